What follows belongs to an exercise in optimizing a design on an open flow for small area and a short achievable clock period; a production flow would make more cautious choices. At most, simulation tests tie the RTL to the original design; equivalence was not proved. The runs stand in the order in which they began. Some may have run side by side, so a run need not build on the results above it, and the first need not be the original design. Not every run is shown, and edits may drop behaviour that the tests do not exercise. No functional check of the RTL was part of runs 2 and 4 to 9.

==> flow/design.v <==
module tim_domain (
    input  wire        clk,
    input  wire        rst,
    input  wire        cmd_hit,
    input  wire [2:0]  cmd_op,
    input  wire [77:0] cmd_data,
    output reg  [47:0] sec,
    output reg  [29:0] ns,
    output reg  [31:0] frac,
    output reg  [31:0] rate,
    output reg         valid,
    output reg         hold,
    output reg  [61:0] slew,
    output reg  [31:0] steps,
    output reg  [31:0] jumps_refused,
    output reg  [31:0] hold_refused
);
    localparam [2:0] OP_RATE   = 3'd0;
    localparam [2:0] OP_ADJ    = 3'd1;
    localparam [2:0] OP_SET    = 3'd2;
    localparam [2:0] OP_RESUME = 3'd3;
    localparam [2:0] OP_FORCE  = 3'd4;
    localparam [2:0] OP_THRESH = 3'd5;
    localparam [2:0] OP_SLEW   = 3'd6;
    localparam signed [31:0] RATE_MAX = 32'sd8589935;
    localparam signed [31:0] RATE_MIN = -32'sd8589935;
    reg  [19:0] thresh_us;
    reg  [11:0] slew_ppm;
    reg         pend_set;
    reg  [77:0] pend_data;
    wire [19:0] thr_us_eff = (thresh_us == 20'd0) ? 20'd1 : thresh_us;
    wire [29:0] thr_ns     = thr_us_eff * 30'd1000;
    wire [11:0] ppm_eff    = (slew_ppm == 12'd0)   ? 12'd1 :
                             (slew_ppm > 12'd1000) ? 12'd1000 : slew_ppm;
    wire [23:0] slew_step  = ppm_eff * 24'd8590;
    wire [61:0] absorb  = (slew > {38'd0, slew_step}) ? {38'd0, slew_step} : slew;
    wire [61:0] slew_a  = slew - absorb;                  
    wire signed [63:0] eff_rate = $signed({{32{rate[31]}}, rate}) - $signed({2'b00, absorb});
    wire signed [63:0] inc      = 64'sd8589934592 + eff_rate;    
    wire [47:0] set_sec = cmd_data[77:30];
    wire [29:0] set_ns  = cmd_data[29:0];
    wire signed [79:0] delta_adj = {{48{cmd_data[31]}}, cmd_data[31:0]};
    wire signed [79:0] delta_set =
        ($signed({32'd0, set_sec}) - $signed({32'd0, sec})) * 80'sd1000000000 +
        ($signed({50'd0, set_ns}) - $signed({50'd0, ns}));
    wire signed [79:0] delta = (cmd_op == OP_SET) ? delta_set : delta_adj;
    wire signed [111:0] delta_u  = {delta, 32'd0};
    wire signed [111:0] thr_u    = $signed({50'd0, thr_ns, 32'd0});
    wire signed [111:0] slew_a_w = $signed({50'd0, slew_a});
    wire refuse = (delta > $signed({50'd0, thr_ns})) ||
                  (delta < 0 && (slew_a_w - delta_u) > thr_u);
    wire signed [111:0] cancel_w = (delta_u < slew_a_w) ? delta_u : slew_a_w;
    wire signed [111:0] fwd_step = delta_u - cancel_w;    
    wire signed [71:0]  force_step = {{8{pend_data[31]}}, pend_data[31:0], 32'd0};
    reg  signed [71:0]  step_u;
    reg                 do_load;      
    reg  [77:0]         load_val;
    wire signed [71:0]  sum = $signed({10'd0, ns, frac}) + {{8{inc[63]}}, inc} + step_u;
    wire signed [39:0]  sum_ns = sum[71:32];
    reg  signed [39:0] ns_n;
    reg  signed [49:0] sec_adj;
    always @* begin
        if (sum_ns >= 40'sd3000000000) begin
            ns_n    = sum_ns - 40'sd3000000000;
            sec_adj = 50'sd3;
        end else if (sum_ns >= 40'sd2000000000) begin
            ns_n    = sum_ns - 40'sd2000000000;
            sec_adj = 50'sd2;
        end else if (sum_ns >= 40'sd1000000000) begin
            ns_n    = sum_ns - 40'sd1000000000;
            sec_adj = 50'sd1;
        end else if (sum_ns >= 40'sd0) begin
            ns_n    = sum_ns;
            sec_adj = 50'sd0;
        end else if (sum_ns >= -40'sd1000000000) begin
            ns_n    = sum_ns + 40'sd1000000000;
            sec_adj = -50'sd1;
        end else if (sum_ns >= -40'sd2000000000) begin
            ns_n    = sum_ns + 40'sd2000000000;
            sec_adj = -50'sd2;
        end else begin
            ns_n    = sum_ns + 40'sd3000000000;
            sec_adj = -50'sd3;
        end
    end
    wire [47:0] sec_n = sec + sec_adj[47:0];
    reg         n_valid, n_hold, n_pend_set;
    reg  [77:0] n_pend_data;
    reg  [61:0] n_slew;
    reg  [31:0] n_rate;
    reg         inc_steps, inc_jref, inc_href;
    always @* begin
        step_u      = 72'sd0;
        do_load     = 1'b0;
        load_val    = cmd_data;
        n_valid     = valid;
        n_hold      = hold;
        n_pend_set  = pend_set;
        n_pend_data = pend_data;
        n_slew      = slew_a;
        n_rate      = rate;
        inc_steps   = 1'b0;
        inc_jref    = 1'b0;
        inc_href    = 1'b0;
        if (cmd_hit) begin
            case (cmd_op)
                OP_RATE: begin
                    if (hold)
                        inc_href = 1'b1;
                    else if ($signed(cmd_data[31:0]) > RATE_MAX)
                        n_rate = RATE_MAX;
                    else if ($signed(cmd_data[31:0]) < RATE_MIN)
                        n_rate = RATE_MIN;
                    else
                        n_rate = cmd_data[31:0];
                end
                OP_ADJ, OP_SET: begin
                    if (!valid) begin
                        if (cmd_op == OP_SET) begin
                            do_load   = 1'b1;
                            n_valid   = 1'b1;
                            inc_steps = 1'b1;
                        end
                    end else if (hold) begin
                        inc_href = 1'b1;
                    end else if (refuse) begin
                        n_hold      = 1'b1;
                        n_pend_set  = (cmd_op == OP_SET);
                        n_pend_data = cmd_data;
                        inc_jref    = 1'b1;
                    end else if (delta >= 0) begin
                        n_slew = slew_a - cancel_w[61:0];
                        if (fwd_step > 0) begin
                            step_u    = fwd_step[71:0];
                            inc_steps = 1'b1;
                        end
                    end else begin
                        n_slew = slew_a - delta_u[61:0];
                    end
                end
                OP_RESUME: begin
                    n_hold = 1'b0;
                end
                OP_FORCE: begin
                    if (hold) begin
                        n_hold    = 1'b0;
                        inc_steps = 1'b1;
                        if (pend_set) begin
                            do_load  = 1'b1;
                            load_val = pend_data;
                            n_slew   = 62'd0;
                        end else begin
                            step_u = force_step;
                        end
                    end
                end
                default: ;
            endcase
        end
    end
    always @(posedge clk) begin
        if (rst) begin
            sec           <= 48'd0;
            ns            <= 30'd0;
            frac          <= 32'd0;
            rate          <= 32'd0;
            valid         <= 1'b0;
            hold          <= 1'b0;
            slew          <= 62'd0;
            steps         <= 32'd0;
            jumps_refused <= 32'd0;
            hold_refused  <= 32'd0;
            thresh_us     <= 20'd1000;
            slew_ppm      <= 12'd200;
            pend_set      <= 1'b0;
            pend_data     <= 78'd0;
        end else begin
            if (do_load) begin
                sec  <= load_val[77:30];
                ns   <= load_val[29:0];
                frac <= 32'd0;
            end else begin
                sec  <= sec_n;
                ns   <= ns_n[29:0];
                frac <= sum[31:0];
            end
            rate      <= n_rate;
            valid     <= n_valid;
            hold      <= n_hold;
            slew      <= n_slew;
            pend_set  <= n_pend_set;
            pend_data <= n_pend_data;
            if (inc_steps && steps != 32'hffffffff)
                steps <= steps + 32'd1;
            if (inc_jref && jumps_refused != 32'hffffffff)
                jumps_refused <= jumps_refused + 32'd1;
            if (inc_href && hold_refused != 32'hffffffff)
                hold_refused <= hold_refused + 32'd1;
            if (cmd_hit && cmd_op == OP_THRESH)
                thresh_us <= cmd_data[19:0];
            if (cmd_hit && cmd_op == OP_SLEW)
                slew_ppm <= cmd_data[11:0];
        end
    end
endmodule
module tim_domains (
    input  wire        clk,
    input  wire        rst,             
    input  wire        cmd_valid,
    input  wire [2:0]  cmd_op,
    input  wire        cmd_dom,
    input  wire [77:0] cmd_data,
    input  wire        rd_dom,
    output wire [47:0] rd_sec,
    output wire [29:0] rd_ns,
    output wire [31:0] rd_frac,
    output wire [31:0] rd_rate,
    output wire        rd_valid,
    output wire        rd_holdover,
    output wire        rd_slewing,
    output wire [23:0] rd_slew_left,    
    output wire [31:0] rd_steps,
    output wire [31:0] rd_jumps_refused,
    output wire [31:0] rd_hold_refused
);
    localparam ND = 2;
    wire [47:0] sec   [0:ND-1];
    wire [29:0] ns    [0:ND-1];
    wire [31:0] frac  [0:ND-1];
    wire [31:0] rate  [0:ND-1];
    wire        valid [0:ND-1];
    wire        hold  [0:ND-1];
    wire [61:0] slew  [0:ND-1];
    wire [31:0] steps [0:ND-1];
    wire [31:0] jref  [0:ND-1];
    wire [31:0] href  [0:ND-1];
    genvar d;
    generate
        for (d = 0; d < ND; d = d + 1) begin : dom
            tim_domain u_dom (
                .clk           (clk),
                .rst           (rst),
                .cmd_hit       (cmd_valid && cmd_dom == d),
                .cmd_op        (cmd_op),
                .cmd_data      (cmd_data),
                .sec           (sec[d]),
                .ns            (ns[d]),
                .frac          (frac[d]),
                .rate          (rate[d]),
                .valid         (valid[d]),
                .hold          (hold[d]),
                .slew          (slew[d]),
                .steps         (steps[d]),
                .jumps_refused (jref[d]),
                .hold_refused  (href[d])
            );
        end
    endgenerate
    wire [62:0] slew_sel = {1'b0, slew[rd_dom]} + 63'h3fffffffff;    
    assign rd_sec           = sec[rd_dom];
    assign rd_ns            = ns[rd_dom];
    assign rd_frac          = frac[rd_dom];
    assign rd_rate          = rate[rd_dom];
    assign rd_valid         = valid[rd_dom];
    assign rd_holdover      = hold[rd_dom];
    assign rd_slewing       = slew[rd_dom] != 62'd0;
    assign rd_slew_left     = slew_sel[61:38];
    assign rd_steps         = steps[rd_dom];
    assign rd_jumps_refused = jref[rd_dom];
    assign rd_hold_refused  = href[rd_dom];
endmodule
==> flow/run.sh <==
#!/bin/bash
# synth_recipe.tcl (not shown) runs the flow's synth.tcl, then flattens the netlist and writes it again
# the make line also repeats each setting of config.mk as NAME=value (left out here)
make -C /OpenROAD-flow-scripts/flow DESIGN_CONFIG=/design/flow/config.mk WORK_HOME=/design/flow/orfs CLKGATE_MAP_FILE= SYNTH_SCRIPT=/design/flow/synth_recipe.tcl finish
==> flow/config.mk <==
export PLATFORM = sky130hd
export DESIGN_NAME = tim_domains
export DESIGN_NICKNAME = tim_domains
export VERILOG_FILES = /design/flow/design.v
export SDC_FILE = /design/flow/constraint.sdc
export NUM_CORES = 4
export LEC_CHECK = 0
export CAP_MARGIN = 20
export CORE_MARGIN = 2
export CORE_UTILIZATION = 40
export SLEW_MARGIN = 20
==> flow/constraint.sdc <==
create_clock -name core_clock -period 45.0 [get_ports {clk}]
set_input_delay 9.0000 -clock core_clock [delete_from_list [all_inputs] [get_ports {clk}]]
set_output_delay 9.0000 -clock core_clock [all_outputs]
set_load 0.01 [all_outputs]
==> results.toml, run 1 <==
[outcome]
status = "timing/DRC/antenna clean"

[synthesis]
synth_cell_type_count = 140
synth_edf_count = 0
async_flop_share = 0
synth_most_common_cell = "inv_1"
synth_top_area_cell = "fa_1"
synth-main-ff-cell = "dfxtp_1"
netlist_top_cells_area = "fa_1 17%, ha_1 16%, dfxtp_1 10%"
synthCells = 20800
yosysTopAreaCellShare = 0.175
ys_seq_elements = 826
ys_warn_count = 2
syn_area_sq_mm = 0.162
syn_avg_cell_area_sq_um = 7.78
ys_top_cells_by_count = "2536 x inv_1, 2017 x ha_1, 1908 x nor2_1, 1773 x nand2_1, 1586 x a21oi_1"
ys_seq_area_frac = 0.102

[hold_path]
hold_path_class = "register to register"

[sta]
finalSetupViolCount = 0
finalMaxSlewViolations = 0
finClkSkew_ps = 122
fin_crit_ps = 43280
hold_violations = 0
min_period_over_period = 0.962
timing.slew.headroom = 0.125
rsz0062_at_grt = "yes"
fmax_mhz = 23.1
worst_pin_slew_ps = 1300
setup_ws_ps = 1720

[floorplanning]
dieArea_sq_mm = 0.409
ios = 351
dieWidth_um = 640
rows = 233
start_util = 0.402
coreArea_sq_mm = 0.403
fp.dieH_um = 640

[final_layout]
final_cell_area_sq_mm = 0.177
nets = 24500
nFillCells = 41100
areaGrowthSynthToFinish_pct = 9.74
drive_above_1_share = 0.0544
utilization = 0.441
stdcell_count = 26500

[clock_tree]
h-tree-depth = 3
clock_sinks = 826
insertion_delay_ps = 960
cts_root_buf = "clkbuf_16"
cts_buffer_depth = 4
clk_pin_slew_ps = 60
cts_tree = "done"
cts_hold_buf = 0
cts_made_buffers = 115

[grt]
grt_max_degree = 141
grt.overflow.total = 0
grt_pass1_wl_mm = 1020
antenna_found_initial = 46
grtUsageTotal = 0.333
first_global_vias = 150000

[detailed_routing]
viasPerCell = 5.91
avgRoutedWirePerCell_um = 26.5
wl_mm = 702
antenna_left = 0
drtIter0Drc = 15700
drc = 0
vias = 157000
first_pass_iters = 9

[placement]
gp_congestion = 1.11
pre_cts_slack_ps = -1650
dp_cells = 26300
io_buffers = 350
hpwl_mm = 585
post_dp_cell_area_sq_mm = 0.173

[worst_setup_path]
slowest_delay_ps = 630
crit_path_frequent_cell = "o21ai_0"
critPathCaptureType = "register"
cp_top_family = "compound AO/OA/AOI/OAI gates"
crit_path_start_kind = "input pin"
path_class = "input pin to register"
worst_path_max_delay_cell = "xnor2_1"
cp_num_buf_inv = 12
cp.required_ps = 45820
crit_path_max_fanout = 44
cp_data_arrival_time_ps = 44110

[run]
timing.max_cap.violations = 0
-- repair_timing --
| item | in CTS | in global routing |
|---|---|---|
| setup endpoints to repair | 12 | 63 |
| cloned | 0 | 1 |
| pin swaps | 0 | 8 |
| setup buffers | 0 | 15 |
| resized for setup | 11 | 120 |
-- worst reg2reg max path, delay by kind of cell (launching register included) --
family / cells / cell delay [ps]
compound gates: 68 / 16490
simple gates: 46 / 12240
fa+ha+maj: 14 / 5450
buf+inv: 16 / 2580
xor+xnor: 4 / 1080
flops: 1 / 320
-- flip-flops by register name, indices dropped and copies added (netlist names) --
register / cells
dom.u_dom.hold: 2
dom.u_dom.pend_data: 156
dom.u_dom.slew: 124
dom.u_dom.thresh_us: 40
dom.u_dom.sec: 96
dom.u_dom.jumps_refused: 64
dom.u_dom.hold_refused: 64
dom.u_dom.slew_ppm: 24
dom.u_dom.ns: 60
dom.u_dom.valid: 2
dom.u_dom.pend_set: 2
dom.u_dom.steps: 64
dom.u_dom.frac: 64
dom.u_dom.rate: 64
-- metal layers --
| layer | track usage | routed length, um | vias up |
|---|---|---|---|
| li1 | - | - | 72600 |
| met1 | 0.443 | 298000 | 75900 |
| met2 | 0.502 | 293000 | 6690 |
| met3 | 0.0635 | 60300 | 1480 |
| met4 | 0.195 | 50800 | 22 |
| met5 | 0 | 151 | - |
-- final cells by class --
cell class / instances / area, sq um / area share
diodes: 23 / 57.6 / 0.000324
repair buffers: 757 / 6620 / 0.0373
clock buffers: 156 / 3280 / 0.0185
well taps: 5405 / 6760 / 0.0381
inverters: 2538 / 9530 / 0.0537
multi-input cells: 16700 / 134000 / 0.755
clock inverters: 53 / 654 / 0.00369
flip-flops and latches: 826 / 16500 / 0.0932
-- logic make-up (layout without fill, tap and decap cells) --
group                      count (synthesis)  count (layout)  synth area share
adders and majority gates               3433            3433             0.331
xor gates and xnor gates                1257            1257            0.0685
AOI/OAI and AO/OA                       5234            5235             0.209
other                                      2             117         0.0000465
and+or+nand+nor                         6328            6328             0.186
buffers and inverters                   3296            3504            0.0772
DFF                                      826             826             0.102
muxes                                    395             395            0.0257
-- path summary, 6_finish.rpt --
check | cells past startpoint | slack (ps) | startpoint | end
max | 136 | 1720 | cmd_data[31] | dom[1].u_dom.sec[47]
min | 2 | 460 | dom[0].u_dom.pend_data[56] | dom[0].u_dom.sec[26]
min reg2reg | 2 | 460 | dom[0].u_dom.pend_data[56] | dom[0].u_dom.sec[26]
max reg2reg | 148 | 6790 | dom[1].u_dom.slew_ppm[0] | dom[1].u_dom.sec[47]
-- metrics by stage --
| stage | setup TNS (ps) | hold slack, ps |
|---|---|---|
| after detailed placement | -17850 | 454 |
| after global routing | -94.4 | 486 |
| final | 0 | 462 |
| after CTS | 0 | 463 |
| after floorplan | 0 | 435 |
| after global placement | -25460 | 450 |
-- layout by cell type (no fill, tap or decap), types with 131 or more instances in the layout --
master           count
inv_1             2532
nor3_1             421
nand3_1            507
clkdlybuf4s50_1    345
ha_1              2015
nand2b_1           187
nor2_1            1895
mux2i_1            242
nor4_1             131
nand2_1           1768
o21ai_0           1067
a31oi_1            164
nor2b_1            159
o21bai_1           145
xnor2_1            801
a21o_1             529
buf_4              397
dfxtp_1            826
and2_1             148
and3_1             228
a211oi_1           168
o21a_1             161
or3_1              168
a21oi_1           1573
fa_1              1412
nand4_1            231
xor2_1             433
mux2_2             145
Power of run 1 is not shown: default switching activity piles up to over one toggle a cycle in this logic, so the estimate is an artifact.
==> run 2, diff against run 1 <==
==> flow/design.v (replaced) <==
module tim_domain (
    input  wire        clk,
    input  wire        rst,
    input  wire        w_time,        
    input  wire [47:0] x_sec,
    input  wire [29:0] x_ns,
    input  wire [31:0] x_frac,
    input  wire        w_slew,        
    input  wire [61:0] x_slew,
    input  wire        w_rate,
    input  wire [24:0] x_rate,
    input  wire        w_valid,
    input  wire        w_hold,
    input  wire        x_hold,
    input  wire        w_pend,
    input  wire        x_pend_set,
    input  wire [77:0] x_pend_data,
    input  wire        w_thr,
    input  wire [19:0] x_thr,
    input  wire        w_sstep,
    input  wire [22:0] x_sstep,
    input  wire        w_steps,
    input  wire        w_jref,
    input  wire        w_href,
    input  wire [31:0] x_cnt,
    output reg  [47:0] sec,
    output reg  [29:0] ns,
    output reg  [31:0] frac,
    output reg  [24:0] rate,          
    output reg         valid,
    output reg         hold,
    output reg  [61:0] slew,
    output reg  [31:0] steps,
    output reg  [31:0] jumps_refused,
    output reg  [31:0] hold_refused,
    output reg  [19:0] thresh_us,
    output reg         pend_set,
    output reg  [77:0] pend_data,
    output wire [61:0] adv,           
    output wire [61:0] slew_a,        
    output wire [23:0] slew_ceil,     
    output wire        slew_nz
);
    reg  [22:0] sstep;
    wire [23:0] s_full = {sstep, 1'b0};
    wire        s_less = (slew[61:24] != 38'd0) || (slew[23:0] > s_full);
    wire [23:0] absorb = s_less ? s_full : slew[23:0];
    assign slew_a = slew - {38'd0, absorb};
    wire [34:0] inc = 35'h200000000 + {{10{rate[24]}}, rate} - {11'd0, absorb};
    assign adv = {ns, frac} + {27'd0, inc};
    wire        wrap   = (adv[61:34] == 28'd250000000);
    wire [29:0] adv_ns = wrap ? {28'd0, adv[33:32]} : adv[61:32];
    assign slew_ceil = slew[61:38] + {23'd0, slew[37:0] != 38'd0};
    assign slew_nz   = slew != 62'd0;
    always @(posedge clk) begin
        if (rst) begin
            sec           <= 48'd0;
            ns            <= 30'd0;
            frac          <= 32'd0;
            rate          <= 25'd0;
            valid         <= 1'b0;
            hold          <= 1'b0;
            slew          <= 62'd0;
            steps         <= 32'd0;
            jumps_refused <= 32'd0;
            hold_refused  <= 32'd0;
            thresh_us     <= 20'd1000;
            sstep         <= 23'd859000;     
        end else begin
            if (w_time) begin
                sec  <= x_sec;
                ns   <= x_ns;
                frac <= x_frac;
            end else begin
                sec  <= sec + {47'd0, wrap};
                ns   <= adv_ns;
                frac <= adv[31:0];
            end
            slew <= w_slew ? x_slew : slew_a;
            if (w_rate)  rate          <= x_rate;
            if (w_valid) valid         <= 1'b1;
            if (w_hold)  hold          <= x_hold;
            if (w_steps) steps         <= x_cnt;
            if (w_jref)  jumps_refused <= x_cnt;
            if (w_href)  hold_refused  <= x_cnt;
            if (w_thr)   thresh_us     <= x_thr;
            if (w_sstep) sstep         <= x_sstep;
        end
    end
    always @(posedge clk) begin
        if (w_pend && !rst) begin
            pend_set  <= x_pend_set;
            pend_data <= x_pend_data;
        end
    end
endmodule
module tim_domains (
    input  wire        clk,
    input  wire        rst,             
    input  wire        cmd_valid,
    input  wire [2:0]  cmd_op,
    input  wire        cmd_dom,
    input  wire [77:0] cmd_data,
    input  wire        rd_dom,
    output wire [47:0] rd_sec,
    output wire [29:0] rd_ns,
    output wire [31:0] rd_frac,
    output wire [31:0] rd_rate,
    output wire        rd_valid,
    output wire        rd_holdover,
    output wire        rd_slewing,
    output wire [23:0] rd_slew_left,    
    output wire [31:0] rd_steps,
    output wire [31:0] rd_jumps_refused,
    output wire [31:0] rd_hold_refused
);
    localparam [2:0] OP_RATE   = 3'd0;
    localparam [2:0] OP_ADJ    = 3'd1;
    localparam [2:0] OP_SET    = 3'd2;
    localparam [2:0] OP_RESUME = 3'd3;
    localparam [2:0] OP_FORCE  = 3'd4;
    localparam [2:0] OP_THRESH = 3'd5;
    localparam [2:0] OP_SLEW   = 3'd6;
    localparam signed [31:0] RATE_MAX = 32'sd8589935;
    localparam signed [31:0] RATE_MIN = -32'sd8589935;
    wire [47:0] sec   [0:1];
    wire [29:0] ns    [0:1];
    wire [31:0] frac  [0:1];
    wire [24:0] rate  [0:1];
    wire        valid [0:1];
    wire        hold  [0:1];
    wire [61:0] slew  [0:1];
    wire [31:0] steps [0:1];
    wire [31:0] jref  [0:1];
    wire [31:0] href  [0:1];
    wire [19:0] thr   [0:1];
    wire        pset  [0:1];
    wire [77:0] pdata [0:1];
    wire [61:0] adv   [0:1];
    wire [61:0] slewa [0:1];
    wire [23:0] sceil [0:1];
    wire        snz   [0:1];
    wire        w_time, w_slew, w_rate, w_valid, w_hold, w_pend;
    wire        w_thr, w_sstep, w_steps, w_jref, w_href;
    wire [47:0] x_sec;
    wire [29:0] x_ns;
    wire [31:0] x_frac;
    wire [61:0] x_slew;
    wire [24:0] x_rate;
    wire        x_hold;
    wire [22:0] x_sstep;
    wire [31:0] x_cnt;
    genvar d;
    generate
        for (d = 0; d < 2; d = d + 1) begin : dom
            wire hit = cmd_valid && (cmd_dom == d);
            tim_domain u_dom (
                .clk           (clk),
                .rst           (rst),
                .w_time        (hit && w_time),
                .x_sec         (x_sec),
                .x_ns          (x_ns),
                .x_frac        (x_frac),
                .w_slew        (hit && w_slew),
                .x_slew        (x_slew),
                .w_rate        (hit && w_rate),
                .x_rate        (x_rate),
                .w_valid       (hit && w_valid),
                .w_hold        (hit && w_hold),
                .x_hold        (x_hold),
                .w_pend        (hit && w_pend),
                .x_pend_set    (cmd_op == OP_SET),
                .x_pend_data   (cmd_data),
                .w_thr         (hit && w_thr),
                .x_thr         (cmd_data[19:0]),
                .w_sstep       (hit && w_sstep),
                .x_sstep       (x_sstep),
                .w_steps       (hit && w_steps),
                .w_jref        (hit && w_jref),
                .w_href        (hit && w_href),
                .x_cnt         (x_cnt),
                .sec           (sec[d]),
                .ns            (ns[d]),
                .frac          (frac[d]),
                .rate          (rate[d]),
                .valid         (valid[d]),
                .hold          (hold[d]),
                .slew          (slew[d]),
                .steps         (steps[d]),
                .jumps_refused (jref[d]),
                .hold_refused  (href[d]),
                .thresh_us     (thr[d]),
                .pend_set      (pset[d]),
                .pend_data     (pdata[d]),
                .adv           (adv[d]),
                .slew_a        (slewa[d]),
                .slew_ceil     (sceil[d]),
                .slew_nz       (snz[d])
            );
        end
    endgenerate
    wire        c       = cmd_dom;
    wire [47:0] sec_c   = sec[c];
    wire [29:0] ns_c    = ns[c];
    wire        valid_c = valid[c];
    wire        hold_c  = hold[c];
    wire [19:0] thr_c   = thr[c];
    wire        pset_c  = pset[c];
    wire [77:0] pdata_c = pdata[c];
    wire [61:0] adv_c   = adv[c];
    wire [61:0] slewa_c = slewa[c];
    wire is_rate  = cmd_op == OP_RATE;
    wire is_adj   = cmd_op == OP_ADJ;
    wire is_set   = cmd_op == OP_SET;
    wire is_res   = cmd_op == OP_RESUME;
    wire is_force = cmd_op == OP_FORCE;
    wire is_thr   = cmd_op == OP_THRESH;
    wire is_slew  = cmd_op == OP_SLEW;
    wire is_jump  = is_adj || is_set;
    wire [29:0] thr_ns = ((thr_c == 20'd0) ? 20'd1 : thr_c) * 30'd1000;
    wire [29:0] H      = slewa_c[61:32];
    wire [31:0] L      = slewa_c[31:0];
    wire        Lnz    = L != 32'd0;
    wire [47:0] set_sec = cmd_data[77:30];
    wire [29:0] set_ns  = cmd_data[29:0];
    wire [48:0] dsec = {1'b0, set_sec} - {1'b0, sec_c};
    wire        near = ($signed(dsec) >= -49'sd2) && ($signed(dsec) <= 49'sd2);
    wire [30:0] dns  = {1'b0, set_ns} - {1'b0, ns_c};
    reg  [32:0] dsec_ns;
    always @* begin
        case (dsec[2:0])
            3'd1:    dsec_ns = 33'sd1000000000;
            3'd2:    dsec_ns = 33'sd2000000000;
            3'd7:    dsec_ns = -33'sd1000000000;
            3'd6:    dsec_ns = -33'sd2000000000;
            default: dsec_ns = 33'sd0;
        endcase
    end
    wire signed [32:0] delta_set = $signed({{2{dns[30]}}, dns}) + $signed(dsec_ns);
    wire signed [32:0] delta     = is_set ? delta_set : $signed({cmd_data[31], cmd_data[31:0]});
    wire signed [33:0] hd = $signed({4'd0, H}) - $signed({delta[32], delta});     
    wire refuse = (is_set && !near) ||
                  (delta > $signed({3'd0, thr_ns})) ||
                  (delta[32] && (hd > $signed({4'd0, thr_ns - {29'd0, Lnz}})));
    wire stepcase = hd[33];
    wire jump_ok  = is_jump && valid_c && !hold_c && !refuse;
    wire jump_ref = is_jump && valid_c && !hold_c && refuse;
    wire forcing  = is_force && hold_c;
    wire fadj     = forcing && !pset_c;
    wire fset     = forcing && pset_c;
    wire load0    = is_set && !valid_c;
    wire [62:0] p  = {1'b0, adv_c} - (fadj ? 63'd0 : {1'b0, slewa_c});
    wire signed [33:0] q =
        fadj   ? $signed({{2{pdata_c[31]}}, pdata_c[31:0]}) :
        is_set ? $signed({{3{dns[30]}}, dns}) :
                 $signed({{2{cmd_data[31]}}, cmd_data[31:0]});
    wire signed [33:0] s = $signed(p[62:32]) + q;
    reg  [2:0]         k;
    reg  signed [33:0] kns;
    always @* begin
        if      (s >= 34'sd3000000000)  begin k = 3'd3; kns = 34'sd3000000000;  end
        else if (s >= 34'sd2000000000)  begin k = 3'd2; kns = 34'sd2000000000;  end
        else if (s >= 34'sd1000000000)  begin k = 3'd1; kns = 34'sd1000000000;  end
        else if (s >= 34'sd0)           begin k = 3'd0; kns = 34'sd0;           end
        else if (s >= -34'sd1000000000) begin k = 3'd7; kns = -34'sd1000000000; end
        else if (s >= -34'sd2000000000) begin k = 3'd6; kns = -34'sd2000000000; end
        else                            begin k = 3'd5; kns = -34'sd3000000000; end
    end
    wire [33:0] st_full = s - kns;
    wire [29:0] st_ns   = st_full[29:0];
    wire [3:0]  st_k   = {k[2], k} + ((is_set && !fadj) ? dsec[3:0] : 4'd0);
    wire [47:0] st_sec = sec_c + {{44{st_k[3]}}, st_k};
    wire        loading = load0 || fset;
    wire [77:0] ld      = fset ? pdata_c : cmd_data;
    assign w_time = loading || fadj || (jump_ok && stepcase);
    assign x_sec  = loading ? ld[77:30] : st_sec;
    assign x_ns   = loading ? ld[29:0]  : st_ns;
    assign x_frac = loading ? 32'd0     : p[31:0];
    assign w_slew = jump_ok || fset;
    assign x_slew = (fset || stepcase) ? 62'd0 : {hd[29:0], L};
    wire signed [31:0] rate_in = cmd_data[31:0];
    assign w_rate = is_rate && !hold_c;
    assign x_rate = (rate_in > RATE_MAX) ? RATE_MAX[24:0] :
                    (rate_in < RATE_MIN) ? RATE_MIN[24:0] : rate_in[24:0];
    assign w_valid = load0;
    assign w_hold  = jump_ref || is_res || is_force;
    assign x_hold  = jump_ref;
    assign w_pend  = jump_ref;
    assign w_thr   = is_thr;
    wire [11:0] ppm_in  = cmd_data[11:0];
    wire [9:0]  ppm_eff = (ppm_in == 12'd0) ? 10'd1 : (ppm_in > 12'd1000) ? 10'd1000 : ppm_in[9:0];
    assign w_sstep = is_slew;
    assign x_sstep = ppm_eff * 23'd4295;
    wire inc_href  = hold_c && (is_rate || (is_jump && valid_c));
    wire inc_steps = load0 || forcing || (jump_ok && stepcase);
    wire [31:0] cnt = (hold_c && !is_force) ? href[c] :
                      (jump_ref) ? jref[c] : steps[c];
    assign x_cnt   = cnt + {31'd0, cnt != 32'hffffffff};
    assign w_steps = inc_steps;
    assign w_jref  = jump_ref;
    assign w_href  = inc_href;
    assign rd_sec           = sec[rd_dom];
    assign rd_ns            = ns[rd_dom];
    assign rd_frac          = frac[rd_dom];
    assign rd_rate          = {{7{rate[rd_dom][24]}}, rate[rd_dom]};
    assign rd_valid         = valid[rd_dom];
    assign rd_holdover      = hold[rd_dom];
    assign rd_slewing       = snz[rd_dom];
    assign rd_slew_left     = sceil[rd_dom];
    assign rd_steps         = steps[rd_dom];
    assign rd_jumps_refused = jref[rd_dom];
    assign rd_hold_refused  = href[rd_dom];
endmodule
==> results.toml, run 2 <==
[detailed_routing]
vias = 76400
drc = 0
viasPerCell = 5.96
avgRoutedWirePerCell_um = 25.0
drtIter0Drc = 7501
antenna_left = 0
wl_mm = 321
first_pass_iters = 7

[floorplanning]
dieWidth_um = 449
coreArea_sq_mm = 0.197
rows = 163
ios = 351
fp.dieH_um = 449
start_util = 0.402
dieArea_sq_mm = 0.202

[sta]
finClkSkew_ps = 61.9
rsz0062_at_grt = "no"
finalMaxSlewViolations = 0
fin_crit_ps = 26000
timing.slew.headroom = 0.167
hold_violations = 0
min_period_over_period = 0.578
fmax_mhz = 38.5
finalSetupViolCount = 0
finalSetupTns_ps = 0
worst_pin_slew_ps = 1240
setup_ws_ps = 19000

[clock_tree]
clk_pin_slew_ps = 60
h-tree-depth = 3
cts_tree = "done"
cts_made_buffers = 106
cts_resized = 0
insertion_delay_ps = 820
cts_hold_buf = 0
cts_root_buf = "clkbuf_16"
clock_sinks = 834
postCtsSetupRepairBufs = 0
cts_buffer_depth = 3

[placement]
hpwl_mm = 247
gp_congestion = 1.00
io_buffers = 350
pre_cts_slack_ps = 18950
post_dp_cell_area_sq_mm = 0.0852

[final_layout]
final_cell_area_sq_mm = 0.0889
areaGrowthSynthToFinish_pct = 12.2
drive_above_1_share = 0.0784
utilization = 0.451
multi_input_area_sq_mm = 0.0576
seq_area_sq_mm = 0.0183
final_cell_mix = "1198 x nor2_1, 884 x nand2_1, 787 x a21oi_1, 706 x ha_1, 676 x dfxtp_1"
largest_reg_flops = 156
nets = 11000
reg.largest.list = "dom.u_dom.pend_data x156, dom.u_dom.slew x124, dom.u_dom.sec x96"
top_register = "dom.u_dom.pend_data"
nFillCells = 19700
layout_commonest_cell = "nor2_1"

[worst_setup_path]
worst_path_max_delay_cell = "o41ai_1"
critPathCaptureType = "register"
crit_path_frequent_cell = "a21oi_1"
slowest_delay_ps = 750
crit_path_max_fanout = 67
crit_path_start_kind = "input pin"
cp.required_ps = 45710
path_class = "input pin to register"
cp_data_arrival_time_ps = 26710

[synthesis]
ys_seq_area_frac = 0.231
synthCells = 9973
syn_avg_cell_area_sq_um = 7.94
synth_edf_count = 158
ys_warn_count = 2
synth_top_area_cell = "dfxtp_1"
synth-main-ff-cell = "dfxtp_1"
synth_most_common_cell = "nor2_1"
syn_area_sq_mm = 0.0792
yosysTopAreaCellShare = 0.171
ys_seq_elements = 834
synth_cell_type_count = 113
async_flop_share = 0
netlist_top_cells_area = "dfxtp_1 17%, ha_1 11%, edfxtp_1 6.0%"
ys_top_cells_by_count = "1210 x nor2_1, 889 x nand2_1, 789 x a21oi_1, 706 x ha_1, 676 x dfxtp_1"

[grt]
grt_pass1_wl_mm = 471
grt.overflow.total = 0
antenna_found_initial = 21
grtUsageTotal = 0.305
first_global_vias = 72100
grt_max_degree = 154

[outcome]
status = "timing/DRC/antenna clean"

[hold_path]
hold_path_class = "register to register"

[run]
timing.max_cap.violations = 0
run 2: metrics by stage:
step,hold WS [ps],std cells
6_report,453,12800
5_1_grt,471,12800
4_1_cts,454,12800
3_5_place_dp,444,12600
3_3_place_gp,439,12600
2_1_floorplan,432,9974
run 2: metal layers:
| layer | part of all wire | vias up | track usage |
|---|---|---|---|
| met5 | 0.000087 | - | 0 |
| met4 | 0.058 | 4 | 0.159 |
| met3 | 0.071 | 601 | 0.0424 |
| met2 | 0.44 | 2913 | 0.480 |
| met1 | 0.43 | 36800 | 0.404 |
| li1 | - | 36100 | - |
run 2: final timing paths:
path	slack, ps	startpoint	to	depth (start not counted)
max	19000	cmd_dom	dom[0].u_dom.sec[40]	62
min	450	dom[0].u_dom.thresh_us[18]	dom[0].u_dom.thresh_us[18]	2
max reg2reg	20480	dom[0].u_dom.slew[41]	dom[0].u_dom.sec[40]	92
min reg2reg	450	dom[0].u_dom.thresh_us[18]	dom[0].u_dom.thresh_us[18]	2
run 2: area by class of cell:
cell class,count,area share
timing repair buffer,470,0.0501
antenna,19,0.000535
sequential,834,0.206
tap,2640,0.0372
clock buffer,147,0.0340
clock inverter,50,0.00639
multi-input combinational,8209,0.648
inverter,440,0.0186
run 2: cells by family after synthesis:
kind of cell / synth area share
fa+ha+maj: 0.140
mux: 0.0939
simple gates: 0.205
flops: 0.231
other cells: 0.0000473
xor+xnor: 0.0828
compound gates: 0.202
buf+inv: 0.0454
run 2: critical path: cells and delay by family:
kind	cells	cell delay [ps]
buffers and inverters	3	1490
AND/OR/NAND/NOR	10	2290
XOR/XNOR	5	840
multiplexers	1	590
AO/OA/AOI/OAI	39	10810
adder cells (fa/ha/maj)	4	1260
Power of run 2 is left out for the same reason.
==> run 3, diff against run 2 <==
==> flow/design.v (replaced) <==
module tim_domain (
    input  wire        clk,
    input  wire        rst,
    input  wire        w_time,        
    input  wire [47:0] x_sec,
    input  wire [29:0] x_ns,
    input  wire [31:0] x_frac,
    input  wire        w_slew,        
    input  wire [61:0] x_slew,
    input  wire        w_rate,
    input  wire [24:0] x_rate,
    input  wire        w_valid,
    input  wire        w_hold,
    input  wire        x_hold,
    input  wire        w_pend,
    input  wire        x_pend_set,
    input  wire [77:0] x_pend_data,
    input  wire        w_thr,
    input  wire [26:0] x_thr,
    input  wire        w_sstep,
    input  wire [22:0] x_sstep,
    input  wire        w_steps,
    input  wire        w_href,
    input  wire [31:0] x_cnt_a,       
    input  wire        w_jref,
    input  wire [31:0] x_cnt_b,       
    output reg  [47:0] sec,
    output reg  [29:0] ns,
    output reg  [31:0] frac,
    output reg  [24:0] rate,          
    output reg         valid,
    output reg         hold,
    output reg  [61:0] slew,
    output reg  [31:0] steps,
    output reg  [31:0] jumps_refused,
    output reg  [31:0] hold_refused,
    output reg  [26:0] thr125,        
    output reg         pend_set,
    output reg  [77:0] pend_data,
    output wire [61:0] slew_a,        
    output wire [31:0] adv_frac,      
    output wire [1:0]  adv_e,         
    output wire [31:0] p2_frac,       
    output wire [31:0] p2_r,          
    output wire [23:0] slew_ceil,     
    output wire        slew_nz
);
    reg  [22:0] sstep;
    wire [23:0] s_full = {sstep, 1'b0};
    wire [23:0] sl_lo;
    wire        sl_ge;                                   
    td_add #(.W(24), .ARCH(1)) u_slo (.a(slew[23:0]), .b(~s_full), .ci(1'b1), .s(sl_lo), .co(sl_ge));
    wire        sl_hz = (slew[61:24] == 38'd0);
    wire        sl_lt = sl_hz && !sl_ge;                 
    reg  [37:0] sl_hi;
    reg         bw;
    integer     i;
    always @* begin
        bw = !sl_ge;
        for (i = 0; i < 38; i = i + 1) begin
            sl_hi[i] = slew[24 + i] ^ bw;
            bw       = bw & !slew[24 + i];
        end
    end
    assign slew_a = sl_lt ? 62'd0 : {sl_hi, sl_lo};
    wire [23:0] absorb = sl_lt ? slew[23:0] : s_full;
    wire [33:0] f_x = {2'b00, frac};
    wire [33:0] f_y = {{9{rate[24]}}, rate};
    wire [33:0] f_z = ~{10'd0, absorb};
    wire [33:0] f_s = f_x ^ f_y ^ f_z;
    wire [33:0] f_c = {(f_x[32:0] & f_y[32:0]) | (f_x[32:0] & f_z[32:0]) | (f_y[32:0] & f_z[32:0]), 1'b1};
    wire [33:0] f;
    td_add #(.W(34), .ARCH(1)) u_f (.a(f_s), .b(f_c), .ci(1'b0), .s(f), .co());
    assign adv_frac = f[31:0];
    assign adv_e    = 2'd2 + f[33:32];
    wire [2:0]  ns_lo = {1'b0, ns[1:0]} + {1'b0, adv_e};
    wire        wrap  = ns_lo[2] && (ns[29:2] == 28'd249999999);
    reg  [27:0] ns_up;
    reg  [47:0] sec_up;
    reg         cy1, cy2;
    integer     i1, i2;
    always @* begin
        cy1 = ns_lo[2];
        for (i1 = 0; i1 < 28; i1 = i1 + 1) begin
            ns_up[i1] = ns[2 + i1] ^ cy1;
            cy1       = cy1 & ns[2 + i1];
        end
    end
    always @* begin
        cy2 = wrap;
        for (i2 = 0; i2 < 48; i2 = i2 + 1) begin
            sec_up[i2] = sec[i2] ^ cy2;
            cy2        = cy2 & sec[i2];
        end
    end
    wire [29:0] adv_ns = wrap ? {28'd0, ns_lo[1:0]} : {ns_up, ns_lo[1:0]};
    wire [33:0] g_x = {2'b00, frac};
    wire [33:0] g_y = {{9{rate[24]}}, rate};
    wire [33:0] g_z = ~{2'b00, slew[31:0]};
    wire [33:0] g_s = g_x ^ g_y ^ g_z;
    wire [33:0] g_c = {(g_x[32:0] & g_y[32:0]) | (g_x[32:0] & g_z[32:0]) | (g_y[32:0] & g_z[32:0]), 1'b1};
    wire [33:0] g;
    td_add #(.W(34), .ARCH(1)) u_g (.a(g_s), .b(g_c), .ci(1'b0), .s(g), .co());
    assign p2_frac = g[31:0];
    wire [31:0] nh    = ~{2'b00, slew[61:32]};
    wire [2:0]  r_add = 3'd3 + {g[33], g[33:32]};
    wire [3:0]  r_lo  = {1'b0, nh[2:0]} + {1'b0, r_add};
    reg  [28:0] nh_up;
    reg         cy3;
    integer     i3;
    always @* begin
        cy3 = 1'b1;
        for (i3 = 0; i3 < 29; i3 = i3 + 1) begin
            nh_up[i3] = nh[3 + i3] ^ cy3;
            cy3       = cy3 & nh[3 + i3];
        end
    end
    assign p2_r = {r_lo[3] ? nh_up : nh[31:3], r_lo[2:0]};
    reg  [23:0] ceil_up;
    reg         cy4;
    integer     i4;
    always @* begin
        cy4 = slew[37:0] != 38'd0;
        for (i4 = 0; i4 < 24; i4 = i4 + 1) begin
            ceil_up[i4] = slew[38 + i4] ^ cy4;
            cy4         = cy4 & slew[38 + i4];
        end
    end
    assign slew_ceil = ceil_up;
    assign slew_nz   = slew != 62'd0;
    always @(posedge clk) begin
        if (rst) begin
            sec           <= 48'd0;
            ns            <= 30'd0;
            frac          <= 32'd0;
            rate          <= 25'd0;
            valid         <= 1'b0;
            hold          <= 1'b0;
            slew          <= 62'd0;
            steps         <= 32'd0;
            jumps_refused <= 32'd0;
            hold_refused  <= 32'd0;
            thr125        <= 27'd125000;     
            sstep         <= 23'd859000;     
        end else begin
            if (w_time) begin
                sec  <= x_sec;
                ns   <= x_ns;
                frac <= x_frac;
            end else begin
                sec  <= sec_up;
                ns   <= adv_ns;
                frac <= adv_frac;
            end
            slew <= w_slew ? x_slew : slew_a;
            if (w_rate)  rate          <= x_rate;
            if (w_valid) valid         <= 1'b1;
            if (w_hold)  hold          <= x_hold;
            if (w_steps) steps         <= x_cnt_a;
            if (w_href)  hold_refused  <= x_cnt_a;
            if (w_jref)  jumps_refused <= x_cnt_b;
            if (w_thr)   thr125        <= x_thr;
            if (w_sstep) sstep         <= x_sstep;
        end
    end
    always @(posedge clk) begin
        if (w_pend && !rst) begin
            pend_set  <= x_pend_set;
            pend_data <= x_pend_data;
        end
    end
endmodule
module td_add #(
    parameter W    = 8,
    parameter ARCH = 1
) (
    input  wire [W-1:0] a,
    input  wire [W-1:0] b,
    input  wire         ci,
    output wire [W-1:0] s,
    output wire         co
);
    generate
        if (ARCH == 2) begin : g_tool
            assign {co, s} = {1'b0, a} + {1'b0, b} + {{W{1'b0}}, ci};
        end else if (ARCH == 0) begin : g_ripple
            reg [W-1:0] sr;
            reg         c;
            integer     i;
            always @* begin
                c = ci;
                for (i = 0; i < W; i = i + 1) begin
                    sr[i] = a[i] ^ b[i] ^ c;
                    c     = (a[i] & b[i]) | (c & (a[i] ^ b[i]));
                end
            end
            assign s  = sr;
            assign co = c;
        end else begin : g_bk
            reg [W-1:0] gg, pp, p0;
            integer     l, i;
            always @* begin
                p0 = a ^ b;
                gg = a & b;
                pp = p0;
                gg[0] = gg[0] | (pp[0] & ci);
                for (l = 0; (1 << l) < W; l = l + 1)
                    for (i = 0; i < W; i = i + 1)
                        if (((i + 1) % (1 << (l + 1))) == 0) begin
                            gg[i] = gg[i] | (pp[i] & gg[i - (1 << l)]);
                            pp[i] = pp[i] & pp[i - (1 << l)];
                        end
                for (l = 20; l >= 0; l = l - 1)
                    if ((2 << l) < W)
                        for (i = 0; i < W; i = i + 1)
                            if (i >= (2 << l) && ((i + 1) % (2 << l)) == (1 << l)) begin
                                gg[i] = gg[i] | (pp[i] & gg[i - (1 << l)]);
                                pp[i] = pp[i] & pp[i - (1 << l)];
                            end
            end
            assign s  = p0 ^ {gg[W-2:0], ci};
            assign co = gg[W-1];
        end
    endgenerate
endmodule
module tim_domains (
    input  wire        clk,
    input  wire        rst,             
    input  wire        cmd_valid,
    input  wire [2:0]  cmd_op,
    input  wire        cmd_dom,
    input  wire [77:0] cmd_data,
    input  wire        rd_dom,
    output wire [47:0] rd_sec,
    output wire [29:0] rd_ns,
    output wire [31:0] rd_frac,
    output wire [31:0] rd_rate,
    output wire        rd_valid,
    output wire        rd_holdover,
    output wire        rd_slewing,
    output wire [23:0] rd_slew_left,    
    output wire [31:0] rd_steps,
    output wire [31:0] rd_jumps_refused,
    output wire [31:0] rd_hold_refused
);
    localparam [2:0] OP_RATE   = 3'd0;
    localparam [2:0] OP_ADJ    = 3'd1;
    localparam [2:0] OP_SET    = 3'd2;
    localparam [2:0] OP_RESUME = 3'd3;
    localparam [2:0] OP_FORCE  = 3'd4;
    localparam [2:0] OP_THRESH = 3'd5;
    localparam [2:0] OP_SLEW   = 3'd6;
    localparam [31:0] RATE_MIN    = -32'sd8589935;
    localparam [30:0] RATE_MIN_LO = RATE_MIN[30:0];
    wire [47:0] sec   [0:1];
    wire [29:0] ns    [0:1];
    wire [31:0] frac  [0:1];
    wire [24:0] rate  [0:1];
    wire        valid [0:1];
    wire        hold  [0:1];
    wire [61:0] slew  [0:1];
    wire [31:0] steps [0:1];
    wire [31:0] jref  [0:1];
    wire [31:0] href  [0:1];
    wire [26:0] thr   [0:1];
    wire        pset  [0:1];
    wire [77:0] pdata [0:1];
    wire [61:0] slewa [0:1];
    wire [31:0] afrac [0:1];
    wire [1:0]  ae    [0:1];
    wire [31:0] pfrac [0:1];
    wire [31:0] pr    [0:1];
    wire [23:0] sceil [0:1];
    wire        snz   [0:1];
    wire        w_time, w_slew, w_rate, w_valid, w_hold, w_pend;
    wire        w_thr, w_sstep, w_steps, w_jref, w_href;
    wire [47:0] x_sec;
    wire [29:0] x_ns;
    wire [31:0] x_frac;
    wire [61:0] x_slew;
    wire [24:0] x_rate;
    wire        x_hold;
    wire [26:0] x_thr;
    wire [22:0] x_sstep;
    wire [31:0] x_cnt_a, x_cnt_b;
    genvar d;
    generate
        for (d = 0; d < 2; d = d + 1) begin : dom
            wire hit = cmd_valid && (cmd_dom == d);
            tim_domain u_dom (
                .clk           (clk),
                .rst           (rst),
                .w_time        (hit && w_time),
                .x_sec         (x_sec),
                .x_ns          (x_ns),
                .x_frac        (x_frac),
                .w_slew        (hit && w_slew),
                .x_slew        (x_slew),
                .w_rate        (hit && w_rate),
                .x_rate        (x_rate),
                .w_valid       (hit && w_valid),
                .w_hold        (hit && w_hold),
                .x_hold        (x_hold),
                .w_pend        (hit && w_pend),
                .x_pend_set    (cmd_op == OP_SET),
                .x_pend_data   (cmd_data),
                .w_thr         (hit && w_thr),
                .x_thr         (x_thr),
                .w_sstep       (hit && w_sstep),
                .x_sstep       (x_sstep),
                .w_steps       (hit && w_steps),
                .w_href        (hit && w_href),
                .x_cnt_a       (x_cnt_a),
                .w_jref        (hit && w_jref),
                .x_cnt_b       (x_cnt_b),
                .sec           (sec[d]),
                .ns            (ns[d]),
                .frac          (frac[d]),
                .rate          (rate[d]),
                .valid         (valid[d]),
                .hold          (hold[d]),
                .slew          (slew[d]),
                .steps         (steps[d]),
                .jumps_refused (jref[d]),
                .hold_refused  (href[d]),
                .thr125        (thr[d]),
                .pend_set      (pset[d]),
                .pend_data     (pdata[d]),
                .slew_a        (slewa[d]),
                .adv_frac      (afrac[d]),
                .adv_e         (ae[d]),
                .p2_frac       (pfrac[d]),
                .p2_r          (pr[d]),
                .slew_ceil     (sceil[d]),
                .slew_nz       (snz[d])
            );
        end
    endgenerate
    wire        c       = cmd_dom;
    wire [47:0] sec_c   = sec[c];
    wire [29:0] ns_c    = ns[c];
    wire        valid_c = valid[c];
    wire        hold_c  = hold[c];
    wire [29:0] thr_c   = {thr[c], 3'd0};
    wire        pset_c  = pset[c];
    wire [77:0] pdata_c = pdata[c];
    wire [61:0] slewa_c = slewa[c];
    wire is_rate  = cmd_op == OP_RATE;
    wire is_adj   = cmd_op == OP_ADJ;
    wire is_set   = cmd_op == OP_SET;
    wire is_res   = cmd_op == OP_RESUME;
    wire is_force = cmd_op == OP_FORCE;
    wire is_thr   = cmd_op == OP_THRESH;
    wire is_slew  = cmd_op == OP_SLEW;
    wire is_jump  = is_adj || is_set;
    wire [29:0] H   = slewa_c[61:32];
    wire [31:0] L   = slewa_c[31:0];
    wire        Lnz = L != 32'd0;
    wire [47:0] set_sec = cmd_data[77:30];
    wire [29:0] set_ns  = cmd_data[29:0];
    wire [48:0] dsec;
    td_add #(.W(49), .ARCH(1)) u_dsec (.a({1'b0, set_sec}), .b(~{1'b0, sec_c}), .ci(1'b1), .s(dsec), .co());
    wire near = ((dsec[48:2] == 47'd0) && (dsec[1:0] != 2'd3)) ||
                ((dsec[48:2] == {47{1'b1}}) && dsec[1]);
    wire [2:0]  dsl = set_sec[2:0] - sec_c[2:0];
    reg  [34:0] kd;
    always @* begin
        case (dsl)
            3'd1:    kd = 35'd1000000000;
            3'd2:    kd = 35'd2000000000;
            3'd7:    kd = -35'sd1000000000;
            3'd6:    kd = -35'sd2000000000;
            default: kd = 35'd0;
        endcase
    end
    wire [34:0] ds_x = {5'd0, set_ns};
    wire [34:0] ds_y = ~{5'd0, ns_c};
    wire [34:0] ds_s = ds_x ^ ds_y ^ kd;
    wire [34:0] ds_c = {(ds_x[33:0] & ds_y[33:0]) | (ds_x[33:0] & kd[33:0]) | (ds_y[33:0] & kd[33:0]), 1'b1};
    wire [34:0] dset;
    td_add #(.W(35), .ARCH(1)) u_dset (.a(ds_s), .b(ds_c), .ci(1'b0), .s(dset), .co());
    wire [34:0] delta = is_set ? dset : {{3{cmd_data[31]}}, cmd_data[31:0]};
    wire [34:0] c1s;
    td_add #(.W(35), .ARCH(1)) u_c1 (.a(delta), .b(~{5'd0, thr_c}), .ci(1'b0), .s(c1s), .co());
    wire [34:0] hd;
    td_add #(.W(35), .ARCH(1)) u_hd (.a({5'd0, H}), .b(~delta), .ci(1'b1), .s(hd), .co());
    wire [34:0] c2_x = delta;
    wire [34:0] c2_y = {5'd0, thr_c};
    wire [34:0] c2_z = ~{5'd0, H};
    wire [34:0] c2_s = c2_x ^ c2_y ^ c2_z;
    wire [34:0] c2_c = {(c2_x[33:0] & c2_y[33:0]) | (c2_x[33:0] & c2_z[33:0]) | (c2_y[33:0] & c2_z[33:0]), !Lnz};
    wire [34:0] c2r;
    td_add #(.W(35), .ARCH(1)) u_c2 (.a(c2_s), .b(c2_c), .ci(1'b0), .s(c2r), .co());
    wire refuse   = (is_set && !near) || !c1s[34] || (delta[34] && c2r[34]);
    wire stepcase = hd[34];
    wire jump_ok  = is_jump && valid_c && !hold_c && !refuse;
    wire jump_ref = is_jump && valid_c && !hold_c && refuse;
    wire forcing  = is_force && hold_c;
    wire fadj     = forcing && !pset_c;
    wire fset     = forcing && pset_c;
    wire load0    = is_set && !valid_c;
    wire [34:0] s_x = is_set ? 35'd0 : {5'd0, ns_c};
    wire [34:0] s_y = is_force ? {{3{pdata_c[31]}}, pdata_c[31:0]} :
                      is_set   ? {5'd0, set_ns} :
                                 {{3{cmd_data[31]}}, cmd_data[31:0]};
    wire [34:0] s_z = is_force ? {33'd0, ae[c]} : {{3{pr[c][31]}}, pr[c]};
    wire [34:0] s_s = s_x ^ s_y ^ s_z;
    wire [34:0] s_c = {(s_x[33:0] & s_y[33:0]) | (s_x[33:0] & s_z[33:0]) | (s_y[33:0] & s_z[33:0]), 1'b0};
    wire [34:0] s;
    td_add #(.W(35), .ARCH(1)) u_s (.a(s_s), .b(s_c), .ci(1'b0), .s(s), .co());
    function ge_c(input [34:0] x, input [34:0] cst);
        integer n;
        begin
            ge_c = 1'b1;
            for (n = 0; n < 35; n = n + 1)
                ge_c = cst[n] ? (x[n] & ge_c) : (x[n] | ge_c);
        end
    endfunction
    wire [34:0] s_u  = {~s[34], s[33:0]};
    wire ge_p3 = ge_c(s_u, 35'd3000000000 ^ (35'd1 << 34));
    wire ge_p2 = ge_c(s_u, 35'd2000000000 ^ (35'd1 << 34));
    wire ge_p1 = ge_c(s_u, 35'd1000000000 ^ (35'd1 << 34));
    wire ge_0  = !s[34];
    wire ge_m1 = ge_c(s_u, (-35'sd1000000000) ^ (35'd1 << 34));
    wire ge_m2 = ge_c(s_u, (-35'sd2000000000) ^ (35'd1 << 34));
    reg  [3:0]  k;
    always @* begin
        if      (ge_p3) k = 4'd3;
        else if (ge_p2) k = 4'd2;
        else if (ge_p1) k = 4'd1;
        else if (ge_0)  k = 4'd0;
        else if (ge_m1) k = 4'd15;
        else if (ge_m2) k = 4'd14;
        else            k = 4'd13;
    end
    reg  [29:0] kns;
    always @* begin
        case (k)
            4'd3:    kns = 30'h0d2fa200;   
            4'd2:    kns = 30'h08ca6c00;
            4'd1:    kns = 30'h04653600;
            4'd15:   kns = 30'h3b9aca00;
            4'd14:   kns = 30'h37359400;
            4'd13:   kns = 30'h32d05e00;
            default: kns = 30'd0;
        endcase
    end
    wire [29:0] st_ns;
    td_add #(.W(30), .ARCH(1)) u_stns (.a(s[29:0]), .b(kns), .ci(1'b0), .s(st_ns), .co());
    wire [3:0]  kk    = k + (is_set ? dsec[3:0] : 4'd0);
    wire [4:0]  sl5   = {2'b00, sec_c[2:0]} + {kk[3], kk};
    wire        up1   = !sl5[4] && sl5[3];
    wire        dn1   = sl5[4];
    reg  [44:0] sec_hi;
    reg         ao, az;
    integer     j1;
    always @* begin
        ao = up1;
        az = dn1;
        for (j1 = 0; j1 < 45; j1 = j1 + 1) begin
            sec_hi[j1] = sec_c[3 + j1] ^ (ao | az);
            ao         = ao & sec_c[3 + j1];
            az         = az & !sec_c[3 + j1];
        end
    end
    wire [47:0] st_sec = {sec_hi, sl5[2:0]};
    wire        loading = load0 || fset;
    wire [77:0] ld      = fset ? pdata_c : cmd_data;
    assign w_time = loading || fadj || (jump_ok && stepcase);
    assign x_sec  = loading ? ld[77:30] : st_sec;
    assign x_ns   = loading ? ld[29:0]  : st_ns;
    assign x_frac = loading ? 32'd0     : (is_force ? afrac[c] : pfrac[c]);
    assign w_slew = jump_ok || fset;
    assign x_slew = (fset || stepcase) ? 62'd0 : {hd[29:0], L};
    wire [31:0] rate_in = cmd_data[31:0];
    wire rate_hi = !rate_in[31] && ge_c({4'd0, rate_in[30:0]}, 35'd8589936);
    wire rate_lo =  rate_in[31] && !ge_c({4'd0, rate_in[30:0]}, {4'd0, RATE_MIN_LO});
    assign w_rate = is_rate && !hold_c;
    assign x_rate = rate_hi ? 25'd8589935 : rate_lo ? -25'sd8589935 : rate_in[24:0];
    assign w_valid = load0;
    assign w_hold  = jump_ref || is_res || is_force;
    assign x_hold  = jump_ref;
    assign w_pend  = jump_ref;
    wire [19:0] thr_in  = (cmd_data[19:0] == 20'd0) ? 20'd1 : cmd_data[19:0];
    assign w_thr   = is_thr;
    assign x_thr   = {thr_in, 7'd0} - {5'd0, thr_in, 2'd0} + {7'd0, thr_in};     
    wire [11:0] ppm_in  = cmd_data[11:0];
    wire [9:0]  ppm_eff = (ppm_in == 12'd0) ? 10'd1 : (ppm_in > 12'd1000) ? 10'd1000 : ppm_in[9:0];
    assign w_sstep = is_slew;
    assign x_sstep = ppm_eff * 23'd4295;
    wire inc_href  = hold_c && (is_rate || (is_jump && valid_c));
    wire inc_steps = load0 || forcing || (jump_ok && stepcase);
    wire [31:0] cnt_a = (hold_c && !is_force) ? href[c] : steps[c];
    wire [31:0] cnt_b = jref[c];
    reg  [31:0] inc_a, inc_b;
    reg         ca, cb;
    integer     j2;
    always @* begin
        ca = 1'b1;
        cb = 1'b1;
        for (j2 = 0; j2 < 32; j2 = j2 + 1) begin
            inc_a[j2] = cnt_a[j2] ^ ca;
            ca        = ca & cnt_a[j2];
            inc_b[j2] = cnt_b[j2] ^ cb;
            cb        = cb & cnt_b[j2];
        end
    end
    assign x_cnt_a = ca ? cnt_a : inc_a;           
    assign x_cnt_b = cb ? cnt_b : inc_b;
    assign w_steps = inc_steps;
    assign w_jref  = jump_ref;
    assign w_href  = inc_href;
    assign rd_sec           = sec[rd_dom];
    assign rd_ns            = ns[rd_dom];
    assign rd_frac          = frac[rd_dom];
    assign rd_rate          = {{7{rate[rd_dom][24]}}, rate[rd_dom]};
    assign rd_valid         = valid[rd_dom];
    assign rd_holdover      = hold[rd_dom];
    assign rd_slewing       = snz[rd_dom];
    assign rd_slew_left     = sceil[rd_dom];
    assign rd_steps         = steps[rd_dom];
    assign rd_jumps_refused = jref[rd_dom];
    assign rd_hold_refused  = href[rd_dom];
endmodule
==> results.toml, run 3 <==
[floorplanning]
fp.dieH_um = 432
rows = 157
coreArea_sq_mm = 0.182
ios = 351
dieWidth_um = 432
start_util = 0.402
dieArea_sq_mm = 0.187

[grt]
grt.overflow.total = 0
grtUsageTotal = 0.267
grt_max_degree = 185
first_global_vias = 59900
grt_pass1_wl_mm = 379
antenna_found_initial = 16

[worst_setup_path]
critPathCaptureType = "register"
worst_path_max_delay_cell = "buf_4"
ff2ff_setup_slack_ps = 24990
crit_path_start = "cmd_dom"
crit_path_start_kind = "input pin"
cp.required_ps = 45610
cp_data_arrival_time_ps = 22250
crit_path_frequent_cell = "a21oi_1"
slowest_delay_ps = 730
path_class = "input pin to register"
r2r_end = "dom[0].u_dom.sec[46]"
crit_path_max_fanout = 72
crit_path_end = "dom[0].u_dom.ns[29]"
reg2reg_from = "dom[0].u_dom.slew[43]"
reg2reg_depth = 77

[synthesis]
async_flop_share = 0
synth_cell_type_count = 95
ys_seq_area_frac = 0.253
synthCells = 8038
syn_area_sq_mm = 0.0733
synth_top_area_cell = "dfxtp_1"
synth_edf_count = 158
synth-main-ff-cell = "dfxtp_1"
syn_avg_cell_area_sq_um = 9.12
synth_most_common_cell = "ha_1"
netlist_top_cells_area = "dfxtp_1 19%, ha_1 17%, fa_1 11%"
ys_seq_elements = 848
ys_top_cells_by_count = "967 x ha_1, 828 x inv_1, 690 x dfxtp_1, 644 x nor2_1, 631 x nand2_1"
ys_warn_count = 7
yosysTopAreaCellShare = 0.188

[clock_tree]
insertion_delay_ps = 760
postCtsSetupRepairBufs = 0
cts_hold_buf = 0
cts_made_buffers = 102
cts_buffer_depth = 3
cts_root_buf = "clkbuf_16"
cts_tree = "done"
clk_pin_slew_ps = 70
cts_resized = 0
clock_sinks = 848
h-tree-depth = 3

[placement]
hpwl_mm = 196
io_buffers = 350
dp_cells = 10500
post_dp_cell_area_sq_mm = 0.0791
gp_congestion = 0.959

[final_layout]
top_register = "dom.u_dom.pend_data"
nFillCells = 17400
layout_commonest_cell = "ha_1"
nets = 9639
drive_above_1_share = 0.0872
final_cell_area_sq_mm = 0.0827
largest_reg_flops = 156
reg.largest.list = "dom.u_dom.pend_data x156, dom.u_dom.slew x124, dom.u_dom.sec x96"
areaGrowthSynthToFinish_pct = 12.8
stdcell_count = 10700
final_cell_mix = "967 x ha_1, 828 x inv_1, 690 x dfxtp_1, 631 x nor2_1, 627 x nand2_1"

[detailed_routing]
drc = 0
vias = 60100
wl_mm = 253
antenna_left = 0
viasPerCell = 5.64
drtIter0Drc = 4493
avgRoutedWirePerCell_um = 23.7
first_pass_iters = 6

[outcome]
status = "timing/DRC/antenna clean"

[sta]
finalSetupTns_ps = 0
rsz0062_at_grt = "no"
fmax_mhz = 46.2
timing.slew.headroom = 0.117
finalMaxSlewViolations = 0
worst_pin_slew_ps = 1320
hold_violations = 0
min_period_over_period = 0.481
finalSetupViolCount = 0
finClkSkew_ps = 62.1
fin_crit_ps = 21640

[run]
timing.max_cap.violations = 0

[hold_path]
hold_path_class = "register to register"
## run 3: cell type report
cell class / instances / area (sq um) / share of cell area
multi-input cells: 5950 / 50100 / 0.606
flip-flops and latches: 848 / 18600 / 0.224
repair buffers: 454 / 4330 / 0.0523
inverters: 832 / 3120 / 0.0378
well taps: 2385 / 2980 / 0.0361
clock buffers: 138 / 2910 / 0.0352
clock inverters: 50 / 678 / 0.00820
diodes: 8 / 20.0 / 0.000242
## run 3: how the worst min path moves through the flow
stage / to / cells past startpoint / start
2_1_floorplan: dom[0].u_dom.thr125[19] / 2 / dom[0].u_dom.thr125[19]
3_3_place_gp: dom[1].u_dom.sstep[20] / 2 / dom[1].u_dom.sstep[20]
3_5_place_dp: dom[0].u_dom.thr125[19] / 2 / dom[0].u_dom.thr125[19]
4_1_cts: dom[0].u_dom.thr125[19] / 2 / dom[0].u_dom.thr125[19]
5_1_grt: dom[0].u_dom.thr125[14] / 1 / dom[0].u_dom.thr125[14]
6_report: dom[0].u_dom.thr125[10] / 2 / dom[0].u_dom.thr125[10]
## run 3: worst max-delay path: cells and delay by family
family,cells,cell delay (ps)
AO/OA/AOI/OAI,26,6130
buffers and inverters,6,2910
adder cells (fa/ha/maj),6,1830
XOR/XNOR,3,620
AND/OR/NAND/NOR,9,1150
multiplexers,1,440
## run 3: logic make-up after synthesis
group | share of synthesized area
AO/OA/AOI/OAI | 0.151
XOR/XNOR | 0.0309
adder cells (fa/ha/maj) | 0.274
buffers and inverters | 0.0658
flip-flops | 0.253
multiplexers | 0.0968
AND/OR/NAND/NOR | 0.128
## run 3: metal layers
metal	share of wire	wire, um	up-vias	global-route usage
met5	0.00011	27	-	0
met4	0.062	15600	4	0.147
met3	0.053	13500	498	0.0342
met2	0.46	116000	1903	0.433
met1	0.43	108000	29300	0.343
li1	-	-	28400	-
## run 3: metrics by stage
| stage | setup WS, ps | utilization | hold slack [ps] |
|---|---|---|---|
| after global routing | 22520 | 0.453 | 469 |
| after global placement | 22870 | 0.433 | 440 |
| final | 23360 | 0.453 | 455 |
| after detailed placement | 22730 | 0.433 | 445 |
| after CTS | 23500 | 0.453 | 454 |
| after floorplan | 21740 | - | 431 |
Power of run 3 is left out for the same reason.
==> run 4, diff against run 3 <==
--- a/flow/design.v
+++ b/flow/design.v
@@ -4,9 +4,11 @@
     input  wire        w_time,        
     input  wire [47:0] x_sec,
     input  wire [29:0] x_ns,
-    input  wire [31:0] x_frac,
+    input  wire        w_load,        
+    input  wire        w_pstep,       
     input  wire        w_slew,        
-    input  wire [61:0] x_slew,
+    input  wire        x_slew_zero,
+    input  wire [29:0] x_slew_hi,
     input  wire        w_rate,
     input  wire [24:0] x_rate,
     input  wire        w_valid,
@@ -21,9 +23,8 @@
     input  wire [22:0] x_sstep,
     input  wire        w_steps,
     input  wire        w_href,
-    input  wire [31:0] x_cnt_a,       
     input  wire        w_jref,
-    input  wire [31:0] x_cnt_b,       
+    input  wire [31:0] x_cnt,
     output reg  [47:0] sec,
     output reg  [29:0] ns,
     output reg  [31:0] frac,
@@ -38,6 +39,7 @@
     output reg         pend_set,
     output reg  [77:0] pend_data,
     output wire [61:0] slew_a,        
+    output wire        slew_a_lnz,    
     output wire [31:0] adv_frac,      
     output wire [1:0]  adv_e,         
     output wire [31:0] p2_frac,       
@@ -63,6 +65,7 @@
         end
     end
     assign slew_a = sl_lt ? 62'd0 : {sl_hi, sl_lo};
+    assign slew_a_lnz = slew_a[31:0] != 32'd0;
     wire [23:0] absorb = sl_lt ? slew[23:0] : s_full;
     wire [33:0] f_x = {2'b00, frac};
     wire [33:0] f_y = {{9{rate[24]}}, rate};
@@ -146,19 +149,19 @@
             if (w_time) begin
                 sec  <= x_sec;
                 ns   <= x_ns;
-                frac <= x_frac;
             end else begin
                 sec  <= sec_up;
                 ns   <= adv_ns;
-                frac <= adv_frac;
             end
-            slew <= w_slew ? x_slew : slew_a;
+            frac <= w_load ? 32'd0 : w_pstep ? p2_frac : adv_frac;
+            slew[61:32] <= w_slew ? x_slew_hi : slew_a[61:32];
+            slew[31:0]  <= (w_slew && x_slew_zero) ? 32'd0 : slew_a[31:0];
             if (w_rate)  rate          <= x_rate;
             if (w_valid) valid         <= 1'b1;
             if (w_hold)  hold          <= x_hold;
-            if (w_steps) steps         <= x_cnt_a;
-            if (w_href)  hold_refused  <= x_cnt_a;
-            if (w_jref)  jumps_refused <= x_cnt_b;
+            if (w_steps) steps         <= x_cnt;
+            if (w_href)  hold_refused  <= x_cnt;
+            if (w_jref)  jumps_refused <= x_cnt;
             if (w_thr)   thr125        <= x_thr;
             if (w_sstep) sstep         <= x_sstep;
         end
@@ -266,23 +269,22 @@
     wire        pset  [0:1];
     wire [77:0] pdata [0:1];
     wire [61:0] slewa [0:1];
-    wire [31:0] afrac [0:1];
+    wire        lnz   [0:1];
     wire [1:0]  ae    [0:1];
-    wire [31:0] pfrac [0:1];
     wire [31:0] pr    [0:1];
     wire [23:0] sceil [0:1];
     wire        snz   [0:1];
-    wire        w_time, w_slew, w_rate, w_valid, w_hold, w_pend;
+    wire        w_time, w_load, w_pstep, w_slew, w_rate, w_valid, w_hold, w_pend;
     wire        w_thr, w_sstep, w_steps, w_jref, w_href;
     wire [47:0] x_sec;
     wire [29:0] x_ns;
-    wire [31:0] x_frac;
-    wire [61:0] x_slew;
+    wire        x_slew_zero;
+    wire [29:0] x_slew_hi;
     wire [24:0] x_rate;
     wire        x_hold;
     wire [26:0] x_thr;
     wire [22:0] x_sstep;
-    wire [31:0] x_cnt_a, x_cnt_b;
+    wire [31:0] x_cnt;
     genvar d;
     generate
         for (d = 0; d < 2; d = d + 1) begin : dom
@@ -293,9 +295,11 @@
                 .w_time        (hit && w_time),
                 .x_sec         (x_sec),
                 .x_ns          (x_ns),
-                .x_frac        (x_frac),
+                .w_load        (hit && w_load),
+                .w_pstep       (hit && w_pstep),
                 .w_slew        (hit && w_slew),
-                .x_slew        (x_slew),
+                .x_slew_zero   (x_slew_zero),
+                .x_slew_hi     (x_slew_hi),
                 .w_rate        (hit && w_rate),
                 .x_rate        (x_rate),
                 .w_valid       (hit && w_valid),
@@ -310,9 +314,8 @@
                 .x_sstep       (x_sstep),
                 .w_steps       (hit && w_steps),
                 .w_href        (hit && w_href),
-                .x_cnt_a       (x_cnt_a),
                 .w_jref        (hit && w_jref),
-                .x_cnt_b       (x_cnt_b),
+                .x_cnt         (x_cnt),
                 .sec           (sec[d]),
                 .ns            (ns[d]),
                 .frac          (frac[d]),
@@ -327,9 +330,10 @@
                 .pend_set      (pset[d]),
                 .pend_data     (pdata[d]),
                 .slew_a        (slewa[d]),
-                .adv_frac      (afrac[d]),
+                .slew_a_lnz    (lnz[d]),
+                .adv_frac      (),
                 .adv_e         (ae[d]),
-                .p2_frac       (pfrac[d]),
+                .p2_frac       (),
                 .p2_r          (pr[d]),
                 .slew_ceil     (sceil[d]),
                 .slew_nz       (snz[d])
@@ -344,7 +348,8 @@
     wire [29:0] thr_c   = {thr[c], 3'd0};
     wire        pset_c  = pset[c];
     wire [77:0] pdata_c = pdata[c];
-    wire [61:0] slewa_c = slewa[c];
+    wire [29:0] H       = slewa[c][61:32];
+    wire        Lnz     = lnz[c];
     wire is_rate  = cmd_op == OP_RATE;
     wire is_adj   = cmd_op == OP_ADJ;
     wire is_set   = cmd_op == OP_SET;
@@ -353,9 +358,6 @@
     wire is_thr   = cmd_op == OP_THRESH;
     wire is_slew  = cmd_op == OP_SLEW;
     wire is_jump  = is_adj || is_set;
-    wire [29:0] H   = slewa_c[61:32];
-    wire [31:0] L   = slewa_c[31:0];
-    wire        Lnz = L != 32'd0;
     wire [47:0] set_sec = cmd_data[77:30];
     wire [29:0] set_ns  = cmd_data[29:0];
     wire [48:0] dsec;
@@ -373,56 +375,61 @@
             default: kd = 35'd0;
         endcase
     end
-    wire [34:0] ds_x = {5'd0, set_ns};
-    wire [34:0] ds_y = ~{5'd0, ns_c};
-    wire [34:0] ds_s = ds_x ^ ds_y ^ kd;
-    wire [34:0] ds_c = {(ds_x[33:0] & ds_y[33:0]) | (ds_x[33:0] & kd[33:0]) | (ds_y[33:0] & kd[33:0]), 1'b1};
-    wire [34:0] dset;
-    td_add #(.W(35), .ARCH(1)) u_dset (.a(ds_s), .b(ds_c), .ci(1'b0), .s(dset), .co());
-    wire [34:0] delta = is_set ? dset : {{3{cmd_data[31]}}, cmd_data[31:0]};
-    wire [34:0] c1s;
-    td_add #(.W(35), .ARCH(1)) u_c1 (.a(delta), .b(~{5'd0, thr_c}), .ci(1'b0), .s(c1s), .co());
-    wire [34:0] hd;
-    td_add #(.W(35), .ARCH(1)) u_hd (.a({5'd0, H}), .b(~delta), .ci(1'b1), .s(hd), .co());
-    wire [34:0] c2_x = delta;
-    wire [34:0] c2_y = {5'd0, thr_c};
-    wire [34:0] c2_z = ~{5'd0, H};
-    wire [34:0] c2_s = c2_x ^ c2_y ^ c2_z;
-    wire [34:0] c2_c = {(c2_x[33:0] & c2_y[33:0]) | (c2_x[33:0] & c2_z[33:0]) | (c2_y[33:0] & c2_z[33:0]), !Lnz};
-    wire [34:0] c2r;
-    td_add #(.W(35), .ARCH(1)) u_c2 (.a(c2_s), .b(c2_c), .ci(1'b0), .s(c2r), .co());
-    wire refuse   = (is_set && !near) || !c1s[34] || (delta[34] && c2r[34]);
-    wire stepcase = hd[34];
+    wire [32:0] ds_x = {3'd0, set_ns};
+    wire [32:0] ds_y = ~{3'd0, ns_c};
+    wire [32:0] ds_k = kd[32:0];
+    wire [32:0] ds_s = ds_x ^ ds_y ^ ds_k;
+    wire [32:0] ds_c = {(ds_x[31:0] & ds_y[31:0]) | (ds_x[31:0] & ds_k[31:0]) | (ds_y[31:0] & ds_k[31:0]), 1'b1};
+    wire [32:0] dset;
+    td_add #(.W(33), .ARCH(1)) u_dset (.a(ds_s), .b(ds_c), .ci(1'b0), .s(dset), .co());
+    wire [32:0] delta = is_set ? dset : {cmd_data[31], cmd_data[31:0]};
+    wire        d_neg = delta[32];
+    wire        d_big = delta[32:30] != 3'd0;        
+    wire        c1lo;
+    td_add #(.W(30), .ARCH(1)) u_c1 (.a(delta[29:0]), .b(~thr_c), .ci(1'b0), .s(), .co(c1lo));
+    wire        c1 = !d_neg && (d_big || c1lo);
+    wire [29:0] hd;
+    wire        hd_ge;                                
+    td_add #(.W(30), .ARCH(1)) u_hd (.a(H), .b(~delta[29:0]), .ci(1'b1), .s(hd), .co(hd_ge));
+    wire        stepcase = !d_neg && (d_big || !hd_ge);
+    wire [32:0] c2_x = delta;
+    wire [32:0] c2_y = {3'd0, thr_c};
+    wire [32:0] c2_z = ~{3'd0, H};
+    wire [32:0] c2_s = c2_x ^ c2_y ^ c2_z;
+    wire [32:0] c2_c = {(c2_x[31:0] & c2_y[31:0]) | (c2_x[31:0] & c2_z[31:0]) | (c2_y[31:0] & c2_z[31:0]), !Lnz};
+    wire [32:0] c2r;
+    td_add #(.W(33), .ARCH(1)) u_c2 (.a(c2_s), .b(c2_c), .ci(1'b0), .s(c2r), .co());
+    wire refuse   = (is_set && !near) || c1 || (d_neg && c2r[32]);
     wire jump_ok  = is_jump && valid_c && !hold_c && !refuse;
     wire jump_ref = is_jump && valid_c && !hold_c && refuse;
     wire forcing  = is_force && hold_c;
     wire fadj     = forcing && !pset_c;
     wire fset     = forcing && pset_c;
     wire load0    = is_set && !valid_c;
-    wire [34:0] s_x = is_set ? 35'd0 : {5'd0, ns_c};
-    wire [34:0] s_y = is_force ? {{3{pdata_c[31]}}, pdata_c[31:0]} :
-                      is_set   ? {5'd0, set_ns} :
-                                 {{3{cmd_data[31]}}, cmd_data[31:0]};
-    wire [34:0] s_z = is_force ? {33'd0, ae[c]} : {{3{pr[c][31]}}, pr[c]};
-    wire [34:0] s_s = s_x ^ s_y ^ s_z;
-    wire [34:0] s_c = {(s_x[33:0] & s_y[33:0]) | (s_x[33:0] & s_z[33:0]) | (s_y[33:0] & s_z[33:0]), 1'b0};
-    wire [34:0] s;
-    td_add #(.W(35), .ARCH(1)) u_s (.a(s_s), .b(s_c), .ci(1'b0), .s(s), .co());
-    function ge_c(input [34:0] x, input [34:0] cst);
+    wire [32:0] s_x = is_set ? 33'd0 : {3'd0, ns_c};
+    wire [32:0] s_y = is_force ? {pdata_c[31], pdata_c[31:0]} :
+                      is_set   ? {3'd0, set_ns} :
+                                 {cmd_data[31], cmd_data[31:0]};
+    wire [32:0] s_z = is_force ? {31'd0, ae[c]} : {pr[c][31], pr[c]};
+    wire [32:0] s_s = s_x ^ s_y ^ s_z;
+    wire [32:0] s_c = {(s_x[31:0] & s_y[31:0]) | (s_x[31:0] & s_z[31:0]) | (s_y[31:0] & s_z[31:0]), 1'b0};
+    wire [32:0] s;
+    td_add #(.W(33), .ARCH(1)) u_s (.a(s_s), .b(s_c), .ci(1'b0), .s(s), .co());
+    function ge_c(input [32:0] x, input [32:0] cst);
         integer n;
         begin
             ge_c = 1'b1;
-            for (n = 0; n < 35; n = n + 1)
+            for (n = 0; n < 33; n = n + 1)
                 ge_c = cst[n] ? (x[n] & ge_c) : (x[n] | ge_c);
         end
     endfunction
-    wire [34:0] s_u  = {~s[34], s[33:0]};
-    wire ge_p3 = ge_c(s_u, 35'd3000000000 ^ (35'd1 << 34));
-    wire ge_p2 = ge_c(s_u, 35'd2000000000 ^ (35'd1 << 34));
-    wire ge_p1 = ge_c(s_u, 35'd1000000000 ^ (35'd1 << 34));
-    wire ge_0  = !s[34];
-    wire ge_m1 = ge_c(s_u, (-35'sd1000000000) ^ (35'd1 << 34));
-    wire ge_m2 = ge_c(s_u, (-35'sd2000000000) ^ (35'd1 << 34));
+    wire [32:0] s_u  = {~s[32], s[31:0]};
+    wire ge_p3 = ge_c(s_u, 33'd3000000000 ^ (33'd1 << 32));
+    wire ge_p2 = ge_c(s_u, 33'd2000000000 ^ (33'd1 << 32));
+    wire ge_p1 = ge_c(s_u, 33'd1000000000 ^ (33'd1 << 32));
+    wire ge_0  = !s[32];
+    wire ge_m1 = ge_c(s_u, (-33'sd1000000000) ^ (33'd1 << 32));
+    wire ge_m2 = ge_c(s_u, (-33'sd2000000000) ^ (33'd1 << 32));
     reg  [3:0]  k;
     always @* begin
         if      (ge_p3) k = 4'd3;
@@ -466,15 +473,17 @@
     wire [47:0] st_sec = {sec_hi, sl5[2:0]};
     wire        loading = load0 || fset;
     wire [77:0] ld      = fset ? pdata_c : cmd_data;
-    assign w_time = loading || fadj || (jump_ok && stepcase);
-    assign x_sec  = loading ? ld[77:30] : st_sec;
-    assign x_ns   = loading ? ld[29:0]  : st_ns;
-    assign x_frac = loading ? 32'd0     : (is_force ? afrac[c] : pfrac[c]);
-    assign w_slew = jump_ok || fset;
-    assign x_slew = (fset || stepcase) ? 62'd0 : {hd[29:0], L};
+    assign w_time  = loading || fadj || (jump_ok && stepcase);
+    assign w_load  = loading;
+    assign w_pstep = jump_ok && stepcase;
+    assign x_sec   = loading ? ld[77:30] : st_sec;
+    assign x_ns    = loading ? ld[29:0]  : st_ns;
+    assign w_slew      = jump_ok || fset;
+    assign x_slew_zero = fset || stepcase;
+    assign x_slew_hi   = x_slew_zero ? 30'd0 : hd;
     wire [31:0] rate_in = cmd_data[31:0];
-    wire rate_hi = !rate_in[31] && ge_c({4'd0, rate_in[30:0]}, 35'd8589936);
-    wire rate_lo =  rate_in[31] && !ge_c({4'd0, rate_in[30:0]}, {4'd0, RATE_MIN_LO});
+    wire rate_hi = !rate_in[31] && ge_c({2'd0, rate_in[30:0]}, 33'd8589936);
+    wire rate_lo =  rate_in[31] && !ge_c({2'd0, rate_in[30:0]}, {2'd0, RATE_MIN_LO});
     assign w_rate = is_rate && !hold_c;
     assign x_rate = rate_hi ? 25'd8589935 : rate_lo ? -25'sd8589935 : rate_in[24:0];
     assign w_valid = load0;
@@ -490,23 +499,11 @@
     assign x_sstep = ppm_eff * 23'd4295;
     wire inc_href  = hold_c && (is_rate || (is_jump && valid_c));
     wire inc_steps = load0 || forcing || (jump_ok && stepcase);
-    wire [31:0] cnt_a = (hold_c && !is_force) ? href[c] : steps[c];
-    wire [31:0] cnt_b = jref[c];
-    reg  [31:0] inc_a, inc_b;
-    reg         ca, cb;
-    integer     j2;
-    always @* begin
-        ca = 1'b1;
-        cb = 1'b1;
-        for (j2 = 0; j2 < 32; j2 = j2 + 1) begin
-            inc_a[j2] = cnt_a[j2] ^ ca;
-            ca        = ca & cnt_a[j2];
-            inc_b[j2] = cnt_b[j2] ^ cb;
-            cb        = cb & cnt_b[j2];
-        end
-    end
-    assign x_cnt_a = ca ? cnt_a : inc_a;           
-    assign x_cnt_b = cb ? cnt_b : inc_b;
+    wire [31:0] cnt = jump_ref ? jref[c] : (hold_c && !is_force) ? href[c] : steps[c];
+    wire [31:0] cnt_inc;
+    wire        cnt_full;
+    td_add #(.W(32), .ARCH(1)) u_cnt (.a(cnt), .b(32'd0), .ci(1'b1), .s(cnt_inc), .co(cnt_full));
+    assign x_cnt   = cnt_full ? cnt : cnt_inc;      
     assign w_steps = inc_steps;
     assign w_jref  = jump_ref;
     assign w_href  = inc_href;
==> flow/config.mk (replaced) <==
export PLATFORM = sky130hd
export DESIGN_NAME = tim_domains
export DESIGN_NICKNAME = tim_domains
export VERILOG_FILES = /design/flow/design.v
export SDC_FILE = /design/flow/constraint.sdc
export NUM_CORES = 4
export LEC_CHECK = 0
export CAP_MARGIN = 85
export CORE_MARGIN = 2
export CORE_UTILIZATION = 60
export SLEW_MARGIN = 85
==> results.toml, run 4 <==
[sta]
worst_pin_slew_ps = 510
finClkSkew_ps = 59.1
fin_crit_ps = 28920
finalMaxSlewViolations = 0
rsz0062_at_grt = "no"
finalSetupTns_ps = 0
min_period_over_period = 0.643
finalSetupViolCount = 0
timing.slew.headroom = 0.660
fmax_mhz = 34.6
hold_violations = 0

[synthesis]
synth_edf_count = 158
synth_cell_type_count = 100
ys_seq_area_frac = 0.254
ys_seq_elements = 848
syn_area_sq_mm = 0.0730
synth-main-ff-cell = "dfxtp_1"
synth_most_common_cell = "nor2_1"
ys_warn_count = 8
yosysTopAreaCellShare = 0.189
netlist_top_cells_area = "dfxtp_1 19%, ha_1 16%, fa_1 11%"
synthCells = 8226
synth_top_area_cell = "dfxtp_1"
syn_avg_cell_area_sq_um = 8.87
ys_top_cells_by_count = "941 x nor2_1, 919 x ha_1, 827 x inv_1, 690 x dfxtp_1, 571 x nand2_1"
async_flop_share = 0

[clock_tree]
clk_pin_slew_ps = 60
insertion_delay_ps = 760
cts_buffer_depth = 3
cts_tree = "done"
cts_root_buf = "clkbuf_16"
cts_made_buffers = 96
cts_resized = 0
clock_sinks = 848
h-tree-depth = 3
postCtsSetupRepairBufs = 0
cts_hold_buf = 0

[detailed_routing]
vias = 70400
viasPerCell = 6.44
first_pass_iters = 6
top_layer = "met5"
route.met2.wl_mm = 128
drtIter0Drc = 7472
avgRoutedWirePerCell_um = 25.8
antenna_left = 0
wl_mm = 283
met3_length_mm = 27.8
wl_met1_mm = 106
drc = 0

[grt]
grtUsageTotal = 0.420
first_global_vias = 69200
grt_max_degree = 32
antenna_found_initial = 23
grt.overflow.total = 0
grt_pass1_wl_mm = 407

[floorplanning]
start_util = 0.607
coreArea_sq_mm = 0.120
ios = 351
rows = 127
fp.dieH_um = 353
dieArea_sq_mm = 0.124
dieWidth_um = 353

[worst_setup_path]
cp_top_family = "buffers and inverters"
path_class = "register to register"
cp.required_ps = 45680
critPathCaptureType = "register"
cp_data_arrival_time_ps = 29600
crit_path_frequent_cell = "clkdlybuf4s50_1"
crit_path_start_kind = "register"
worst_path_max_delay_cell = "clkdlybuf4s50_1"
crit_path_max_fanout = 22
cp_num_buf_inv = 38
slowest_delay_ps = 560

[outcome]
status = "timing/DRC/antenna clean"

[final_layout]
nFillCells = 6459
reg.largest.list = "dom.u_dom.pend_data x156, dom.u_dom.slew x124, dom.u_dom.sec x96"
multi_input_area_sq_mm = 0.0608
layout_commonest_cell = "ha_1"
final_cell_mix = "848 x ha_1, 803 x nor2_1, 739 x inv_1, 547 x dfxtp_1, 546 x nand2_1"
nets = 10600
largest_reg_flops = 156
top_register = "dom.u_dom.pend_data"
areaGrowthSynthToFinish_pct = 38.9
seq_area_sq_mm = 0.0187
utilization = 0.843
drive_above_1_share = 0.301

[placement]
gp_congestion = 1.00
hpwl_mm = 214
io_buffers = 350

[hold_path]
hold_path_class = "register to register"

[run]
timing.max_cap.violations = 0
run 4: cell types whose count changed in the layout (fill, tap and decap cells not counted), sizes merged, moves of 70 or more:
cell	delta
clkbuf	+81
a211oi	+92
o22ai	-70
buf	+592
nor2	+299
o21ai	-132
a21oi	+135
clkdlybuf4s50	+124
run 4: path summary, 6_finish.rpt:
| kind | from | end | slack [ps] | depth (start not counted) |
|---|---|---|---|---|
| worst max-delay path | dom[0].u_dom.sstep[1] | dom[0].u_dom.sec[33] | 16080 | 97 |
| worst min-delay path | dom[0].u_dom.sstep[20] | dom[0].u_dom.sstep[20] | 460 | 2 |
| worst max register to register | dom[0].u_dom.sstep[1] | dom[0].u_dom.sec[33] | 16080 | 97 |
| worst min register to register | dom[0].u_dom.sstep[20] | dom[0].u_dom.sstep[20] | 460 | 2 |
run 4: final cells by class:
| type | count | share of cell area |
|---|---|---|
| Clock inverter | 46 | 0.00640 |
| Inverter | 829 | 0.0313 |
| Timing Repair Buffer | 1340 | 0.129 |
| Sequential cell | 848 | 0.185 |
| Tap cell | 1612 | 0.0199 |
| Clock buffer | 135 | 0.0280 |
| Antenna cell | 12 | 0.000296 |
| Multi-Input combinational cell | 6122 | 0.600 |
run 4: per-layer routing:
metal  up-vias  track usage
met4        22        0.234
met1     34300        0.538
li1      30700            -
met2      4131        0.670
met3      1280       0.0793
met5         -            0
run 4: cell families (layout without fill, tap and decap cells):
kind of cell / Yosys count / count (layout) / share of synthesized area
AND/OR/NAND/NOR: 2269 / 2269 / 0.142
AO/OA/AOI/OAI: 1710 / 1710 / 0.151
adder cells (fa/ha/maj): 1318 / 1318 / 0.267
buffers and inverters: 1256 / 2350 / 0.0669
flip-flops: 848 / 848 / 0.254
multiplexers: 555 / 555 / 0.0866
XOR/XNOR: 270 / 270 / 0.0325
other: 0 / 12 / 0
run 4: tightest hold or removal path, cell delays in order, from the launching register on:
cell and delay [ps]:
dfxtp_1 310, nand2_1 50, a21oi_1 50
run 4: metrics by stage:
step | cells | cell area, sq um | worst slack, ps | hold WS [ps]
CTS | 10800 | 97500 | 19390 | 456
detailed placement | 10600 | 94000 | 19600 | 448
finish | 10900 | 101000 | 16080 | 459
floorplan | 8226 | 73000 | 21510 | 432
global placement | 9870 | 77800 | 22820 | 441
global route | 10900 | 101000 | 15380 | 479
Power of run 4 is left out for the same reason.
==> run 5, diff against run 4 <==
==> flow/config.mk (replaced) <==
export PLATFORM = sky130hd
export DESIGN_NAME = tim_domains
export DESIGN_NICKNAME = tim_domains
export VERILOG_FILES = /design/flow/design.v
export SDC_FILE = /design/flow/constraint.sdc
export NUM_CORES = 4
export LEC_CHECK = 0
export CAP_MARGIN = 70
export CORE_MARGIN = 2
export CORE_UTILIZATION = 40
export SLEW_MARGIN = 70
==> results.toml, run 5 <==
[outcome]
status = "timing/DRC/antenna clean"

[detailed_routing]
wl_mm = 263
drtIter0Drc = 4816
viasPerCell = 5.66
avgRoutedWirePerCell_um = 24.0
first_pass_iters = 6
drc = 0
vias = 61900
antenna_left = 0

[worst_setup_path]
cp.required_ps = 36000
cp_num_buf_inv = 7
crit_path_frequent_cell = "buf_8"
crit_path_max_fanout = 43
critPathCaptureType = "primary output"
path_class = "input pin to primary output"
worst_path_max_delay_cell = "clkdlybuf4s50_1"
slowest_delay_ps = 500
crit_chain = "buf_8 -> buf_12 -> buf_8 -> buf_8 -> buf_8 -> buf_12 -> mux2_2 -> clkdlybuf4s50_1"
cp_top_family = "buffers and inverters"
cp_data_arrival_time_ps = 11210
crit_path_start_kind = "input pin"

[clock_tree]
postCtsSetupRepairBufs = 0
insertion_delay_ps = 780
cts_buffer_depth = 3
cts_tree = "done"
cts_hold_buf = 0
clock_sinks = 848
cts_made_buffers = 104
cts_root_buf = "clkbuf_16"
cts_resized = 0
clk_pin_slew_ps = 50
h-tree-depth = 3

[final_layout]
final_cell_mix = "921 x nor2_1, 919 x ha_1, 818 x inv_1, 690 x dfxtp_1, 565 x nand2_1"
reg.largest.list = "dom.u_dom.pend_data x156, dom.u_dom.slew x124, dom.u_dom.sec x96"
drive_above_1_share = 0.125
layout_commonest_cell = "nor2_1"
nFillCells = 16900
largest_reg_flops = 156
areaGrowthSynthToFinish_pct = 18.2
nets = 9868
top_register = "dom.u_dom.pend_data"

[placement]
gp_congestion = 0.971
hpwl_mm = 208
io_buffers = 350

[floorplanning]
coreArea_sq_mm = 0.181
dieArea_sq_mm = 0.186
ios = 351
rows = 156
start_util = 0.403
dieWidth_um = 431
fp.dieH_um = 431

[synthesis]
async_flop_share = 0
netlist_top_cells_area = "dfxtp_1 19%, ha_1 16%, fa_1 11%"
ys_seq_area_frac = 0.254
ys_top_cells_by_count = "941 x nor2_1, 919 x ha_1, 827 x inv_1, 690 x dfxtp_1, 571 x nand2_1"
synth_top_area_cell = "dfxtp_1"
syn_avg_cell_area_sq_um = 8.87
yosysTopAreaCellShare = 0.189
synth_edf_count = 158
synth_most_common_cell = "nor2_1"
ys_warn_count = 8
synth_cell_type_count = 100
synth-main-ff-cell = "dfxtp_1"
syn_area_sq_mm = 0.0730
synthCells = 8226
ys_seq_elements = 848

[grt]
grtUsageMet3 = 0.0392
grt_pass1_wl_mm = 393
grt.overflow.total = 0
grt_max_degree = 76
grtUsageTotal = 0.278
grt_use_met1 = 0.349
use_met2 = 0.463
first_global_vias = 61700
antenna_found_initial = 27
grt.busiest_layer = "met2"

[sta]
fmax_mhz = 49.5
rsz0062_at_grt = "no"
hold_violations = 0
finalSetupViolCount = 0
min_period_over_period = 0.449
timing.slew.headroom = 0.682
fin_crit_ps = 20210
finalSetupTns_ps = 0
finalMaxSlewViolations = 0
worst_pin_slew_ps = 471
finClkSkew_ps = 76.0

[hold_path]
hold_path_class = "register to register"

[run]
timing.max_cap.violations = 0
[run 5: area by class of cell]
type                            instances  area [sq um]  share of cell area
Sequential cell                       848         18600               0.215
Multi-Input combinational cell       6122         51700               0.599
Timing Repair Buffer                  560          6240              0.0724
Clock buffer                          136          2950              0.0342
Clock inverter                         55           689             0.00799
Antenna cell                           20          50.0            0.000580
Tap cell                             2370          2970              0.0344
Inverter                              829          3110              0.0361
[run 5: worst paths after layout]
path         cells after the start                endpoint  slack [ps]              startpoint
min                              2  dom[0].u_dom.thr125[1]         450  dom[0].u_dom.thr125[1]
max reg2reg                     86    dom[0].u_dom.sec[47]       25050    dom[0].u_dom.slew[2]
max                              8               rd_ns[23]       24790                  rd_dom
min reg2reg                      2  dom[0].u_dom.thr125[1]         450  dom[0].u_dom.thr125[1]
[run 5: metrics by stage]
stage,cell area [sq um],hold slack (ps),setup slack (ps),std cells,utilization
after detailed placement,82000,446,23890,10700,0.453
after global placement,78700,441,23110,10600,0.435
final,86300,453,24790,10900,0.477
after global routing,86300,469,24090,10900,0.477
after floorplan,73000,432,21510,8226,-
after CTS,85700,454,24710,10900,0.474
[run 5: kinds of logic after synthesis]
family                     after synthesis  share of synthesized area
buffers and inverters                 1256                     0.0669
adders and majority gates             1318                      0.267
AOI/OAI and AO/OA                     1710                      0.151
DFF                                    848                      0.254
xor gates and xnor gates               270                     0.0325
muxes                                  555                     0.0866
and+or+nand+nor                       2269                      0.142
[run 5: routing by layer]
layer  part of all wire  vias up
met4              0.057       14
met5            0.00035        -
met2               0.47     2162
met1               0.41    30100
met3              0.060      540
li1                   -    29100
[run 5: worst reg2reg max path, delay by kind of cell (launching register included)]
family | cells | cell delay [ps]
AO/OA/AOI/OAI | 21 | 4730
XOR/XNOR | 1 | 150
adder cells (fa/ha/maj) | 53 | 12320
buffers and inverters | 6 | 1090
flip-flops | 1 | 440
AND/OR/NAND/NOR | 5 | 1100
Power of run 5 is left out for the same reason.
==> run 6, diff against run 5 <==
--- a/flow/design.v
+++ b/flow/design.v
@@ -1,17 +1,18 @@
 module tim_domain (
     input  wire        clk,
-    input  wire        rst,
+    input  wire        rst,           
     input  wire        w_time,        
     input  wire [47:0] x_sec,
     input  wire [29:0] x_ns,
     input  wire        w_load,        
     input  wire        w_pstep,       
     input  wire        w_slew,        
-    input  wire        x_slew_zero,
     input  wire [29:0] x_slew_hi,
+    input  wire        w_slew_lo0,    
     input  wire        w_rate,
     input  wire [24:0] x_rate,
     input  wire        w_valid,
+    input  wire        x_valid,
     input  wire        w_hold,
     input  wire        x_hold,
     input  wire        w_pend,
@@ -132,39 +133,24 @@
     assign slew_ceil = ceil_up;
     assign slew_nz   = slew != 62'd0;
     always @(posedge clk) begin
-        if (rst) begin
-            sec           <= 48'd0;
-            ns            <= 30'd0;
-            frac          <= 32'd0;
-            rate          <= 25'd0;
-            valid         <= 1'b0;
-            hold          <= 1'b0;
-            slew          <= 62'd0;
-            steps         <= 32'd0;
-            jumps_refused <= 32'd0;
-            hold_refused  <= 32'd0;
-            thr125        <= 27'd125000;     
-            sstep         <= 23'd859000;     
+        if (w_time) begin
+            sec <= x_sec;
+            ns  <= x_ns;
         end else begin
-            if (w_time) begin
-                sec  <= x_sec;
-                ns   <= x_ns;
-            end else begin
-                sec  <= sec_up;
-                ns   <= adv_ns;
-            end
-            frac <= w_load ? 32'd0 : w_pstep ? p2_frac : adv_frac;
-            slew[61:32] <= w_slew ? x_slew_hi : slew_a[61:32];
-            slew[31:0]  <= (w_slew && x_slew_zero) ? 32'd0 : slew_a[31:0];
-            if (w_rate)  rate          <= x_rate;
-            if (w_valid) valid         <= 1'b1;
-            if (w_hold)  hold          <= x_hold;
-            if (w_steps) steps         <= x_cnt;
-            if (w_href)  hold_refused  <= x_cnt;
-            if (w_jref)  jumps_refused <= x_cnt;
-            if (w_thr)   thr125        <= x_thr;
-            if (w_sstep) sstep         <= x_sstep;
+            sec <= sec_up;
+            ns  <= adv_ns;
         end
+        frac        <= w_load ? 32'd0 : w_pstep ? p2_frac : adv_frac;
+        slew[61:32] <= w_slew ? x_slew_hi : slew_a[61:32];
+        slew[31:0]  <= w_slew_lo0 ? 32'd0 : slew_a[31:0];
+        if (w_rate)  rate          <= x_rate;
+        if (w_valid) valid         <= x_valid;
+        if (w_hold)  hold          <= x_hold;
+        if (w_steps) steps         <= x_cnt;
+        if (w_href)  hold_refused  <= x_cnt;
+        if (w_jref)  jumps_refused <= x_cnt;
+        if (w_thr)   thr125        <= x_thr;
+        if (w_sstep) sstep         <= x_sstep;
     end
     always @(posedge clk) begin
         if (w_pend && !rst) begin
@@ -280,6 +266,7 @@
     wire [29:0] x_ns;
     wire        x_slew_zero;
     wire [29:0] x_slew_hi;
+    wire        x_valid;
     wire [24:0] x_rate;
     wire        x_hold;
     wire [26:0] x_thr;
@@ -292,29 +279,30 @@
             tim_domain u_dom (
                 .clk           (clk),
                 .rst           (rst),
-                .w_time        (hit && w_time),
+                .w_time        (rst || (hit && w_time)),
                 .x_sec         (x_sec),
                 .x_ns          (x_ns),
-                .w_load        (hit && w_load),
+                .w_load        (rst || (hit && w_load)),
                 .w_pstep       (hit && w_pstep),
-                .w_slew        (hit && w_slew),
-                .x_slew_zero   (x_slew_zero),
+                .w_slew        (rst || (hit && w_slew)),
                 .x_slew_hi     (x_slew_hi),
-                .w_rate        (hit && w_rate),
+                .w_slew_lo0    (rst || (hit && w_slew && x_slew_zero)),
+                .w_rate        (rst || (hit && w_rate)),
                 .x_rate        (x_rate),
-                .w_valid       (hit && w_valid),
-                .w_hold        (hit && w_hold),
+                .w_valid       (rst || (hit && w_valid)),
+                .x_valid       (x_valid),
+                .w_hold        (rst || (hit && w_hold)),
                 .x_hold        (x_hold),
                 .w_pend        (hit && w_pend),
                 .x_pend_set    (cmd_op == OP_SET),
                 .x_pend_data   (cmd_data),
-                .w_thr         (hit && w_thr),
+                .w_thr         (rst || (hit && w_thr)),
                 .x_thr         (x_thr),
-                .w_sstep       (hit && w_sstep),
+                .w_sstep       (rst || (hit && w_sstep)),
                 .x_sstep       (x_sstep),
-                .w_steps       (hit && w_steps),
-                .w_href        (hit && w_href),
-                .w_jref        (hit && w_jref),
+                .w_steps       (rst || (hit && w_steps)),
+                .w_href        (rst || (hit && w_href)),
+                .w_jref        (rst || (hit && w_jref)),
                 .x_cnt         (x_cnt),
                 .sec           (sec[d]),
                 .ns            (ns[d]),
@@ -476,34 +464,37 @@
     assign w_time  = loading || fadj || (jump_ok && stepcase);
     assign w_load  = loading;
     assign w_pstep = jump_ok && stepcase;
-    assign x_sec   = loading ? ld[77:30] : st_sec;
-    assign x_ns    = loading ? ld[29:0]  : st_ns;
+    assign x_sec   = {48{!rst}} & (loading ? ld[77:30] : st_sec);
+    assign x_ns    = {30{!rst}} & (loading ? ld[29:0]  : st_ns);
     assign w_slew      = jump_ok || fset;
     assign x_slew_zero = fset || stepcase;
-    assign x_slew_hi   = x_slew_zero ? 30'd0 : hd;
+    assign x_slew_hi   = {30{!(x_slew_zero || rst)}} & hd;
     wire [31:0] rate_in = cmd_data[31:0];
     wire rate_hi = !rate_in[31] && ge_c({2'd0, rate_in[30:0]}, 33'd8589936);
     wire rate_lo =  rate_in[31] && !ge_c({2'd0, rate_in[30:0]}, {2'd0, RATE_MIN_LO});
     assign w_rate = is_rate && !hold_c;
-    assign x_rate = rate_hi ? 25'd8589935 : rate_lo ? -25'sd8589935 : rate_in[24:0];
+    assign x_rate = {25{!rst}} & (rate_hi ? 25'd8589935 : rate_lo ? -25'sd8589935 : rate_in[24:0]);
     assign w_valid = load0;
+    assign x_valid = !rst;
     assign w_hold  = jump_ref || is_res || is_force;
-    assign x_hold  = jump_ref;
+    assign x_hold  = jump_ref && !rst;
     assign w_pend  = jump_ref;
     wire [19:0] thr_in  = (cmd_data[19:0] == 20'd0) ? 20'd1 : cmd_data[19:0];
     assign w_thr   = is_thr;
-    assign x_thr   = {thr_in, 7'd0} - {5'd0, thr_in, 2'd0} + {7'd0, thr_in};     
+    wire [26:0] thr125 = {thr_in, 7'd0} - {5'd0, thr_in, 2'd0} + {7'd0, thr_in};     
+    assign x_thr   = ({27{!rst}} & thr125) | ({27{rst}} & 27'd125000);             
     wire [11:0] ppm_in  = cmd_data[11:0];
     wire [9:0]  ppm_eff = (ppm_in == 12'd0) ? 10'd1 : (ppm_in > 12'd1000) ? 10'd1000 : ppm_in[9:0];
     assign w_sstep = is_slew;
-    assign x_sstep = ppm_eff * 23'd4295;
+    wire [22:0] sstep_in = ppm_eff * 23'd4295;
+    assign x_sstep = ({23{!rst}} & sstep_in) | ({23{rst}} & 23'd859000);           
     wire inc_href  = hold_c && (is_rate || (is_jump && valid_c));
     wire inc_steps = load0 || forcing || (jump_ok && stepcase);
     wire [31:0] cnt = jump_ref ? jref[c] : (hold_c && !is_force) ? href[c] : steps[c];
     wire [31:0] cnt_inc;
     wire        cnt_full;
     td_add #(.W(32), .ARCH(1)) u_cnt (.a(cnt), .b(32'd0), .ci(1'b1), .s(cnt_inc), .co(cnt_full));
-    assign x_cnt   = cnt_full ? cnt : cnt_inc;      
+    assign x_cnt   = {32{!rst}} & (cnt_full ? cnt : cnt_inc);      
     assign w_steps = inc_steps;
     assign w_jref  = jump_ref;
     assign w_href  = inc_href;
==> flow/config.mk (replaced) <==
export PLATFORM = sky130hd
export DESIGN_NAME = tim_domains
export DESIGN_NICKNAME = tim_domains
export VERILOG_FILES = /design/flow/design.v
export SDC_FILE = /design/flow/constraint.sdc
export NUM_CORES = 4
export LEC_CHECK = 0
export CAP_MARGIN = 40
export CORE_MARGIN = 2
export CORE_UTILIZATION = 45
export SLEW_MARGIN = 60
==> results.toml, run 6 <==
[outcome]
status = "timing/DRC/antenna clean"

[detailed_routing]
viasPerCell = 5.71
first_pass_iters = 6
avgRoutedWirePerCell_um = 23.9
wl_mm = 233
drc = 0
vias = 55600
drtIter0Drc = 4070
antenna_left = 0

[hold_path]
hold_path_class = "register to register"
worstHoldPathCells = 1

[worst_setup_path]
ff2ff_setup_slack_ps = 25360
critPathCaptureType = "register"
reg2reg_depth = 83
worst_path_max_delay_cell = "fa_1"
crit_path_start = "cmd_dom"
path_class = "input pin to register"
cp.required_ps = 45530
slowest_delay_ps = 790
crit_path_frequent_cell = "fa_1"
cp_data_arrival_time_ps = 22780
reg2reg_from = "dom[1].u_dom.slew[2]"
r2r_end = "dom[1].u_dom.sec[47]"
crit_path_max_fanout = 36
crit_path_start_kind = "input pin"
crit_path_end = "dom[1].u_dom.steps[27]"

[grt]
grt_max_degree = 97
grt.busiest_layer = "met2"
grtUsageMet3 = 0.0599
grt_pass1_wl_mm = 350
first_global_vias = 56100
grt_use_met1 = 0.384
use_met2 = 0.453
grt.overflow.total = 0
antenna_found_initial = 31
grtUsageTotal = 0.284

[final_layout]
layout_commonest_cell = "ha_1"
drive_above_1_share = 0.104
top_register = "dom.u_dom.pend_data"
areaGrowthSynthToFinish_pct = 14.6
nFillCells = 14400
nets = 8967
largest_reg_flops = 156
reg.largest.list = "dom.u_dom.pend_data x156, dom.u_dom.slew x124, dom.u_dom.sec x96"
final_cell_mix = "919 x ha_1, 881 x inv_1, 504 x edfxtp_1, 460 x nor2_1, 439 x nand2_1"

[floorplanning]
coreArea_sq_mm = 0.159
fp.dieH_um = 404
dieArea_sq_mm = 0.163
start_util = 0.453
ios = 351
dieWidth_um = 404
rows = 146

[clock_tree]
cts_resized = 0
clock_sinks = 848
clk_pin_slew_ps = 60
cts_buffer_depth = 3
cts_hold_buf = 0
postCtsSetupRepairBufs = 0
cts_made_buffers = 101
insertion_delay_ps = 810
cts_tree = "done"
h-tree-depth = 3
cts_root_buf = "clkbuf_16"

[placement]
hpwl_mm = 183
io_buffers = 350
gp_congestion = 0.932

[synthesis]
synth-main-ff-cell = "edfxtp_1"
ys_warn_count = 8
synth_cell_type_count = 94
synth_comb_area_leader = "adder cells"
yosysTopAreaCellShare = 0.211
synthCells = 7311
ys_seq_area_frac = 0.306
synth_edf_count = 504
netlist_top_cells_area = "edfxtp_1 21%, ha_1 16%, fa_1 11%"
synthXorXnorAreaFrac = 0.0297
ys_top_cells_by_count = "919 x ha_1, 882 x inv_1, 504 x edfxtp_1, 466 x nor2_1, 446 x nand2_1"
synth_top_area_cell = "edfxtp_1"
synth_most_common_cell = "ha_1"
synth_compound_area_frac = 0.130
syn_avg_cell_area_sq_um = 9.83
ys_seq_elements = 848
async_flop_share = 0
syn_area_sq_mm = 0.0719
synth_simple_gate_area_frac = 0.112
synth_fa_ha_area_frac = 0.271
synth_mux_area_frac = 0.0848

[sta]
finalSetupViolCount = 0
fin_crit_ps = 22250
finalSetupTns_ps = 0
rsz0062_at_grt = "no"
hold_violations = 0
worst_pin_slew_ps = 664
min_period_over_period = 0.494
timing.slew.headroom = 0.556
finalMaxSlewViolations = 0
finClkSkew_ps = 134
fmax_mhz = 44.9

[run]
timing.max_cap.violations = 0
## run 6: changes by cell type in the layout (fill, tap and decap cells not counted), moves of 134 or more
cell      delta
edfxtp_1   +346
a211oi_1   -215
nor2_1     -461
dfxtp_1    -346
o21ai_0    +134
nand3_1    +153
a21oi_1    -203
## run 6: area by class of cell
type / instances / area, sq um / share of cell area
clock buffer: 126 / 2700 / 0.0328
inverter: 884 / 3330 / 0.0404
multi-input combinational: 5248 / 46100 / 0.560
sequential: 848 / 22000 / 0.267
timing repair buffer: 481 / 4830 / 0.0586
antenna: 7 / 17.5 / 0.000213
tap: 2072 / 2590 / 0.0315
clock inverter: 64 / 777 / 0.00943
## run 6: cells by family (layout without fill, tap and decap cells)
group	Yosys count	count (layout)
AND/OR/NAND/NOR	1702	1702
AO/OA/AOI/OAI	1466	1466
adder cells (fa/ha/maj)	1318	1318
buffers and inverters	1215	1555
flip-flops	848	848
multiplexers	519	519
XOR/XNOR	243	243
other	0	7
## run 6: layer usage
layer / up-vias / share of wire
met5: - / 0.0012
met4: 40 / 0.037
met3: 396 / 0.079
met2: 1787 / 0.45
met1: 27100 / 0.43
li1: 26200 / -
## run 6: worst min-delay path by stage
stage                               from                   end  slack [ps]
floorplan           dom[0].u_dom.slew[0]  dom[0].u_dom.slew[0]         500
global placement    dom[0].u_dom.slew[0]  dom[0].u_dom.slew[0]         560
detailed placement  dom[0].u_dom.slew[0]  dom[0].u_dom.slew[0]         570
CTS                 dom[0].u_dom.slew[0]  dom[0].u_dom.slew[0]         590
global route        dom[0].u_dom.slew[0]  dom[0].u_dom.slew[0]         610
finish              dom[0].u_dom.slew[0]  dom[0].u_dom.slew[0]         590
## run 6: through the flow
stage | utilization | hold WS [ps] | std cells | instance area [sq um] | setup slack (ps)
finish | 0.520 | 595 | 9730 | 82400 | 22750
global placement | 0.489 | 563 | 9504 | 77600 | 20970
global route | 0.519 | 612 | 9726 | 82400 | 21830
floorplan | - | 497 | 7311 | 71900 | 18770
detailed placement | 0.496 | 572 | 9529 | 78700 | 21490
CTS | 0.518 | 594 | 9719 | 82100 | 22260
## run 6: critical path, delay by kind of cell
kind	cells	cell delay [ps]
AO/OA/AOI/OAI	15	3790
adder cells (fa/ha/maj)	9	3450
buffers and inverters	10	1990
multiplexers	3	880
AND/OR/NAND/NOR	16	3590
Power of run 6 is left out for the same reason.
==> run 7, diff against run 6 <==
==> flow/config.mk (replaced) <==
export PLATFORM = sky130hd
export DESIGN_NAME = tim_domains
export DESIGN_NICKNAME = tim_domains
export VERILOG_FILES = /design/flow/design.v
export SDC_FILE = /design/flow/constraint.sdc
export NUM_CORES = 4
export LEC_CHECK = 0
export CAP_MARGIN = 70
export CORE_MARGIN = 2
export CORE_UTILIZATION = 40
export SLEW_MARGIN = 70
==> results.toml, run 7 <==
[outcome]
status = "timing/DRC/antenna clean"

[worst_setup_path]
path_class = "input pin to register"
r2r_end = "dom[1].u_dom.sec[47]"
cp.required_ps = 45540
crit_path_max_fanout = 30
critPathCaptureType = "register"
cp_data_arrival_time_ps = 21910
reg2reg_from = "dom[1].u_dom.slew[2]"
slowest_delay_ps = 720
ff2ff_setup_slack_ps = 25790
reg2reg_depth = 84
crit_path_start_kind = "input pin"
worst_path_max_delay_cell = "fa_2"

[final_layout]
top_register = "dom.u_dom.pend_data"
largest_reg_flops = 156
reg.largest.list = "dom.u_dom.pend_data x156, dom.u_dom.slew x124, dom.u_dom.sec x96"
nets = 9019
layout_commonest_cell = "ha_1"
final_cell_mix = "919 x ha_1, 876 x inv_1, 504 x edfxtp_1, 458 x nor2_1, 440 x nand2_1"
areaGrowthSynthToFinish_pct = 17.2
drive_above_1_share = 0.123

[synthesis]
synth_edf_count = 504
synth_most_common_cell = "ha_1"
synthCells = 7311
syn_area_sq_mm = 0.0719
ys_warn_count = 8
synth-main-ff-cell = "edfxtp_1"
ys_seq_area_frac = 0.306
yosysTopAreaCellShare = 0.211
synth_cell_type_count = 94
synth_top_area_cell = "edfxtp_1"
async_flop_share = 0
syn_avg_cell_area_sq_um = 9.83
ys_seq_elements = 848
ys_top_cells_by_count = "919 x ha_1, 882 x inv_1, 504 x edfxtp_1, 466 x nor2_1, 446 x nand2_1"
netlist_top_cells_area = "edfxtp_1 21%, ha_1 16%, fa_1 11%"

[floorplanning]
dieWidth_um = 428
rows = 155
dieArea_sq_mm = 0.183
fp.dieH_um = 428
ios = 351
coreArea_sq_mm = 0.178
start_util = 0.403

[grt]
grt.overflow.total = 0
antenna_found_initial = 25
first_global_vias = 56500
grtUsageTotal = 0.252
grt_pass1_wl_mm = 352
grt_max_degree = 64

[placement]
hpwl_mm = 187
gp_congestion = 0.932
io_buffers = 350

[detailed_routing]
avgRoutedWirePerCell_um = 23.3
wl_mm = 235
drc = 0
vias = 56300
first_pass_iters = 6
viasPerCell = 5.59
drtIter0Drc = 4293
antenna_left = 0

[sta]
timing.slew.headroom = 0.676
worst_pin_slew_ps = 473
fin_crit_ps = 21370
min_period_over_period = 0.475
finClkSkew_ps = 61.0
rsz0062_at_grt = "no"
fmax_mhz = 46.8
finalSetupTns_ps = 0
hold_violations = 0
finalSetupViolCount = 0
finalMaxSlewViolations = 0

[clock_tree]
postCtsSetupRepairBufs = 0
clk_pin_slew_ps = 70
cts_tree = "done"
clock_sinks = 848
h-tree-depth = 3
cts_resized = 0
cts_made_buffers = 103
cts_root_buf = "clkbuf_16"
cts_hold_buf = 0
insertion_delay_ps = 780
cts_buffer_depth = 3

[run]
timing.max_cap.violations = 0

[hold_path]
worstHoldPathCells = 1
holdPathEnd = "dom[1].u_dom.slew[0]"
hold_path_class = "register to register"
hp-start = "dom[1].u_dom.slew[0]"
-- run 7: cell types whose count changed in the layout (fill, tap and decap cells not counted), moves of 13 or more --
cell	before	now
buf_2	16	35
buf_1	1	16
buf_4	69	56
mux2i_4	4	19
buf_8	12	31
o21ai_2	11	27
a21oi_1	236	220
buf_12	7	29
buf_6	28	15
o21ai_0	368	354
mux2i_1	196	183
-- run 7: final cells by class --
| class | count | area, sq um |
|---|---|---|
| antenna | 15 | 37.5 |
| clock buffer | 129 | 2780 |
| clock inverter | 61 | 689 |
| fill | 16400 | 94200 |
| inverter | 884 | 3340 |
| multi-input combinational | 5248 | 46900 |
| sequential | 848 | 22000 |
| tap | 2355 | 2950 |
| timing repair buffer | 531 | 5580 |
-- run 7: stage by stage --
| stage | instances | worst slack [ps] | util | hold slack, ps | area (sq um) |
|---|---|---|---|---|---|
| 2_1_floorplan | 7311 | 18770 | - | 497 | 71900 |
| 3_3_place_gp | 9782 | 21090 | 0.436 | 587 | 77900 |
| 3_5_place_dp | 9860 | 22690 | 0.451 | 594 | 80400 |
| 4_1_cts | 10100 | 23460 | 0.470 | 605 | 83800 |
| 5_1_grt | 10100 | 22820 | 0.472 | 625 | 84300 |
| 6_report | 10100 | 23630 | 0.472 | 612 | 84300 |
-- run 7: kinds of logic after synthesis --
family	count (synthesis)	share of synthesized area
AO/OA/AOI/OAI	1466	0.130
XOR/XNOR	243	0.0297
adder cells (fa/ha/maj)	1318	0.271
buffers and inverters	1215	0.0658
flip-flops	848	0.306
multiplexers	519	0.0848
AND/OR/NAND/NOR	1702	0.112
-- run 7: worst max path at each step --
stage | startpoint | to | cells past startpoint
after floorplan | cmd_dom | dom[0].u_dom.pend_data[0] | 49
after CTS | cmd_dom | dom[1].u_dom.jumps_refused[27] | 50
after detailed placement | cmd_dom | dom[0].u_dom.hold_refused[27] | 50
after global routing | cmd_dom | dom[1].u_dom.jumps_refused[27] | 52
after global placement | cmd_data[30] | dom[0].u_dom.hold_refused[27] | 50
final | cmd_dom | dom[1].u_dom.jumps_refused[27] | 52
-- run 7: routing by layer --
| layer | vias up | part of all wire | global-route usage | routed length, um |
|---|---|---|---|---|
| li1 | 26400 | - | - | - |
| met1 | 27600 | 0.43 | 0.333 | 100000 |
| met2 | 1870 | 0.46 | 0.408 | 108000 |
| met3 | 408 | 0.065 | 0.0393 | 15200 |
| met4 | 6 | 0.048 | 0.108 | 11400 |
| met5 | - | 0.00017 | 0 | 41 |
-- run 7: critical path: cells and delay by family --
family                     cells  cell delay (ps)
buffers and inverters          8             1340
and+or+nand+nor               16             3280
muxes                          3             1070
AOI/OAI and AO/OA             15             3530
adders and majority gates      9             3390
xor gates and xnor gates       1              170
Power of run 7 is left out for the same reason.
==> run 8, diff against run 7 <==
--- a/flow/design.v
+++ b/flow/design.v
@@ -24,8 +24,9 @@
     input  wire [22:0] x_sstep,
     input  wire        w_steps,
     input  wire        w_href,
+    input  wire [31:0] x_cnt_a,       
     input  wire        w_jref,
-    input  wire [31:0] x_cnt,
+    input  wire [31:0] x_cnt_b,       
     output reg  [47:0] sec,
     output reg  [29:0] ns,
     output reg  [31:0] frac,
@@ -146,9 +147,9 @@
         if (w_rate)  rate          <= x_rate;
         if (w_valid) valid         <= x_valid;
         if (w_hold)  hold          <= x_hold;
-        if (w_steps) steps         <= x_cnt;
-        if (w_href)  hold_refused  <= x_cnt;
-        if (w_jref)  jumps_refused <= x_cnt;
+        if (w_steps) steps         <= x_cnt_a;
+        if (w_href)  hold_refused  <= x_cnt_a;
+        if (w_jref)  jumps_refused <= x_cnt_b;
         if (w_thr)   thr125        <= x_thr;
         if (w_sstep) sstep         <= x_sstep;
     end
@@ -271,7 +272,7 @@
     wire        x_hold;
     wire [26:0] x_thr;
     wire [22:0] x_sstep;
-    wire [31:0] x_cnt;
+    wire [31:0] x_cnt_a, x_cnt_b;
     genvar d;
     generate
         for (d = 0; d < 2; d = d + 1) begin : dom
@@ -302,8 +303,9 @@
                 .x_sstep       (x_sstep),
                 .w_steps       (rst || (hit && w_steps)),
                 .w_href        (rst || (hit && w_href)),
+                .x_cnt_a       (x_cnt_a),
                 .w_jref        (rst || (hit && w_jref)),
-                .x_cnt         (x_cnt),
+                .x_cnt_b       (x_cnt_b),
                 .sec           (sec[d]),
                 .ns            (ns[d]),
                 .frac          (frac[d]),
@@ -490,11 +492,14 @@
     assign x_sstep = ({23{!rst}} & sstep_in) | ({23{rst}} & 23'd859000);           
     wire inc_href  = hold_c && (is_rate || (is_jump && valid_c));
     wire inc_steps = load0 || forcing || (jump_ok && stepcase);
-    wire [31:0] cnt = jump_ref ? jref[c] : (hold_c && !is_force) ? href[c] : steps[c];
-    wire [31:0] cnt_inc;
-    wire        cnt_full;
-    td_add #(.W(32), .ARCH(1)) u_cnt (.a(cnt), .b(32'd0), .ci(1'b1), .s(cnt_inc), .co(cnt_full));
-    assign x_cnt   = {32{!rst}} & (cnt_full ? cnt : cnt_inc);      
+    wire [31:0] cnt_a = (hold_c && !is_force) ? href[c] : steps[c];
+    wire [31:0] cnt_b = jref[c];
+    wire [31:0] inc_a, inc_b;
+    wire        full_a, full_b;
+    td_add #(.W(32), .ARCH(1)) u_cnta (.a(cnt_a), .b(32'd0), .ci(1'b1), .s(inc_a), .co(full_a));
+    td_add #(.W(32), .ARCH(1)) u_cntb (.a(cnt_b), .b(32'd0), .ci(1'b1), .s(inc_b), .co(full_b));
+    assign x_cnt_a = {32{!rst}} & (full_a ? cnt_a : inc_a);
+    assign x_cnt_b = {32{!rst}} & (full_b ? cnt_b : inc_b);
     assign w_steps = inc_steps;
     assign w_jref  = jump_ref;
     assign w_href  = inc_href;
--- a/flow/config.mk
+++ b/flow/config.mk
@@ -5,7 +5,7 @@
 export SDC_FILE = /design/flow/constraint.sdc
 export NUM_CORES = 4
 export LEC_CHECK = 0
-export CAP_MARGIN = 70
+export CAP_MARGIN = 20
 export CORE_MARGIN = 2
 export CORE_UTILIZATION = 40
-export SLEW_MARGIN = 70
+export SLEW_MARGIN = 20
==> results.toml, run 8 <==
[grt]
grt_pass1_wl_mm = 354
grt.overflow.total = 0
first_global_vias = 56100
grt_max_degree = 128
antenna_found_initial = 18
grtUsageTotal = 0.253

[sta]
timing.slew.headroom = 0.257
rsz0062_at_grt = "no"
hold_violations = 0
finalSetupTns_ps = 0
finalSetupViolCount = 0
fmax_mhz = 46.5
finalMaxSlewViolations = 0
worst_pin_slew_ps = 1100
min_period_over_period = 0.478
fin_crit_ps = 21500
finClkSkew_ps = 58.9

[final_layout]
areaGrowthSynthToFinish_pct = 13.3
drive_above_1_share = 0.0892
largest_reg_flops = 156
nFillCells = 16800
nets = 9046
layout_commonest_cell = "ha_1"
reg.largest.list = "dom.u_dom.pend_data x156, dom.u_dom.slew x124, dom.u_dom.sec x96"
top_register = "dom.u_dom.pend_data"
final_cell_mix = "935 x ha_1, 880 x inv_1, 580 x nor2_1, 504 x edfxtp_1, 433 x nand2_1"

[clock_tree]
postCtsSetupRepairBufs = 0
clk_pin_slew_ps = 60
cts_root_buf = "clkbuf_16"
insertion_delay_ps = 770
cts_hold_buf = 0
cts_made_buffers = 102
h-tree-depth = 3
cts_buffer_depth = 3
cts_resized = 0
cts_tree = "done"
clock_sinks = 848

[detailed_routing]
wl_mm = 238
viasPerCell = 5.55
antenna_left = 0
avgRoutedWirePerCell_um = 23.6
drtIter0Drc = 4166
drc = 0
vias = 55900
first_pass_iters = 6

[synthesis]
ys_seq_area_frac = 0.306
netlist_top_cells_area = "edfxtp_1 21%, ha_1 16%, fa_1 11%"
ys_seq_elements = 848
synth-main-ff-cell = "edfxtp_1"
syn_area_sq_mm = 0.0720
synth_most_common_cell = "ha_1"
synthCells = 7396
ys_warn_count = 8
syn_avg_cell_area_sq_um = 9.74
synth_top_area_cell = "edfxtp_1"
ys_top_cells_by_count = "935 x ha_1, 881 x inv_1, 582 x nor2_1, 504 x edfxtp_1, 437 x nand2_1"
yosysTopAreaCellShare = 0.210
synth_cell_type_count = 97
synth_edf_count = 504
async_flop_share = 0

[worst_setup_path]
r2r_end = "dom[1].u_dom.ns[29]"
critPathCaptureType = "register"
cp_data_arrival_time_ps = 22160
crit_path_start_kind = "input pin"
slowest_delay_ps = 750
crit_path_start = "cmd_op[1]"
path_class = "input pin to register"
ff2ff_setup_slack_ps = 24090
worst_path_max_delay_cell = "or3b_2"
crit_path_max_fanout = 50
reg2reg_from = "dom[0].u_dom.sstep[1]"
crit_path_frequent_cell = "a21o_1"
cp.required_ps = 45660
reg2reg_depth = 76

[hold_path]
holdPathEnd = "dom[1].u_dom.slew[0]"
hp-start = "dom[1].u_dom.slew[0]"
worstHoldPathCells = 1
hold_path_class = "register to register"

[floorplanning]
dieArea_sq_mm = 0.183
fp.dieH_um = 428
start_util = 0.403
coreArea_sq_mm = 0.179
dieWidth_um = 428
rows = 155
ios = 351

[placement]
io_buffers = 350
hpwl_mm = 184
gp_congestion = 0.943

[run]
timing.max_cap.violations = 0

[outcome]
status = "timing/DRC/antenna clean"
run 8: cell count changes after synthesis, sizes merged, moves of 20 or more:
cell	delta
nor2	+117
o31ai	-49
a21oi	+46
o21ai	-36
mux2i	-33
o31a	-30
o2bb2ai	+29
o22ai	+25
o21a	-21
or2	+21
nor3	+20
run 8: area by class of cell:
cell class                 instances  area (sq um)  share of cell area
multi-input combinational       5337         45400               0.557
sequential                       848         22000               0.270
timing repair buffer             455          4340              0.0532
inverter                         883          3320              0.0407
clock buffer                     145          3010              0.0368
tap                             2355          2950              0.0361
clock inverter                    49           519             0.00636
antenna                           11          27.5            0.000337
run 8: worst max-delay path, delay by kind of cell:
family | cells | cell delay, ps
and+or+nand+nor | 12 | 2720
xor gates and xnor gates | 3 | 730
muxes | 1 | 200
AOI/OAI and AO/OA | 23 | 6060
buffers and inverters | 4 | 1250
adders and majority gates | 6 | 2150
run 8: cells by family after synthesis:
kind of cell / synth area share
compound gates: 0.126
xor+xnor: 0.0322
fa+ha+maj: 0.273
buf+inv: 0.0664
flops: 0.306
mux: 0.0760
simple gates: 0.121
run 8: worst max-delay path by stage:
stage | cells past startpoint | slack (ps) | endpoint
after floorplan | 43 | 20200 | dom[0].u_dom.pend_data[0]
after global placement | 49 | 22900 | dom[1].u_dom.ns[29]
after detailed placement | 49 | 22910 | dom[0].u_dom.ns[29]
after CTS | 49 | 23660 | dom[0].u_dom.ns[29]
after global routing | 50 | 22310 | dom[0].u_dom.ns[29]
final | 49 | 23500 | dom[1].u_dom.ns[29]
run 8: per-layer routing:
metal,routed length (um),vias up,global-route usage,part of all wire
met5,56,-,0,0.00024
met4,9790,10,0.101,0.041
met3,13100,342,0.0339,0.055
met2,111000,1624,0.419,0.47
met1,103000,27500,0.334,0.44
li1,-,26400,-,-
run 8: metrics by stage:
stage	setup WS [ps]	utilization	area, sq um	hold slack (ps)	instances
after floorplan	20200	-	72000	475	7396
after detailed placement	22910	0.437	78000	561	9878
after global placement	22900	0.437	78000	551	9878
after global routing	22310	0.457	81600	593	10100
final	23500	0.457	81600	571	10100
after CTS	23660	0.457	81600	575	10100
Power of run 8 is left out for the same reason.
==> run 9, diff against run 8 <==
--- a/flow/config.mk
+++ b/flow/config.mk
@@ -5,7 +5,7 @@
 export SDC_FILE = /design/flow/constraint.sdc
 export NUM_CORES = 4
 export LEC_CHECK = 0
-export CAP_MARGIN = 20
+export CAP_MARGIN = 70
 export CORE_MARGIN = 2
 export CORE_UTILIZATION = 40
-export SLEW_MARGIN = 20
+export SLEW_MARGIN = 70
==> results.toml, run 9 <==
[outcome]
status = "timing/DRC/antenna clean"

[detailed_routing]
avgRoutedWirePerCell_um = 23.6
first_pass_iters = 6
drc = 0
vias = 56700
wl_mm = 240
drtIter0Drc = 4437
viasPerCell = 5.58
antenna_left = 0

[sta]
finalSetupTns_ps = 0
fin_crit_ps = 20370
hold_violations = 0
rsz0062_at_grt = "no"
finalSetupViolCount = 0
fmax_mhz = 49.1
finalMaxSlewViolations = 0
min_period_over_period = 0.453
finClkSkew_ps = 37.3
timing.slew.headroom = 0.645
worst_pin_slew_ps = 528
setup_ws_ps = 24630

[synthesis]
syn_avg_cell_area_sq_um = 9.74
ys_top_cells_by_count = "935 x ha_1, 881 x inv_1, 582 x nor2_1, 504 x edfxtp_1, 437 x nand2_1"
ys_seq_area_frac = 0.306
synthXorXnorAreaFrac = 0.0322
ys_seq_elements = 848
yosysTopAreaCellShare = 0.210
synth_edf_count = 504
synth_mux_area_frac = 0.0760
synth_fa_ha_area_frac = 0.273
synth_compound_area_frac = 0.126
netlist_top_cells_area = "edfxtp_1 21%, ha_1 16%, fa_1 11%"
synthCells = 7396
ys_warn_count = 8
synth_cell_type_count = 97
synth_most_common_cell = "ha_1"
synth_top_area_cell = "edfxtp_1"
synth_simple_gate_area_frac = 0.121
syn_area_sq_mm = 0.0720
synth-main-ff-cell = "edfxtp_1"
async_flop_share = 0
synth_comb_area_leader = "adder cells"

[floorplanning]
start_util = 0.403
dieArea_sq_mm = 0.183
fp.dieH_um = 428
coreArea_sq_mm = 0.179
ios = 351
dieWidth_um = 428
rows = 155

[placement]
post_dp_cell_area_sq_mm = 0.0805
hpwl_mm = 189
io_buffers = 350
pre_cts_slack_ps = 23830
gp_congestion = 0.943

[worst_setup_path]
ff2ff_setup_slack_ps = 25790
crit_path_frequent_cell = "nor2_1"
crit_path_max_fanout = 50
crit_path_start = "cmd_op[2]"
crit_path_start_kind = "input pin"
path_class = "input pin to register"
r2r_end = "dom[0].u_dom.sec[47]"
critPathCaptureType = "register"
slowest_delay_ps = 710
cp_data_arrival_time_ps = 21050
crit_path_end = "dom[0].u_dom.ns[29]"
reg2reg_from = "dom[0].u_dom.sstep[1]"
reg2reg_depth = 84
worst_path_max_delay_cell = "clkdlybuf4s50_1"
cp.required_ps = 45680

[clock_tree]
cts_root_buf = "clkbuf_16"
clock_sinks = 848
cts_hold_buf = 0
cts_resized = 0
h-tree-depth = 3
insertion_delay_ps = 770
postCtsSetupRepairBufs = 0
cts_buffer_depth = 3
cts_tree = "done"
cts_made_buffers = 103
clk_pin_slew_ps = 60

[final_layout]
final_cell_area_sq_mm = 0.0848
nets = 9129
utilization = 0.475
largest_reg_flops = 156
drive_above_1_share = 0.132
areaGrowthSynthToFinish_pct = 17.7
top_register = "dom.u_dom.pend_data"
final_cell_mix = "933 x ha_1, 876 x inv_1, 571 x nor2_1, 504 x edfxtp_1, 433 x nand2_1"
layout_commonest_cell = "ha_1"
reg.largest.list = "dom.u_dom.pend_data x156, dom.u_dom.slew x124, dom.u_dom.sec x96"

[run]
timing.max_cap.violations = 0

[grt]
grt_max_degree = 76
grt.overflow.total = 0
antenna_found_initial = 19
grt_pass1_wl_mm = 358
grtUsageTotal = 0.256
first_global_vias = 57100

[hold_path]
hp-start = "dom[1].u_dom.slew[0]"
hold_path_class = "register to register"
run 9: cell counts after synthesis:
Identical to the previous run, type by type.
run 9: how the worst min path moves through the flow:
stage,to,slack [ps],cells after the start
final,dom[1].u_dom.slew[0],580,1
after global placement,dom[1].u_dom.slew[0],550,1
after CTS,dom[1].u_dom.slew[0],570,1
after global routing,dom[1].u_dom.slew[0],590,1
after detailed placement,dom[1].u_dom.slew[0],560,1
after floorplan,dom[0].u_dom.slew[0],480,2
run 9: worst max-delay path, delay by kind of cell:
kind                       cells  cell delay (ps)
AOI/OAI and AO/OA             22             4980
adders and majority gates      6             2380
xor gates and xnor gates       2              350
muxes                          2              470
and+or+nand+nor               15             2290
buffers and inverters          6             1560
run 9: kinds of logic (layout without fill, tap and decap cells):
group | after synthesis | after routing
AND/OR/NAND/NOR | 1842 | 1842
AO/OA/AOI/OAI | 1426 | 1426
adder cells (fa/ha/maj) | 1334 | 1334
buffers and inverters | 1211 | 1616
flip-flops | 848 | 848
multiplexers | 472 | 472
XOR/XNOR | 263 | 263
other | 0 | 8
run 9: routing by layer:
layer / vias to the layer above / track usage / wire length [um]
met4: 14 / 0.109 / 10700
met2: 1743 / 0.422 / 112000
met1: 27900 / 0.338 / 103000
met5: - / 0 / 92
li1: 26600 / - / -
met3: 394 / 0.0340 / 13900
run 9: area by class of cell:
class / instances / area [sq um]
fillers: 16500 / 93800
multi-input cells: 5337 / 47200
flip-flops and latches: 848 / 22000
repair buffers: 537 / 5640
inverters: 883 / 3330
well taps: 2355 / 2950
clock buffers: 135 / 2910
clock inverters: 61 / 751
diodes: 8 / 20.0
run 9: metrics by stage:
step	std cells	hold slack [ps]
2_1_floorplan	7396	475
4_1_cts	10100	574
3_3_place_gp	9878	551
5_1_grt	10200	591
3_5_place_dp	9952	564
6_report	10200	576
Power of run 9 is left out for the same reason.
==> run 10, diff against run 9 <==
==> flow/design.v: back to that of run 3 <==
==> results.toml, run 10 <==
[outcome]
status = "timing/DRC/antenna clean"

[final_layout]
top_register = "dom.u_dom.pend_data"
nets = 9725
drive_above_1_share = 0.125
reg.largest.list = "dom.u_dom.pend_data x156, dom.u_dom.slew x124, dom.u_dom.sec x96"
nFillCells = 17100
areaGrowthSynthToFinish_pct = 17.1
final_cell_mix = "967 x ha_1, 813 x inv_1, 685 x dfxtp_1, 626 x nor2_1, 622 x nand2_1"
layout_commonest_cell = "ha_1"
largest_reg_flops = 156

[grt]
grt_pass1_wl_mm = 382
grtUsageTotal = 0.269
antenna_found_initial = 14
first_global_vias = 60900
grt_max_degree = 68
grt.overflow.total = 0

[sta]
finalSetupViolCount = 0
finClkSkew_ps = 82.6
rsz0062_at_grt = "no"
min_period_over_period = 0.446
worst_pin_slew_ps = 458
hold_violations = 0
finalMaxSlewViolations = 0
fmax_mhz = 49.8
finalSetupTns_ps = 0
timing.slew.headroom = 0.688
fin_crit_ps = 20060

[detailed_routing]
drc = 0
avgRoutedWirePerCell_um = 23.7
viasPerCell = 5.63
drtIter0Drc = 4375
antenna_left = 0
wl_mm = 255
first_pass_iters = 5
vias = 60600

[synthesis]
synth_simple_gate_area_frac = 0.128
yosysTopAreaCellShare = 0.188
synth_comb_area_leader = "adder cells"
synthCells = 8038
ys_seq_area_frac = 0.253
ys_seq_elements = 848
synth_cell_type_count = 95
synth_top_area_cell = "dfxtp_1"
synth_edf_count = 158
synth_fa_ha_area_frac = 0.274
syn_avg_cell_area_sq_um = 9.12
synthXorXnorAreaFrac = 0.0309
async_flop_share = 0
ys_warn_count = 7
synth_most_common_cell = "ha_1"
syn_area_sq_mm = 0.0733
netlist_top_cells_area = "dfxtp_1 19%, ha_1 17%, fa_1 11%"
synth-main-ff-cell = "dfxtp_1"
ys_top_cells_by_count = "967 x ha_1, 828 x inv_1, 690 x dfxtp_1, 644 x nor2_1, 631 x nand2_1"
synth_mux_area_frac = 0.0968
synth_compound_area_frac = 0.151

[floorplanning]
dieWidth_um = 432
start_util = 0.402
ios = 351
rows = 157
coreArea_sq_mm = 0.182
fp.dieH_um = 432
dieArea_sq_mm = 0.187

[clock_tree]
insertion_delay_ps = 760
cts_root_buf = "clkbuf_16"
cts_hold_buf = 0
clock_sinks = 848
h-tree-depth = 3
postCtsSetupRepairBufs = 0
cts_made_buffers = 105
cts_buffer_depth = 3
cts_resized = 0
clk_pin_slew_ps = 50
cts_tree = "done"

[worst_setup_path]
cp_num_buf_inv = 6
critPathCaptureType = "primary output"
path_class = "input pin to primary output"
crit_chain = "buf_8 -> buf_8 -> buf_8 -> buf_12 -> buf_12 -> mux2_2 -> clkdlybuf4s50_1"
cp_top_family = "buffers and inverters"
crit_path_frequent_cell = "buf_8"
reg2reg_depth = 84
crit_path_max_fanout = 46
cp.required_ps = 36000
crit_path_start_kind = "input pin"
cp_data_arrival_time_ps = 11060
cp.depth = 7
slowest_delay_ps = 480
worst_path_max_delay_cell = "clkdlybuf4s50_1"

[placement]
gp_congestion = 0.959
hpwl_mm = 203
io_buffers = 350

[run]
timing.max_cap.violations = 0

[hold_path]
worstHoldPathCells = 2
hold_path_class = "register to register"
-- run 10: cell types whose count changed after synthesis, moves of 67 or more --
cell	previous run	this run
clkbuf_1	230	297
mux2i_1	190	271
a211oi_1	142	259
nand2_1	437	631
a21oi_1	298	372
nand3_1	245	98
dfxtp_1	344	690
edfxtp_1	504	158
-- run 10: metal layers --
layer  vias up  track usage  part of all wire
met5         -            0          0.000067
met4         2        0.148             0.062
met3       521       0.0291             0.053
met2      1921        0.443              0.46
met1     29500        0.345              0.42
li1      28600            -                 -
-- run 10: final cells by class --
cell class / instances / area [sq um] / area share
multi-input combinational: 5950 / 51700 / 0.602
antenna: 4 / 10.0 / 0.000117
timing repair buffer: 537 / 5910 / 0.0688
clock buffer: 132 / 2860 / 0.0333
inverter: 832 / 3130 / 0.0364
clock inverter: 66 / 749 / 0.00873
tap: 2385 / 2980 / 0.0348
sequential: 848 / 18600 / 0.216
-- run 10: stage by stage --
| step | util | std cells | hold WS [ps] | setup WS [ps] | cell area, sq um |
|---|---|---|---|---|---|
| 3_3_place_gp | 0.433 | 10500 | 440 | 22870 | 79100 |
| 6_report | 0.470 | 10800 | 454 | 24940 | 85900 |
| 2_1_floorplan | - | 8038 | 431 | 21740 | 73300 |
| 3_5_place_dp | 0.448 | 10500 | 445 | 24260 | 81700 |
| 5_1_grt | 0.470 | 10800 | 471 | 24270 | 85800 |
| 4_1_cts | 0.468 | 10700 | 453 | 24950 | 85300 |
-- run 10: logic make-up after synthesis --
kind of cell	Yosys count
and+or+nand+nor	2003
AOI/OAI and AO/OA	1711
adders and majority gates	1366
buffers and inverters	1240
DFF	848
muxes	613
xor gates and xnor gates	257
-- run 10: path summary, 6_finish.rpt --
| check | from | to | slack [ps] |
|---|---|---|---|
| setup / recovery | rd_dom | rd_slew_left[12] | 24940 |
| hold / removal | dom[0].u_dom.thr125[7] | dom[0].u_dom.thr125[7] | 450 |
| hold reg to reg | dom[0].u_dom.thr125[7] | dom[0].u_dom.thr125[7] | 450 |
| setup reg to reg | dom[1].u_dom.slew[2] | dom[1].u_dom.sec[47] | 25810 |
-- run 10: worst min-delay path, delay by kind of cell (launching register included) --
family | cells | cell delay [ps]
flip-flops | 1 | 300
AO/OA/AOI/OAI | 1 | 50
AND/OR/NAND/NOR | 1 | 50
Power of run 10 is left out for the same reason.
==> run 11, diff against run 10 <==
--- a/flow/design.v
+++ b/flow/design.v
@@ -1,15 +1,18 @@
 module tim_domain (
     input  wire        clk,
-    input  wire        rst,
+    input  wire        rst,           
     input  wire        w_time,        
     input  wire [47:0] x_sec,
     input  wire [29:0] x_ns,
-    input  wire [31:0] x_frac,
+    input  wire        w_load,        
+    input  wire        w_pstep,       
     input  wire        w_slew,        
-    input  wire [61:0] x_slew,
+    input  wire [29:0] x_slew_hi,
+    input  wire        w_slew_lo0,    
     input  wire        w_rate,
     input  wire [24:0] x_rate,
     input  wire        w_valid,
+    input  wire        x_valid,
     input  wire        w_hold,
     input  wire        x_hold,
     input  wire        w_pend,
@@ -38,6 +41,7 @@
     output reg         pend_set,
     output reg  [77:0] pend_data,
     output wire [61:0] slew_a,        
+    output wire        slew_a_lnz,    
     output wire [31:0] adv_frac,      
     output wire [1:0]  adv_e,         
     output wire [31:0] p2_frac,       
@@ -63,6 +67,7 @@
         end
     end
     assign slew_a = sl_lt ? 62'd0 : {sl_hi, sl_lo};
+    assign slew_a_lnz = slew_a[31:0] != 32'd0;
     wire [23:0] absorb = sl_lt ? slew[23:0] : s_full;
     wire [33:0] f_x = {2'b00, frac};
     wire [33:0] f_y = {{9{rate[24]}}, rate};
@@ -94,16 +99,11 @@
         end
     end
     wire [29:0] adv_ns = wrap ? {28'd0, ns_lo[1:0]} : {ns_up, ns_lo[1:0]};
-    wire [33:0] g_x = {2'b00, frac};
-    wire [33:0] g_y = {{9{rate[24]}}, rate};
-    wire [33:0] g_z = ~{2'b00, slew[31:0]};
-    wire [33:0] g_s = g_x ^ g_y ^ g_z;
-    wire [33:0] g_c = {(g_x[32:0] & g_y[32:0]) | (g_x[32:0] & g_z[32:0]) | (g_y[32:0] & g_z[32:0]), 1'b1};
-    wire [33:0] g;
-    td_add #(.W(34), .ARCH(1)) u_g (.a(g_s), .b(g_c), .ci(1'b0), .s(g), .co());
-    assign p2_frac = g[31:0];
+    wire        p2_nb;                                    
+    td_add #(.W(32), .ARCH(1)) u_p2 (.a(f[31:0]), .b(~slew_a[31:0]), .ci(1'b1), .s(p2_frac), .co(p2_nb));
+    wire        bl    = !sl_lt && (slew[31:24] == 8'd0) && !sl_ge;
     wire [31:0] nh    = ~{2'b00, slew[61:32]};
-    wire [2:0]  r_add = 3'd3 + {g[33], g[33:32]};
+    wire [2:0]  r_add = 3'd3 + {f[33], f[33:32]} + {2'd0, bl} - {2'd0, !p2_nb};
     wire [3:0]  r_lo  = {1'b0, nh[2:0]} + {1'b0, r_add};
     reg  [28:0] nh_up;
     reg         cy3;
@@ -129,39 +129,24 @@
     assign slew_ceil = ceil_up;
     assign slew_nz   = slew != 62'd0;
     always @(posedge clk) begin
-        if (rst) begin
-            sec           <= 48'd0;
-            ns            <= 30'd0;
-            frac          <= 32'd0;
-            rate          <= 25'd0;
-            valid         <= 1'b0;
-            hold          <= 1'b0;
-            slew          <= 62'd0;
-            steps         <= 32'd0;
-            jumps_refused <= 32'd0;
-            hold_refused  <= 32'd0;
-            thr125        <= 27'd125000;     
-            sstep         <= 23'd859000;     
+        if (w_time) begin
+            sec <= x_sec;
+            ns  <= x_ns;
         end else begin
-            if (w_time) begin
-                sec  <= x_sec;
-                ns   <= x_ns;
-                frac <= x_frac;
-            end else begin
-                sec  <= sec_up;
-                ns   <= adv_ns;
-                frac <= adv_frac;
-            end
-            slew <= w_slew ? x_slew : slew_a;
-            if (w_rate)  rate          <= x_rate;
-            if (w_valid) valid         <= 1'b1;
-            if (w_hold)  hold          <= x_hold;
-            if (w_steps) steps         <= x_cnt_a;
-            if (w_href)  hold_refused  <= x_cnt_a;
-            if (w_jref)  jumps_refused <= x_cnt_b;
-            if (w_thr)   thr125        <= x_thr;
-            if (w_sstep) sstep         <= x_sstep;
+            sec <= sec_up;
+            ns  <= adv_ns;
         end
+        frac        <= w_load ? 32'd0 : w_pstep ? p2_frac : adv_frac;
+        slew[61:32] <= w_slew ? x_slew_hi : slew_a[61:32];
+        slew[31:0]  <= w_slew_lo0 ? 32'd0 : slew_a[31:0];
+        if (w_rate)  rate          <= x_rate;
+        if (w_valid) valid         <= x_valid;
+        if (w_hold)  hold          <= x_hold;
+        if (w_steps) steps         <= x_cnt_a;
+        if (w_href)  hold_refused  <= x_cnt_a;
+        if (w_jref)  jumps_refused <= x_cnt_b;
+        if (w_thr)   thr125        <= x_thr;
+        if (w_sstep) sstep         <= x_sstep;
     end
     always @(posedge clk) begin
         if (w_pend && !rst) begin
@@ -266,18 +251,18 @@
     wire        pset  [0:1];
     wire [77:0] pdata [0:1];
     wire [61:0] slewa [0:1];
-    wire [31:0] afrac [0:1];
+    wire        lnz   [0:1];
     wire [1:0]  ae    [0:1];
-    wire [31:0] pfrac [0:1];
     wire [31:0] pr    [0:1];
     wire [23:0] sceil [0:1];
     wire        snz   [0:1];
-    wire        w_time, w_slew, w_rate, w_valid, w_hold, w_pend;
+    wire        w_time, w_load, w_pstep, w_slew, w_rate, w_valid, w_hold, w_pend;
     wire        w_thr, w_sstep, w_steps, w_jref, w_href;
     wire [47:0] x_sec;
     wire [29:0] x_ns;
-    wire [31:0] x_frac;
-    wire [61:0] x_slew;
+    wire        x_slew_zero;
+    wire [29:0] x_slew_hi;
+    wire        x_valid;
     wire [24:0] x_rate;
     wire        x_hold;
     wire [26:0] x_thr;
@@ -290,28 +275,31 @@
             tim_domain u_dom (
                 .clk           (clk),
                 .rst           (rst),
-                .w_time        (hit && w_time),
+                .w_time        (rst || (hit && w_time)),
                 .x_sec         (x_sec),
                 .x_ns          (x_ns),
-                .x_frac        (x_frac),
-                .w_slew        (hit && w_slew),
-                .x_slew        (x_slew),
-                .w_rate        (hit && w_rate),
+                .w_load        (rst || (hit && w_load)),
+                .w_pstep       (hit && w_pstep),
+                .w_slew        (rst || (hit && w_slew)),
+                .x_slew_hi     (x_slew_hi),
+                .w_slew_lo0    (rst || (hit && w_slew && x_slew_zero)),
+                .w_rate        (rst || (hit && w_rate)),
                 .x_rate        (x_rate),
-                .w_valid       (hit && w_valid),
-                .w_hold        (hit && w_hold),
+                .w_valid       (rst || (hit && w_valid)),
+                .x_valid       (x_valid),
+                .w_hold        (rst || (hit && w_hold)),
                 .x_hold        (x_hold),
                 .w_pend        (hit && w_pend),
                 .x_pend_set    (cmd_op == OP_SET),
                 .x_pend_data   (cmd_data),
-                .w_thr         (hit && w_thr),
+                .w_thr         (rst || (hit && w_thr)),
                 .x_thr         (x_thr),
-                .w_sstep       (hit && w_sstep),
+                .w_sstep       (rst || (hit && w_sstep)),
                 .x_sstep       (x_sstep),
-                .w_steps       (hit && w_steps),
-                .w_href        (hit && w_href),
+                .w_steps       (rst || (hit && w_steps)),
+                .w_href        (rst || (hit && w_href)),
                 .x_cnt_a       (x_cnt_a),
-                .w_jref        (hit && w_jref),
+                .w_jref        (rst || (hit && w_jref)),
                 .x_cnt_b       (x_cnt_b),
                 .sec           (sec[d]),
                 .ns            (ns[d]),
@@ -327,9 +315,10 @@
                 .pend_set      (pset[d]),
                 .pend_data     (pdata[d]),
                 .slew_a        (slewa[d]),
-                .adv_frac      (afrac[d]),
+                .slew_a_lnz    (lnz[d]),
+                .adv_frac      (),
                 .adv_e         (ae[d]),
-                .p2_frac       (pfrac[d]),
+                .p2_frac       (),
                 .p2_r          (pr[d]),
                 .slew_ceil     (sceil[d]),
                 .slew_nz       (snz[d])
@@ -344,7 +333,8 @@
     wire [29:0] thr_c   = {thr[c], 3'd0};
     wire        pset_c  = pset[c];
     wire [77:0] pdata_c = pdata[c];
-    wire [61:0] slewa_c = slewa[c];
+    wire [29:0] H       = slewa[c][61:32];
+    wire        Lnz     = lnz[c];
     wire is_rate  = cmd_op == OP_RATE;
     wire is_adj   = cmd_op == OP_ADJ;
     wire is_set   = cmd_op == OP_SET;
@@ -353,9 +343,6 @@
     wire is_thr   = cmd_op == OP_THRESH;
     wire is_slew  = cmd_op == OP_SLEW;
     wire is_jump  = is_adj || is_set;
-    wire [29:0] H   = slewa_c[61:32];
-    wire [31:0] L   = slewa_c[31:0];
-    wire        Lnz = L != 32'd0;
     wire [47:0] set_sec = cmd_data[77:30];
     wire [29:0] set_ns  = cmd_data[29:0];
     wire [48:0] dsec;
@@ -373,56 +360,61 @@
             default: kd = 35'd0;
         endcase
     end
-    wire [34:0] ds_x = {5'd0, set_ns};
-    wire [34:0] ds_y = ~{5'd0, ns_c};
-    wire [34:0] ds_s = ds_x ^ ds_y ^ kd;
-    wire [34:0] ds_c = {(ds_x[33:0] & ds_y[33:0]) | (ds_x[33:0] & kd[33:0]) | (ds_y[33:0] & kd[33:0]), 1'b1};
-    wire [34:0] dset;
-    td_add #(.W(35), .ARCH(1)) u_dset (.a(ds_s), .b(ds_c), .ci(1'b0), .s(dset), .co());
-    wire [34:0] delta = is_set ? dset : {{3{cmd_data[31]}}, cmd_data[31:0]};
-    wire [34:0] c1s;
-    td_add #(.W(35), .ARCH(1)) u_c1 (.a(delta), .b(~{5'd0, thr_c}), .ci(1'b0), .s(c1s), .co());
-    wire [34:0] hd;
-    td_add #(.W(35), .ARCH(1)) u_hd (.a({5'd0, H}), .b(~delta), .ci(1'b1), .s(hd), .co());
-    wire [34:0] c2_x = delta;
-    wire [34:0] c2_y = {5'd0, thr_c};
-    wire [34:0] c2_z = ~{5'd0, H};
-    wire [34:0] c2_s = c2_x ^ c2_y ^ c2_z;
-    wire [34:0] c2_c = {(c2_x[33:0] & c2_y[33:0]) | (c2_x[33:0] & c2_z[33:0]) | (c2_y[33:0] & c2_z[33:0]), !Lnz};
-    wire [34:0] c2r;
-    td_add #(.W(35), .ARCH(1)) u_c2 (.a(c2_s), .b(c2_c), .ci(1'b0), .s(c2r), .co());
-    wire refuse   = (is_set && !near) || !c1s[34] || (delta[34] && c2r[34]);
-    wire stepcase = hd[34];
+    wire [32:0] ds_x = {3'd0, set_ns};
+    wire [32:0] ds_y = ~{3'd0, ns_c};
+    wire [32:0] ds_k = kd[32:0];
+    wire [32:0] ds_s = ds_x ^ ds_y ^ ds_k;
+    wire [32:0] ds_c = {(ds_x[31:0] & ds_y[31:0]) | (ds_x[31:0] & ds_k[31:0]) | (ds_y[31:0] & ds_k[31:0]), 1'b1};
+    wire [32:0] dset;
+    td_add #(.W(33), .ARCH(1)) u_dset (.a(ds_s), .b(ds_c), .ci(1'b0), .s(dset), .co());
+    wire [32:0] delta = is_set ? dset : {cmd_data[31], cmd_data[31:0]};
+    wire        d_neg = delta[32];
+    wire        d_big = delta[32:30] != 3'd0;        
+    wire        c1lo;
+    td_add #(.W(30), .ARCH(1)) u_c1 (.a(delta[29:0]), .b(~thr_c), .ci(1'b0), .s(), .co(c1lo));
+    wire        c1 = !d_neg && (d_big || c1lo);
+    wire [29:0] hd;
+    wire        hd_ge;                                
+    td_add #(.W(30), .ARCH(1)) u_hd (.a(H), .b(~delta[29:0]), .ci(1'b1), .s(hd), .co(hd_ge));
+    wire        stepcase = !d_neg && (d_big || !hd_ge);
+    wire [32:0] c2_x = delta;
+    wire [32:0] c2_y = {3'd0, thr_c};
+    wire [32:0] c2_z = ~{3'd0, H};
+    wire [32:0] c2_s = c2_x ^ c2_y ^ c2_z;
+    wire [32:0] c2_c = {(c2_x[31:0] & c2_y[31:0]) | (c2_x[31:0] & c2_z[31:0]) | (c2_y[31:0] & c2_z[31:0]), !Lnz};
+    wire [32:0] c2r;
+    td_add #(.W(33), .ARCH(1)) u_c2 (.a(c2_s), .b(c2_c), .ci(1'b0), .s(c2r), .co());
+    wire refuse   = (is_set && !near) || c1 || (d_neg && c2r[32]);
     wire jump_ok  = is_jump && valid_c && !hold_c && !refuse;
     wire jump_ref = is_jump && valid_c && !hold_c && refuse;
     wire forcing  = is_force && hold_c;
     wire fadj     = forcing && !pset_c;
     wire fset     = forcing && pset_c;
     wire load0    = is_set && !valid_c;
-    wire [34:0] s_x = is_set ? 35'd0 : {5'd0, ns_c};
-    wire [34:0] s_y = is_force ? {{3{pdata_c[31]}}, pdata_c[31:0]} :
-                      is_set   ? {5'd0, set_ns} :
-                                 {{3{cmd_data[31]}}, cmd_data[31:0]};
-    wire [34:0] s_z = is_force ? {33'd0, ae[c]} : {{3{pr[c][31]}}, pr[c]};
-    wire [34:0] s_s = s_x ^ s_y ^ s_z;
-    wire [34:0] s_c = {(s_x[33:0] & s_y[33:0]) | (s_x[33:0] & s_z[33:0]) | (s_y[33:0] & s_z[33:0]), 1'b0};
-    wire [34:0] s;
-    td_add #(.W(35), .ARCH(1)) u_s (.a(s_s), .b(s_c), .ci(1'b0), .s(s), .co());
-    function ge_c(input [34:0] x, input [34:0] cst);
+    wire [32:0] s_x = is_set ? 33'd0 : {3'd0, ns_c};
+    wire [32:0] s_y = is_force ? {pdata_c[31], pdata_c[31:0]} :
+                      is_set   ? {3'd0, set_ns} :
+                                 {cmd_data[31], cmd_data[31:0]};
+    wire [32:0] s_z = is_force ? {31'd0, ae[c]} : {pr[c][31], pr[c]};
+    wire [32:0] s_s = s_x ^ s_y ^ s_z;
+    wire [32:0] s_c = {(s_x[31:0] & s_y[31:0]) | (s_x[31:0] & s_z[31:0]) | (s_y[31:0] & s_z[31:0]), 1'b0};
+    wire [32:0] s;
+    td_add #(.W(33), .ARCH(1)) u_s (.a(s_s), .b(s_c), .ci(1'b0), .s(s), .co());
+    function ge_c(input [32:0] x, input [32:0] cst);
         integer n;
         begin
             ge_c = 1'b1;
-            for (n = 0; n < 35; n = n + 1)
+            for (n = 0; n < 33; n = n + 1)
                 ge_c = cst[n] ? (x[n] & ge_c) : (x[n] | ge_c);
         end
     endfunction
-    wire [34:0] s_u  = {~s[34], s[33:0]};
-    wire ge_p3 = ge_c(s_u, 35'd3000000000 ^ (35'd1 << 34));
-    wire ge_p2 = ge_c(s_u, 35'd2000000000 ^ (35'd1 << 34));
-    wire ge_p1 = ge_c(s_u, 35'd1000000000 ^ (35'd1 << 34));
-    wire ge_0  = !s[34];
-    wire ge_m1 = ge_c(s_u, (-35'sd1000000000) ^ (35'd1 << 34));
-    wire ge_m2 = ge_c(s_u, (-35'sd2000000000) ^ (35'd1 << 34));
+    wire [32:0] s_u  = {~s[32], s[31:0]};
+    wire ge_p3 = ge_c(s_u, 33'd3000000000 ^ (33'd1 << 32));
+    wire ge_p2 = ge_c(s_u, 33'd2000000000 ^ (33'd1 << 32));
+    wire ge_p1 = ge_c(s_u, 33'd1000000000 ^ (33'd1 << 32));
+    wire ge_0  = !s[32];
+    wire ge_m1 = ge_c(s_u, (-33'sd1000000000) ^ (33'd1 << 32));
+    wire ge_m2 = ge_c(s_u, (-33'sd2000000000) ^ (33'd1 << 32));
     reg  [3:0]  k;
     always @* begin
         if      (ge_p3) k = 4'd3;
@@ -466,47 +458,43 @@
     wire [47:0] st_sec = {sec_hi, sl5[2:0]};
     wire        loading = load0 || fset;
     wire [77:0] ld      = fset ? pdata_c : cmd_data;
-    assign w_time = loading || fadj || (jump_ok && stepcase);
-    assign x_sec  = loading ? ld[77:30] : st_sec;
-    assign x_ns   = loading ? ld[29:0]  : st_ns;
-    assign x_frac = loading ? 32'd0     : (is_force ? afrac[c] : pfrac[c]);
-    assign w_slew = jump_ok || fset;
-    assign x_slew = (fset || stepcase) ? 62'd0 : {hd[29:0], L};
+    assign w_time  = loading || fadj || (jump_ok && stepcase);
+    assign w_load  = loading;
+    assign w_pstep = jump_ok && stepcase;
+    assign x_sec   = {48{!rst}} & (loading ? ld[77:30] : st_sec);
+    assign x_ns    = {30{!rst}} & (loading ? ld[29:0]  : st_ns);
+    assign w_slew      = jump_ok || fset;
+    assign x_slew_zero = fset || stepcase;
+    assign x_slew_hi   = {30{!(x_slew_zero || rst)}} & hd;
     wire [31:0] rate_in = cmd_data[31:0];
-    wire rate_hi = !rate_in[31] && ge_c({4'd0, rate_in[30:0]}, 35'd8589936);
-    wire rate_lo =  rate_in[31] && !ge_c({4'd0, rate_in[30:0]}, {4'd0, RATE_MIN_LO});
+    wire rate_hi = !rate_in[31] && ge_c({2'd0, rate_in[30:0]}, 33'd8589936);
+    wire rate_lo =  rate_in[31] && !ge_c({2'd0, rate_in[30:0]}, {2'd0, RATE_MIN_LO});
     assign w_rate = is_rate && !hold_c;
-    assign x_rate = rate_hi ? 25'd8589935 : rate_lo ? -25'sd8589935 : rate_in[24:0];
+    assign x_rate = {25{!rst}} & (rate_hi ? 25'd8589935 : rate_lo ? -25'sd8589935 : rate_in[24:0]);
     assign w_valid = load0;
+    assign x_valid = !rst;
     assign w_hold  = jump_ref || is_res || is_force;
-    assign x_hold  = jump_ref;
+    assign x_hold  = jump_ref && !rst;
     assign w_pend  = jump_ref;
     wire [19:0] thr_in  = (cmd_data[19:0] == 20'd0) ? 20'd1 : cmd_data[19:0];
     assign w_thr   = is_thr;
-    assign x_thr   = {thr_in, 7'd0} - {5'd0, thr_in, 2'd0} + {7'd0, thr_in};     
+    wire [26:0] thr125 = {thr_in, 7'd0} - {5'd0, thr_in, 2'd0} + {7'd0, thr_in};     
+    assign x_thr   = ({27{!rst}} & thr125) | ({27{rst}} & 27'd125000);             
     wire [11:0] ppm_in  = cmd_data[11:0];
     wire [9:0]  ppm_eff = (ppm_in == 12'd0) ? 10'd1 : (ppm_in > 12'd1000) ? 10'd1000 : ppm_in[9:0];
     assign w_sstep = is_slew;
-    assign x_sstep = ppm_eff * 23'd4295;
+    wire [22:0] sstep_in = ppm_eff * 23'd4295;
+    assign x_sstep = ({23{!rst}} & sstep_in) | ({23{rst}} & 23'd859000);           
     wire inc_href  = hold_c && (is_rate || (is_jump && valid_c));
     wire inc_steps = load0 || forcing || (jump_ok && stepcase);
     wire [31:0] cnt_a = (hold_c && !is_force) ? href[c] : steps[c];
     wire [31:0] cnt_b = jref[c];
-    reg  [31:0] inc_a, inc_b;
-    reg         ca, cb;
-    integer     j2;
-    always @* begin
-        ca = 1'b1;
-        cb = 1'b1;
-        for (j2 = 0; j2 < 32; j2 = j2 + 1) begin
-            inc_a[j2] = cnt_a[j2] ^ ca;
-            ca        = ca & cnt_a[j2];
-            inc_b[j2] = cnt_b[j2] ^ cb;
-            cb        = cb & cnt_b[j2];
-        end
-    end
-    assign x_cnt_a = ca ? cnt_a : inc_a;           
-    assign x_cnt_b = cb ? cnt_b : inc_b;
+    wire [31:0] inc_a, inc_b;
+    wire        full_a, full_b;
+    td_add #(.W(32), .ARCH(1)) u_cnta (.a(cnt_a), .b(32'd0), .ci(1'b1), .s(inc_a), .co(full_a));
+    td_add #(.W(32), .ARCH(1)) u_cntb (.a(cnt_b), .b(32'd0), .ci(1'b1), .s(inc_b), .co(full_b));
+    assign x_cnt_a = {32{!rst}} & (full_a ? cnt_a : inc_a);
+    assign x_cnt_b = {32{!rst}} & (full_b ? cnt_b : inc_b);
     assign w_steps = inc_steps;
     assign w_jref  = jump_ref;
     assign w_href  = inc_href;
==> results.toml, run 11 <==
[worst_setup_path]
crit_path_frequent_cell = "buf_12"
crit_path_max_fanout = 35
cp_data_arrival_time_ps = 11730
worst_path_max_delay_cell = "clkdlybuf4s50_1"
slowest_delay_ps = 550
cp.required_ps = 36000
crit_chain = "buf_8 -> buf_12 -> buf_12 -> buf_8 -> buf_12 -> buf_8 -> buf_12 -> mux2_2 -> clkdlybuf4s50_1"
path_class = "input pin to primary output"
crit_path_start_kind = "input pin"
critPathCaptureType = "primary output"

[floorplanning]
fp.dieH_um = 425
start_util = 0.402
coreArea_sq_mm = 0.176
dieArea_sq_mm = 0.181
ios = 351
dieWidth_um = 425
rows = 154

[final_layout]
largest_reg_flops = 156
drive_above_1_share = 0.133
areaGrowthSynthToFinish_pct = 17.0
reg.largest.list = "dom.u_dom.pend_data x156, dom.u_dom.slew x124, dom.u_dom.sec x96"
nets = 8810
top_register = "dom.u_dom.pend_data"
final_cell_mix = "935 x ha_1, 828 x inv_1, 514 x nor2_1, 504 x edfxtp_1, 389 x nand2_1"
layout_commonest_cell = "ha_1"

[synthesis]
syn_area_sq_mm = 0.0708
synth_edf_count = 504
yosysTopAreaCellShare = 0.214
ys_seq_elements = 848
synth-main-ff-cell = "edfxtp_1"
synth_top_area_cell = "edfxtp_1"
ys_warn_count = 8
syn_avg_cell_area_sq_um = 9.92
synth_most_common_cell = "ha_1"
synthCells = 7145
ys_seq_area_frac = 0.311
async_flop_share = 0
netlist_top_cells_area = "edfxtp_1 21%, ha_1 17%, dfxtp_1 9.7%"
synth_cell_type_count = 113
ys_top_cells_by_count = "937 x ha_1, 831 x inv_1, 526 x nor2_1, 504 x edfxtp_1, 398 x nand2_1"

[clock_tree]
clk_pin_slew_ps = 60
cts_root_buf = "clkbuf_16"
h-tree-depth = 3
cts_resized = 0
clock_sinks = 848
cts_buffer_depth = 3
cts_tree = "done"
postCtsSetupRepairBufs = 0
cts_hold_buf = 0
insertion_delay_ps = 770
cts_made_buffers = 102

[detailed_routing]
antenna_left = 0
drc = 0
vias = 55300
wl_mm = 234
avgRoutedWirePerCell_um = 23.7
viasPerCell = 5.60
drtIter0Drc = 4430
first_pass_iters = 5

[sta]
worst_pin_slew_ps = 492
finalSetupTns_ps = 0
fin_crit_ps = 20730
finClkSkew_ps = 71.7
finalSetupViolCount = 0
timing.slew.headroom = 0.671
hold_violations = 0
rsz0062_at_grt = "no"
finalMaxSlewViolations = 0
min_period_over_period = 0.461
fmax_mhz = 48.2

[grt]
grtUsageMet3 = 0.0363
antenna_found_initial = 24
grt_use_met1 = 0.343
grtUsageTotal = 0.255
grt_max_degree = 55
use_met2 = 0.417
grt_pass1_wl_mm = 350
first_global_vias = 55500
grt.busiest_layer = "met2"
grt.overflow.total = 0

[outcome]
status = "timing/DRC/antenna clean"

[run]
timing.max_cap.violations = 0

[placement]
io_buffers = 350
hpwl_mm = 186
gp_congestion = 0.967

[hold_path]
hold_path_class = "register to register"
[run 11: changes by cell type after synthesis, moves of 83 or more]
| cell | delta |
|---|---|
| o21ai_0 | -120 |
| edfxtp_1 | +346 |
| dfxtp_1 | -346 |
| nand3_1 | +108 |
| nor2_1 | -118 |
| clkbuf_1 | -83 |
| nand2_1 | -233 |
| a211oi_1 | -98 |
| mux2i_1 | -90 |
[run 11: logic make-up after synthesis]
kind of cell	after synthesis	synth area share
DFF	848	0.311
muxes	529	0.0875
AOI/OAI and AO/OA	1374	0.128
xor gates and xnor gates	258	0.0321
buffers and inverters	1150	0.0638
adders and majority gates	1271	0.260
and+or+nand+nor	1715	0.118
[run 11: cell type report]
cell class              count  area, sq um
flip-flops and latches    848        22000
inverters                 836         3150
well taps                2340         2930
diodes                     10         25.0
multi-input cells        5147        46000
clock inverters            52          517
clock buffers             139         2850
fillers                 16500        93300
repair buffers            518         5360
[run 11: per-layer routing]
metal	vias to the layer above	wire, um	share of wire
li1	26000	-	-
met1	27200	103000	0.44
met2	1743	109000	0.46
met3	347	13800	0.059
met4	12	8760	0.037
met5	-	80	0.00034
[run 11: worst paths after layout]
check | start | to | slack, ps | cells after the start
setup / recovery | rd_dom | rd_ns[1] | 24270 | 9
hold / removal | dom[0].u_dom.slew[0] | dom[0].u_dom.slew[0] | 620 | 2
setup reg to reg | dom[1].u_dom.sstep[1] | dom[1].u_dom.ns[29] | 24710 | 92
hold reg to reg | dom[0].u_dom.slew[0] | dom[0].u_dom.slew[0] | 620 | 2
[run 11: critical path: cells and delay by family]
family / cells / cell delay [ps]
buf+inv: 8 / 2170
mux: 1 / 440
[run 11: metrics by stage]
step | hold slack, ps | utilization | cells | cell area (sq um) | worst slack (ps)
2_1_floorplan | 464 | - | 7145 | 70800 | 20290
3_3_place_gp | 592 | 0.436 | 9616 | 76800 | 23490
3_5_place_dp | 600 | 0.450 | 9683 | 79200 | 24250
6_report | 616 | 0.471 | 9890 | 82900 | 24270
5_1_grt | 646 | 0.470 | 9889 | 82900 | 23370
4_1_cts | 615 | 0.469 | 9874 | 82500 | 24230
Power of run 11 is left out for the same reason.
==> run 12, diff against run 11 <==
==> flow/flow/run.sh (new file) <==
#!/bin/bash
# The standard layout (standard.sh, all steps, its own synthesis), with
# one change: the buffer that ORFS puts on every input and output port is a
# plain sky130_fd_sc_hd__buf_2 rather than the cell buffer_ports picks by
# itself (a clkdlybuf4s50_1 delay buffer, 0.5 ns on every port). The clock,
# its period and all constraints are the standard flow's, unchanged. make's output goes
# to standard.log, each tool's to orfs/logs/.
set -euo pipefail
bash standard.sh "BUFFER_PORTS_ARGS=-buffer_cell sky130_fd_sc_hd__buf_2" finish > standard.log 2>&1
==> flow/standard.sh (new file) <==
#!/bin/bash
# synth_recipe.tcl (not shown) runs the flow's synth.tcl, then flattens the netlist and writes it again
# the make line also repeats each setting of config.mk as NAME=value (left out here)
make -C /OpenROAD-flow-scripts/flow DESIGN_CONFIG=/design/flow/config.mk WORK_HOME=/design/flow/orfs CLKGATE_MAP_FILE= SYNTH_SCRIPT=/design/flow/synth_recipe.tcl "${@:-finish}"
removed: flow/run.sh
==> results.toml, run 12 <==
[sta]
finClkSkew_ps = 33.3
finalSetupTns_ps = 0
fmax_mhz = 49.3
timing.slew.headroom = 0.666
rsz0062_at_grt = "no"
worst_pin_slew_ps = 497
fin_crit_ps = 20300
min_period_over_period = 0.451
hold_violations = 0
finalSetupViolCount = 0
finalMaxSlewViolations = 0

[clock_tree]
cts_buffer_depth = 3
insertion_delay_ps = 750
cts_hold_buf = 0
clock_sinks = 848
cts_root_buf = "clkbuf_16"
cts_made_buffers = 101
h-tree-depth = 3
postCtsSetupRepairBufs = 0
clk_pin_slew_ps = 60
cts_tree = "done"
cts_resized = 0

[placement]
io_buffers = 350
gp_congestion = 0.975
hpwl_mm = 185

[synthesis]
synth_top_area_cell = "edfxtp_1"
synthXorXnorAreaFrac = 0.0321
synth-main-ff-cell = "edfxtp_1"
synth_fa_ha_area_frac = 0.260
synthCells = 7145
synth_compound_area_frac = 0.128
netlist_top_cells_area = "edfxtp_1 21%, ha_1 17%, dfxtp_1 9.7%"
synth_edf_count = 504
yosysTopAreaCellShare = 0.214
syn_avg_cell_area_sq_um = 9.92
ys_seq_elements = 848
synth_simple_gate_area_frac = 0.118
synth_most_common_cell = "ha_1"
async_flop_share = 0
ys_top_cells_by_count = "937 x ha_1, 831 x inv_1, 526 x nor2_1, 504 x edfxtp_1, 398 x nand2_1"
ys_seq_area_frac = 0.311
ys_warn_count = 8
synth_mux_area_frac = 0.0875
syn_area_sq_mm = 0.0708
synth_comb_area_leader = "adder cells"
synth_cell_type_count = 113

[floorplanning]
fp.dieH_um = 425
start_util = 0.402
rows = 154
coreArea_sq_mm = 0.176
dieWidth_um = 425
ios = 351
dieArea_sq_mm = 0.181

[final_layout]
top_register = "dom.u_dom.pend_data"
areaGrowthSynthToFinish_pct = 14.7
nets = 8799
reg.largest.list = "dom.u_dom.pend_data x156, dom.u_dom.slew x124, dom.u_dom.sec x96"
largest_reg_flops = 156
final_cell_mix = "935 x ha_1, 826 x inv_1, 514 x nor2_1, 504 x edfxtp_1, 388 x nand2_1"
drive_above_1_share = 0.176
layout_commonest_cell = "ha_1"
nFillCells = 16600

[worst_setup_path]
crit_path_start_kind = "register"
cp_data_arrival_time_ps = 21000
cp_num_buf_inv = 7
path_class = "register to register"
cp.required_ps = 45690
slowest_delay_ps = 530
crit_path_frequent_cell = "a21oi_1"
worst_path_max_delay_cell = "fa_1"
crit_path_max_fanout = 54
critPathCaptureType = "register"
cp_top_family = "compound AO/OA/AOI/OAI gates"

[grt]
grt.overflow.total = 0
grt_pass1_wl_mm = 350
grt_max_degree = 75
first_global_vias = 55100
antenna_found_initial = 27
grtUsageTotal = 0.255

[detailed_routing]
wl_mm = 234
first_pass_iters = 6
drc = 0
vias = 55600
antenna_left = 0
avgRoutedWirePerCell_um = 23.7
drtIter0Drc = 4571
viasPerCell = 5.63

[hold_path]
hold_path_class = "register to register"

[run]
timing.max_cap.violations = 0

[outcome]
status = "timing/DRC/antenna clean"
[run 12: cells by family (layout without fill, tap and decap cells)]
logic type,count (synthesis),after routing
AOI/OAI and AO/OA,1374,1374
xor gates and xnor gates,258,258
adders and majority gates,1271,1271
buffers and inverters,1150,1536
DFF,848,848
muxes,529,529
other,0,15
and+or+nand+nor,1715,1715
[run 12: metrics by stage]
stage	hold slack (ps)	std cells	util	cell area [sq um]	worst slack [ps]
6_report	598	9886	0.461	81300	24700
5_1_grt	627	9882	0.461	81300	23270
4_1_cts	597	9858	0.458	80700	24710
3_5_place_dp	586	9666	0.439	77300	24630
3_3_place_gp	589	9604	0.426	75000	23450
2_1_floorplan	464	7145	-	70800	20290
[run 12: final timing paths]
kind | start | endpoint | slack (ps) | depth (start not counted)
setup / recovery | dom[1].u_dom.sstep[1] | dom[0].u_dom.ns[29] | 24700 | 91
hold / removal | dom[0].u_dom.sec[47] | dom[0].u_dom.sec[47] | 600 | 2
setup reg to reg | dom[1].u_dom.sstep[1] | dom[0].u_dom.ns[29] | 24700 | 91
hold reg to reg | dom[0].u_dom.sec[47] | dom[0].u_dom.sec[47] | 600 | 2
[run 12: final cells by class]
type	instances	area, sq um	area share
repair buffers	508	3650	0.0449
inverters	836	3150	0.0388
diodes	15	37.5	0.000462
clock buffers	127	2760	0.0339
flip-flops and latches	848	22000	0.271
clock inverters	65	702	0.00864
well taps	2340	2930	0.0360
multi-input cells	5147	46000	0.566
[run 12: per-layer routing]
layer / GRT usage / vias to the layer above / wire, um
li1: - / 26000 / -
met1: 0.347 / 27500 / 102000
met2: 0.409 / 1841 / 108000
met3: 0.0354 / 352 / 15300
met4: 0.0968 / 14 / 8990
met5: 0 / - / 90
[run 12: worst reg2reg max path, delay by kind of cell (launching register included)]
| family | cells | cell delay [ps] |
|---|---|---|
| and+or+nand+nor | 22 | 3480 |
| adders and majority gates | 14 | 5080 |
| DFF | 1 | 370 |
| xor gates and xnor gates | 4 | 730 |
| buffers and inverters | 7 | 1200 |
| AOI/OAI and AO/OA | 44 | 9370 |
Power of run 12 is left out for the same reason.
==> run 13, diff against run 12 <==
==> flow/flow/run.sh (replaced) <==
#!/bin/bash
# The standard layout (standard.sh, all steps, its own synthesis), with
# two changes:
# - the buffer that ORFS puts on every input and output port is a plain
#   sky130_fd_sc_hd__buf_2 rather than the cell buffer_ports picks by itself
#   (a clkdlybuf4s50_1 delay buffer, 0.5 ns on every port);
# - ORFS's timing repair aims for SETUP_SLACK_MARGIN ns of setup slack on
#   the worst path (TNS_END_PERCENT 0: the worst path only), so that it also
#   shortens the paths that set the achieved period.
# The clock, its period and all constraints are the standard flow's, unchanged. make's
# output goes to standard.log, each tool's to orfs/logs/.
set -euo pipefail
bash standard.sh "BUFFER_PORTS_ARGS=-buffer_cell sky130_fd_sc_hd__buf_2" \
    SETUP_SLACK_MARGIN=26 TNS_END_PERCENT=0 finish > standard.log 2>&1
==> results.toml, run 13 <==
[sta]
fmax_mhz = 51.9
hold_violations = 0
finalSetupTns_ps = 0
finClkSkew_ps = 34.5
timing.slew.headroom = 0.666
min_period_over_period = 0.428
finalMaxSlewViolations = 0
finalSetupViolCount = 0
rsz0062_at_grt = "yes"
fin_crit_ps = 19250
worst_pin_slew_ps = 500

[synthesis]
ys_seq_elements = 848
synth-main-ff-cell = "edfxtp_1"
synth_most_common_cell = "ha_1"
yosysTopAreaCellShare = 0.214
ys_top_cells_by_count = "937 x ha_1, 831 x inv_1, 526 x nor2_1, 504 x edfxtp_1, 398 x nand2_1"
ys_seq_area_frac = 0.311
syn_area_sq_mm = 0.0708
syn_avg_cell_area_sq_um = 9.92
synthCells = 7145
netlist_top_cells_area = "edfxtp_1 21%, ha_1 17%, dfxtp_1 9.7%"
synth_top_area_cell = "edfxtp_1"
synth_cell_type_count = 113
synth_edf_count = 504
async_flop_share = 0
ys_warn_count = 8

[run]
timing.max_cap.violations = 0

[worst_setup_path]
crit_chain = "buf_12 -> buf_16 -> buf_16 -> buf_12 -> buf_16 -> mux2_4 -> buf_6"
worst_path_max_delay_cell = "mux2_4"
crit_path_frequent_cell = "buf_16"
reg2reg_from = "dom[0].u_dom.sstep[1]"
ff2ff_setup_slack_ps = 26540
slowest_delay_ps = 370
reg2reg_depth = 87
path_class = "input pin to primary output"
cp_top_family = "buffers and inverters"
cp_data_arrival_time_ps = 10250
crit_path_max_fanout = 8
critPathCaptureType = "primary output"
crit_path_start = "rd_dom"
crit_path_start_kind = "input pin"
r2r_end = "dom[1].u_dom.ns[23]"
cp.required_ps = 36000
cp_num_buf_inv = 6

[floorplanning]
fp.dieH_um = 425
ios = 351
rows = 154
dieArea_sq_mm = 0.181
dieWidth_um = 425
coreArea_sq_mm = 0.176
start_util = 0.402

[final_layout]
largest_reg_flops = 156
top_register = "dom.u_dom.pend_data"
final_cell_mix = "921 x ha_1, 816 x inv_1, 507 x nor2_1, 504 x edfxtp_1, 387 x nand2_1"
layout_commonest_cell = "ha_1"
nets = 8856
areaGrowthSynthToFinish_pct = 17.0
nFillCells = 16400
reg.largest.list = "dom.u_dom.pend_data x156, dom.u_dom.slew x124, dom.u_dom.sec x96"
stdcell_count = 9941
drive_above_1_share = 0.198

[grt]
grt_use_met1 = 0.330
grt_max_degree = 66
grt.busiest_layer = "met2"
grtUsageMet3 = 0.0363
antenna_found_initial = 31
grtUsageTotal = 0.255
use_met2 = 0.421
grt_pass1_wl_mm = 349
grt.overflow.total = 0
first_global_vias = 55600

[clock_tree]
cts_hold_buf = 0
h-tree-depth = 3
insertion_delay_ps = 750
cts_root_buf = "clkbuf_16"
cts_made_buffers = 99
clk_pin_slew_ps = 70
cts_buffer_depth = 3
cts_tree = "done"
clock_sinks = 848

[placement]
gp_congestion = 0.971
io_buffers = 350
dp_cells = 9665
hpwl_mm = 182

[detailed_routing]
viasPerCell = 5.60
avgRoutedWirePerCell_um = 23.8
antenna_left = 0
drc = 0
drtIter0Drc = 3722
first_pass_iters = 5
vias = 55600
wl_mm = 236

[hold_path]
hp-start = "dom[1].u_dom.sec[47]"
worstHoldPathCells = 2
hold_path_class = "register to register"
holdPathEnd = "dom[1].u_dom.sec[47]"

[outcome]
status = "timing/DRC/antenna clean"
## run 13: cell counts after synthesis
Identical to the previous run, type by type.
## run 13: per-layer routing
metal  vias to the layer above  wire [um]
met5                         -        131
met4                        20      11000
met3                       439      14000
met2                      1733     112000
met1                     27400      99400
li1                      26100          -
## run 13: area by class of cell
type | count | area (sq um) | area share
Clock buffer | 126 | 2710 | 0.0327
Inverter | 836 | 3150 | 0.0380
Timing Repair Buffer | 567 | 4660 | 0.0561
Clock inverter | 60 | 703 | 0.00848
Antenna cell | 17 | 42.5 | 0.000513
Tap cell | 2340 | 2930 | 0.0353
Multi-Input combinational cell | 5147 | 46700 | 0.563
Sequential cell | 848 | 22000 | 0.266
## run 13: worst max path at each step
stage | endpoint | cells past startpoint | slack [ps]
after floorplan | dom[0].u_dom.pend_data[0] | 46 | 25380
after global placement | rd_slew_left[19] | 6 | 23630
after detailed placement | dom[1].u_dom.ns[29] | 53 | 24910
after CTS | rd_valid | 7 | 25760
after global routing | dom[0].u_dom.ns[29] | 91 | 25650
final | rd_valid | 7 | 25750
## run 13: timing repair
item | 4_1_cts | 5_1_grt
gates resized for setup | 68 | 96
gates cloned | 12 | 6
pin swaps | 12 | 82
setup buffers | 16 | 35
endpoints found under the setup margin | 248 | 378
## run 13: worst reg2reg max path: cells and delay by family, from the launching register on
family | cells | cell delay (ps)
xor+xnor | 3 | 540
compound gates | 43 | 8620
simple gates | 16 | 2270
fa+ha+maj | 14 | 4890
buf+inv | 10 | 1290
mux | 1 | 330
flops | 1 | 410
## run 13: through the flow
step                      hold slack [ps]  cell area, sq um   util  setup WS [ps]
after floorplan                       464             71100      -          25380
after global placement                591             75100  0.426          23630
after detailed placement              584             77300  0.439          24910
after CTS                             597             81600  0.463          25760
after global routing                  644             82900  0.471          25650
final                                 599             82900  0.471          25750
## run 13: cells by family after synthesis
kind of cell / Yosys count / synth area share
buffers and inverters: 1150 / 0.0638
DFF: 848 / 0.311
adders and majority gates: 1271 / 0.260
muxes: 529 / 0.0875
and+or+nand+nor: 1715 / 0.118
AOI/OAI and AO/OA: 1374 / 0.128
xor gates and xnor gates: 258 / 0.0321
Power of run 13 is left out for the same reason.
==> run 14, diff against run 13 <==
==> flow/config.mk (replaced) <==
export PLATFORM = sky130hd
export DESIGN_NAME = tim_domains
export DESIGN_NICKNAME = tim_domains
export VERILOG_FILES = /design/flow/design.v
export SDC_FILE = /design/flow/constraint.sdc
export NUM_CORES = 4
export LEC_CHECK = 0
export CAP_MARGIN = 20
export CORE_MARGIN = 2
export CORE_UTILIZATION = 50
export SLEW_MARGIN = 20
==> results.toml, run 14 <==
[sta]
finalSetupTns_ps = 0
finalMaxSlewViolations = 0
finClkSkew_ps = 68.3
finalSetupViolCount = 0
timing.slew.headroom = 0.258
min_period_over_period = 0.426
rsz0062_at_grt = "yes"
fmax_mhz = 52.1
fin_crit_ps = 19190
hold_violations = 0
worst_pin_slew_ps = 1110

[synthesis]
synth_most_common_cell = "ha_1"
synth_mux_area_frac = 0.0875
synthCells = 7145
syn_area_sq_mm = 0.0708
synth_compound_area_frac = 0.128
ys_seq_area_frac = 0.311
ys_warn_count = 8
synthXorXnorAreaFrac = 0.0321
yosysTopAreaCellShare = 0.214
synth_edf_count = 504
syn_avg_cell_area_sq_um = 9.92
synth_simple_gate_area_frac = 0.118
ys_top_cells_by_count = "937 x ha_1, 831 x inv_1, 526 x nor2_1, 504 x edfxtp_1, 398 x nand2_1"
netlist_top_cells_area = "edfxtp_1 21%, ha_1 17%, dfxtp_1 9.7%"
synth_fa_ha_area_frac = 0.260
synth_cell_type_count = 113
ys_seq_elements = 848
synth-main-ff-cell = "edfxtp_1"
synth_top_area_cell = "edfxtp_1"
synth_comb_area_leader = "adder cells"
async_flop_share = 0

[final_layout]
areaGrowthSynthToFinish_pct = 13.1
layout_commonest_cell = "ha_1"
nets = 8794
final_cell_mix = "923 x ha_1, 818 x inv_1, 512 x nor2_1, 504 x edfxtp_1, 394 x nand2_1"
top_register = "dom.u_dom.pend_data"
reg.largest.list = "dom.u_dom.pend_data x156, dom.u_dom.slew x124, dom.u_dom.sec x96"
drive_above_1_share = 0.170
largest_reg_flops = 156

[detailed_routing]
viasPerCell = 5.96
wl_mm = 238
antenna_left = 0
first_pass_iters = 5
vias = 56200
drtIter0Drc = 5191
avgRoutedWirePerCell_um = 25.2
drc = 0

[placement]
gp_congestion = 0.971
io_buffers = 350
hpwl_mm = 178

[clock_tree]
cts_hold_buf = 0
h-tree-depth = 3
clock_sinks = 848
clk_pin_slew_ps = 60
insertion_delay_ps = 760
cts_buffer_depth = 3
cts_made_buffers = 104
cts_root_buf = "clkbuf_16"
cts_tree = "done"

[worst_setup_path]
crit_path_start_kind = "input pin"
cp_data_arrival_time_ps = 10190
crit_path_max_fanout = 49
cp.required_ps = 36000
path_class = "input pin to primary output"
critPathCaptureType = "primary output"

[grt]
grtUsageMet3 = 0.0485
grtUsageTotal = 0.319
use_met2 = 0.495
grt_use_met1 = 0.456
grt_pass1_wl_mm = 349
grt.overflow.total = 0
grt_max_degree = 93
grt.busiest_layer = "met2"
antenna_found_initial = 27
first_global_vias = 54700

[outcome]
status = "timing/DRC/antenna clean"

[run]
timing.max_cap.violations = 0

[floorplanning]
start_util = 0.502
rows = 138
dieWidth_um = 380
coreArea_sq_mm = 0.141
dieArea_sq_mm = 0.145
ios = 351
fp.dieH_um = 380

[hold_path]
hold_path_class = "register to register"
## run 14: changes by cell type in the layout (fill, tap and decap cells not counted), moves of 17 or more
| cell | delta |
|---|---|
| o21ai_0 | +20 |
| a211oi_1 | +37 |
| mux2i_1 | +29 |
| mux2_4 | +19 |
| a21oi_1 | +28 |
| buf_2 | -22 |
| mux2_2 | -19 |
| mux2i_2 | -19 |
| buf_12 | -19 |
| a21oi_2 | -19 |
| nor4_1 | +19 |
| a211oi_4 | -26 |
| buf_8 | -17 |
| buf_4 | +17 |
## run 14: layout make-up
| type | instances | area (sq um) |
|---|---|---|
| sequential | 848 | 22000 |
| inverter | 836 | 3150 |
| antenna | 9 | 22.5 |
| timing repair buffer | 494 | 3520 |
| clock inverter | 72 | 825 |
| multi-input combinational | 5153 | 45500 |
| fill | 12400 | 60900 |
| tap | 1890 | 2360 |
| clock buffer | 126 | 2750 |
## run 14: path summary, 6_finish.rpt
check	endpoint	cells past startpoint	slack, ps	start
hold reg to reg	dom[0].u_dom.slew[0]	2	540	dom[0].u_dom.slew[0]
setup reg to reg	dom[0].u_dom.sec[28]	77	26610	dom[0].u_dom.sstep[1]
setup / recovery	rd_rate[3]	4	25810	rd_dom
hold / removal	dom[0].u_dom.slew[0]	2	540	dom[0].u_dom.slew[0]
## run 14: cells by family after synthesis
| kind of cell | count (synthesis) |
|---|---|
| compound gates | 1374 |
| xor+xnor | 258 |
| flops | 848 |
| mux | 529 |
| fa+ha+maj | 1271 |
| buf+inv | 1150 |
| simple gates | 1715 |
## run 14: per-layer routing
layer  up-vias  routed length, um
li1      26000                  -
met1     27600             105000
met2      2253             105000
met3       374              19400
met4        16               8100
met5         -                 98
## run 14: critical path: stages
cell and delay [ps]:
buf_16 140, buf_16 220, o21ai_0 530, buf_2 250
## run 14: metrics by stage
step	utilization	hold WS, ps	cell area (sq um)	cells	setup WS (ps)
6_report	0.568	542	80100	9428	25810
5_1_grt	0.568	572	80100	9426	25760
4_1_cts	0.560	530	79000	9381	25840
3_5_place_dp	0.529	519	74600	9150	24100
3_3_place_gp	0.528	529	74500	9149	24150
2_1_floorplan	-	464	71100	7145	25380
## run 14: repair_timing
action                     in CTS  in global routing
setup endpoints to repair     709                600
gates resized for setup        79                169
setup buffers                  20                 28
pin swaps                      18                 69
gates cloned                   13                  9
Power of run 14 is left out for the same reason.
==> run 15, diff against run 14 <==
--- a/flow/config.mk
+++ b/flow/config.mk
@@ -7,5 +7,6 @@
 export LEC_CHECK = 0
 export CAP_MARGIN = 20
 export CORE_MARGIN = 2
-export CORE_UTILIZATION = 50
+export CORE_UTILIZATION = 40
+export CTS_BUF_LIST = sky130_fd_sc_hd__clkbuf_4 sky130_fd_sc_hd__clkbuf_8
 export SLEW_MARGIN = 20
==> results.toml, run 15 <==
[sta]
fmax_mhz = 52.2
finalSetupTns_ps = 0
hold_violations = 0
worst_pin_slew_ps = 1200
finalSetupViolCount = 0
min_period_over_period = 0.426
timing.slew.headroom = 0.195
finalMaxSlewViolations = 0
rsz0062_at_grt = "yes"
whs_ps = 602
setup_ws_ps = 25830
fin_crit_ps = 19170
finClkSkew_ps = 63.8

[worst_setup_path]
crit_path_max_fanout = 16
path_class = "input pin to primary output"
ff2ff_setup_slack_ps = 26630
cp.required_ps = 36000
cp_data_arrival_time_ps = 10170
critPathCaptureType = "primary output"
crit_path_start_kind = "input pin"
reg2reg_depth = 89
r2r_end = "dom[1].u_dom.ns[29]"
reg2reg_from = "dom[1].u_dom.sstep[1]"

[detailed_routing]
avgRoutedWirePerCell_um = 23.9
drtIter0Drc = 4123
wl_met1_mm = 99.5
route.met2.wl_mm = 111
vias = 56100
first_pass_iters = 5
met3_length_mm = 15.4
antenna_left = 0
wl_mm = 239
drc = 0
viasPerCell = 5.62
top_layer = "met5"

[final_layout]
stdcell_count = 9987
top_register = "dom.u_dom.pend_data"
nFillCells = 16800
drive_above_1_share = 0.182
areaGrowthSynthToFinish_pct = 13.7
final_cell_mix = "921 x ha_1, 818 x inv_1, 514 x nor2_1, 504 x edfxtp_1, 391 x nand2_1"
layout_commonest_cell = "ha_1"
largest_reg_flops = 156
nets = 8849
reg.largest.list = "dom.u_dom.pend_data x156, dom.u_dom.slew x124, dom.u_dom.sec x96"

[synthesis]
synth_edf_count = 504
synth_top_area_cell = "edfxtp_1"
netlist_top_cells_area = "edfxtp_1 21%, ha_1 17%, dfxtp_1 9.7%"
yosysTopAreaCellShare = 0.214
syn_avg_cell_area_sq_um = 9.92
synthCells = 7145
ys_seq_area_frac = 0.311
synth_most_common_cell = "ha_1"
synth_cell_type_count = 113
ys_seq_elements = 848
syn_area_sq_mm = 0.0708
ys_warn_count = 8
ys_top_cells_by_count = "937 x ha_1, 831 x inv_1, 526 x nor2_1, 504 x edfxtp_1, 398 x nand2_1"
async_flop_share = 0
synth-main-ff-cell = "edfxtp_1"

[clock_tree]
insertion_delay_ps = 940
cts_root_buf = "clkbuf_8"
cts_tree = "done"
h-tree-depth = 4
clk_pin_slew_ps = 60
cts_made_buffers = 157
clock_sinks = 848
cts_buffer_depth = 3

[placement]
hpwl_mm = 178
pre_cts_slack_ps = 23560
dp_cells = 9599
io_buffers = 350
gp_congestion = 0.971

[floorplanning]
dieArea_sq_mm = 0.181
coreArea_sq_mm = 0.176
dieWidth_um = 425
ios = 351
rows = 154
start_util = 0.402
fp.dieH_um = 425

[hold_path]
hold_path_class = "register to register"
worstHoldPathCells = 2
hp-start = "dom[1].u_dom.sec[47]"
holdPathEnd = "dom[1].u_dom.sec[47]"

[grt]
grt.overflow.total = 0
grt_pass1_wl_mm = 351
grtUsageTotal = 0.258
grt_max_degree = 77
antenna_found_initial = 32
first_global_vias = 55800

[run]
timing.max_cap.violations = 0

[outcome]
status = "timing/DRC/antenna clean"
## run 15: cells by family (layout without fill, tap and decap cells)
logic type,Yosys count,in the layout,synth area share
other,0,25,0
flip-flops,848,848,0.311
multiplexers,529,529,0.0875
XOR/XNOR,258,258,0.0321
buffers and inverters,1150,1624,0.0638
adder cells (fa/ha/maj),1271,1271,0.260
AO/OA/AOI/OAI,1374,1377,0.128
AND/OR/NAND/NOR,1715,1715,0.118
## run 15: final cells by class
cell class / instances / area (sq um) / area share
inverter: 836 / 3150 / 0.0391
clock buffer: 224 / 2760 / 0.0343
tap: 2340 / 2930 / 0.0363
clock inverter: 65 / 642 / 0.00797
sequential: 848 / 22000 / 0.273
antenna: 25 / 62.6 / 0.000776
multi-input combinational: 5150 / 45600 / 0.565
timing repair buffer: 499 / 3460 / 0.0429
## run 15: through the flow
stage                     utilization  area, sq um
after global routing            0.457        80600
after global placement          0.426        75100
after detailed placement        0.427        75100
after floorplan                     -        71100
final                           0.458        80600
after CTS                       0.452        79600
## run 15: worst max-delay path, stage by stage
cell and delay [ps]:
buf_16 130, buf_16 150, buf_4 160, bufbuf_16 300, o21ai_1 220, buf_2 190
## run 15: timing repair
action / CTS / global route
setup buffers: 20 / 30
gates resized for setup: 121 / 124
pin swaps: 30 / 82
setup endpoints to repair: 582 / 494
cloned: 16 / 7
hold buffers: 0 / 0
## run 15: metal layers
layer | GRT usage | vias to the layer above
met2 | 0.420 | 1907
met1 | 0.327 | 27600
met5 | 0 | -
li1 | - | 26100
met4 | 0.130 | 14
met3 | 0.0469 | 489
## run 15: worst max-delay path by stage
stage	startpoint	endpoint	slack, ps	cells past startpoint
4_1_cts	rd_dom	rd_frac[23]	25850	6
5_1_grt	dom[1].u_dom.sstep[1]	dom[0].u_dom.ns[29]	25750	90
3_5_place_dp	rd_dom	rd_rate[28]	23560	6
6_report	rd_dom	rd_frac[23]	25830	6
2_1_floorplan	cmd_dom	dom[0].u_dom.pend_data[0]	25380	46
3_3_place_gp	rd_dom	rd_slew_left[19]	23630	6
Power of run 15 is left out for the same reason.
==> run 16, diff against run 15 <==
--- a/flow/config.mk
+++ b/flow/config.mk
@@ -8,5 +8,4 @@
 export CAP_MARGIN = 20
 export CORE_MARGIN = 2
 export CORE_UTILIZATION = 40
-export CTS_BUF_LIST = sky130_fd_sc_hd__clkbuf_4 sky130_fd_sc_hd__clkbuf_8
 export SLEW_MARGIN = 20
==> results.toml, run 16 <==
[final_layout]
largest_reg_flops = 156
nets = 8795
areaGrowthSynthToFinish_pct = 13.6
stdcell_count = 9886
layout_commonest_cell = "ha_1"
reg.largest.list = "dom.u_dom.pend_data x156, dom.u_dom.slew x124, dom.u_dom.sec x96"
top_register = "dom.u_dom.pend_data"
utilization = 0.457
nFillCells = 16700
drive_above_1_share = 0.171
final_cell_area_sq_mm = 0.0805
final_cell_mix = "920 x ha_1, 817 x inv_1, 513 x nor2_1, 504 x edfxtp_1, 391 x nand2_1"

[sta]
fmax_mhz = 52.2
finalSetupViolCount = 0
hold_violations = 0
finalSetupTns_ps = 0
min_period_over_period = 0.426
rsz0062_at_grt = "yes"
fin_crit_ps = 19170
worst_pin_slew_ps = 1170
finClkSkew_ps = 23.7
timing.slew.headroom = 0.219
finalMaxSlewViolations = 0

[run]
timing.max_cap.violations = 0

[worst_setup_path]
cp_data_arrival_time_ps = 10170
reg2reg_from = "dom[1].u_dom.sstep[1]"
ff2ff_setup_slack_ps = 26560
cp.required_ps = 36000
path_class = "input pin to primary output"
crit_path_start = "rd_dom"
critPathCaptureType = "primary output"
crit_path_start_kind = "input pin"
reg2reg_depth = 84
crit_path_max_fanout = 16

[outcome]
status = "timing/DRC/antenna clean"

[clock_tree]
h-tree-depth = 3
cts_tree = "done"
clk_pin_slew_ps = 60
cts_buffer_depth = 3
insertion_delay_ps = 740
cts_root_buf = "clkbuf_16"
clock_sinks = 848
cts_made_buffers = 100

[hold_path]
hp-start = "dom[1].u_dom.sec[47]"
hold_path_class = "register to register"
worstHoldPathCells = 2

[synthesis]
ys_seq_area_frac = 0.311
synth-main-ff-cell = "edfxtp_1"
ys_top_cells_by_count = "937 x ha_1, 831 x inv_1, 526 x nor2_1, 504 x edfxtp_1, 398 x nand2_1"
netlist_top_cells_area = "edfxtp_1 21%, ha_1 17%, dfxtp_1 9.7%"
synth_most_common_cell = "ha_1"
syn_avg_cell_area_sq_um = 9.92
yosysTopAreaCellShare = 0.214
synthCells = 7145
ys_seq_elements = 848
synth_edf_count = 504
ys_warn_count = 8
synth_cell_type_count = 113
synth_top_area_cell = "edfxtp_1"
async_flop_share = 0
syn_area_sq_mm = 0.0708

[grt]
grt_max_degree = 77
antenna_found_initial = 33
first_global_vias = 55300
grt_pass1_wl_mm = 349
grt.overflow.total = 0
grtUsageTotal = 0.256

[floorplanning]
start_util = 0.402
coreArea_sq_mm = 0.176
dieArea_sq_mm = 0.181
fp.dieH_um = 425
ios = 351
rows = 154
dieWidth_um = 425

[detailed_routing]
first_pass_iters = 6
drc = 0
viasPerCell = 5.64
avgRoutedWirePerCell_um = 24.1
antenna_left = 0
drtIter0Drc = 4118
vias = 55800
wl_mm = 238

[placement]
dp_cells = 9599
hpwl_mm = 178
io_buffers = 350
post_dp_cell_area_sq_mm = 0.0751
gp_congestion = 0.971
[run 16: path summary, 6_finish.rpt]
path,endpoint
worst max-delay path,rd_frac[23]
worst min-delay path,dom[1].u_dom.sec[47]
worst max register to register,dom[1].u_dom.ns[23]
worst min register to register,dom[1].u_dom.sec[47]
[run 16: final cells by class]
class	count	area, sq um	area share
diodes	22	55.1	0.000684
clock buffers	137	2810	0.0349
clock inverters	51	422	0.00524
inverters	836	3150	0.0391
multi-input cells	5150	45600	0.566
flip-flops and latches	848	22000	0.274
well taps	2340	2930	0.0364
repair buffers	502	3530	0.0438
[run 16: cell families (layout without fill, tap and decap cells)]
family,count (synthesis),in the layout,share of synthesized area
AOI/OAI and AO/OA,1374,1377,0.128
xor gates and xnor gates,258,258,0.0321
adders and majority gates,1271,1271,0.260
buffers and inverters,1150,1526,0.0638
DFF,848,848,0.311
muxes,529,529,0.0875
other,0,22,0
and+or+nand+nor,1715,1715,0.118
[run 16: metal layers]
layer,track usage,up-vias,wire length [um]
li1,-,26000,-
met4,0.122,18,12400
met1,0.328,27500,99300
met5,0,-,112
met2,0.421,1865,111000
met3,0.0389,427,15000
[run 16: repair_timing]
action | CTS | global route
gates resized for setup | 123 | 139
hold buffers | 0 | 0
setup endpoints to repair | 728 | 515
pin swaps | 27 | 88
hold endpoints to repair | 0 | 0
cloned | 16 | 8
setup buffers | 20 | 32
[run 16: worst max-delay path, cell delays in order]
cell and delay (ps):
buf_16 130, buf_16 150, buf_4 170, bufbuf_16 300
o21ai_1 220, buf_2 190
[run 16: per-stage QoR]
step / hold WS (ps) / worst slack (ps)
2_1_floorplan: 464 / 25380
3_3_place_gp: 591 / 23630
3_5_place_dp: 588 / 23560
4_1_cts: 605 / 25850
5_1_grt: 645 / 25630
6_report: 604 / 25830
Power of run 16 is left out for the same reason.
==> run 17, diff against run 16 <==
--- a/flow/config.mk
+++ b/flow/config.mk
@@ -8,4 +8,6 @@
 export CAP_MARGIN = 20
 export CORE_MARGIN = 2
 export CORE_UTILIZATION = 40
+export CTS_CLUSTER_DIAMETER = 60
+export CTS_CLUSTER_SIZE = 30
 export SLEW_MARGIN = 20
==> results.toml, run 17 <==
[sta]
finalMaxSlewViolations = 0
fin_crit_ps = 19180
min_period_over_period = 0.426
rsz0062_at_grt = "yes"
finalSetupTns_ps = 0
hold_violations = 0
finalSetupViolCount = 0
finClkSkew_ps = 43.6
worst_pin_slew_ps = 1160
timing.slew.headroom = 0.222
fmax_mhz = 52.1
whs_ps = 605

[grt]
antenna_found_initial = 33
grtUsageMet3 = 0.0403
grt_pass1_wl_mm = 349
first_global_vias = 55300
grt_use_met1 = 0.327
grtUsageTotal = 0.255
use_met2 = 0.423
grt.busiest_layer = "met2"
grt_max_degree = 77
grt.overflow.total = 0

[clock_tree]
cts_made_buffers = 98
clk_pin_slew_ps = 60
clock_sinks = 848
h-tree-depth = 3
cts_root_buf = "clkbuf_16"
cts_buffer_depth = 3
cts_hold_buf = 0
insertion_delay_ps = 750
cts_tree = "done"

[synthesis]
yosysTopAreaCellShare = 0.214
ys_warn_count = 8
netlist_top_cells_area = "edfxtp_1 21%, ha_1 17%, dfxtp_1 9.7%"
ys_seq_area_frac = 0.311
ys_seq_elements = 848
synth_most_common_cell = "ha_1"
syn_area_sq_mm = 0.0708
synth_edf_count = 504
synth_cell_type_count = 113
ys_top_cells_by_count = "937 x ha_1, 831 x inv_1, 526 x nor2_1, 504 x edfxtp_1, 398 x nand2_1"
synthCells = 7145
synth-main-ff-cell = "edfxtp_1"
syn_avg_cell_area_sq_um = 9.92
async_flop_share = 0
synth_top_area_cell = "edfxtp_1"

[worst_setup_path]
critPathCaptureType = "primary output"
worst_path_max_delay_cell = "bufbuf_16"
crit_chain = "buf_16 -> buf_16 -> buf_4 -> bufbuf_16 -> o21ai_1 -> buf_2"
cp_num_buf_inv = 5
crit_path_max_fanout = 16
cp_top_family = "buffers and inverters"
cp.required_ps = 36000
crit_path_start = "rd_dom"
r2r_end = "dom[1].u_dom.ns[29]"
slowest_delay_ps = 300
reg2reg_from = "dom[1].u_dom.sstep[1]"
reg2reg_depth = 88
crit_path_start_kind = "input pin"
cp_data_arrival_time_ps = 10180
cp.depth = 6
crit_path_frequent_cell = "buf_16"
path_class = "input pin to primary output"
ff2ff_setup_slack_ps = 26600

[floorplanning]
dieWidth_um = 425
ios = 351
dieArea_sq_mm = 0.181
start_util = 0.402
coreArea_sq_mm = 0.176
fp.dieH_um = 425
rows = 154

[detailed_routing]
vias = 55800
drtIter0Drc = 4035
antenna_left = 0
avgRoutedWirePerCell_um = 24.1
first_pass_iters = 6
drc = 0
viasPerCell = 5.65
wl_mm = 238

[hold_path]
holdPathEnd = "dom[1].u_dom.sec[47]"
hp-start = "dom[1].u_dom.sec[47]"
hold_path_class = "register to register"
worstHoldPathCells = 2

[final_layout]
final_cell_mix = "921 x ha_1, 819 x inv_1, 513 x nor2_1, 504 x edfxtp_1, 391 x nand2_1"
nets = 8788
stdcell_count = 9878
top_register = "dom.u_dom.pend_data"
largest_reg_flops = 156
drive_above_1_share = 0.172
reg.largest.list = "dom.u_dom.pend_data x156, dom.u_dom.slew x124, dom.u_dom.sec x96"
layout_commonest_cell = "ha_1"
areaGrowthSynthToFinish_pct = 13.9
nFillCells = 16700
utilization = 0.458

[placement]
dp_cells = 9599
hpwl_mm = 178
io_buffers = 350
gp_congestion = 0.971

[run]
timing.max_cap.violations = 0

[outcome]
status = "timing/DRC/antenna clean"
[run 17: metrics by stage]
step / setup WS, ps / cell area [sq um]
3_5_place_dp: 23560 / 75100
4_1_cts: 25850 / 79700
2_1_floorplan: 25380 / 71100
5_1_grt: 25650 / 80700
6_report: 25820 / 80700
3_3_place_gp: 23630 / 75100
[run 17: metal layers]
layer / wire (um) / part of all wire
met3: 15200 / 0.064
met5: 115 / 0.00048
met4: 12000 / 0.050
met1: 98700 / 0.42
met2: 112000 / 0.47
[run 17: repair_timing]
action | in CTS | in global routing
gates cloned | 16 | 8
gates resized for setup | 125 | 127
setup endpoints to repair | 735 | 514
setup buffers | 20 | 27
pin swaps | 29 | 75
[run 17: final cells by class]
class	count	area (sq um)	area share
antenna	22	55.1	0.000682
clock buffer	106	2500	0.0310
clock inverter	79	997	0.0124
inverter	836	3150	0.0390
multi-input combinational	5150	45600	0.564
sequential	848	22000	0.273
tap	2340	2930	0.0363
timing repair buffer	497	3500	0.0434
[run 17: worst max-delay path by stage]
stage / slack (ps) / to
4_1_cts: 25850 / rd_frac[23]
3_5_place_dp: 23560 / rd_rate[28]
3_3_place_gp: 23630 / rd_slew_left[19]
2_1_floorplan: 25380 / dom[0].u_dom.pend_data[0]
5_1_grt: 25650 / dom[0].u_dom.ns[29]
6_report: 25820 / rd_frac[23]
[run 17: cells by family (layout without fill, tap and decap cells)]
group	after synthesis	after routing	share of synthesized area
AOI/OAI and AO/OA	1374	1377	0.128
xor gates and xnor gates	258	258	0.0321
adders and majority gates	1271	1271	0.260
buffers and inverters	1150	1518	0.0638
DFF	848	848	0.311
muxes	529	529	0.0875
other	0	22	0
and+or+nand+nor	1715	1715	0.118
[run 17: worst min-delay path, stage by stage, from the launching register on]
cell and delay, ps:
dfxtp_1 330, xnor2_1 160, o32ai_1 70
Power of run 17 is left out for the same reason.
==> run 18, diff against run 17 <==
--- a/flow/flow/run.sh
+++ b/flow/flow/run.sh
@@ -11,4 +11,4 @@
 # output goes to standard.log, each tool's to orfs/logs/.
 set -euo pipefail
 bash standard.sh "BUFFER_PORTS_ARGS=-buffer_cell sky130_fd_sc_hd__buf_2" \
-    SETUP_SLACK_MARGIN=26 TNS_END_PERCENT=0 finish > standard.log 2>&1
+    SETUP_SLACK_MARGIN=26.6 TNS_END_PERCENT=0 finish > standard.log 2>&1
--- a/flow/config.mk
+++ b/flow/config.mk
@@ -8,6 +8,4 @@
 export CAP_MARGIN = 20
 export CORE_MARGIN = 2
 export CORE_UTILIZATION = 40
-export CTS_CLUSTER_DIAMETER = 60
-export CTS_CLUSTER_SIZE = 30
 export SLEW_MARGIN = 20
==> results.toml, run 18 <==
[synthesis]
synth-main-ff-cell = "edfxtp_1"
synth_cell_type_count = 113
synth_top_area_cell = "edfxtp_1"
netlist_top_cells_area = "edfxtp_1 21%, ha_1 17%, dfxtp_1 9.7%"
ys_seq_elements = 848
async_flop_share = 0
syn_avg_cell_area_sq_um = 9.92
synth_edf_count = 504
ys_seq_area_frac = 0.311
ys_top_cells_by_count = "937 x ha_1, 831 x inv_1, 526 x nor2_1, 504 x edfxtp_1, 398 x nand2_1"
synthCells = 7145
ys_warn_count = 8
yosysTopAreaCellShare = 0.214
synth_most_common_cell = "ha_1"
syn_area_sq_mm = 0.0708

[sta]
min_period_over_period = 0.426
whs_ps = 604
setup_ws_ps = 25840
finalSetupViolCount = 0
worst_pin_slew_ps = 1180
timing.slew.headroom = 0.212
fin_crit_ps = 19160
hold_violations = 0
finalSetupTns_ps = 0
finClkSkew_ps = 25.2
finalMaxSlewViolations = 0
rsz0062_at_grt = "yes"
fmax_mhz = 52.2

[detailed_routing]
first_pass_iters = 6
drc = 0
drtIter0Drc = 4110
top_layer = "met5"
wl_met1_mm = 98.8
route.met2.wl_mm = 112
wl_mm = 238
avgRoutedWirePerCell_um = 24.1
antenna_left = 0
viasPerCell = 5.64
met3_length_mm = 15.1
vias = 55800

[clock_tree]
cts_buffer_depth = 3
h-tree-depth = 3
clk_pin_slew_ps = 60
clock_sinks = 848
cts_tree = "done"
cts_made_buffers = 100
insertion_delay_ps = 740
cts_root_buf = "clkbuf_16"

[worst_setup_path]
r2r_end = "dom[1].u_dom.ns[29]"
crit_path_max_fanout = 31
cp.required_ps = 36000
reg2reg_from = "dom[0].u_dom.sstep[1]"
reg2reg_depth = 87
slowest_delay_ps = 300
worst_path_max_delay_cell = "bufbuf_16"
ff2ff_setup_slack_ps = 26520
path_class = "input pin to primary output"
crit_path_start_kind = "input pin"
crit_chain = "buf_16 -> buf_16 -> buf_4 -> bufbuf_16 -> o21ai_0 -> buf_2"
cp_data_arrival_time_ps = 10160
critPathCaptureType = "primary output"
crit_path_frequent_cell = "buf_16"

[grt]
grtUsageTotal = 0.256
antenna_found_initial = 32
grt_max_degree = 77
first_global_vias = 55300
grt_pass1_wl_mm = 349
grt.overflow.total = 0

[hold_path]
holdPathEnd = "dom[1].u_dom.sec[47]"
worstHoldPathCells = 2
hp-start = "dom[1].u_dom.sec[47]"
hold_path_class = "register to register"

[final_layout]
top_register = "dom.u_dom.pend_data"
largest_reg_flops = 156
drive_above_1_share = 0.173
areaGrowthSynthToFinish_pct = 14.1
stdcell_count = 9890
nets = 8800
final_cell_mix = "919 x ha_1, 817 x inv_1, 511 x nor2_1, 504 x edfxtp_1, 391 x nand2_1"
layout_commonest_cell = "ha_1"
reg.largest.list = "dom.u_dom.pend_data x156, dom.u_dom.slew x124, dom.u_dom.sec x96"

[placement]
io_buffers = 350
hpwl_mm = 178
gp_congestion = 0.971
pre_cts_slack_ps = 23560
dp_cells = 9599

[floorplanning]
dieWidth_um = 425
start_util = 0.402
dieArea_sq_mm = 0.181
rows = 154
fp.dieH_um = 425
coreArea_sq_mm = 0.176
ios = 351

[outcome]
status = "timing/DRC/antenna clean"

[run]
timing.max_cap.violations = 0
-- run 18: cell counts after synthesis --
No cell type changed its count.
-- run 18: per-layer routing --
metal | vias to the layer above | GRT usage
met4 | 16 | 0.122
met1 | 27500 | 0.328
met2 | 1845 | 0.421
met5 | - | 0
met3 | 439 | 0.0387
li1 | 26000 | -
-- run 18: cells by family after synthesis --
kind of cell,after synthesis,synth area share
flip-flops,848,0.311
XOR/XNOR,258,0.0321
adder cells (fa/ha/maj),1271,0.260
AND/OR/NAND/NOR,1715,0.118
buffers and inverters,1150,0.0638
multiplexers,529,0.0875
AO/OA/AOI/OAI,1374,0.128
-- run 18: worst max-delay path by stage --
| stage | start | to | slack, ps | cells after the start |
|---|---|---|---|---|
| after floorplan | cmd_dom | dom[0].u_dom.pend_data[0] | 25380 | 46 |
| after global placement | rd_dom | rd_slew_left[19] | 23630 | 6 |
| after detailed placement | rd_dom | rd_rate[28] | 23560 | 6 |
| after CTS | rd_dom | rd_slew_left[3] | 25860 | 6 |
| after global routing | dom[1].u_dom.sstep[1] | dom[0].u_dom.ns[29] | 25630 | 90 |
| final | rd_dom | rd_rate[8] | 25840 | 6 |
-- run 18: repair_timing --
item                       in CTS  in global routing
cloned                         16                  8
setup endpoints to repair     816                808
pin swaps                      29                 91
gates resized for setup       169                148
setup buffers                  21                 36
hold buffers                    0                  0
-- run 18: area by class of cell --
cell class	count	area [sq um]
Clock buffer	137	2810
Antenna cell	21	52.6
Sequential cell	848	22000
Fill cell	16700	95300
Inverter	836	3150
Tap cell	2340	2930
Timing Repair Buffer	507	3730
Multi-Input combinational cell	5150	45700
Clock inverter	51	422
-- run 18: stage by stage --
stage,cell area (sq um),utilization
global route,80800,0.459
floorplan,71100,-
CTS,79600,0.452
detailed placement,75100,0.427
global placement,75100,0.426
finish,80800,0.459
-- run 18: critical path: cells and delay by family --
kind / cells / cell delay [ps]
buffers and inverters: 5 / 920
AO/OA/AOI/OAI: 1 / 210
Power of run 18 is left out for the same reason.
==> run 19, diff against run 18 <==
--- a/flow/flow/run.sh
+++ b/flow/flow/run.sh
@@ -11,4 +11,4 @@
 # output goes to standard.log, each tool's to orfs/logs/.
 set -euo pipefail
 bash standard.sh "BUFFER_PORTS_ARGS=-buffer_cell sky130_fd_sc_hd__buf_2" \
-    SETUP_SLACK_MARGIN=26.6 TNS_END_PERCENT=0 finish > standard.log 2>&1
+    SETUP_SLACK_MARGIN=26 TNS_END_PERCENT=0 finish > standard.log 2>&1
--- a/flow/config.mk
+++ b/flow/config.mk
@@ -5,6 +5,7 @@
 export SDC_FILE = /design/flow/constraint.sdc
 export NUM_CORES = 4
 export LEC_CHECK = 0
+export ABC_AREA = 1
 export CAP_MARGIN = 20
 export CORE_MARGIN = 2
 export CORE_UTILIZATION = 40
==> results.toml, run 19 <==
[outcome]
status = "timing/DRC/antenna clean"

[clock_tree]
insertion_delay_ps = 740
cts_made_buffers = 104
h-tree-depth = 3
clk_pin_slew_ps = 60
cts_root_buf = "clkbuf_16"
cts_hold_buf = 0
clock_sinks = 848
cts_buffer_depth = 3
cts_tree = "done"

[synthesis]
ys_warn_count = 8
synth_most_common_cell = "nand2_1"
syn_avg_cell_area_sq_um = 8.34
synthCells = 8323
ys_seq_elements = 848
netlist_top_cells_area = "edfxtp_1 22%, ha_1 17%, dfxtp_1 9.9%"
yosysTopAreaCellShare = 0.218
synth_edf_count = 504
async_flop_share = 0
synth-main-ff-cell = "edfxtp_1"
syn_area_sq_mm = 0.0694
ys_top_cells_by_count = "1591 x nand2_1, 1284 x inv_1, 937 x ha_1, 917 x o21ai_0, 552 x nor2_1"
synth_top_area_cell = "edfxtp_1"
ys_seq_area_frac = 0.317
synth_cell_type_count = 67

[sta]
finalSetupTns_ps = 0
fmax_mhz = 51.9
hold_violations = 0
fin_crit_ps = 19270
timing.slew.headroom = 0.234
min_period_over_period = 0.428
worst_pin_slew_ps = 1140
finClkSkew_ps = 34.6
finalSetupViolCount = 0
finalMaxSlewViolations = 0
rsz0062_at_grt = "yes"

[worst_setup_path]
path_class = "input pin to primary output"
cp_top_family = "buffers and inverters"
crit_path_start_kind = "input pin"
crit_path_max_fanout = 72
cp.required_ps = 36000
slowest_delay_ps = 470
crit_path_frequent_cell = "buf_16"
cp_data_arrival_time_ps = 10270
critPathCaptureType = "primary output"
cp_num_buf_inv = 4
worst_path_max_delay_cell = "o21ai_2"
crit_chain = "buf_16 -> buf_16 -> buf_16 -> o21ai_2 -> buf_2"

[detailed_routing]
avgRoutedWirePerCell_um = 20.7
vias = 58400
antenna_left = 0
viasPerCell = 5.26
drc = 0
wl_mm = 230
drtIter0Drc = 4403
first_pass_iters = 6

[final_layout]
final_cell_mix = "1557 x nand2_1, 1251 x inv_1, 900 x ha_1, 823 x o21ai_0, 521 x nor2_1"
areaGrowthSynthToFinish_pct = 16.6
top_register = "dom.u_dom.pend_data"
nFillCells = 16400
layout_commonest_cell = "nand2_1"
multi_input_area_sq_mm = 0.0432
seq_area_sq_mm = 0.0220
drive_above_1_share = 0.145
reg.largest.list = "dom.u_dom.pend_data x156, dom.u_dom.slew x124, dom.u_dom.sec x96"
nets = 10100
largest_reg_flops = 156

[floorplanning]
rows = 152
dieWidth_um = 421
ios = 351
dieArea_sq_mm = 0.177
start_util = 0.403
fp.dieH_um = 421
coreArea_sq_mm = 0.172

[run]
timing.max_cap.violations = 0

[grt]
first_global_vias = 57200
grt_max_degree = 109
grtUsageTotal = 0.255
grt_pass1_wl_mm = 344
antenna_found_initial = 40
grt.overflow.total = 0

[placement]
io_buffers = 350
hpwl_mm = 168
gp_congestion = 0.919

[hold_path]
hold_path_class = "register to register"
-- run 19: layout make-up --
cell class,instances,share of cell area
Clock buffer,138,0.0368
Clock inverter,56,0.00671
Antenna cell,13,0.000402
Multi-Input combinational cell,5846,0.534
Inverter,1296,0.0608
Sequential cell,848,0.272
Timing Repair Buffer,602,0.0535
Tap cell,2310,0.0357
-- run 19: metal layers --
| metal | vias to the layer above | share of wire | track usage | routed length, um |
|---|---|---|---|---|
| li1 | 28300 | - | - | - |
| met1 | 28000 | 0.42 | 0.328 | 97400 |
| met2 | 1650 | 0.48 | 0.429 | 109000 |
| met3 | 385 | 0.053 | 0.0341 | 12200 |
| met4 | 22 | 0.047 | 0.107 | 10700 |
| met5 | - | 0.00061 | 0 | 139 |
-- run 19: final timing paths --
path                                             end                   from  cells past startpoint  slack (ps)
worst min-delay path            dom[1].u_dom.slew[0]   dom[1].u_dom.slew[0]                      2         520
worst max-delay path                        rd_ns[2]                 rd_dom                      5       25730
worst min register to register  dom[1].u_dom.slew[0]   dom[1].u_dom.slew[0]                      2         520
worst max register to register   dom[1].u_dom.sec[3]  dom[1].u_dom.sstep[2]                    115       26180
-- run 19: kinds of logic (layout without fill, tap and decap cells) --
| family | count (synthesis) | in the layout | synth area share |
|---|---|---|---|
| simple gates | 2701 | 2712 | 0.166 |
| compound gates | 1617 | 1617 | 0.128 |
| buf+inv | 1640 | 2092 | 0.0917 |
| xor+xnor | 219 | 219 | 0.0277 |
| fa+ha+maj | 1271 | 1271 | 0.265 |
| other cells | 0 | 13 | 0 |
| flops | 848 | 848 | 0.317 |
| mux | 27 | 27 | 0.00389 |
-- run 19: worst min-delay path, cell delays in order (launching register included) --
cell     delay (ps)
dfxtp_1         310
nand2_1         110
nor2_1           60
-- run 19: stage by stage --
stage,worst slack (ps),hold slack (ps),std cells,utilization,cell area [sq um]
global route,25410,551,11100,0.470,81000
global placement,22700,489,10700,0.426,73200
CTS,25740,508,11000,0.461,79300
floorplan,25520,469,8323,-,69500
detailed placement,22330,499,10700,0.426,73200
finish,25730,517,11100,0.470,81000
-- run 19: what timing repair did --
action	in CTS	in global routing
setup endpoints to repair	875	836
cloned	20	4
pin swaps	112	182
gates resized for setup	299	247
setup buffers	110	64
Power of run 19 is left out for the same reason.
==> run 20, diff against run 19 <==
--- a/flow/config.mk
+++ b/flow/config.mk
@@ -9,4 +9,6 @@
 export CAP_MARGIN = 20
 export CORE_MARGIN = 2
 export CORE_UTILIZATION = 40
+export CTS_CLUSTER_DIAMETER = 80
+export CTS_CLUSTER_SIZE = 40
 export SLEW_MARGIN = 20
==> results.toml, run 20 <==
[sta]
fmax_mhz = 51.5
worst_pin_slew_ps = 1150
finalSetupViolCount = 0
fin_crit_ps = 19410
finalSetupTns_ps = 0
finalMaxSlewViolations = 0
rsz0062_at_grt = "yes"
min_period_over_period = 0.431
finClkSkew_ps = 75.5
timing.slew.headroom = 0.226
hold_violations = 0

[grt]
antenna_found_initial = 43
grt_pass1_wl_mm = 344
grtUsageMet3 = 0.0342
grt.overflow.total = 0
grt_use_met1 = 0.328
grt_max_degree = 109
first_global_vias = 57000
use_met2 = 0.430
grtUsageTotal = 0.255
grt.busiest_layer = "met2"

[worst_setup_path]
cp.required_ps = 45620
crit_path_frequent_cell = "buf_4"
crit_path_max_fanout = 58
path_class = "input pin to register"
cp_num_buf_inv = 36
reg2reg_from = "dom[1].u_dom.sstep[2]"
crit_path_start_kind = "input pin"
ff2ff_setup_slack_ps = 26110
cp_top_family = "buffers and inverters"
worst_path_max_delay_cell = "o21ai_0"
r2r_end = "dom[0].u_dom.sec[3]"
critPathCaptureType = "register"
reg2reg_depth = 114
slowest_delay_ps = 920
cp_data_arrival_time_ps = 20030

[synthesis]
synthCells = 8323
syn_avg_cell_area_sq_um = 8.34
ys_seq_elements = 848
synth_edf_count = 504
netlist_top_cells_area = "edfxtp_1 22%, ha_1 17%, dfxtp_1 9.9%"
synth_comb_area_leader = "adder cells"
synth_compound_area_frac = 0.128
synth_cell_type_count = 67
synth-main-ff-cell = "edfxtp_1"
synth_mux_area_frac = 0.00389
async_flop_share = 0
synth_fa_ha_area_frac = 0.265
ys_warn_count = 8
ys_seq_area_frac = 0.317
synth_top_area_cell = "edfxtp_1"
syn_area_sq_mm = 0.0694
yosysTopAreaCellShare = 0.218
synth_most_common_cell = "nand2_1"
synth_simple_gate_area_frac = 0.166
synthXorXnorAreaFrac = 0.0277
ys_top_cells_by_count = "1591 x nand2_1, 1284 x inv_1, 937 x ha_1, 917 x o21ai_0, 552 x nor2_1"

[clock_tree]
clk_pin_slew_ps = 90
cts_buffer_depth = 3
clock_sinks = 848
cts_tree = "done"
cts_root_buf = "clkbuf_16"
cts_hold_buf = 0
cts_made_buffers = 75
insertion_delay_ps = 740
h-tree-depth = 3

[run]
timing.max_cap.violations = 0

[placement]
gp_congestion = 0.919
io_buffers = 350
hpwl_mm = 168

[floorplanning]
ios = 351
rows = 152
dieWidth_um = 421
dieArea_sq_mm = 0.177
coreArea_sq_mm = 0.172
start_util = 0.403
fp.dieH_um = 421

[hold_path]
hold_path_class = "register to register"
holdPathEnd = "dom[1].u_dom.slew[0]"
worstHoldPathCells = 2
hp-start = "dom[1].u_dom.slew[0]"

[final_layout]
layout_commonest_cell = "nand2_1"
reg.largest.list = "dom.u_dom.pend_data x156, dom.u_dom.slew x124, dom.u_dom.sec x96"
drive_above_1_share = 0.134
largest_reg_flops = 156
nFillCells = 16500
top_register = "dom.u_dom.pend_data"
nets = 9997
areaGrowthSynthToFinish_pct = 14.8
final_cell_mix = "1561 x nand2_1, 1259 x inv_1, 910 x ha_1, 823 x o21ai_0, 527 x nor2_1"

[detailed_routing]
wl_mm = 227
avgRoutedWirePerCell_um = 20.6
drtIter0Drc = 4478
drc = 0
antenna_left = 0
first_pass_iters = 6
viasPerCell = 5.27
vias = 58100

[outcome]
status = "timing/DRC/antenna clean"
run 20: cell type report:
| class | instances | area (sq um) | area share |
|---|---|---|---|
| well taps | 2310 | 2890 | 0.0362 |
| diodes | 14 | 35.0 | 0.000439 |
| clock inverters | 56 | 898 | 0.0113 |
| flip-flops and latches | 848 | 22000 | 0.276 |
| clock buffers | 84 | 1970 | 0.0248 |
| multi-input cells | 5845 | 43000 | 0.539 |
| inverters | 1296 | 4910 | 0.0616 |
| repair buffers | 574 | 4040 | 0.0507 |
run 20: worst max path at each step:
stage	endpoint	from	depth (start not counted)	slack, ps
3_5_place_dp	dom[0].u_dom.sec[47]	dom[0].u_dom.sstep[0]	119	22330
4_1_cts	rd_ns[5]	rd_dom	5	25740
3_3_place_gp	dom[0].u_dom.sec[46]	dom[0].u_dom.sstep[0]	113	22700
2_1_floorplan	dom[0].u_dom.sec[47]	cmd_dom	65	25520
5_1_grt	dom[0].u_dom.sec[3]	dom[0].u_dom.sstep[4]	125	25200
6_report	dom[0].u_dom.sec[3]	cmd_op[1]	70	25590
run 20: timing repair:
| action | CTS | global route |
|---|---|---|
| resized for setup | 311 | 165 |
| cloned | 21 | 1 |
| pin swaps | 121 | 130 |
| setup endpoints to repair | 875 | 837 |
| setup buffers | 108 | 40 |
run 20: worst min-delay path, delay by kind of cell, from the launching register on:
kind / cells / cell delay [ps]
and+or+nand+nor: 2 / 150
DFF: 1 / 310
run 20: cells by family (layout without fill, tap and decap cells):
group,count (synthesis),count (layout)
compound gates,1617,1617
fa+ha+maj,1271,1271
flops,848,848
xor+xnor,219,219
mux,27,27
other cells,0,14
simple gates,2701,2711
buf+inv,1640,2010
run 20: routing by layer:
metal / routed length, um / up-vias / share of wire
met2: 108000 / 1600 / 0.47
met4: 10200 / 22 / 0.045
met3: 12100 / 356 / 0.053
met1: 97100 / 27900 / 0.43
met5: 133 / - / 0.00058
li1: - / 28200 / -
run 20: through the flow:
stage | setup WS (ps) | util | hold slack, ps | area, sq um | instances
3_5_place_dp | 22330 | 0.426 | 499 | 73200 | 10700
4_1_cts | 25740 | 0.457 | 510 | 78700 | 11000
3_3_place_gp | 22700 | 0.426 | 489 | 73200 | 10700
6_report | 25590 | 0.463 | 512 | 79700 | 11000
5_1_grt | 25200 | 0.463 | 553 | 79700 | 11000
2_1_floorplan | 25520 | - | 469 | 69500 | 8323
Power of run 20 is left out for the same reason.
==> run 21, diff against run 20 <==
--- a/flow/config.mk
+++ b/flow/config.mk
@@ -5,7 +5,6 @@
 export SDC_FILE = /design/flow/constraint.sdc
 export NUM_CORES = 4
 export LEC_CHECK = 0
-export ABC_AREA = 1
 export CAP_MARGIN = 20
 export CORE_MARGIN = 2
 export CORE_UTILIZATION = 40
==> results.toml, run 21 <==
[outcome]
status = "timing/DRC/antenna clean"

[sta]
fmax_mhz = 52.3
worst_pin_slew_ps = 1150
finalSetupTns_ps = 0
hold_violations = 0
finalMaxSlewViolations = 0
min_period_over_period = 0.425
finClkSkew_ps = 42.5
fin_crit_ps = 19130
timing.slew.headroom = 0.228
rsz0062_at_grt = "yes"
finalSetupViolCount = 0

[worst_setup_path]
reg2reg_from = "dom[0].u_dom.sstep[1]"
path_class = "input pin to primary output"
cp.required_ps = 36000
r2r_end = "dom[1].u_dom.ns[29]"
critPathCaptureType = "primary output"
crit_path_max_fanout = 31
crit_path_start_kind = "input pin"
reg2reg_depth = 88
ff2ff_setup_slack_ps = 26620
cp_data_arrival_time_ps = 10130

[synthesis]
synth_comb_area_leader = "adder cells"
synth_cell_type_count = 113
ys_top_cells_by_count = "937 x ha_1, 831 x inv_1, 526 x nor2_1, 504 x edfxtp_1, 398 x nand2_1"
ys_seq_area_frac = 0.311
netlist_top_cells_area = "edfxtp_1 21%, ha_1 17%, dfxtp_1 9.7%"
synth_compound_area_frac = 0.128
ys_warn_count = 8
synth_most_common_cell = "ha_1"
yosysTopAreaCellShare = 0.214
async_flop_share = 0
synth_edf_count = 504
ys_seq_elements = 848
syn_avg_cell_area_sq_um = 9.92
synth_simple_gate_area_frac = 0.118
synthCells = 7145
synthXorXnorAreaFrac = 0.0321
synth_mux_area_frac = 0.0875
synth_top_area_cell = "edfxtp_1"
synth_fa_ha_area_frac = 0.260
synth-main-ff-cell = "edfxtp_1"
syn_area_sq_mm = 0.0708

[hold_path]
worstHoldPathCells = 2
holdPathEnd = "dom[1].u_dom.sec[47]"
hold_path_class = "register to register"
hp-start = "dom[1].u_dom.sec[47]"

[floorplanning]
dieArea_sq_mm = 0.181
ios = 351
rows = 154
fp.dieH_um = 425
coreArea_sq_mm = 0.176
dieWidth_um = 425
start_util = 0.402

[clock_tree]
cts_made_buffers = 58
clock_sinks = 848
cts_tree = "done"
clk_pin_slew_ps = 100
cts_buffer_depth = 3
insertion_delay_ps = 740
h-tree-depth = 2
cts_root_buf = "clkbuf_16"

[grt]
antenna_found_initial = 32
grt_max_degree = 77
grt_pass1_wl_mm = 347
grt.overflow.total = 0
grtUsageTotal = 0.253
first_global_vias = 54800

[detailed_routing]
antenna_left = 0
drc = 0
vias = 55300
first_pass_iters = 7
wl_mm = 236
avgRoutedWirePerCell_um = 24.1
viasPerCell = 5.64
drtIter0Drc = 4059

[placement]
hpwl_mm = 178
io_buffers = 350
gp_congestion = 0.971

[final_layout]
nFillCells = 16800
drive_above_1_share = 0.167
nets = 8752
largest_reg_flops = 156
top_register = "dom.u_dom.pend_data"
areaGrowthSynthToFinish_pct = 12.6
layout_commonest_cell = "ha_1"
reg.largest.list = "dom.u_dom.pend_data x156, dom.u_dom.slew x124, dom.u_dom.sec x96"
final_cell_mix = "921 x ha_1, 818 x inv_1, 514 x nor2_1, 504 x edfxtp_1, 391 x nand2_1"

[run]
timing.max_cap.violations = 0
[run 21: cell count changes after synthesis, moves of 68 or more]
cell      previous run  this run
nand2b_1             0        68
nand2_1           1591       398
a21o_1              32       151
mux2_2               0       299
inv_1             1284       831
mux2i_1             27       181
a211oi_1            53       161
a21oi_1            386       299
o21a_1               7        75
o21ai_0            917       294
[run 21: cells by family after synthesis]
group | count (synthesis)
AND/OR/NAND/NOR | 1715
AO/OA/AOI/OAI | 1374
adder cells (fa/ha/maj) | 1271
buffers and inverters | 1150
flip-flops | 848
multiplexers | 529
XOR/XNOR | 258
[run 21: final cells by class]
cell class,count,area [sq um],share of cell area
clock inverter,47,796,0.00998
clock buffer,62,1520,0.0190
multi-input combinational,5150,45700,0.572
sequential,848,22000,0.276
antenna,22,55.1,0.000690
inverter,836,3150,0.0394
timing repair buffer,501,3650,0.0458
tap,2340,2930,0.0367
[run 21: timing repair]
action | CTS | global route
pin swaps | 30 | 80
hold buffers | 0 | 0
resized for setup | 156 | 134
setup buffers | 21 | 30
cloned | 16 | 8
endpoints found under the setup margin | 726 | 529
[run 21: worst max-delay path by stage]
stage / to / slack, ps / start
2_1_floorplan: dom[0].u_dom.pend_data[0] / 25380 / cmd_dom
3_3_place_gp: rd_slew_left[19] / 23630 / rd_dom
3_5_place_dp: rd_rate[28] / 23560 / rd_dom
4_1_cts: rd_slew_left[18] / 25850 / rd_dom
5_1_grt: dom[0].u_dom.ns[29] / 25760 / dom[0].u_dom.sstep[1]
6_report: rd_rate[8] / 25870 / rd_dom
[run 21: worst max-delay path, cell delays in order]
cell and delay, ps:
buf_16 140, buf_16 150, buf_4 170, bufbuf_16 300
o21ai_0 200, buf_2 170
[run 21: routing by layer]
| metal | up-vias | routed length (um) | global-route usage |
|---|---|---|---|
| li1 | 25900 | - | - |
| met1 | 27300 | 99200 | 0.327 |
| met2 | 1725 | 111000 | 0.420 |
| met3 | 426 | 14400 | 0.0384 |
| met4 | 18 | 11700 | 0.110 |
| met5 | - | 113 | 0 |
[run 21: metrics by stage]
stage          area [sq um]  hold slack (ps)  instances  setup slack, ps   util
2_1_floorplan         71100              464       7145            25380      -
3_3_place_gp          75100              591       9599            23630  0.426
3_5_place_dp          75100              588       9599            23560  0.427
4_1_cts               78700              612       9745            25850  0.447
5_1_grt               79800              651       9799            25760  0.453
6_report              79800              611       9806            25870  0.453
Power of run 21 is left out for the same reason.
==> run 22, diff against run 21 <==
--- a/flow/flow/run.sh
+++ b/flow/flow/run.sh
@@ -11,4 +11,4 @@
 # output goes to standard.log, each tool's to orfs/logs/.
 set -euo pipefail
 bash standard.sh "BUFFER_PORTS_ARGS=-buffer_cell sky130_fd_sc_hd__buf_2" \
-    SETUP_SLACK_MARGIN=26 TNS_END_PERCENT=0 finish > standard.log 2>&1
+    SETUP_SLACK_MARGIN=25.5 TNS_END_PERCENT=0 finish > standard.log 2>&1
--- a/flow/config.mk
+++ b/flow/config.mk
@@ -8,6 +8,4 @@
 export CAP_MARGIN = 20
 export CORE_MARGIN = 2
 export CORE_UTILIZATION = 40
-export CTS_CLUSTER_DIAMETER = 80
-export CTS_CLUSTER_SIZE = 40
 export SLEW_MARGIN = 20
==> results.toml, run 22 <==
[grt]
grtUsageTotal = 0.252
grt.overflow.total = 0
grt_max_degree = 77
antenna_found_initial = 32
first_global_vias = 55100
grt_pass1_wl_mm = 345

[sta]
fin_crit_ps = 19580
fmax_mhz = 51.1
finalSetupViolCount = 0
hold_violations = 0
rsz0062_at_grt = "yes"
worst_pin_slew_ps = 1170
finClkSkew_ps = 29.3
finalMaxSlewViolations = 0
min_period_over_period = 0.435
finalSetupTns_ps = 0
timing.slew.headroom = 0.217

[worst_setup_path]
critPathCaptureType = "primary output"
path_class = "input pin to primary output"
worst_path_max_delay_cell = "mux2_2"
cp.required_ps = 36000
cp_data_arrival_time_ps = 10580
slowest_delay_ps = 370
crit_path_max_fanout = 63
crit_chain = "buf_16 -> buf_16 -> buf_16 -> buf_16 -> mux2_2 -> buf_2"
crit_path_start_kind = "input pin"
crit_path_frequent_cell = "buf_16"

[clock_tree]
cts_made_buffers = 100
cts_root_buf = "clkbuf_16"
cts_buffer_depth = 3
insertion_delay_ps = 740
cts_tree = "done"
cts_hold_buf = 0
clk_pin_slew_ps = 60
h-tree-depth = 3
clock_sinks = 848

[synthesis]
netlist_top_cells_area = "edfxtp_1 21%, ha_1 17%, dfxtp_1 9.7%"
synth_compound_area_frac = 0.128
ys_top_cells_by_count = "937 x ha_1, 831 x inv_1, 526 x nor2_1, 504 x edfxtp_1, 398 x nand2_1"
async_flop_share = 0
syn_avg_cell_area_sq_um = 9.92
synth_mux_area_frac = 0.0875
synth_fa_ha_area_frac = 0.260
synthXorXnorAreaFrac = 0.0321
synth_edf_count = 504
synth_simple_gate_area_frac = 0.118
synth-main-ff-cell = "edfxtp_1"
synthCells = 7145
synth_cell_type_count = 113
ys_seq_area_frac = 0.311
synth_top_area_cell = "edfxtp_1"
ys_seq_elements = 848
synth_comb_area_leader = "adder cells"
synth_most_common_cell = "ha_1"
ys_warn_count = 8
yosysTopAreaCellShare = 0.214
syn_area_sq_mm = 0.0708

[detailed_routing]
first_pass_iters = 6
viasPerCell = 5.62
drc = 0
wl_mm = 234
antenna_left = 0
drtIter0Drc = 4039
vias = 55300
avgRoutedWirePerCell_um = 23.8

[run]
timing.max_cap.violations = 0

[final_layout]
nFillCells = 16800
largest_reg_flops = 156
areaGrowthSynthToFinish_pct = 12.3
layout_commonest_cell = "ha_1"
drive_above_1_share = 0.161
nets = 8751
reg.largest.list = "dom.u_dom.pend_data x156, dom.u_dom.slew x124, dom.u_dom.sec x96"
final_cell_mix = "928 x ha_1, 820 x inv_1, 513 x nor2_1, 504 x edfxtp_1, 392 x nand2_1"
top_register = "dom.u_dom.pend_data"

[floorplanning]
dieArea_sq_mm = 0.181
rows = 154
coreArea_sq_mm = 0.176
ios = 351
dieWidth_um = 425
fp.dieH_um = 425
start_util = 0.402

[outcome]
status = "timing/DRC/antenna clean"

[placement]
gp_congestion = 0.971
hpwl_mm = 178
io_buffers = 350

[hold_path]
hold_path_class = "register to register"
[run 22: changes by cell type in the layout (fill, tap and decap cells not counted), moves of 12 or more]
cell       previous run  this run
buf_2               331       347
clkinv_1              0        13
mux2_4               22         5
clkbuf_16            66       107
o21ai_0             247       271
o21ai_1              43        24
inv_16               15         2
buf_4               113        89
mux2_2              281       298
buf_6                19         6
clkbuf_1              1        26
clkinv_2              4        16
[run 22: area by class of cell]
cell class              count  area (sq um)  area share
clock inverters            51           422     0.00530
well taps                2340          2930      0.0368
inverters                 836          3150      0.0396
multi-input cells        5149         45300       0.569
repair buffers            459          2890      0.0363
diodes                     21          52.6    0.000661
flip-flops and latches    848         22000       0.277
clock buffers             137          2810      0.0353
[run 22: final timing paths]
check | to | cells past startpoint | slack [ps] | start
setup / recovery | rd_slew_left[3] | 6 | 25420 | rd_dom
hold / removal | dom[1].u_dom.sec[47] | 2 | 600 | dom[1].u_dom.sec[47]
setup reg to reg | dom[1].u_dom.ns[23] | 90 | 26120 | dom[0].u_dom.sstep[1]
hold reg to reg | dom[1].u_dom.sec[47] | 2 | 600 | dom[1].u_dom.sec[47]
[run 22: metal layers]
layer | vias up | routed length [um] | global-route usage
li1 | 25900 | - | -
met1 | 27200 | 98000 | 0.324
met2 | 1761 | 110000 | 0.414
met3 | 427 | 14500 | 0.0396
met4 | 22 | 11700 | 0.121
met5 | - | 134 | 0
[run 22: cell families (layout without fill, tap and decap cells)]
logic type,Yosys count,after routing
buf+inv,1150,1483
fa+ha+maj,1271,1271
simple gates,1715,1715
compound gates,1374,1376
other cells,0,21
mux,529,529
flops,848,848
xor+xnor,258,258
[run 22: critical path, delay by kind of cell]
family                 cells  cell delay (ps)
buffers and inverters      5             1100
multiplexers               1              370
[run 22: repair_timing]
item | CTS | global route
pin swaps | 9 | 59
setup buffers | 4 | 18
hold endpoints to repair | 0 | 0
cloned | 6 | 4
resized for setup | 58 | 109
setup endpoints to repair | 406 | 351
[run 22: metrics by stage]
step,std cells,cell area (sq um),setup slack (ps),hold slack (ps),utilization
floorplan,7145,71100,25380,464,-
global placement,9599,75100,23630,591,0.426
detailed placement,9599,75100,23560,588,0.427
CTS,9797,78800,25400,605,0.448
global route,9833,79500,25200,645,0.452
finish,9841,79600,25420,604,0.452
Power of run 22 is left out for the same reason.
==> run 23, diff against run 22 <==
==> flow/flow/run.sh (replaced) <==
#!/bin/bash
# The standard layout (standard.sh, all steps, its own synthesis), with
# two changes:
# - the buffer that ORFS puts on every input and output port is a plain
#   sky130_fd_sc_hd__buf_1 rather than the cell buffer_ports picks by itself
#   (a clkdlybuf4s50_1 delay buffer, 0.5 ns on every port);
# - ORFS's timing repair aims for SETUP_SLACK_MARGIN ns of setup slack on
#   the worst path (TNS_END_PERCENT 0: the worst path only), so that it also
#   shortens the paths that set the achieved period.
# The clock, its period and all constraints are the standard flow's, unchanged. make's
# output goes to standard.log, each tool's to orfs/logs/.
set -euo pipefail
bash standard.sh "BUFFER_PORTS_ARGS=-buffer_cell sky130_fd_sc_hd__buf_1" \
    SETUP_SLACK_MARGIN=26 TNS_END_PERCENT=0 finish > standard.log 2>&1
==> results.toml, run 23 <==
[outcome]
status = "timing/DRC/antenna clean"

[sta]
fmax_mhz = 52.2
finalSetupViolCount = 0
hold_violations = 0
rsz0062_at_grt = "yes"
min_period_over_period = 0.426
worst_pin_slew_ps = 1150
timing.slew.headroom = 0.234
finalSetupTns_ps = 0
finalMaxSlewViolations = 0
fin_crit_ps = 19150
finClkSkew_ps = 37.4

[synthesis]
ys_top_cells_by_count = "937 x ha_1, 831 x inv_1, 526 x nor2_1, 504 x edfxtp_1, 398 x nand2_1"
syn_avg_cell_area_sq_um = 9.92
ys_seq_area_frac = 0.311
synth_top_area_cell = "edfxtp_1"
synth_most_common_cell = "ha_1"
syn_area_sq_mm = 0.0708
ys_seq_elements = 848
synth_cell_type_count = 113
ys_warn_count = 8
synthCells = 7145
synth_edf_count = 504
synth-main-ff-cell = "edfxtp_1"
netlist_top_cells_area = "edfxtp_1 21%, ha_1 17%, dfxtp_1 9.7%"
async_flop_share = 0
yosysTopAreaCellShare = 0.214

[detailed_routing]
first_pass_iters = 5
vias = 55900
antenna_left = 0
viasPerCell = 5.65
avgRoutedWirePerCell_um = 24.0
drtIter0Drc = 3969
drc = 0
wl_mm = 237

[final_layout]
layout_commonest_cell = "ha_1"
top_register = "dom.u_dom.pend_data"
reg.largest.list = "dom.u_dom.pend_data x156, dom.u_dom.slew x124, dom.u_dom.sec x96"
final_cell_mix = "919 x ha_1, 816 x inv_1, 511 x nor2_1, 504 x edfxtp_1, 392 x nand2_1"
largest_reg_flops = 156
nets = 8819
areaGrowthSynthToFinish_pct = 13.7
drive_above_1_share = 0.134

[clock_tree]
cts_buffer_depth = 3
cts_tree = "done"
h-tree-depth = 3
insertion_delay_ps = 760
cts_made_buffers = 101
cts_hold_buf = 0
clk_pin_slew_ps = 60
cts_root_buf = "clkbuf_16"
clock_sinks = 848

[placement]
gp_congestion = 0.972
hpwl_mm = 178
io_buffers = 350

[floorplanning]
ios = 351
coreArea_sq_mm = 0.176
start_util = 0.402
fp.dieH_um = 425
dieArea_sq_mm = 0.181
dieWidth_um = 425
rows = 154

[worst_setup_path]
cp.required_ps = 36000
critPathCaptureType = "primary output"
crit_path_max_fanout = 7
cp_data_arrival_time_ps = 10150
path_class = "input pin to primary output"
crit_path_start_kind = "input pin"

[grt]
grt_max_degree = 113
grt_pass1_wl_mm = 348
first_global_vias = 55700
antenna_found_initial = 26
grt.overflow.total = 0
grtUsageTotal = 0.254

[hold_path]
hold_path_class = "register to register"

[run]
timing.max_cap.violations = 0
[run 23: critical path, cell delays in order]
cell and delay [ps]:
clkbuf_16 150, buf_16 170, buf_12 150, buf_12 160, mux2_2 350, buf_1 130
[run 23: kinds of logic (layout without fill, tap and decap cells)]
group                      Yosys count  after routing  share of synthesized area
AOI/OAI and AO/OA                 1374           1376                      0.128
xor gates and xnor gates           258            258                     0.0321
adders and majority gates         1271           1271                      0.260
buffers and inverters             1150           1550                     0.0638
DFF                                848            848                      0.311
muxes                              529            529                     0.0875
other                                0             11                          0
and+or+nand+nor                   1715           1715                      0.118
[run 23: layer usage]
| metal | vias to the layer above | global-route usage | part of all wire |
|---|---|---|---|
| met1 | 27600 | 0.329 | 0.42 |
| li1 | 26000 | - | - |
| met4 | 34 | 0.115 | 0.047 |
| met5 | - | 0 | 0.00098 |
| met3 | 471 | 0.0380 | 0.061 |
| met2 | 1817 | 0.418 | 0.47 |
[run 23: worst paths after layout]
path,from,to,slack [ps],cells past startpoint
max reg2reg,dom[0].u_dom.sstep[1],dom[0].u_dom.ns[29],26590,91
min,dom[0].u_dom.slew[0],dom[0].u_dom.slew[0],550,2
max,rd_dom,rd_ns[20],25850,6
min reg2reg,dom[0].u_dom.slew[0],dom[0].u_dom.slew[0],550,2
[run 23: area by class of cell]
cell class | count | area, sq um
antenna | 11 | 27.5
fill | 16800 | 95600
timing repair buffer | 526 | 3350
sequential | 848 | 22000
inverter | 836 | 3150
tap | 2340 | 2930
clock buffer | 128 | 2720
multi-input combinational | 5149 | 45700
clock inverter | 60 | 642
[run 23: through the flow]
| stage | area [sq um] | instances | util | worst slack [ps] | hold slack, ps |
|---|---|---|---|---|---|
| 4_1_cts | 79100 | 9837 | 0.449 | 25780 | 546 |
| 5_1_grt | 80500 | 9895 | 0.457 | 25660 | 598 |
| 3_3_place_gp | 74800 | 9615 | 0.425 | 23850 | 528 |
| 6_report | 80500 | 9898 | 0.457 | 25850 | 551 |
| 2_1_floorplan | 71100 | 7145 | - | 25380 | 464 |
| 3_5_place_dp | 74800 | 9616 | 0.425 | 23820 | 537 |
[run 23: what timing repair did]
item | 4_1_cts | 5_1_grt
pin swaps | 20 | 89
gates resized for setup | 89 | 229
setup endpoints to repair | 628 | 378
cloned | 14 | 10
endpoints found under the hold margin | 0 | 0
setup buffers | 19 | 40
Power of run 23 is left out for the same reason.
==> run 24, diff against run 23 <==
==> flow/flow/run.sh (replaced) <==
#!/bin/bash
# The standard layout (standard.sh, all steps, its own synthesis), with
# two changes:
# - the buffer that ORFS puts on every input and output port is a plain
#   sky130_fd_sc_hd__buf_2 rather than the cell buffer_ports picks by itself
#   (a clkdlybuf4s50_1 delay buffer, 0.5 ns on every port);
# - ORFS's timing repair aims for SETUP_SLACK_MARGIN ns of setup slack on
#   the worst path (TNS_END_PERCENT 0: the worst path only), so that it also
#   shortens the paths that set the achieved period.
# The clock, its period and all constraints are the standard flow's, unchanged. make's
# output goes to standard.log, each tool's to orfs/logs/.
set -euo pipefail
bash standard.sh "BUFFER_PORTS_ARGS=-buffer_cell sky130_fd_sc_hd__buf_2" \
    SETUP_SLACK_MARGIN=26 TNS_END_PERCENT=0 finish > standard.log 2>&1
--- a/flow/config.mk
+++ b/flow/config.mk
@@ -8,4 +8,5 @@
 export CAP_MARGIN = 20
 export CORE_MARGIN = 2
 export CORE_UTILIZATION = 40
+export PLACE_DENSITY = 0.75
 export SLEW_MARGIN = 20
==> results.toml, run 24 <==
[clock_tree]
cts_hold_buf = 0
h-tree-depth = 3
cts_tree = "done"
insertion_delay_ps = 780
cts_root_buf = "clkbuf_16"
cts_made_buffers = 98
clk_pin_slew_ps = 60
clock_sinks = 848
cts_buffer_depth = 3

[worst_setup_path]
crit_path_start_kind = "input pin"
cp.required_ps = 36000
cp_data_arrival_time_ps = 10160
path_class = "input pin to primary output"
crit_path_max_fanout = 17
critPathCaptureType = "primary output"

[sta]
finalSetupViolCount = 0
finalSetupTns_ps = 0
setup_ws_ps = 25840
worst_pin_slew_ps = 1240
fmax_mhz = 52.2
hold_violations = 0
fin_crit_ps = 19160
finalMaxSlewViolations = 0
finClkSkew_ps = 42.9
min_period_over_period = 0.426
whs_ps = 592
timing.slew.headroom = 0.168
rsz0062_at_grt = "yes"

[final_layout]
top_register = "dom.u_dom.pend_data"
drive_above_1_share = 0.168
areaGrowthSynthToFinish_pct = 13.1
reg.largest.list = "dom.u_dom.pend_data x156, dom.u_dom.slew x124, dom.u_dom.sec x96"
largest_reg_flops = 156
final_cell_mix = "923 x ha_1, 817 x inv_1, 513 x nor2_1, 504 x edfxtp_1, 391 x nand2_1"
utilization = 0.455
layout_commonest_cell = "ha_1"
nets = 8764

[floorplanning]
coreArea_sq_mm = 0.176
ios = 351
dieArea_sq_mm = 0.181
start_util = 0.402
fp.dieH_um = 425
dieWidth_um = 425
rows = 154

[detailed_routing]
vias = 56900
wl_mm = 237
drtIter0Drc = 5131
viasPerCell = 5.78
drc = 0
antenna_left = 0
avgRoutedWirePerCell_um = 24.1
first_pass_iters = 6

[outcome]
status = "timing/DRC/antenna clean"

[placement]
hpwl_mm = 177
gp_congestion = 1.04
io_buffers = 350
pre_cts_slack_ps = 24140

[synthesis]
synth_most_common_cell = "ha_1"
netlist_top_cells_area = "edfxtp_1 21%, ha_1 17%, dfxtp_1 9.7%"
ys_top_cells_by_count = "937 x ha_1, 831 x inv_1, 526 x nor2_1, 504 x edfxtp_1, 398 x nand2_1"
synth_edf_count = 504
synth-main-ff-cell = "edfxtp_1"
ys_seq_area_frac = 0.311
synthCells = 7145
syn_area_sq_mm = 0.0708
async_flop_share = 0
syn_avg_cell_area_sq_um = 9.92
yosysTopAreaCellShare = 0.214
synth_cell_type_count = 113
synth_top_area_cell = "edfxtp_1"
ys_seq_elements = 848
ys_warn_count = 8

[grt]
antenna_found_initial = 35
grt_pass1_wl_mm = 352
grtUsageTotal = 0.256
grt.overflow.total = 0
grt_max_degree = 109
first_global_vias = 57100

[run]
timing.max_cap.violations = 0

[hold_path]
hold_path_class = "register to register"
## run 24: what timing repair did
action | CTS | global route
gates resized for setup | 89 | 120
setup endpoints to repair | 488 | 474
gates cloned | 10 | 4
setup buffers | 10 | 27
pin swaps | 23 | 73
## run 24: worst max-delay path, stage by stage
cell,delay [ps]
buf_16,230
buf_16,220
mux2_2,470
buf_2,180
## run 24: path summary, 6_finish.rpt
path	start	endpoint	slack [ps]	cells past startpoint
hold reg to reg	dom[1].u_dom.sec[47]	dom[1].u_dom.sec[47]	590	2
hold / removal	dom[1].u_dom.sec[47]	dom[1].u_dom.sec[47]	590	2
setup / recovery	rd_dom	rd_ns[3]	25840	4
setup reg to reg	dom[0].u_dom.sstep[1]	dom[1].u_dom.ns[29]	26540	89
## run 24: cell families after synthesis
logic type      share of synthesized area
simple gates                        0.118
fa+ha+maj                           0.260
mux                                0.0875
flops                               0.311
xor+xnor                           0.0321
buf+inv                            0.0638
compound gates                      0.128
## run 24: area by class of cell
type | count | area [sq um]
sequential | 848 | 22000
inverter | 836 | 3150
antenna | 19 | 47.5
multi-input combinational | 5147 | 45400
tap | 2340 | 2930
timing repair buffer | 476 | 3110
clock inverter | 50 | 744
clock buffer | 135 | 2780
fill | 16400 | 96000
## run 24: per-layer routing
layer  share of wire  vias up  GRT usage
met1            0.40    27900      0.324
met4           0.071       18      0.158
met5         0.00047        -          0
li1                -    25900          -
met2            0.45     2498      0.411
met3           0.078      603     0.0385
## run 24: through the flow
| stage | instance area (sq um) | std cells |
|---|---|---|
| floorplan | 71100 | 7145 |
| detailed placement | 75100 | 9595 |
| finish | 80200 | 9851 |
| global placement | 75100 | 9595 |
| global route | 80100 | 9844 |
| CTS | 79300 | 9800 |
Power of run 24 is left out for the same reason.
==> run 25, diff against run 24 <==
--- a/flow/config.mk
+++ b/flow/config.mk
@@ -8,5 +8,6 @@
 export CAP_MARGIN = 20
 export CORE_MARGIN = 2
 export CORE_UTILIZATION = 40
-export PLACE_DENSITY = 0.75
+export CTS_CLUSTER_DIAMETER = 60
+export CTS_CLUSTER_SIZE = 40
 export SLEW_MARGIN = 20
==> results.toml, run 25 <==
[outcome]
status = "timing/DRC/antenna clean"

[detailed_routing]
wl_mm = 238
antenna_left = 0
first_pass_iters = 5
viasPerCell = 5.63
drtIter0Drc = 4122
drc = 0
vias = 55600
avgRoutedWirePerCell_um = 24.1

[sta]
timing.slew.headroom = 0.209
fin_crit_ps = 19180
finalSetupTns_ps = 0
finClkSkew_ps = 41.3
rsz0062_at_grt = "yes"
min_period_over_period = 0.426
worst_pin_slew_ps = 1180
finalSetupViolCount = 0
hold_violations = 0
fmax_mhz = 52.2
finalMaxSlewViolations = 0

[final_layout]
nets = 8788
drive_above_1_share = 0.173
nFillCells = 16700
final_cell_mix = "921 x ha_1, 819 x inv_1, 513 x nor2_1, 504 x edfxtp_1, 391 x nand2_1"
stdcell_count = 9878
reg.largest.list = "dom.u_dom.pend_data x156, dom.u_dom.slew x124, dom.u_dom.sec x96"
multi_input_area_sq_mm = 0.0456
largest_reg_flops = 156
top_register = "dom.u_dom.pend_data"
seq_area_sq_mm = 0.0220
layout_commonest_cell = "ha_1"
areaGrowthSynthToFinish_pct = 14.0

[synthesis]
yosysTopAreaCellShare = 0.214
ys_seq_area_frac = 0.311
syn_avg_cell_area_sq_um = 9.92
synth_top_area_cell = "edfxtp_1"
netlist_top_cells_area = "edfxtp_1 21%, ha_1 17%, dfxtp_1 9.7%"
ys_warn_count = 8
async_flop_share = 0
synth_edf_count = 504
ys_seq_elements = 848
synthCells = 7145
synth_cell_type_count = 113
ys_top_cells_by_count = "937 x ha_1, 831 x inv_1, 526 x nor2_1, 504 x edfxtp_1, 398 x nand2_1"
synth_most_common_cell = "ha_1"
synth-main-ff-cell = "edfxtp_1"
syn_area_sq_mm = 0.0708

[run]
timing.max_cap.violations = 0

[grt]
first_global_vias = 55300
grt.overflow.total = 0
grt_max_degree = 77
grtUsageTotal = 0.255
antenna_found_initial = 34
grt_pass1_wl_mm = 349

[clock_tree]
insertion_delay_ps = 740
clock_sinks = 848
clk_pin_slew_ps = 60
cts_made_buffers = 98
cts_hold_buf = 0
h-tree-depth = 3
cts_root_buf = "clkbuf_16"
cts_tree = "done"
cts_buffer_depth = 3

[worst_setup_path]
cp.required_ps = 36000
critPathCaptureType = "primary output"
cp_data_arrival_time_ps = 10180
crit_path_start_kind = "input pin"
path_class = "input pin to primary output"
crit_path_max_fanout = 16

[floorplanning]
coreArea_sq_mm = 0.176
fp.dieH_um = 425
dieWidth_um = 425
rows = 154
dieArea_sq_mm = 0.181
ios = 351
start_util = 0.402

[placement]
dp_cells = 9599
io_buffers = 350
hpwl_mm = 178
gp_congestion = 0.971

[hold_path]
hold_path_class = "register to register"
## run 25: routing by layer
| metal | track usage | wire length [um] | up-vias |
|---|---|---|---|
| li1 | - | - | 26000 |
| met4 | 0.116 | 12100 | 20 |
| met2 | 0.423 | 111000 | 1789 |
| met5 | 0 | 128 | - |
| met3 | 0.0411 | 15500 | 457 |
| met1 | 0.327 | 98400 | 27400 |
## run 25: worst max-delay path, cell delays in order
cell,delay [ps]
buf_16,130
buf_16,150
buf_4,160
bufbuf_16,300
o21ai_1,220
buf_2,190
## run 25: area by class of cell
type,instances,share of cell area
multi-input combinational,5150,0.564
sequential,848,0.273
timing repair buffer,497,0.0433
inverter,836,0.0390
tap,2340,0.0362
clock buffer,105,0.0309
clock inverter,80,0.0132
antenna,22,0.000682
## run 25: what timing repair did
item / in CTS / in global routing
resized for setup: 124 / 128
pin swaps: 29 / 75
gates cloned: 16 / 8
setup buffers: 20 / 27
setup endpoints to repair: 735 / 514
## run 25: worst paths after layout
kind / start / to / slack [ps] / depth (start not counted)
max: rd_dom / rd_frac[23] / 25820 / 6
min reg2reg: dom[1].u_dom.sec[47] / dom[1].u_dom.sec[47] / 610 / 2
max reg2reg: dom[1].u_dom.sstep[1] / dom[1].u_dom.ns[29] / 26530 / 89
min: dom[1].u_dom.sec[47] / dom[1].u_dom.sec[47] / 610 / 2
## run 25: through the flow
| step | setup WS (ps) | area, sq um | hold slack [ps] | utilization |
|---|---|---|---|---|
| floorplan | 25380 | 71100 | 464 | - |
| global placement | 23630 | 75100 | 591 | 0.426 |
| detailed placement | 23560 | 75100 | 588 | 0.427 |
| CTS | 25850 | 79800 | 606 | 0.453 |
| global route | 25650 | 80800 | 645 | 0.459 |
| finish | 25820 | 80800 | 605 | 0.459 |
## run 25: logic make-up after synthesis
| kind of cell | Yosys count | synth area share |
|---|---|---|
| fa+ha+maj | 1271 | 0.260 |
| compound gates | 1374 | 0.128 |
| mux | 529 | 0.0875 |
| buf+inv | 1150 | 0.0638 |
| xor+xnor | 258 | 0.0321 |
| simple gates | 1715 | 0.118 |
| flops | 848 | 0.311 |
Power of run 25 is left out for the same reason.
==> run 26, diff against run 25 <==
==> flow/flow/run.sh (replaced) <==
#!/bin/bash
# The standard layout (standard.sh, all steps, its own synthesis), with
# two changes:
# - the buffer that ORFS puts on every input and output port is a plain
#   sky130_fd_sc_hd__buf_1 rather than the cell buffer_ports picks by itself
#   (a clkdlybuf4s50_1 delay buffer, 0.5 ns on every port);
# - ORFS's timing repair aims for SETUP_SLACK_MARGIN ns of setup slack on
#   the worst path (TNS_END_PERCENT 0: the worst path only), so that it also
#   shortens the paths that set the achieved period.
# The clock, its period and all constraints are the standard flow's, unchanged. make's
# output goes to standard.log, each tool's to orfs/logs/.
set -euo pipefail
bash standard.sh "BUFFER_PORTS_ARGS=-buffer_cell sky130_fd_sc_hd__buf_1" \
    SETUP_SLACK_MARGIN=26 TNS_END_PERCENT=0 finish > standard.log 2>&1
--- a/flow/config.mk
+++ b/flow/config.mk
@@ -8,6 +8,5 @@
 export CAP_MARGIN = 20
 export CORE_MARGIN = 2
 export CORE_UTILIZATION = 40
-export CTS_CLUSTER_DIAMETER = 60
-export CTS_CLUSTER_SIZE = 40
+export PLACE_DENSITY = 0.75
 export SLEW_MARGIN = 20
==> results.toml, run 26 <==
[clock_tree]
cts_root_buf = "clkbuf_16"
cts_tree = "done"
clock_sinks = 848
h-tree-depth = 3
insertion_delay_ps = 760
cts_hold_buf = 0
cts_buffer_depth = 3
cts_made_buffers = 97
clk_pin_slew_ps = 60

[grt]
first_global_vias = 57300
grt_max_degree = 108
antenna_found_initial = 33
grt.overflow.total = 0
grt_pass1_wl_mm = 352
grtUsageTotal = 0.255

[worst_setup_path]
crit_path_frequent_cell = "buf_16"
path_class = "input pin to primary output"
ff2ff_setup_slack_ps = 26490
cp_top_family = "buffers and inverters"
worst_path_max_delay_cell = "mux2_4"
slowest_delay_ps = 400
crit_path_max_fanout = 8
critPathCaptureType = "primary output"
cp_num_buf_inv = 4
cp.required_ps = 36000
crit_chain = "clkbuf_16 -> buf_16 -> buf_16 -> mux2_4 -> buf_1"
crit_path_start_kind = "input pin"
cp_data_arrival_time_ps = 10180

[sta]
min_period_over_period = 0.426
finalSetupViolCount = 0
worst_pin_slew_ps = 1180
rsz0062_at_grt = "yes"
timing.slew.headroom = 0.209
hold_violations = 0
finalMaxSlewViolations = 0
fmax_mhz = 52.1
finalSetupTns_ps = 0
fin_crit_ps = 19180
finClkSkew_ps = 38.8

[synthesis]
ys_warn_count = 8
synth_edf_count = 504
synth_cell_type_count = 113
synth_most_common_cell = "ha_1"
async_flop_share = 0
yosysTopAreaCellShare = 0.214
ys_seq_elements = 848
ys_seq_area_frac = 0.311
syn_avg_cell_area_sq_um = 9.92
synth_top_area_cell = "edfxtp_1"
synth-main-ff-cell = "edfxtp_1"
ys_top_cells_by_count = "937 x ha_1, 831 x inv_1, 526 x nor2_1, 504 x edfxtp_1, 398 x nand2_1"
synthCells = 7145
netlist_top_cells_area = "edfxtp_1 21%, ha_1 17%, dfxtp_1 9.7%"
syn_area_sq_mm = 0.0708

[detailed_routing]
viasPerCell = 5.78
antenna_left = 0
vias = 57100
first_pass_iters = 6
wl_mm = 240
drtIter0Drc = 4986
drc = 0
avgRoutedWirePerCell_um = 24.2

[final_layout]
nets = 8802
nFillCells = 16300
layout_commonest_cell = "ha_1"
reg.largest.list = "dom.u_dom.pend_data x156, dom.u_dom.slew x124, dom.u_dom.sec x96"
final_cell_area_sq_mm = 0.0802
areaGrowthSynthToFinish_pct = 13.2
drive_above_1_share = 0.125
final_cell_mix = "924 x ha_1, 820 x inv_1, 515 x nor2_1, 504 x edfxtp_1, 391 x nand2_1"
top_register = "dom.u_dom.pend_data"
largest_reg_flops = 156

[floorplanning]
dieWidth_um = 425
start_util = 0.402
coreArea_sq_mm = 0.176
dieArea_sq_mm = 0.181
rows = 154
fp.dieH_um = 425
ios = 351

[placement]
io_buffers = 350
post_dp_cell_area_sq_mm = 0.0748
hpwl_mm = 178
gp_congestion = 1.01

[run]
timing.max_cap.violations = 0

[outcome]
status = "timing/DRC/antenna clean"

[hold_path]
hold_path_class = "register to register"
==> run 26: cell types whose count changed in the layout (fill, tap and decap cells not counted), sizes merged, moves of 4 or more <==
cell	delta
buf	+12
clkbuf	+30
diode	-11
bufbuf	-4
inv	-25
==> run 26: per-layer routing <==
layer | track usage | wire length, um | vias up
met3 | 0.0462 | 18200 | 625
met5 | 0 | 177 | -
met1 | 0.315 | 94100 | 28000
met2 | 0.417 | 111000 | 2509
li1 | - | - | 26000
met4 | 0.147 | 16500 | 26
==> run 26: what timing repair did <==
item                       CTS  global route
cloned                      14            14
setup endpoints to repair  560           553
resized for setup          128           116
setup buffers               20            25
pin swaps                   28            71
==> run 26: final cells by class <==
| cell class | instances | area (sq um) | share of cell area |
|---|---|---|---|
| multi-input cells | 5147 | 45500 | 0.567 |
| inverters | 836 | 3150 | 0.0393 |
| clock buffers | 125 | 2640 | 0.0329 |
| flip-flops and latches | 848 | 22000 | 0.274 |
| clock inverters | 57 | 673 | 0.00839 |
| well taps | 2340 | 2930 | 0.0365 |
| repair buffers | 515 | 3300 | 0.0411 |
| diodes | 11 | 27.5 | 0.000343 |
==> run 26: worst paths after layout <==
check	cells past startpoint	from	end
worst max-delay path	5	rd_dom	rd_ns[0]
worst min-delay path	3	dom[0].u_dom.slew[27]	dom[0].u_dom.slew[27]
worst max register to register	89	dom[1].u_dom.sstep[1]	dom[1].u_dom.ns[29]
worst min register to register	3	dom[0].u_dom.slew[27]	dom[0].u_dom.slew[27]
==> run 26: stage by stage <==
| step | setup slack, ps | hold slack [ps] | cells | utilization |
|---|---|---|---|---|
| final | 25820 | 613 | 9879 | 0.456 |
| after global routing | 25660 | 648 | 9879 | 0.456 |
| after floorplan | 25380 | 464 | 7145 | - |
| after detailed placement | 23850 | 603 | 9613 | 0.425 |
| after global placement | 24010 | 586 | 9613 | 0.425 |
| after CTS | 25800 | 611 | 9829 | 0.450 |
==> run 26: worst reg2reg max path, delay by kind of cell, from the launching register on <==
kind                       cells  cell delay (ps)
AOI/OAI and AO/OA             42             8250
xor gates and xnor gates       2              310
adders and majority gates     14             5000
buffers and inverters          6              730
DFF                            1              410
muxes                          1              310
and+or+nand+nor               24             3390
==> run 26: cell families (layout without fill, tap and decap cells) <==
logic type | count (synthesis) | after routing | share of synthesized area
DFF | 848 | 848 | 0.311
adders and majority gates | 1271 | 1271 | 0.260
xor gates and xnor gates | 258 | 258 | 0.0321
buffers and inverters | 1150 | 1533 | 0.0638
AOI/OAI and AO/OA | 1374 | 1374 | 0.128
muxes | 529 | 529 | 0.0875
other | 0 | 11 | 0
and+or+nand+nor | 1715 | 1715 | 0.118
Power of run 26 is left out for the same reason.
==> run 27, diff against run 26 <==
==> flow/flow/run.sh (replaced) <==
#!/bin/bash
# The standard layout (standard.sh, all steps, its own synthesis), with
# two changes:
# - the buffer that ORFS puts on every input and output port is a plain
#   sky130_fd_sc_hd__buf_2 rather than the cell buffer_ports picks by itself
#   (a clkdlybuf4s50_1 delay buffer, 0.5 ns on every port);
# - ORFS's timing repair aims for SETUP_SLACK_MARGIN ns of setup slack on
#   the worst path (TNS_END_PERCENT 0: the worst path only), so that it also
#   shortens the paths that set the achieved period.
# The clock, its period and all constraints are the standard flow's, unchanged. make's
# output goes to standard.log, each tool's to orfs/logs/.
set -euo pipefail
bash standard.sh "BUFFER_PORTS_ARGS=-buffer_cell sky130_fd_sc_hd__buf_2" \
    SETUP_SLACK_MARGIN=26 TNS_END_PERCENT=0 finish > standard.log 2>&1
--- a/flow/config.mk
+++ b/flow/config.mk
@@ -8,5 +8,7 @@
 export CAP_MARGIN = 20
 export CORE_MARGIN = 2
 export CORE_UTILIZATION = 40
+export CTS_CLUSTER_DIAMETER = 80
+export CTS_CLUSTER_SIZE = 40
 export PLACE_DENSITY = 0.75
 export SLEW_MARGIN = 20
==> results.toml, run 27 <==
[worst_setup_path]
crit_chain = "buf_16 -> buf_16 -> mux2_2 -> buf_2"
crit_path_max_fanout = 17
cp.required_ps = 36000
cp_data_arrival_time_ps = 10190
path_class = "input pin to primary output"
crit_path_frequent_cell = "buf_16"
crit_path_start_kind = "input pin"
critPathCaptureType = "primary output"
slowest_delay_ps = 490
worst_path_max_delay_cell = "mux2_2"

[grt]
grt_pass1_wl_mm = 348
antenna_found_initial = 34
grtUsageTotal = 0.253
first_global_vias = 56200
grt.overflow.total = 0
grt_max_degree = 109

[placement]
hpwl_mm = 177
io_buffers = 350
gp_congestion = 1.04

[synthesis]
syn_area_sq_mm = 0.0708
synth-main-ff-cell = "edfxtp_1"
syn_avg_cell_area_sq_um = 9.92
synthCells = 7145
synth_simple_gate_area_frac = 0.118
synth_edf_count = 504
ys_seq_area_frac = 0.311
synth_compound_area_frac = 0.128
ys_warn_count = 8
synth_mux_area_frac = 0.0875
synth_most_common_cell = "ha_1"
ys_seq_elements = 848
yosysTopAreaCellShare = 0.214
synth_fa_ha_area_frac = 0.260
synth_top_area_cell = "edfxtp_1"
synth_cell_type_count = 113
netlist_top_cells_area = "edfxtp_1 21%, ha_1 17%, dfxtp_1 9.7%"
synth_comb_area_leader = "adder cells"
async_flop_share = 0
synthXorXnorAreaFrac = 0.0321
ys_top_cells_by_count = "937 x ha_1, 831 x inv_1, 526 x nor2_1, 504 x edfxtp_1, 398 x nand2_1"

[clock_tree]
cts_tree = "done"
h-tree-depth = 2
cts_root_buf = "clkbuf_16"
cts_buffer_depth = 3
clock_sinks = 848
cts_made_buffers = 55
cts_hold_buf = 0
insertion_delay_ps = 740
clk_pin_slew_ps = 100

[final_layout]
final_cell_mix = "924 x ha_1, 817 x inv_1, 513 x nor2_1, 504 x edfxtp_1, 391 x nand2_1"
drive_above_1_share = 0.161
top_register = "dom.u_dom.pend_data"
reg.largest.list = "dom.u_dom.pend_data x156, dom.u_dom.slew x124, dom.u_dom.sec x96"
layout_commonest_cell = "ha_1"
nets = 8723
areaGrowthSynthToFinish_pct = 11.2
largest_reg_flops = 156
nFillCells = 16500
utilization = 0.447

[floorplanning]
dieWidth_um = 425
start_util = 0.402
ios = 351
rows = 154
coreArea_sq_mm = 0.176
fp.dieH_um = 425
dieArea_sq_mm = 0.181

[hold_path]
hold_path_class = "register to register"

[sta]
finalSetupTns_ps = 0
finalSetupViolCount = 0
finalMaxSlewViolations = 0
min_period_over_period = 0.426
hold_violations = 0
timing.slew.headroom = 0.228
rsz0062_at_grt = "yes"
worst_pin_slew_ps = 1150
finClkSkew_ps = 39.6
fmax_mhz = 52.1
fin_crit_ps = 19190

[outcome]
status = "timing/DRC/antenna clean"

[detailed_routing]
avgRoutedWirePerCell_um = 24.0
viasPerCell = 5.79
drtIter0Drc = 5246
vias = 56600
first_pass_iters = 6
drc = 0
antenna_left = 0
wl_mm = 235

[run]
timing.max_cap.violations = 0
## run 27: cell counts after synthesis
Identical to the previous run, type by type.
## run 27: metal layers
layer | global-route usage | part of all wire | wire [um] | vias to the layer above
met5 | 0 | 0.00052 | 123 | -
met4 | 0.144 | 0.068 | 15800 | 20
met1 | 0.322 | 0.40 | 93000 | 27700
li1 | - | - | - | 25800
met2 | 0.408 | 0.46 | 107000 | 2482
met3 | 0.0413 | 0.080 | 18700 | 565
## run 27: final cells by class
cell class	count	area, sq um	area share
Clock inverter	44	707	0.00897
Sequential cell	848	22000	0.280
Multi-Input combinational cell	5147	45300	0.576
Timing Repair Buffer	478	3150	0.0400
Inverter	836	3160	0.0401
Clock buffer	60	1440	0.0183
Tap cell	2340	2930	0.0372
Antenna cell	13	32.5	0.000413
## run 27: per-stage QoR
step                area [sq um]  hold WS (ps)  setup WS, ps  instances
finish                     78800           595         25810       9766
global route               78800           645         25730       9764
CTS                        77900           599         25810       9716
detailed placement         75100           584         24140       9595
global placement           75100           578         24230       9595
floorplan                  71100           464         25380       7145
## run 27: kinds of logic (layout without fill, tap and decap cells)
group,after synthesis,after routing
AND/OR/NAND/NOR,1715,1715
AO/OA/AOI/OAI,1374,1374
adder cells (fa/ha/maj),1271,1271
buffers and inverters,1150,1418
flip-flops,848,848
multiplexers,529,529
XOR/XNOR,258,258
other,0,13
## run 27: final timing paths
check	from	end	slack, ps	cells past startpoint
setup / recovery	rd_dom	rd_ns[1]	25810	4
setup reg to reg	dom[0].u_dom.sstep[1]	dom[0].u_dom.sec[28]	26520	81
hold / removal	dom[1].u_dom.sec[47]	dom[1].u_dom.sec[47]	590	2
hold reg to reg	dom[1].u_dom.sec[47]	dom[1].u_dom.sec[47]	590	2
## run 27: critical path, delay by kind of cell
kind / cells / cell delay (ps)
mux: 1 / 490
buf+inv: 3 / 630
## run 27: what timing repair did
action,in CTS,in global routing
resized for setup,89,114
setup endpoints to repair,486,466
setup buffers,7,31
cloned,10,4
pin swaps,21,77
Power of run 27 is left out for the same reason.
==> run 28, diff against run 27 <==
--- a/flow/config.mk
+++ b/flow/config.mk
@@ -8,7 +8,7 @@
 export CAP_MARGIN = 20
 export CORE_MARGIN = 2
 export CORE_UTILIZATION = 40
-export CTS_CLUSTER_DIAMETER = 80
-export CTS_CLUSTER_SIZE = 40
+export CTS_CLUSTER_DIAMETER = 60
+export CTS_CLUSTER_SIZE = 30
 export PLACE_DENSITY = 0.75
 export SLEW_MARGIN = 20
==> results.toml, run 28 <==
[synthesis]
netlist_top_cells_area = "edfxtp_1 21%, ha_1 17%, dfxtp_1 9.7%"
yosysTopAreaCellShare = 0.214
synth_edf_count = 504
ys_seq_area_frac = 0.311
ys_top_cells_by_count = "937 x ha_1, 831 x inv_1, 526 x nor2_1, 504 x edfxtp_1, 398 x nand2_1"
syn_area_sq_mm = 0.0708
synth-main-ff-cell = "edfxtp_1"
ys_warn_count = 8
ys_seq_elements = 848
synthCells = 7145
async_flop_share = 0
synth_cell_type_count = 113
synth_top_area_cell = "edfxtp_1"
synth_most_common_cell = "ha_1"
syn_avg_cell_area_sq_um = 9.92

[detailed_routing]
drc = 0
antenna_left = 0
first_pass_iters = 9
vias = 57100
drtIter0Drc = 5422
avgRoutedWirePerCell_um = 24.3
viasPerCell = 5.80
wl_mm = 239

[worst_setup_path]
slowest_delay_ps = 450
critPathCaptureType = "primary output"
cp_data_arrival_time_ps = 10090
path_class = "input pin to primary output"
crit_path_max_fanout = 16
crit_path_start_kind = "input pin"
crit_path_frequent_cell = "buf_16"
cp.required_ps = 36000
reg2reg_from = "dom[1].u_dom.sstep[1]"
crit_chain = "buf_16 -> buf_16 -> o21ai_1 -> buf_2"
crit_path_start = "rd_dom"
worst_path_max_delay_cell = "o21ai_1"

[placement]
io_buffers = 350
pre_cts_slack_ps = 24140
gp_congestion = 1.04
hpwl_mm = 177
post_dp_cell_area_sq_mm = 0.0751

[sta]
min_period_over_period = 0.424
worst_pin_slew_ps = 1190
finalSetupViolCount = 0
timing.slew.headroom = 0.201
hold_violations = 0
setup_ws_ps = 25910
finalMaxSlewViolations = 0
fin_crit_ps = 19090
rsz0062_at_grt = "yes"
fmax_mhz = 52.4
finClkSkew_ps = 40.8
finalSetupTns_ps = 0

[hold_path]
hold_path_class = "register to register"
hp-start = "dom[1].u_dom.sec[47]"

[floorplanning]
coreArea_sq_mm = 0.176
rows = 154
start_util = 0.402
dieWidth_um = 425
ios = 351
dieArea_sq_mm = 0.181
fp.dieH_um = 425

[final_layout]
nets = 8761
largest_reg_flops = 156
final_cell_area_sq_mm = 0.0799
top_register = "dom.u_dom.pend_data"
utilization = 0.454
areaGrowthSynthToFinish_pct = 12.8
final_cell_mix = "925 x ha_1, 817 x inv_1, 514 x nor2_1, 504 x edfxtp_1, 391 x nand2_1"
layout_commonest_cell = "ha_1"
reg.largest.list = "dom.u_dom.pend_data x156, dom.u_dom.slew x124, dom.u_dom.sec x96"
drive_above_1_share = 0.169

[clock_tree]
insertion_delay_ps = 730
cts_buffer_depth = 3
clock_sinks = 848
cts_root_buf = "clkbuf_16"
cts_made_buffers = 85
cts_tree = "done"
cts_hold_buf = 0
h-tree-depth = 3
clk_pin_slew_ps = 80

[grt]
antenna_found_initial = 32
grt_max_degree = 109
grt.overflow.total = 0
grt_pass1_wl_mm = 350
grtUsageTotal = 0.255
first_global_vias = 56700

[outcome]
status = "timing/DRC/antenna clean"

[run]
timing.max_cap.violations = 0
run 28: layer usage:
layer,routed length (um),global-route usage,vias to the layer above
met5,90,0,-
met4,17400,0.158,16
met3,18900,0.0394,623
met2,108000,0.408,2540
met1,94500,0.323,28000
li1,-,-,25900
run 28: kinds of logic after synthesis:
logic type / count (synthesis) / share of synthesized area
buffers and inverters: 1150 / 0.0638
xor gates and xnor gates: 258 / 0.0321
and+or+nand+nor: 1715 / 0.118
DFF: 848 / 0.311
AOI/OAI and AO/OA: 1374 / 0.128
muxes: 529 / 0.0875
adders and majority gates: 1271 / 0.260
run 28: worst paths after layout:
check | end | slack, ps | depth (start not counted)
max | rd_rate[16] | 25910 | 4
min | dom[1].u_dom.sec[47] | 590 | 2
max reg2reg | dom[0].u_dom.sec[28] | 26600 | 78
min reg2reg | dom[1].u_dom.sec[47] | 590 | 2
run 28: area by class of cell:
type / count / area (sq um)
clock buffer: 91 / 2170
fill: 16400 / 96200
inverter: 836 / 3150
timing repair buffer: 486 / 3320
multi-input combinational: 5147 / 45400
sequential: 848 / 22000
antenna: 16 / 40.0
clock inverter: 67 / 853
tap: 2340 / 2930
run 28: what timing repair did:
action	4_1_cts	5_1_grt
resized for setup	89	144
gates cloned	10	11
pin swaps	21	81
setup endpoints to repair	487	469
setup buffers	9	31
run 28: metrics by stage:
step	hold WS [ps]	std cells
final	592	9831
after global routing	642	9826
after CTS	596	9772
after detailed placement	584	9595
after global placement	578	9595
after floorplan	464	7145
run 28: critical path: cells and delay by family:
| family | cells | cell delay [ps] |
|---|---|---|
| buffers and inverters | 3 | 600 |
| AOI/OAI and AO/OA | 1 | 450 |
Power of run 28 is left out for the same reason.
==> run 29, diff against run 28 <==
--- a/flow/config.mk
+++ b/flow/config.mk
@@ -8,7 +8,7 @@
 export CAP_MARGIN = 20
 export CORE_MARGIN = 2
 export CORE_UTILIZATION = 40
-export CTS_CLUSTER_DIAMETER = 60
-export CTS_CLUSTER_SIZE = 30
+export CTS_CLUSTER_DIAMETER = 70
+export CTS_CLUSTER_SIZE = 35
 export PLACE_DENSITY = 0.75
 export SLEW_MARGIN = 20
==> results.toml, run 29 <==
[hold_path]
worstHoldPathCells = 2
hp-start = "dom[1].u_dom.sec[47]"
holdPathEnd = "dom[1].u_dom.sec[47]"
hold_path_class = "register to register"

[clock_tree]
clk_pin_slew_ps = 80
insertion_delay_ps = 720
cts_buffer_depth = 3
cts_made_buffers = 75
h-tree-depth = 3
cts_hold_buf = 0
clock_sinks = 848
cts_root_buf = "clkbuf_16"
cts_tree = "done"

[grt]
antenna_found_initial = 34
grt_pass1_wl_mm = 350
grt_max_degree = 109
grtUsageTotal = 0.255
grt.overflow.total = 0
first_global_vias = 56700

[detailed_routing]
antenna_left = 0
drtIter0Drc = 5197
drc = 0
wl_mm = 236
vias = 56700
avgRoutedWirePerCell_um = 24.0
viasPerCell = 5.79
first_pass_iters = 7

[synthesis]
ys_warn_count = 8
ys_seq_area_frac = 0.311
synth_cell_type_count = 113
yosysTopAreaCellShare = 0.214
synthCells = 7145
netlist_top_cells_area = "edfxtp_1 21%, ha_1 17%, dfxtp_1 9.7%"
synth_most_common_cell = "ha_1"
synth_edf_count = 504
synth-main-ff-cell = "edfxtp_1"
synth_top_area_cell = "edfxtp_1"
ys_top_cells_by_count = "937 x ha_1, 831 x inv_1, 526 x nor2_1, 504 x edfxtp_1, 398 x nand2_1"
syn_avg_cell_area_sq_um = 9.92
ys_seq_elements = 848
syn_area_sq_mm = 0.0708
async_flop_share = 0

[floorplanning]
fp.dieH_um = 425
ios = 351
dieArea_sq_mm = 0.181
start_util = 0.402
rows = 154
dieWidth_um = 425
coreArea_sq_mm = 0.176

[final_layout]
nFillCells = 16400
layout_commonest_cell = "ha_1"
areaGrowthSynthToFinish_pct = 12.1
final_cell_mix = "927 x ha_1, 817 x inv_1, 513 x nor2_1, 504 x edfxtp_1, 391 x nand2_1"
reg.largest.list = "dom.u_dom.pend_data x156, dom.u_dom.slew x124, dom.u_dom.sec x96"
largest_reg_flops = 156
nets = 8740
top_register = "dom.u_dom.pend_data"
drive_above_1_share = 0.164
final_cell_area_sq_mm = 0.0794

[worst_setup_path]
crit_path_start_kind = "input pin"
reg2reg_from = "dom[0].u_dom.sstep[1]"
reg2reg_depth = 83
path_class = "input pin to primary output"
ff2ff_setup_slack_ps = 26500
critPathCaptureType = "primary output"
r2r_end = "dom[0].u_dom.sec[28]"
cp.required_ps = 36000
crit_path_max_fanout = 17
cp_data_arrival_time_ps = 10170

[sta]
finalMaxSlewViolations = 0
hold_violations = 0
setup_ws_ps = 25830
whs_ps = 593
finalSetupTns_ps = 0
worst_pin_slew_ps = 1310
finClkSkew_ps = 42.7
rsz0062_at_grt = "yes"
min_period_over_period = 0.426
fin_crit_ps = 19170
fmax_mhz = 52.2
timing.slew.headroom = 0.123
finalSetupViolCount = 0

[outcome]
status = "timing/DRC/antenna clean"

[run]
timing.max_cap.violations = 0

[placement]
pre_cts_slack_ps = 24140
post_dp_cell_area_sq_mm = 0.0751
gp_congestion = 1.04
io_buffers = 350
hpwl_mm = 177
-- run 29: cell counts after synthesis --
Identical to the previous run, type by type.
-- run 29: final cells by class --
type | count | area [sq um] | share of cell area
diodes | 19 | 47.5 | 0.000599
clock buffers | 84 | 2030 | 0.0255
multi-input cells | 5147 | 45300 | 0.571
inverters | 836 | 3160 | 0.0398
well taps | 2340 | 2930 | 0.0369
clock inverters | 56 | 783 | 0.00986
repair buffers | 475 | 3130 | 0.0394
flip-flops and latches | 848 | 22000 | 0.277
-- run 29: worst max-delay path, cell delays in order --
cell	delay, ps
buf_16	200
buf_16	220
mux2_2	480
buf_2	180
-- run 29: per-layer routing --
metal / global-route usage / part of all wire
met1: 0.323 / 0.40
met4: 0.154 / 0.066
met3: 0.0403 / 0.079
met5: 0 / 0.00038
met2: 0.408 / 0.46
-- run 29: kinds of logic (layout without fill, tap and decap cells) --
logic type      count (synthesis)  after routing  synth area share
simple gates                 1715           1715             0.118
mux                           529            529            0.0875
buf+inv                      1150           1451            0.0638
other cells                     0             19                 0
fa+ha+maj                    1271           1271             0.260
flops                         848            848             0.311
xor+xnor                      258            258            0.0321
compound gates               1374           1374             0.128
-- run 29: stage by stage --
stage                     utilization  instances
after floorplan                     -       7145
after global placement          0.426       9595
after detailed placement        0.426       9595
after CTS                       0.446       9752
after global routing            0.451       9798
final                           0.451       9805
-- run 29: how the worst max path moves through the flow --
stage	endpoint	startpoint	depth (start not counted)
finish	rd_ns[6]	rd_dom	4
floorplan	dom[0].u_dom.pend_data[0]	cmd_dom	46
detailed placement	dom[1].u_dom.ns[29]	cmd_op[0]	53
global placement	dom[1].u_dom.ns[29]	cmd_op[0]	53
global route	dom[1].u_dom.ns[29]	dom[0].u_dom.sstep[1]	92
CTS	rd_ns[0]	rd_dom	4
-- run 29: repair_timing --
action,in CTS,in global routing
gates cloned,10,4
setup buffers,7,29
resized for setup,90,110
hold endpoints to repair,0,0
pin swaps,21,70
setup endpoints to repair,487,466
Power of run 29 is left out for the same reason.

re-timing with driven ports:
The results above use ideal ports. As a check the final layouts listed here were re-extracted and re-timed, cells and wires unchanged. Step 1: set_driving_cell puts a clkbuf_16 on clk and a buf_2 on each other input, an assumption about the parent block. Step 2, shift: input delay + t, output delay - t, t = (earliest + latest rising clock arrival at the registers) / 2. This alone moves slack from input paths to output paths. Three values: no drivers, after step 1, after step 2; two values: the first two.
| run | t (ns) | slack for setup (ns) | worst setup path at the end |
|---|---|---|---|
| run 1 | 0.990 | 1.717 / 1.788 / 0.798 | input to register |
| run 2 | 0.868 | 18.998 / 19.032 / 18.164 | input to register |
| run 3 | 0.817 | 23.360 / 23.393 / 22.576 | input to register |
| run 4 | 0.814 | 16.080 / 16.080 / 16.080 | register to register |
| run 5 | 0.832 | 24.794 / 24.734 / 24.164 | input to register |
| run 6 | 0.824 | 22.750 / 22.715 / 21.892 | input to register |
| run 7 | 0.834 | 23.628 / 23.667 / 22.833 | input to register |
| run 8 | 0.823 | 23.504 / 23.524 / 22.701 | input to register |
| run 9 | 0.846 | 24.631 / 24.630 / 23.797 | input to register |
| run 10 | 0.809 | 24.939 / 24.888 / 24.242 | input to register |
| run 11 | 0.817 | 24.274 / 24.225 / 24.225 | input to output |
| run 12 | 0.818 | 24.698 / 24.681 / 24.418 | input to register |
| run 13 | 0.807 | 25.748 / 25.699 / 25.511 | input to register |
| run 14 | 0.815 | 25.814 / 25.568 / 25.266 | input to register |
| run 15 | 0.985 | 25.828 / 25.500 / 25.203 | input to register |
| run 16 | 0.813 | 25.827 / 25.508 / 25.369 | input to register |
| run 17 | 0.809 | 25.822 / 25.513 / 25.376 | input to register |
| run 18 | 0.811 | 25.843 / 25.521 / 25.311 | input to register |
| run 19 | 0.811 | 25.728 / 25.531 / 24.950 | input to register |
| run 20 | 0.786 | 25.590 / 25.503 / 24.793 | input to register |
| run 21 | 0.798 | 25.869 / 25.529 / 25.311 | input to register |
| run 22 | 0.816 | 25.424 / 25.241 / 24.913 | input to register |
| run 23 | 0.829 | 25.847 / 25.684 / 25.455 | input to register |
| run 24 | 0.835 | 25.837 / 25.625 / 25.365 | input to register |
| run 25 | 0.806 | 25.825 / 25.514 / 25.374 | input to register |
| run 26 | 0.822 | 25.820 / 25.619 / 25.326 | input to register |
| run 27 | 0.797 | 25.813 / 25.584 / 25.355 | input to register |
| run 28 | 0.792 | 25.908 / 25.627 / 25.472 | input to register |
| run 29 | 0.782 | 25.834 / 25.622 / 25.291 | input to register |
After both steps every run listed still meets setup and hold. For run 1, which loses most, drivers alone change the setup slack by +0.071 ns; drivers and shift together by -0.919 ns.
